Source: an optimization exercise on an open RTL-to-GDS flow (aim: small area, a short achievable clock period and few clock cycles per item). Production flows keep margins and buffers that such runs may drop. Where RTL was checked, it was by simulation tests only, not by an equivalence proof against the original. Runs are listed by start time; runs that overlapped did not see each other's results, and the first one shown may already differ from the original design. Not every run is shown, and edits may drop behaviour that the tests do not exercise. No functional check of the RTL was part of run 3.

<file path="config.mk">
export PLATFORM = sky130hd
export DESIGN_NAME = comb_mgr
export DESIGN_NICKNAME = comb_mgr
export VERILOG_FILES = /design/flow/design.v
export SDC_FILE = /design/flow/constraint.sdc
export NUM_CORES = 4
export LEC_CHECK = 0
export ABC_CLOCK_PERIOD_IN_PS = 3500
export CAP_MARGIN = 20
export CORE_MARGIN = 2
export CORE_UTILIZATION = 40
export SLEW_MARGIN = 20
</file>
<file path="constraint.sdc">
create_clock -name core_clock -period 12.0 [get_ports {clk}]
set_input_delay 2.4000 -clock core_clock [delete_from_list [all_inputs] [get_ports {clk}]]
set_output_delay 2.4000 -clock core_clock [all_outputs]
set_load 0.01 [all_outputs]
</file>
<file path="design.v">
module comb_mgr (
    input             clk,
    input             rst,
    input             cmd_valid,
    output            cmd_ready,
    input      [2:0]  cmd_op,
    input      [23:0] cmd_arg,
    input      [7:0]  cmd_tag,
    input             cmd_fallback,
    output reg        rsp_valid,
    output reg        rsp_ok,
    output reg [31:0] rsp_data
);
    localparam NCELL = 16;
    integer c, i;
    reg         rdy_q;
    reg  [7:0]  do_q;         
    reg  [23:0] arg_q;
    reg  [7:0]  tag_q;
    reg         fb_q;
    reg  [7:0]  le_q;         
    reg         hinz_q;       
    assign cmd_ready = rdy_q;
    reg [7:0] le_d;
    always @* begin
        for (c = 0; c < 8; c = c + 1)
            le_d[c] = (cmd_arg <= (24'd256 << (2 * c)));
    end
    always @(posedge clk) begin
        if (rst) begin
            rdy_q <= 1'b0;
            do_q  <= 8'd0;
        end else begin
            rdy_q <= 1'b1;
            do_q  <= 8'd0;
            if (cmd_valid && rdy_q)
                do_q[cmd_op] <= 1'b1;
        end
        arg_q  <= cmd_arg;
        tag_q  <= cmd_tag;
        fb_q   <= cmd_fallback;
        le_q   <= le_d;
        hinz_q <= |cmd_arg[20:5];
    end
    wire op_alloc   = do_q[0];
    wire op_free    = do_q[1];
    wire op_reclaim = do_q[2];
    wire op_config  = do_q[4];
    wire op_build   = do_q[5];
    reg  [NCELL-1:0] free_bit [0:7];    
    reg  [7:0]       cell_tag [0:7][0:NCELL-1];  
    reg  [4:0]       count     [0:7];    
    reg  [4:0]       cfg_count [0:7];    
    reg  [4:0]       low_thr   [0:7];
    reg  [4:0]       eff_high  [0:7];    
    reg  [7:0]       fail_cnt  [0:7];
    reg              built;
    reg              build_err;
    reg  [31:0]      last_err;
    wire [2:0] a_comb = arg_q[23:21];
    wire [3:0] a_idx  = arg_q[3:0];
    wire       big = !le_q[7];
    reg  [7:0] elig;
    reg  [2:0] req;
    always @* begin
        req = 3'd7;
        for (c = 7; c >= 0; c = c - 1)
            if (le_q[c]) req = c[2:0];
        for (c = 0; c < 8; c = c + 1)
            elig[c] = !big && (c == 0 ? le_q[0] :
                               ((le_q[c] && !le_q[c-1]) || (fb_q && le_q[c-1])));
    end
    reg [NCELL-1:0] sel [0:7];
    always @* begin
        for (c = 0; c < 8; c = c + 1)
            for (i = 0; i < NCELL; i = i + 1)
                sel[c][i] = (a_comb == c) && (a_idx == i);
    end
    reg [NCELL-1:0] match [0:7];
    reg [NCELL-1:0] rc_mask [0:7];
    always @* begin
        for (c = 0; c < 8; c = c + 1)
            for (i = 0; i < NCELL; i = i + 1) begin
                match[c][i]   = (cell_tag[c][i] == tag_q);
                rc_mask[c][i] = match[c][i] && !free_bit[c][i] && (i < count[c]);
            end
    end
    reg [7:0]       has_free, cand, srv_oh;
    reg [NCELL-1:0] first_oh [0:7];
    reg [3:0]       first_idx [0:7];
    reg             seen;
    reg [2:0]       srv_comb;
    reg [3:0]       srv_idx;
    reg             srv_found;
    always @* begin
        for (c = 0; c < 8; c = c + 1) begin
            has_free[c] = |free_bit[c];
            seen = 1'b0;
            first_idx[c] = 4'd0;
            for (i = 0; i < NCELL; i = i + 1) begin
                first_oh[c][i] = free_bit[c][i] && !seen;
                if (free_bit[c][i] && !seen)
                    first_idx[c] = i[3:0];
                seen = seen || free_bit[c][i];
            end
        end
        cand = has_free & elig;
        seen = 1'b0;
        srv_comb = 3'd0;
        srv_idx  = 4'd0;
        for (c = 0; c < 8; c = c + 1) begin
            srv_oh[c] = cand[c] && !seen;
            seen = seen || cand[c];
            if (srv_oh[c]) begin
                srv_comb = c[2:0];
                srv_idx  = first_idx[c];
            end
        end
        srv_found = |cand;
    end
    reg       a_free, a_match;
    always @* begin
        a_free  = 1'b0;
        a_match = 1'b0;
        for (c = 0; c < 8; c = c + 1) begin
            a_free  = a_free  | (|(sel[c] & free_bit[c]));
            a_match = a_match | (|(sel[c] & match[c]));
        end
    end
    wire fr_invalid = hinz_q || (arg_q[4:0] >= count[a_comb]);
    wire fr_ok      = !fr_invalid && !a_free && a_match;
    reg cfg_bad;
    always @* begin
        cfg_bad = 1'b0;
        for (c = 0; c < 8; c = c + 1)
            if (cfg_count[c] > 5'd16)
                cfg_bad = 1'b1;
    end
    wire [4:0] cf_low  = arg_q[12:8];
    wire [4:0] cf_high = arg_q[20:16];
    reg        v1, tick1, query1, lowclr1, build1, reclaim1, lasterr1, ok1;
    reg [2:0]  comb1;
    reg [23:0] data1;
    always @(posedge clk) begin
        if (op_alloc)
            for (c = 0; c < 8; c = c + 1)
                for (i = 0; i < NCELL; i = i + 1)
                    if (srv_oh[c] && first_oh[c][i])
                        cell_tag[c][i] <= tag_q;
        comb1 <= a_comb;
        if (rst) begin
            v1        <= 1'b0;
            tick1     <= 1'b0;
            query1    <= 1'b0;
            lowclr1   <= 1'b0;
            build1    <= 1'b0;
            reclaim1  <= 1'b0;
            lasterr1  <= 1'b0;
            ok1       <= 1'b0;
            data1     <= 24'd0;
            built     <= 1'b0;
            build_err <= 1'b0;
            last_err  <= 32'd0;
            for (c = 0; c < 8; c = c + 1) begin
                free_bit[c]  <= {NCELL{1'b0}};
                count[c]     <= 5'd0;
                cfg_count[c] <= 5'd0;
                low_thr[c]   <= 5'd0;
                eff_high[c]  <= 5'd0;
                fail_cnt[c]  <= 8'd0;
            end
        end else begin
            v1       <= |do_q;
            tick1    <= do_q[3];
            query1   <= do_q[6];
            lowclr1  <= op_config && cf_low == 5'd0;
            build1   <= op_build;
            reclaim1 <= op_reclaim;
            lasterr1 <= do_q[7];
            ok1      <= 1'b1;
            data1    <= 24'd0;
            if (op_alloc) begin
                if (srv_found) begin
                    for (c = 0; c < 8; c = c + 1)
                        if (srv_oh[c])
                            free_bit[c] <= free_bit[c] & ~first_oh[c];
                    data1 <= {srv_comb, 17'd0, srv_idx};
                end else begin
                    ok1   <= 1'b0;
                    data1 <= {21'd0, req};
                    if (fail_cnt[req] != 8'hFF)
                        fail_cnt[req] <= fail_cnt[req] + 8'd1;
                end
            end
            if (op_free) begin
                if (fr_ok) begin
                    free_bit[a_comb][a_idx] <= 1'b1;
                end else begin
                    ok1      <= 1'b0;
                    data1    <= fr_invalid ? 24'd1 : a_free ? 24'd2 : 24'd3;
                    last_err <= {tag_q, arg_q};
                end
            end
            if (op_reclaim) begin
                for (c = 0; c < 8; c = c + 1)
                    free_bit[c] <= free_bit[c] | rc_mask[c];
            end
            if (op_config) begin
                cfg_count[a_comb] <= arg_q[4:0];
                low_thr[a_comb]   <= cf_low;
                eff_high[a_comb]  <= (cf_high < cf_low) ? cf_low : cf_high;
            end
            if (op_build) begin
                built     <= !cfg_bad;
                build_err <= cfg_bad;
                ok1       <= !cfg_bad;
                for (c = 0; c < 8; c = c + 1) begin
                    count[c] <= cfg_bad ? 5'd0 : cfg_count[c];
                    for (i = 0; i < NCELL; i = i + 1)
                        free_bit[c][i] <= !cfg_bad && (i < cfg_count[c]);
                end
            end
        end
    end
    reg [4:0] fcnt     [0:7];
    reg [4:0] run_min  [0:7];    
    reg [4:0] prev_min [0:7];
    reg [7:0] low_state;
    reg [7:0] ftot;               
    reg [4:0] pc [0:7];
    reg [4:0] minrun [0:7];
    reg [7:0] tk_set, tk_clr, tk_low;
    always @* begin
        for (c = 0; c < 8; c = c + 1) begin
            pc[c] = 5'd0;
            for (i = 0; i < NCELL; i = i + 1)
                pc[c] = pc[c] + {4'd0, free_bit[c][i]};
            minrun[c] = (fcnt[c] < run_min[c]) ? fcnt[c] : run_min[c];
            tk_low[c] = low_state[c];
            tk_set[c] = 1'b0;
            tk_clr[c] = 1'b0;
            if (minrun[c] < low_thr[c] && !tk_low[c]) begin
                tk_set[c] = 1'b1;
                tk_low[c] = 1'b1;
            end
            if (tk_low[c] && fcnt[c] >= eff_high[c]) begin
                tk_clr[c] = 1'b1;
                tk_low[c] = 1'b0;
            end
        end
    end
    reg        v2, ok2, reclaim2;
    reg [31:0] data2;
    always @(posedge clk) begin
        for (c = 0; c < 8; c = c + 1)
            fcnt[c] <= pc[c];
        ftot <= ((fcnt[0] + fcnt[1]) + (fcnt[2] + fcnt[3])) +
                ((fcnt[4] + fcnt[5]) + (fcnt[6] + fcnt[7]));
        if (rst) begin
            v2        <= 1'b0;
            ok2       <= 1'b0;
            reclaim2  <= 1'b0;
            data2     <= 32'd0;
            low_state <= 8'd0;
            for (c = 0; c < 8; c = c + 1) begin
                run_min[c]  <= 5'd0;
                prev_min[c] <= 5'd0;
            end
        end else begin
            v2       <= v1;
            ok2      <= ok1;
            reclaim2 <= reclaim1;
            data2    <= {8'd0, data1};
            for (c = 0; c < 8; c = c + 1)
                run_min[c] <= minrun[c];
            if (tick1) begin
                low_state <= tk_low;
                for (c = 0; c < 8; c = c + 1) begin
                    prev_min[c] <= minrun[c];
                    run_min[c]  <= fcnt[c];
                end
                data2 <= {16'd0, tk_clr, tk_set};
            end
            if (lowclr1)
                low_state[comb1] <= 1'b0;
            if (build1)
                for (c = 0; c < 8; c = c + 1)
                    run_min[c] <= 5'd31;
            if (query1)
                data2 <= {fail_cnt[comb1], 5'd0, build_err, built,
                          low_state[comb1], 3'd0, prev_min[comb1],
                          3'd0, fcnt[comb1]};
            if (lasterr1)
                data2 <= last_err;
        end
    end
    wire [7:0] fsum = ((fcnt[0] + fcnt[1]) + (fcnt[2] + fcnt[3])) +
                      ((fcnt[4] + fcnt[5]) + (fcnt[6] + fcnt[7]));
    always @(posedge clk) begin
        if (rst) begin
            rsp_valid <= 1'b0;
            rsp_ok    <= 1'b0;
            rsp_data  <= 32'd0;
        end else begin
            rsp_valid <= v2;
            rsp_ok    <= ok2;
            rsp_data  <= reclaim2 ? {24'd0, fsum - ftot} : data2;
        end
    end
endmodule
</file>
<file path="flow/run.sh">
#!/bin/bash
# Standard ORFS layout, with timing repair aimed at a slack margin below the
# clock period and clock tree synthesis without dummy loads.
set -euo pipefail
bash standard.sh SETUP_SLACK_MARGIN=8.2 TNS_END_PERCENT=20 \
  "CTS_ARGS=-sink_clustering_enable -repair_clock_nets -dont_use_dummy_load" \
  finish > standard_make.log 2>&1
</file>
<file path="standard.sh">
#!/bin/bash
# synth_recipe.tcl (not shown) runs the flow's synth.tcl, then flattens the netlist and writes it again
# the make line also repeats each setting of config.mk as NAME=value (left out here)
make -C /OpenROAD-flow-scripts/flow DESIGN_CONFIG=/design/flow/config.mk WORK_HOME=/design/flow/orfs CLKGATE_MAP_FILE= SYNTH_SCRIPT=/design/flow/synth_recipe.tcl "${@:-finish}"
</file>
==> flow_metrics.py, run 1 <==
metrics = {
    "run_status": {
        "status": "complete, no violations",
    },
    "synthesis": {
        "synthTopCellsByArea": "edfxtp_1, xnor2_1, dfxtp_1",
        "seq_area_frac_synth_pct": 54.1,
        "yosysUniqueCellTypes": 99,
        "syn_area_mm2": 0.0871,
        "synth_top_area_share_pct": 46.1,
        "ys_seq_elements": 1684,
        "synth_flop_cell": "edfxtp_1",
        "synth_edf_count": 1336,
        "synth_top_cell_by_area": "edfxtp_1",
        "ys_async_sr_fraction_pct": 0,
        "syn_inst": 7636,
        "yosys_warnings": 13,
        "syn_nets": 7986,
        "syn_avg_cell_area_um2": 11.4,
    },
    "min_path": {
        "worst_hold_path.num_cells": 1,
        "hold_path_end": "rsp_data[26]$_SDFF_PP0_",
        "hold_start": "data2[26]$_SDFF_PP0_",
        "hp-class": "reg2reg",
    },
    "floorplan": {
        "io_pins": 74,
        "fp.coreArea_mm2": 0.217,
        "die_w_um": 471,
        "dieArea_mm2": 0.221,
        "rows": 171,
        "start_util_pct": 40.2,
        "dieHeight_um": 471,
    },
    "setup_path": {
        "crit_family": "simple AND/OR/NAND/NOR gates",
        "cp-start-kind": "flop",
        "worst_ep_required_time_ns": 12.55,
        "cp-end-kind": "flop",
        "path_class": "reg2reg",
        "crit_path_top_delay_cell": "nor4_2",
        "worstReg2RegStart": "arg_q[2]$_DFF_P_",
        "crit_path_max_incr_delay_ns": 0.69,
        "crit_fanout": 30,
        "timing.rr.end": "free_bit[4][10]$_DFFE_PP_",
        "cp.arrival_ns": 5.16,
        "crit_path_cell_trace": "buf_8, buf_12, nor2b_2, nand2_1, buf_4, nor4_2, a2111oi_0, nand4_1, nor4_2, buf_4, nand4_1, buf_4, buf_4, nand4_1, buf_4, clkbuf_16, o21ai_1",
        "rr_worst_depth": 17,
        "worst-path-buf-inv": 8,
        "r2r_slack_ns": 7.39,
        "cp_common_cell": "buf_4",
    },
    "drt": {
        "drtIter0Drc": 10548,
        "num_vias": 68927,
        "drc": 0,
        "routed_via_density": 6.38,
        "wl_per_cell_um": 34.3,
        "ant_nets": 0,
        "drt-pass1-iter-count": 9,
        "drt-total-wl_um": 371000,
    },
    "placed_design": {
        "port_buffers": 73,
        "dpl.hpwl_um": 228000,
        "place_congestion": 1.08,
    },
    "global_route": {
        "track_usage_pct": 32.4,
        "antenna_found_initial": 46,
        "grt_pass1_vias": 64321,
        "grt_first_pass_wirelength_um": 509000,
        "grt_overflow_total": 0,
        "grt_max_degree": 85,
    },
    "sta": {
        "finalCriticalPeriod_ns": 4.61,
        "tightest_slew_ns": 1.28,
        "fin_worst_skew_ns": 0.131,
        "slew_headroom_pct": 14.5,
        "fin_crit_sh_pct": 38.4,
        "hold_violations": 0,
        "max_freq_ghz": 0.217,
        "rsz0062_at_grt": "yes",
        "fin_tns_setup_ns": 0,
        "slew_viol_final": 0,
        "setup_viol": 0,
    },
    "clock_tree": {
        "cts_tree": "done",
        "h-tree-depth": 4,
        "clk_latency_ns": 0.92,
        "cts_made_buffers": 183,
        "cts.sinks": 1684,
        "path_clk_slew_ns": 0.05,
        "cts_buffer_depth": 3,
        "cts-root-buf": "clkbuf_16",
    },
    "layout": {
        "finalNetCount": 8269,
        "layout-drive-gt1-share_pct": 16.4,
        "areaGrowthSynthToFinish_pct": 19.7,
        "fillers": 19302,
    },
    "run": {
        "cap_violations": 0,
    },
}
[cell type report]
| class | count | area [um^2] | share of cell area [%] |
|---|---|---|---|
| inverters | 366 | 1400 | 1.35 |
| flip-flops and latches | 1684 | 47200 | 45.3 |
| repair buffers | 600 | 7870 | 7.55 |
| multi-input cells | 5084 | 39600 | 37.9 |
| well taps | 2854 | 3570 | 3.43 |
| diodes | 34 | 85.1 | 0.0816 |
| clock buffers | 183 | 4580 | 4.39 |
[registers in the layout, summed over array words and instances (netlist names), 3 cells and up]
signal     cells
comb1          3
cfg_count     40
last_err      32
count         40
data1          7
low_thr       40
rsp_data      32
ftot           8
cell_tag    1024
fcnt          40
tag_q          8
fail_cnt      64
le_q           8
low_state      8
prev_min      40
do_q           8
run_min       40
eff_high      40
free_bit     128
data2         32
arg_q         24
[through the flow]
stage | hold slack [ns] | utilization, % | instances | setup WS (ns) | area [um^2]
after floorplan | 0.342 | - | 7636 | 7.72 | 87300
after global placement | 0.400 | 42.0 | 10233 | 5.64 | 91100
after detailed placement | 0.410 | 42.1 | 10234 | 5.53 | 91200
after CTS | 0.427 | 47.3 | 10700 | 7.52 | 102000
after global routing | 0.433 | 48.1 | 10777 | 7.43 | 104000
final | 0.426 | 48.1 | 10805 | 7.39 | 104000
[synthesized netlist by cell type, types with 35 or more instances]
cell type  instances
xor2_1           114
a31o_2            92
a22oi_1           44
and2_1            42
nor2_1           526
a21o_1            58
a2111oi_0         38
a21oi_1          320
fa_1             110
a31oi_1           72
and3_1           100
nor3_1           148
nand3_1           85
a211oi_1          45
nand2_1          397
nand4_1          257
inv_1            359
a22o_1            35
o22ai_1           44
clkbuf_1         338
nor4_1           156
edfxtp_1        1336
mux2i_1          147
nand2b_1          77
or3_1             36
ha_1             201
o21ai_0          384
buf_2            133
dfxtp_1          348
xnor2_1          943
nor2b_1           52
[how the worst max path moves through the flow]
stage	start	to	slack, ns	depth (start not counted)
after floorplan	fcnt[1][2]$_DFF_P_	rsp_data[7]$_SDFF_PP0_	7.72	14
after global placement	rst	free_bit[4][9]$_DFFE_PP_	5.64	8
after detailed placement	rst	free_bit[4][10]$_DFFE_PP_	5.53	8
after CTS	fcnt[4][1]$_DFF_P_	rsp_data[7]$_SDFF_PP0_	7.52	18
after global routing	fcnt[3][2]$_DFF_P_	rsp_data[7]$_SDFF_PP0_	7.43	15
final	arg_q[2]$_DFF_P_	free_bit[4][10]$_DFFE_PP_	7.39	17
[cell usage in the layout (no fill, tap or decap), types with 121 or more instances in the layout]
master / n
edfxtp_1: 1336
xnor2_1: 935
ha_1: 192
buf_4: 292
nor2_1: 501
mux2i_1: 146
clkbuf_16: 190
nand2_1: 364
inv_1: 344
dfxtp_1: 312
a21oi_1: 305
nand4_1: 260
o21ai_0: 298
nor3_1: 121
[cell families after synthesis]
group / after synthesis / synth area share [%]
AND/OR/NAND/NOR: 2042 / 12.1
flip-flops: 1684 / 54.1
AO/OA/AOI/OAI: 1482 / 11.3
XOR/XNOR: 1057 / 10.6
buffers and inverters: 874 / 4.08
adder cells (fa/ha/maj): 311 / 5.42
multiplexers: 186 / 2.43
[what timing repair did]
action | 4_1_cts | 5_1_grt
resized for setup | 638 | 202
pin swaps | 135 | 87
hold buffers | 0 | 0
gates cloned | 68 | 10
setup buffers | 215 | 59
endpoints found under the setup margin | 1631 | 1379
[worst register-to-register path: cells and delay by family, from the launching register on]
kind                   cells  cell delay (ns)
AO/OA/AOI/OAI              2             0.31
flip-flops                 1             0.33
AND/OR/NAND/NOR            7             1.91
buffers and inverters      8             1.76
[routing by layer]
| layer | vias to the layer above | global-route usage [%] | wire, um |
|---|---|---|---|
| li1 | 28532 | - | - |
| met1 | 34137 | 40.7 | 140000 |
| met2 | 4823 | 47.3 | 156000 |
| met3 | 1403 | 11.7 | 45300 |
| met4 | 32 | 20.0 | 29000 |
| met5 | - | 0.800 | 529 |
Testbench counts, summed over its fixed seeds: cycles 24,104, items 24,072.
Power of run 1 is not shown: the default activity estimate is doubtful for this run.
==> run 2, diff against run 1 <==
==> run.sh (new file) <==
#!/bin/bash
# synth_recipe.tcl (not shown) runs the flow's synth.tcl, then flattens the netlist and writes it again
# the make line also repeats each setting of config.mk as NAME=value (left out here)
make -C /OpenROAD-flow-scripts/flow DESIGN_CONFIG=/design/flow/config.mk WORK_HOME=/design/flow/orfs CLKGATE_MAP_FILE= SYNTH_SCRIPT=/design/flow/synth_recipe.tcl finish
--- a/config.mk
+++ b/config.mk
@@ -7,3 +7,2 @@
 export LEC_CHECK = 0
-export ABC_CLOCK_PERIOD_IN_PS = 3500
 export CAP_MARGIN = 20
removed: flow/run.sh
removed: standard.sh
==> run 2 against run 1 <==
Net effect: still clean on timing, DRC and antenna; synthesized cell count unchanged; first-iteration DRC count decreased by 10%; die area unchanged; maximum frequency decreased by 31%; critical path depth decreased by 5; sequential cell count unchanged; sequential share of layout area increased by 3.0 points; highest routed layer unchanged.
==> flow_metrics.py, run 2 <==
metrics = {
    "run_status": {
        "status": "complete, no violations",
    },
    "synthesis": {
        "ys_async_sr_fraction_pct": 0,
        "synth-compound-area-share_pct": 11.3,
        "seq_area_frac_synth_pct": 54.1,
        "synthTopCellsByArea": "edfxtp_1, xnor2_1, dfxtp_1",
        "synthAdderAreaFrac_pct": 5.42,
        "syn_inst": 7636,
        "synth_comb_area_leader": "simple AND/OR/NAND/NOR gates",
        "synth-simple-area-share_pct": 12.1,
        "syn_nets": 7986,
        "synth.area.mux_share_pct": 2.43,
        "synth_edf_count": 1336,
        "synth_flop_cell": "edfxtp_1",
        "yosys_warnings": 13,
        "syn_area_mm2": 0.0871,
        "synth_common_cells": "edfxtp_1, xnor2_1, nor2_1",
        "syn_avg_cell_area_um2": 11.4,
        "synth_top_cell_by_area": "edfxtp_1",
        "yosysUniqueCellTypes": 99,
        "ys_seq_elements": 1684,
        "synth_xor_area_share_pct": 10.6,
        "yosysMostFrequentCell": "edfxtp_1",
        "synth_top_area_share_pct": 46.1,
    },
    "drt": {
        "routed_via_density": 6.14,
        "drt-pass1-iter-count": 9,
        "num_vias": 65246,
        "drtIter0Drc": 9471,
        "drc": 0,
        "ant_nets": 0,
        "drt-total-wl_um": 339000,
        "wl_per_cell_um": 31.9,
    },
    "clock_tree": {
        "hold_buffers": 0,
        "cts_tree": "done",
        "cts_setup_buffers": 0,
        "h-tree-depth": 4,
        "path_clk_slew_ns": 0.06,
        "cts_made_buffers": 186,
        "clk_latency_ns": 0.89,
        "cts.sinks": 1684,
        "cts-root-buf": "clkbuf_16",
        "cts_resized": 0,
        "cts_buffer_depth": 3,
    },
    "sta": {
        "hold_violations": 0,
        "fin_worst_skew_ns": 0.0666,
        "finalCriticalPeriod_ns": 6.67,
        "slew_headroom_pct": 11.8,
        "slew_viol_final": 0,
        "setup_viol": 0,
        "rsz0062_at_grt": "no",
        "tightest_slew_ns": 1.31,
        "fin_tns_setup_ns": 0,
        "fin_crit_sh_pct": 55.5,
        "max_freq_ghz": 0.150,
    },
    "min_path": {
        "worst_hold_path.num_cells": 0,
        "hold_path_end": "comb1[2]$_DFF_P_",
        "hp-class": "reg2reg",
        "hold_start": "arg_q[23]$_DFF_P_",
    },
    "setup_path": {
        "crit_family": "simple AND/OR/NAND/NOR gates",
        "cp-start-kind": "flop",
        "crit_path_max_incr_delay_ns": 0.65,
        "path_class": "reg2reg",
        "timing.rr.end": "fail_cnt[0][2]$_SDFFCE_PN0P_",
        "crit_fanout": 13,
        "worst_ep_required_time_ns": 12.50,
        "startpoint": "free_bit[0][0]$_DFFE_PP_",
        "cp-end-kind": "flop",
        "r2r_slack_ns": 5.33,
        "worst-path-buf-inv": 2,
        "rr_worst_depth": 12,
        "crit_path_cell_trace": "inv_1, ha_1, nor3b_2, a41o_1, o21ai_1, nor3_2, nand3_1, buf_4, nor3_2, o311a_1, nand2_1, nand2_1",
        "crit_path_top_delay_cell": "o311a_1",
        "worstReg2RegStart": "free_bit[0][0]$_DFFE_PP_",
        "cp.arrival_ns": 7.17,
    },
    "run": {
        "cap_violations": 0,
    },
    "placed_design": {
        "place_congestion": 1.14,
        "dpl.hpwl_um": 239000,
        "dp.cells": 10262,
        "port_buffers": 73,
    },
    "global_route": {
        "grt_pass1_vias": 61553,
        "track_usage_pct": 29.8,
        "grt_max_degree": 118,
        "grt_first_pass_wirelength_um": 474000,
        "grt_overflow_total": 0,
        "antenna_found_initial": 34,
    },
    "layout": {
        "finalNetCount": 7948,
        "fillers": 19834,
        "reg.largest.list": "cell_tag: 1024 flops, free_bit: 128 flops, fail_cnt: 64 flops",
        "final_cells": 10632,
        "layout-drive-gt1-share_pct": 9.86,
        "regMostFlops": "cell_tag",
        "largest_register_ffs": 1024,
        "layout_common_cells": "edfxtp_1, xnor2_1, nor2_1",
        "areaGrowthSynthToFinish_pct": 12.1,
        "final_common_cell": "edfxtp_1",
    },
    "floorplan": {
        "die_w_um": 471,
        "start_util_pct": 40.2,
        "rows": 171,
        "io_pins": 74,
        "dieHeight_um": 471,
        "fp.coreArea_mm2": 0.217,
        "dieArea_mm2": 0.221,
    },
}
==> run 2: worst max-delay path by stage <==
| stage | slack, ns | cells past startpoint | endpoint |
|---|---|---|---|
| 3_5_place_dp | 5.32 | 12 | fail_cnt[0][0]$_SDFFCE_PN0P_ |
| 3_3_place_gp | 5.30 | 12 | fail_cnt[5][2]$_SDFFCE_PN0P_ |
| 5_1_grt | 5.33 | 12 | fail_cnt[0][3]$_SDFFCE_PN0P_ |
| 6_report | 5.33 | 12 | fail_cnt[0][2]$_SDFFCE_PN0P_ |
| 4_1_cts | 5.29 | 12 | fail_cnt[0][6]$_SDFFCE_PN0P_ |
| 2_1_floorplan | 7.08 | 16 | free_bit[7][9]$_DFFE_PP_ |
==> run 2: per-layer routing <==
| metal | up-vias | wire length [um] | global-route usage (%) |
|---|---|---|---|
| met4 | 20 | 22000 | 16.3 |
| li1 | 27928 | - | - |
| met2 | 3844 | 144000 | 43.8 |
| met5 | - | 184 | 0.195 |
| met1 | 32409 | 136000 | 39.0 |
| met3 | 1045 | 36700 | 9.10 |
==> run 2: final cells by class <==
type                            instances  area [um^2]  area share (%)
Antenna cell                           29         72.6          0.0743
Clock buffer                          245         5060            5.18
Clock inverter                         94          978            1.00
Inverter                              366         1380            1.41
Multi-Input combinational cell       5078        37000            37.8
Sequential cell                      1684        47100            48.3
Tap cell                             2854         3570            3.66
Timing Repair Buffer                  282         2520            2.58
==> run 2: cells by family after synthesis <==
group | count (synthesis)
xor gates and xnor gates | 1057
muxes | 186
buffers and inverters | 874
adders and majority gates | 311
AOI/OAI and AO/OA | 1482
DFF | 1684
and+or+nand+nor | 2042
==> run 2: worst register-to-register path: stages, from the launching register on <==
cell      delay [ns]
edfxtp_1        0.48
inv_1           0.41
ha_1            0.47
nor3b_2         0.64
a41o_1          0.64
o21ai_1         0.46
nor3_2          0.48
nand3_1         0.21
buf_4           0.25
nor3_2          0.61
o311a_1         0.65
nand2_1         0.44
nand2_1         0.54
==> run 2: metrics by stage <==
| step | hold slack (ns) | utilization (%) | setup WS [ns] | instance area [um^2] |
|---|---|---|---|---|
| after floorplan | 0.342 | - | 7.08 | 87100 |
| after global placement | 0.373 | 42.2 | 5.30 | 91400 |
| after detailed placement | 0.383 | 42.2 | 5.32 | 91500 |
| after CTS | 0.393 | 45.0 | 5.29 | 97500 |
| after global routing | 0.402 | 45.0 | 5.33 | 97600 |
| final | 0.397 | 45.1 | 5.33 | 97700 |
Power of run 2 is not shown: the default activity estimate is doubtful for this run.
==> run 3, diff against run 2 <==
--- a/design.v
+++ b/design.v
@@ -28,3 +28,5 @@
     end
+    reg rst_q;
     always @(posedge clk) begin
+        rst_q <= rst;
         if (rst) begin
@@ -78,10 +80,8 @@
     end
-    reg [NCELL-1:0] match [0:7];
-    reg [NCELL-1:0] rc_mask [0:7];
+    reg cfg_bad;
     always @* begin
+        cfg_bad = 1'b0;
         for (c = 0; c < 8; c = c + 1)
-            for (i = 0; i < NCELL; i = i + 1) begin
-                match[c][i]   = (cell_tag[c][i] == tag_q);
-                rc_mask[c][i] = match[c][i] && !free_bit[c][i] && (i < count[c]);
-            end
+            if (cfg_count[c] > 5'd16)
+                cfg_bad = 1'b1;
     end
@@ -120,20 +120,28 @@
     end
-    reg       a_free, a_match;
+    wire fr_pre = op_free && !hinz_q && !arg_q[4];
+    reg [NCELL-1:0] valid [0:7];      
+    reg [NCELL-1:0] am    [0:7];      
+    reg [NCELL-1:0] we    [0:7];      
+    reg [NCELL-1:0] free_nx [0:7];
+    reg             a_free, a_am, setf;
     always @* begin
-        a_free  = 1'b0;
-        a_match = 1'b0;
-        for (c = 0; c < 8; c = c + 1) begin
-            a_free  = a_free  | (|(sel[c] & free_bit[c]));
-            a_match = a_match | (|(sel[c] & match[c]));
-        end
-    end
-    wire fr_invalid = hinz_q || (arg_q[4:0] >= count[a_comb]);
-    wire fr_ok      = !fr_invalid && !a_free && a_match;
-    reg cfg_bad;
-    always @* begin
-        cfg_bad = 1'b0;
+        a_free = 1'b0;
+        a_am   = 1'b0;
         for (c = 0; c < 8; c = c + 1)
-            if (cfg_count[c] > 5'd16)
-                cfg_bad = 1'b1;
+            for (i = 0; i < NCELL; i = i + 1) begin
+                valid[c][i] = (i < count[c]);
+                am[c][i]    = (cell_tag[c][i] == tag_q) && valid[c][i] && !free_bit[c][i];
+                we[c][i]    = op_alloc && srv_oh[c] && first_oh[c][i];
+                setf        = (op_reclaim && am[c][i]) ||
+                              (fr_pre && sel[c][i] && am[c][i]);
+                if (op_build)
+                    free_nx[c][i] = !cfg_bad && (i < cfg_count[c]);
+                else
+                    free_nx[c][i] = (free_bit[c][i] || setf) && !we[c][i];
+                a_free = a_free | (sel[c][i] & free_bit[c][i]);
+                a_am   = a_am   | (sel[c][i] & am[c][i]);
+            end
     end
+    wire fr_invalid = hinz_q || (arg_q[4:0] >= count[a_comb]);
+    wire fr_ok      = !fr_invalid && a_am;
     wire [4:0] cf_low  = arg_q[12:8];
@@ -141,21 +149,44 @@
     reg        v1, tick1, query1, lowclr1, build1, reclaim1, lasterr1, ok1;
-    reg [2:0]  comb1;
-    reg [23:0] data1;
+    reg [2:0]  comb1;    
+    reg [6:0]  data1;    
     always @(posedge clk) begin
-        if (op_alloc)
-            for (c = 0; c < 8; c = c + 1)
-                for (i = 0; i < NCELL; i = i + 1)
-                    if (srv_oh[c] && first_oh[c][i])
-                        cell_tag[c][i] <= tag_q;
+        for (c = 0; c < 8; c = c + 1)
+            for (i = 0; i < NCELL; i = i + 1)
+                if (we[c][i])
+                    cell_tag[c][i] <= tag_q;
+        ok1   <= 1'b1;
         comb1 <= a_comb;
+        data1 <= 7'd0;
+        if (op_alloc) begin
+            if (srv_found) begin
+                data1 <= {srv_comb, srv_idx};
+            end else begin
+                ok1   <= 1'b0;
+                data1 <= {4'd0, req};
+            end
+        end
+        if (op_free && !fr_ok) begin
+            ok1   <= 1'b0;
+            data1 <= {5'd0, fr_invalid ? 2'd1 : a_free ? 2'd2 : 2'd3};
+        end
+        if (op_build)
+            ok1 <= !cfg_bad;
         if (rst) begin
-            v1        <= 1'b0;
-            tick1     <= 1'b0;
-            query1    <= 1'b0;
-            lowclr1   <= 1'b0;
-            build1    <= 1'b0;
-            reclaim1  <= 1'b0;
-            lasterr1  <= 1'b0;
-            ok1       <= 1'b0;
-            data1     <= 24'd0;
+            v1       <= 1'b0;
+            tick1    <= 1'b0;
+            query1   <= 1'b0;
+            lowclr1  <= 1'b0;
+            build1   <= 1'b0;
+            reclaim1 <= 1'b0;
+            lasterr1 <= 1'b0;
+        end else begin
+            v1       <= |do_q;
+            tick1    <= do_q[3];
+            query1   <= do_q[6];
+            lowclr1  <= op_config && cf_low == 5'd0;
+            build1   <= op_build;
+            reclaim1 <= op_reclaim;
+            lasterr1 <= do_q[7];
+        end
+        if (rst_q) begin
             built     <= 1'b0;
@@ -172,37 +203,8 @@
         end else begin
-            v1       <= |do_q;
-            tick1    <= do_q[3];
-            query1   <= do_q[6];
-            lowclr1  <= op_config && cf_low == 5'd0;
-            build1   <= op_build;
-            reclaim1 <= op_reclaim;
-            lasterr1 <= do_q[7];
-            ok1      <= 1'b1;
-            data1    <= 24'd0;
-            if (op_alloc) begin
-                if (srv_found) begin
-                    for (c = 0; c < 8; c = c + 1)
-                        if (srv_oh[c])
-                            free_bit[c] <= free_bit[c] & ~first_oh[c];
-                    data1 <= {srv_comb, 17'd0, srv_idx};
-                end else begin
-                    ok1   <= 1'b0;
-                    data1 <= {21'd0, req};
-                    if (fail_cnt[req] != 8'hFF)
-                        fail_cnt[req] <= fail_cnt[req] + 8'd1;
-                end
-            end
-            if (op_free) begin
-                if (fr_ok) begin
-                    free_bit[a_comb][a_idx] <= 1'b1;
-                end else begin
-                    ok1      <= 1'b0;
-                    data1    <= fr_invalid ? 24'd1 : a_free ? 24'd2 : 24'd3;
-                    last_err <= {tag_q, arg_q};
-                end
-            end
-            if (op_reclaim) begin
-                for (c = 0; c < 8; c = c + 1)
-                    free_bit[c] <= free_bit[c] | rc_mask[c];
-            end
+            for (c = 0; c < 8; c = c + 1)
+                free_bit[c] <= free_nx[c];
+            if (op_alloc && !srv_found && fail_cnt[req] != 8'hFF)
+                fail_cnt[req] <= fail_cnt[req] + 8'd1;
+            if (op_free && !fr_ok)
+                last_err <= {tag_q, arg_q};
             if (op_config) begin
@@ -215,8 +217,4 @@
                 build_err <= cfg_bad;
-                ok1       <= !cfg_bad;
-                for (c = 0; c < 8; c = c + 1) begin
+                for (c = 0; c < 8; c = c + 1)
                     count[c] <= cfg_bad ? 5'd0 : cfg_count[c];
-                    for (i = 0; i < NCELL; i = i + 1)
-                        free_bit[c][i] <= !cfg_bad && (i < cfg_count[c]);
-                end
             end
@@ -229,2 +227,20 @@
     reg [7:0] ftot;               
+    function [2:0] pop4(input [3:0] v);
+        reg s01, c01, s23, c23;
+        begin
+            s01  = v[0] ^ v[1];
+            c01  = v[0] & v[1];
+            s23  = v[2] ^ v[3];
+            c23  = v[2] & v[3];
+            pop4 = {c01 & c23, c01 ^ c23 ^ (s01 & s23), s01 ^ s23};
+        end
+    endfunction
+    function [4:0] pop16(input [15:0] v);
+        reg [3:0] lo, hi;
+        begin
+            lo    = {1'b0, pop4(v[3:0])}  + {1'b0, pop4(v[7:4])};
+            hi    = {1'b0, pop4(v[11:8])} + {1'b0, pop4(v[15:12])};
+            pop16 = {1'b0, lo} + {1'b0, hi};
+        end
+    endfunction
     reg [4:0] pc [0:7];
@@ -234,5 +250,3 @@
         for (c = 0; c < 8; c = c + 1) begin
-            pc[c] = 5'd0;
-            for (i = 0; i < NCELL; i = i + 1)
-                pc[c] = pc[c] + {4'd0, free_bit[c][i]};
+            pc[c] = pop16(free_bit[c]);
             minrun[c] = (fcnt[c] < run_min[c]) ? fcnt[c] : run_min[c];
@@ -254,11 +268,19 @@
     always @(posedge clk) begin
+        ok2   <= ok1;
+        data2 <= {8'd0, data1[6:4], 17'd0, data1[3:0]};
+        if (tick1)
+            data2 <= {16'd0, tk_clr, tk_set};
+        if (query1)
+            data2 <= {fail_cnt[comb1], 5'd0, build_err, built,
+                      low_state[comb1], 3'd0, prev_min[comb1],
+                      3'd0, fcnt[comb1]};
+        if (lasterr1)
+            data2 <= last_err;
         for (c = 0; c < 8; c = c + 1)
             fcnt[c] <= pc[c];
-        ftot <= ((fcnt[0] + fcnt[1]) + (fcnt[2] + fcnt[3])) +
-                ((fcnt[4] + fcnt[5]) + (fcnt[6] + fcnt[7]));
-        if (rst) begin
-            v2        <= 1'b0;
-            ok2       <= 1'b0;
-            reclaim2  <= 1'b0;
-            data2     <= 32'd0;
+        ftot <= (({3'd0, fcnt[0]} + {3'd0, fcnt[1]}) + ({3'd0, fcnt[2]} + {3'd0, fcnt[3]})) +
+                (({3'd0, fcnt[4]} + {3'd0, fcnt[5]}) + ({3'd0, fcnt[6]} + {3'd0, fcnt[7]}));
+        v2       <= !rst && v1;
+        reclaim2 <= reclaim1;
+        if (rst_q) begin
             low_state <= 8'd0;
@@ -269,6 +291,2 @@
         end else begin
-            v2       <= v1;
-            ok2      <= ok1;
-            reclaim2 <= reclaim1;
-            data2    <= {8'd0, data1};
             for (c = 0; c < 8; c = c + 1)
@@ -281,3 +299,2 @@
                 end
-                data2 <= {16'd0, tk_clr, tk_set};
             end
@@ -288,22 +305,18 @@
                     run_min[c] <= 5'd31;
-            if (query1)
-                data2 <= {fail_cnt[comb1], 5'd0, build_err, built,
-                          low_state[comb1], 3'd0, prev_min[comb1],
-                          3'd0, fcnt[comb1]};
-            if (lasterr1)
-                data2 <= last_err;
         end
     end
-    wire [7:0] fsum = ((fcnt[0] + fcnt[1]) + (fcnt[2] + fcnt[3])) +
-                      ((fcnt[4] + fcnt[5]) + (fcnt[6] + fcnt[7]));
+    reg [7:0]  ftot_p;
+    reg        v3, ok3, reclaim3;
+    reg [31:0] data3;
     always @(posedge clk) begin
-        if (rst) begin
-            rsp_valid <= 1'b0;
-            rsp_ok    <= 1'b0;
-            rsp_data  <= 32'd0;
-        end else begin
-            rsp_valid <= v2;
-            rsp_ok    <= ok2;
-            rsp_data  <= reclaim2 ? {24'd0, fsum - ftot} : data2;
-        end
+        ftot_p   <= ftot;
+        ok3      <= ok2;
+        reclaim3 <= reclaim2;
+        data3    <= data2;
+        v3       <= !rst && v2;
+    end
+    always @(posedge clk) begin
+        rsp_valid <= !rst && v3;
+        rsp_ok    <= ok3;
+        rsp_data  <= reclaim3 ? {24'd0, ftot - ftot_p} : data3;
     end
==> flow/run.sh (new file) <==
#!/bin/bash
# Standard ORFS layout (standard.sh), with two changes made through make
# variables: timing repair aims at a setup slack margin well inside the
# clock period, and clock tree synthesis uses larger sink clusters and no
# dummy loads. make's full output goes to standard_make.log; each ORFS step
# keeps its own log under orfs/logs/.
set -euo pipefail
bash standard.sh SETUP_SLACK_MARGIN=8.3 TNS_END_PERCENT=100 \
  "CTS_ARGS=-sink_clustering_enable -repair_clock_nets -dont_use_dummy_load -sink_clustering_size 22 -sink_clustering_max_diameter 100" \
  finish > standard_make.log 2>&1
==> standard.sh (new file) <==
#!/bin/bash
# synth_recipe.tcl (not shown) runs the flow's synth.tcl, then flattens the netlist and writes it again
# the make line also repeats each setting of config.mk as NAME=value (left out here)
make -C /OpenROAD-flow-scripts/flow DESIGN_CONFIG=/design/flow/config.mk WORK_HOME=/design/flow/orfs CLKGATE_MAP_FILE= SYNTH_SCRIPT=/design/flow/synth_recipe.tcl "${@:-finish}"
--- a/config.mk
+++ b/config.mk
@@ -7,2 +7,3 @@
 export LEC_CHECK = 0
+export ABC_CLOCK_PERIOD_IN_PS = 3500
 export CAP_MARGIN = 20
removed: run.sh
==> run 3 against run 2 <==
Net effect: clock skew grew 0.033 ns; first-iteration DRC count grew 3.6%; global-route usage grew 1.4 points; wire length grew 7.9%; die area shrank 0.54%; sequential share of layout area shrank 1.6 points; via count grew 2.2%; area after synthesis shrank 0.55%; critical endpoint is now last_err[28]$_SDFFE_PP0P_.
==> flow_metrics.py, run 3 <==
metrics = {
    "layout": {
        "final_common_cell": "edfxtp_1",
        "design_area_mm2": 0.101,
        "final_cells": 10791,
        "finalNetCount": 8422,
        "largest_register_ffs": 1024,
        "areaGrowthSynthToFinish_pct": 16.1,
        "layout-drive-gt1-share_pct": 15.0,
        "fillers": 19571,
        "regMostFlops": "cell_tag",
        "layout_common_cells": "edfxtp_1, xor2_1, nor2_1",
        "reg.largest.list": "cell_tag: 1024 flops, free_bit: 128 flops, fail_cnt: 64 flops",
    },
    "floorplan": {
        "fp.coreArea_mm2": 0.215,
        "io_pins": 74,
        "rows": 170,
        "dieArea_mm2": 0.220,
        "dieHeight_um": 469,
        "start_util_pct": 40.3,
        "die_w_um": 469,
    },
    "drt": {
        "drc": 0,
        "drt-pass1-iter-count": 6,
        "num_vias": 66664,
        "wl_per_cell_um": 33.9,
        "drtIter0Drc": 9813,
        "drt-total-wl_um": 365000,
        "ant_nets": 0,
        "routed_via_density": 6.18,
    },
    "setup_path": {
        "cp-end-kind": "flop",
        "crit_fanout": 9,
        "worstReg2RegStart": "tag_q[2]$_DFF_P_",
        "path_class": "reg2reg",
        "cp-start-kind": "flop",
        "cp.arrival_ns": 4.57,
        "r2r_slack_ns": 8.08,
        "worst_ep_required_time_ns": 12.66,
        "timing.rr.end": "last_err[28]$_SDFFE_PP0P_",
        "rr_worst_depth": 14,
    },
    "placed_design": {
        "dpl.hpwl_um": 223000,
        "place_area_mm2": 0.0907,
        "place_congestion": 1.01,
        "dp.cells": 10328,
        "port_buffers": 73,
    },
    "synthesis": {
        "ys_async_sr_fraction_pct": 0,
        "synth-simple-area-share_pct": 11.7,
        "yosysUniqueCellTypes": 92,
        "synth_top_cell_by_area": "edfxtp_1",
        "synth_edf_count": 1208,
        "synth_comb_area_leader": "simple AND/OR/NAND/NOR gates",
        "synth_xor_area_share_pct": 10.9,
        "synth_flop_cell": "edfxtp_1",
        "syn_inst": 7651,
        "syn_avg_cell_area_um2": 11.3,
        "synthAdderAreaFrac_pct": 7.15,
        "seq_area_frac_synth_pct": 53.9,
        "yosys_warnings": 16,
        "synth-compound-area-share_pct": 9.99,
        "syn_nets": 8138,
        "yosysMostFrequentCell": "edfxtp_1",
        "synth.area.mux_share_pct": 1.97,
        "ys_seq_elements": 1728,
        "synth_common_cells": "edfxtp_1, xor2_1, nor2_1",
        "synth_top_area_share_pct": 41.9,
        "synthTopCellsByArea": "edfxtp_1, dfxtp_1, xor2_1",
        "syn_area_mm2": 0.0866,
    },
    "clock_tree": {
        "clk_latency_ns": 0.83,
        "cts_tree": "done",
        "path_clk_slew_ns": 0.09,
        "cts.sinks": 1728,
        "cts-root-buf": "clkbuf_16",
        "h-tree-depth": 3,
        "cts_buffer_depth": 3,
        "cts_made_buffers": 96,
        "hold_buffers": 0,
    },
    "global_route": {
        "grt_first_pass_wirelength_um": 491000,
        "grt_pass1_vias": 61959,
        "grt_max_degree": 132,
        "antenna_found_initial": 31,
        "track_usage_pct": 31.2,
        "grt_overflow_total": 0,
    },
    "sta": {
        "max_freq_ghz": 0.255,
        "slew_viol_final": 0,
        "rsz0062_at_grt": "yes",
        "fin_worst_skew_ns": 0.0992,
        "tightest_slew_ns": 1.31,
        "fin_tns_setup_ns": 0,
        "fin_crit_sh_pct": 32.6,
        "hold_violations": 0,
        "finalCriticalPeriod_ns": 3.92,
        "setup_viol": 0,
        "fin_hold_ws_ns": 0.324,
        "slew_headroom_pct": 12.4,
    },
    "run": {
        "cap_violations": 0,
    },
    "run_status": {
        "status": "complete, no violations",
    },
    "min_path": {
        "worst_hold_path.num_cells": 0,
        "hold_start": "data2[9]$_DFF_P_",
        "hold_path_end": "data3[9]$_DFF_P_",
        "hp-class": "reg2reg",
    },
}
## run 3: cell types whose count changed after synthesis, moves of 62 or more
cell and change:
xor2_1 +773, xnor2_1 -749, nor2_1 +186, o21ai_0 -174, dfxtp_1 +172, ha_1 +169
nand4_1 -145, edfxtp_1 -128, nor3_1 +123, a21oi_1 +106, buf_2 -106, nand2_1 -96
a31o_2 -90, buf_4 +62
## run 3: final cells by class
type / instances / area [um^2] / area share, %
inverter: 414 / 1580 / 1.57
antenna: 20 / 50.0 / 0.0498
sequential: 1728 / 46900 / 46.6
clock buffer: 96 / 2400 / 2.39
timing repair buffer: 630 / 7790 / 7.75
multi-input combinational: 5065 / 38300 / 38.1
tap: 2838 / 3550 / 3.53
## run 3: per-stage QoR
stage / setup slack [ns] / utilization [%]
CTS: 8.22 / 45.4
global placement: 6.34 / 42.2
detailed placement: 6.24 / 42.2
floorplan: 8.33 / -
global route: 8.12 / 46.8
finish: 8.08 / 46.8
## run 3: how the worst max path moves through the flow
stage,start,endpoint,slack (ns),depth (start not counted)
after global placement,tag_q[4]$_DFF_P_,data1[3]$_SDFF_PP0_,6.34,13
after global routing,tag_q[2]$_DFF_P_,last_err[25]$_SDFFE_PP0P_,8.12,14
after CTS,free_bit[0][12]$_SDFF_PP0_,free_bit[4][2]$_SDFF_PP0_,8.22,13
final,tag_q[2]$_DFF_P_,last_err[28]$_SDFFE_PP0P_,8.08,14
after detailed placement,tag_q[4]$_DFF_P_,data1[3]$_SDFF_PP0_,6.24,13
after floorplan,cmd_arg[14],le_q[5]$_DFF_P_,8.33,4
## run 3: per-layer routing
layer | GRT usage [%] | part of all wire, % | up-vias
li1 | - | - | 27951
met1 | 41.9 | 40 | 33352
met2 | 46.6 | 43 | 4373
met3 | 7.31 | 11 | 970
met4 | 16.6 | 6.2 | 18
met5 | 0.324 | 0.054 | -
## run 3: timing repair
item | 4_1_cts | 5_1_grt
setup buffers | 107 | 162
gates cloned | 49 | 28
pin swaps | 43 | 60
endpoints found under the setup margin | 1128 | 733
resized for setup | 597 | 221
## run 3: cells by family after synthesis
group	after synthesis
AOI/OAI and AO/OA	1314
xor gates and xnor gates	1081
adders and majority gates	448
buffers and inverters	860
DFF	1728
muxes	145
and+or+nand+nor	2075
## run 3: critical path, stage by stage (launching register included)
cell and delay, ns:
dfxtp_4 0.40, buf_12 0.15, buf_16 0.16, xor2_1 0.29
nor4_4 0.10, nand4_1 0.30, o2111ai_2 0.22, a2111oi_4 0.64
nand4_1 0.26, a2111oi_4 0.46, a31oi_4 0.14, buf_12 0.19
clkbuf_16 0.22, mux2i_1 0.16, nor2_1 0.05
Power of run 3 is not shown: the default activity estimate is doubtful for this run.
==> run 4, diff against run 3 <==
--- a/design.v
+++ b/design.v
@@ -60,3 +60,2 @@
     reg              build_err;
-    reg  [31:0]      last_err;
     wire [2:0] a_comb = arg_q[23:21];
@@ -149,2 +148,4 @@
     reg        v1, tick1, query1, lowclr1, build1, reclaim1, lasterr1, ok1;
+    reg        frfail1;    
+    reg [31:0] lerr1;      
     reg [2:0]  comb1;    
@@ -181,2 +182,3 @@
             lasterr1 <= 1'b0;
+            frfail1  <= 1'b0;
         end else begin
@@ -189,3 +191,5 @@
             lasterr1 <= do_q[7];
+            frfail1  <= op_free && !fr_ok;
         end
+        lerr1 <= {tag_q, arg_q};
         if (rst_q) begin
@@ -193,3 +197,2 @@
             build_err <= 1'b0;
-            last_err  <= 32'd0;
             for (c = 0; c < 8; c = c + 1) begin
@@ -207,4 +210,2 @@
                 fail_cnt[req] <= fail_cnt[req] + 8'd1;
-            if (op_free && !fr_ok)
-                last_err <= {tag_q, arg_q};
             if (op_config) begin
@@ -227,2 +228,3 @@
     reg [7:0] ftot;               
+    reg [31:0] last_err;
     function [2:0] pop4(input [3:0] v);
@@ -285,2 +287,3 @@
         if (rst_q) begin
+            last_err  <= 32'd0;
             low_state <= 8'd0;
@@ -291,2 +294,4 @@
         end else begin
+            if (frfail1)
+                last_err <= lerr1;
             for (c = 0; c < 8; c = c + 1)
==> run 4 against run 3 <==
Net effect: cell count is 1.9% lower; design area down 4.0%; register-to-register slack improved by 0.02 ns; die area grew 1.1%; first-iteration DRC count fell by 16%; global-route usage decreased by 3.3 points; critical path type unchanged; critical path depth fell by 2; still clean on timing, DRC and antenna; critical endpoint is now data1[0]$_DFF_P_; worst hold slack improved by 0.0032 ns; count of clock-buffer cells in the layout is 1 higher.
==> flow_metrics.py, run 4 <==
metrics = {
    "run_status": {
        "status": "complete, no violations",
    },
    "setup_path": {
        "timing.rr.end": "data1[0]$_DFF_P_",
        "cp-start-kind": "flop",
        "rr_worst_depth": 12,
        "worst_ep_required_time_ns": 12.73,
        "crit_path_top_delay_cell": "or4b_2",
        "crit_path_cell_trace": "buf_6, or4b_2, buf_4, nor2_1, nand4_1, o2111ai_1, nor4_1, nand4_1, a2111oi_4, buf_4, a31o_4, mux2_4",
        "cp-end-kind": "flop",
        "path_class": "reg2reg",
        "r2r_slack_ns": 8.10,
        "crit_fanout": 27,
        "crit_path_max_incr_delay_ns": 0.77,
        "cp.arrival_ns": 4.63,
        "worstReg2RegStart": "arg_q[3]$_DFF_P_",
    },
    "sta": {
        "tightest_slew_ns": 1.17,
        "setup_viol": 0,
        "fin_worst_skew_ns": 0.132,
        "slew_viol_final": 0,
        "rsz0062_at_grt": "yes",
        "fin_tns_setup_ns": 0,
        "hold_violations": 0,
        "max_freq_ghz": 0.257,
        "fin_crit_sh_pct": 32.5,
        "finalCriticalPeriod_ns": 3.90,
        "slew_headroom_pct": 22.1,
    },
    "clock_tree": {
        "cts_made_buffers": 97,
        "cts_tree": "done",
        "cts.sinks": 1758,
        "cts_buffer_depth": 3,
        "cts-root-buf": "clkbuf_16",
        "path_clk_slew_ns": 0.09,
        "clk_latency_ns": 0.83,
        "hold_buffers": 0,
        "h-tree-depth": 3,
    },
    "drt": {
        "ant_nets": 0,
        "routed_via_density": 6.00,
        "num_vias": 63529,
        "wl_per_cell_um": 30.5,
        "drtIter0Drc": 8279,
        "drt-total-wl_um": 323000,
        "drc": 0,
        "drt-pass1-iter-count": 9,
    },
    "global_route": {
        "grt_use_met3_pct": 5.06,
        "grt-busiest-layer": "met2",
        "met2_usage_pct": 42.4,
        "track_usage_pct": 27.9,
        "grt_overflow_total": 0,
        "grt_pass1_vias": 60116,
        "grt_first_pass_wirelength_um": 452000,
        "use_met1_pct": 38.9,
        "grt_max_degree": 111,
        "antenna_found_initial": 23,
    },
    "placed_design": {
        "place_congestion": 1.02,
        "dpl.hpwl_um": 217000,
        "port_buffers": 73,
    },
    "synthesis": {
        "syn_nets": 8219,
        "synth_top_cell_by_area": "edfxtp_1",
        "synthTopCellsByArea": "edfxtp_1, dfxtp_1, xor2_1",
        "yosysMostFrequentCell": "edfxtp_1",
        "syn_inst": 7733,
        "ys_async_sr_fraction_pct": 0,
        "synth_flop_cell": "edfxtp_1",
        "synth_top_area_share_pct": 41.4,
        "ys_seq_elements": 1758,
        "yosysUniqueCellTypes": 105,
        "yosys_warnings": 16,
        "syn_avg_cell_area_um2": 11.3,
        "syn_area_mm2": 0.0876,
        "synth_edf_count": 1208,
        "synth_common_cells": "edfxtp_1, xor2_1, nor2_1",
        "seq_area_frac_synth_pct": 54.0,
    },
    "floorplan": {
        "rows": 171,
        "fp.coreArea_mm2": 0.217,
        "io_pins": 74,
        "dieHeight_um": 472,
        "die_w_um": 472,
        "dieArea_mm2": 0.223,
        "start_util_pct": 40.3,
    },
    "layout": {
        "final_common_cell": "edfxtp_1",
        "regMostFlops": "cell_tag",
        "finalNetCount": 8211,
        "areaGrowthSynthToFinish_pct": 10.1,
        "fillers": 20094,
        "largest_register_ffs": 1024,
        "utilization_pct": 44.4,
        "layout_common_cells": "edfxtp_1, xor2_1, nor2_1",
        "reg.largest.list": "cell_tag: 1024 flops, free_bit: 128 flops, fail_cnt: 64 flops",
        "layout-drive-gt1-share_pct": 10.1,
    },
    "run": {
        "cap_violations": 0,
    },
    "min_path": {
        "hold_path_end": "data3[27]$_DFF_P_",
        "hold_start": "data2[27]$_DFF_P_",
        "worst_hold_path.num_cells": 0,
        "hp-class": "reg2reg",
    },
}
## run 4: cell count changes after synthesis, moves of 29 or more
cell     change
dfxtp_1     +30
nand2_1     +46
o21ai_0     +55
o32a_1      -29
xnor2_1     +70
xor2_1      -70
## run 4: cell families after synthesis
logic type	count (synthesis)	share of synthesized area [%]
xor+xnor	1081	10.8
fa+ha+maj	447	7.05
flops	1758	54.0
simple gates	2084	11.6
buf+inv	869	4.53
mux	160	2.12
compound gates	1334	9.95
## run 4: worst max-delay path: cells and delay by family (launching register included)
kind / cells / cell delay, ns
compound gates: 3 / 0.63
buf+inv: 3 / 0.85
flops: 1 / 0.41
mux: 1 / 0.30
simple gates: 5 / 1.56
## run 4: final cells by class
cell class / instances / area [um^2] / share of cell area, %
antenna: 9 / 22.5 / 0.0233
multi-input combinational: 5106 / 37800 / 39.1
timing repair buffer: 350 / 3750 / 3.89
sequential: 1758 / 47400 / 49.1
inverter: 412 / 1550 / 1.61
tap: 2854 / 3570 / 3.70
clock buffer: 97 / 2430 / 2.52
## run 4: how the worst max path moves through the flow
stage / from / to / slack (ns) / cells past startpoint
finish: arg_q[3]$_DFF_P_ / data1[0]$_DFF_P_ / 8.10 / 12
global route: arg_q[2]$_DFF_P_ / data1[0]$_DFF_P_ / 8.13 / 9
CTS: free_bit[0][0]$_SDFF_PP0_ / data1[0]$_DFF_P_ / 8.15 / 11
detailed placement: tag_q[7]$_DFF_P_ / data1[0]$_DFF_P_ / 6.93 / 11
global placement: tag_q[0]$_DFF_P_ / data1[0]$_DFF_P_ / 6.96 / 11
floorplan: cmd_arg[14] / le_q[7]$_DFF_P_ / 8.25 / 6
## run 4: routing by layer
layer,wire length [um],vias up
li1,-,27628
met1,135000,31740
met2,141000,3465
met3,30300,682
met4,16300,14
met5,94,-
## run 4: stage by stage
stage	worst slack (ns)	hold WS [ns]	cell area, um^2	instances
5_1_grt	8.13	0.335	96500	10579
6_report	8.10	0.328	96500	10586
2_1_floorplan	8.25	0.310	87600	7733
3_3_place_gp	6.96	0.312	91200	10379
3_5_place_dp	6.93	0.312	91300	10380
4_1_cts	8.15	0.331	95400	10533
## run 4: what timing repair did
item | CTS | global route
endpoints found under the setup margin | 947 | 581
pin swaps | 18 | 15
cloned | 10 | 6
resized for setup | 370 | 158
setup buffers | 46 | 38
Testbench counts for the RTL of run 4, summed over its fixed seeds: cycles 24,112, items 24,072.
Power of run 4 is not shown: the default activity estimate is doubtful for this run.
==> run 5, diff against run 4 <==
--- a/config.mk
+++ b/config.mk
@@ -10,3 +10,3 @@
 export CORE_MARGIN = 2
-export CORE_UTILIZATION = 40
+export CORE_UTILIZATION = 55
 export SLEW_MARGIN = 20
==> run 5 against run 4 <==
Net effect: worst hold slack lost 0.0049 ns; maximum frequency down 2.8%; count of clock-buffer cells in the layout fell by 6; via count is 2.2% higher; critical endpoint is now data1[2]$_SDFF_PP0_.
==> flow_metrics.py, run 5 <==
metrics = {
    "synthesis": {
        "syn_inst": 7733,
        "syn_nets": 8219,
        "yosys_warnings": 16,
        "synthTopCellsByArea": "edfxtp_1, dfxtp_1, xor2_1",
        "synth_edf_count": 1208,
        "yosysUniqueCellTypes": 105,
        "synth_top_area_share_pct": 41.4,
        "seq_area_frac_synth_pct": 54.0,
        "yosysMostFrequentCell": "edfxtp_1",
        "synth_top_cell_by_area": "edfxtp_1",
        "ys_async_sr_fraction_pct": 0,
        "ys_seq_elements": 1758,
        "synth_common_cells": "edfxtp_1, xor2_1, nor2_1",
        "synth_flop_cell": "edfxtp_1",
        "syn_area_mm2": 0.0876,
        "syn_avg_cell_area_um2": 11.3,
    },
    "setup_path": {
        "crit_path_max_incr_delay_ns": 0.75,
        "r2r_slack_ns": 7.99,
        "crit_path_cell_trace": "inv_1, ha_2, nand4_1, o221ai_2, buf_4, nand3_2, nor3_2, o2111ai_1, nand3_1, o22ai_1, nor3b_1",
        "cp-end-kind": "flop",
        "worstReg2RegStart": "free_bit[1][0]$_SDFF_PP0_",
        "crit_path_top_delay_cell": "nor3_2",
        "timing.rr.end": "data1[2]$_SDFF_PP0_",
        "cp-start-kind": "flop",
        "worst_ep_required_time_ns": 12.63,
        "rr_worst_depth": 11,
        "crit_fanout": 7,
        "path_class": "reg2reg",
        "cp.arrival_ns": 4.64,
    },
    "placed_design": {
        "port_buffers": 73,
        "dp.cells": 9607,
        "dpl.hpwl_um": 214000,
        "place_congestion": 1.08,
        "place_ws_ns": 7.18,
    },
    "layout": {
        "seq_area_mm2": 0.0474,
        "largest_register_ffs": 1024,
        "areaGrowthSynthToFinish_pct": 9.03,
        "fillers": 12935,
        "reg.largest.list": "cell_tag: 1024 flops, free_bit: 128 flops, fail_cnt: 64 flops",
        "layout-drive-gt1-share_pct": 10.1,
        "finalNetCount": 8207,
        "final_cells": 9810,
        "multi_input_area_mm2": 0.0378,
        "regMostFlops": "cell_tag",
        "layout_common_cells": "edfxtp_1, xor2_1, nor2_1",
        "final_common_cell": "edfxtp_1",
    },
    "run": {
        "cap_violations": 0,
    },
    "clock_tree": {
        "hold_buffers": 0,
        "cts.sinks": 1758,
        "h-tree-depth": 3,
        "path_clk_slew_ns": 0.09,
        "cts-root-buf": "clkbuf_16",
        "cts_tree": "done",
        "clk_latency_ns": 0.79,
        "cts_made_buffers": 91,
        "cts_buffer_depth": 3,
    },
    "drt": {
        "ant_nets": 0,
        "drc": 0,
        "num_vias": 64935,
        "wl_per_cell_um": 33.5,
        "drt-pass1-iter-count": 7,
        "drtIter0Drc": 9438,
        "routed_via_density": 6.62,
        "drt-total-wl_um": 329000,
    },
    "floorplan": {
        "io_pins": 74,
        "dieHeight_um": 403,
        "die_w_um": 403,
        "start_util_pct": 55.3,
        "dieArea_mm2": 0.163,
        "fp.coreArea_mm2": 0.158,
        "rows": 146,
    },
    "global_route": {
        "grt_overflow_total": 0,
        "grt_max_degree": 88,
        "antenna_found_initial": 41,
        "grt_pass1_vias": 60652,
        "track_usage_pct": 39.4,
        "grt_first_pass_wirelength_um": 457000,
    },
    "sta": {
        "tightest_slew_ns": 1.30,
        "finalCriticalPeriod_ns": 4.01,
        "finalWorstSetupSlack_ns": 7.99,
        "fin_tns_setup_ns": 0,
        "fin_crit_sh_pct": 33.4,
        "rsz0062_at_grt": "yes",
        "fin_worst_skew_ns": 0.0939,
        "setup_viol": 0,
        "hold_violations": 0,
        "slew_viol_final": 0,
        "max_freq_ghz": 0.249,
        "slew_headroom_pct": 13.2,
    },
    "min_path": {
        "hold_path_end": "lerr1[13]$_DFF_P_",
        "hp-class": "reg2reg",
        "hold_start": "arg_q[13]$_DFF_P_",
        "worst_hold_path.num_cells": 0,
    },
    "run_status": {
        "status": "complete, no violations",
    },
}
## run 5: cell counts after synthesis
No cell type changed its count.
## run 5: repair_timing
action,CTS,global route
resized for setup,354,155
setup buffers,42,31
pin swaps,10,23
endpoints found under the setup margin,949,466
gates cloned,14,6
## run 5: worst max path at each step
stage / start / to / slack [ns] / depth (start not counted)
after floorplan: cmd_arg[14] / le_q[7]$_DFF_P_ / 8.25 / 6
after global placement: tag_q[3]$_DFF_P_ / data1[0]$_DFF_P_ / 7.07 / 10
after detailed placement: free_bit[3][0]$_SDFF_PP0_ / cell_tag[69][7]$_DFFE_PP_ / 7.18 / 8
after CTS: arg_q[1]$_DFF_P_ / data1[0]$_DFF_P_ / 8.30 / 11
after global routing: free_bit[2][0]$_SDFF_PP0_ / data1[2]$_SDFF_PP0_ / 8.19 / 10
final: free_bit[1][0]$_SDFF_PP0_ / data1[2]$_SDFF_PP0_ / 7.99 / 11
## run 5: metrics by stage
step | hold slack [ns] | area (um^2) | util [%]
floorplan | 0.310 | 87600 | -
global placement | 0.310 | 90300 | 57.0
detailed placement | 0.312 | 90400 | 57.1
CTS | 0.310 | 94500 | 59.7
global route | 0.334 | 95500 | 60.3
finish | 0.323 | 95500 | 60.3
## run 5: final cells by class
| type | count | area share [%] |
|---|---|---|
| Antenna cell | 19 | 0.0498 |
| Clock buffer | 91 | 2.38 |
| Timing Repair Buffer | 352 | 4.08 |
| Multi-Input combinational cell | 5106 | 39.5 |
| Inverter | 412 | 1.63 |
| Tap cell | 2072 | 2.71 |
| Sequential cell | 1758 | 49.6 |
## run 5: worst max-delay path: cells and delay by family (launching register included)
family,cells,cell delay (ns)
adders and majority gates,1,0.28
buffers and inverters,2,0.38
and+or+nand+nor,5,1.71
AOI/OAI and AO/OA,3,1.16
DFF,1,0.38
## run 5: cell families after synthesis
kind of cell / Yosys count / synth area share (%)
AND/OR/NAND/NOR: 2084 / 11.6
multiplexers: 160 / 2.12
adder cells (fa/ha/maj): 447 / 7.05
AO/OA/AOI/OAI: 1334 / 9.95
buffers and inverters: 869 / 4.53
flip-flops: 1758 / 54.0
XOR/XNOR: 1081 / 10.8
## run 5: routing by layer
metal | vias to the layer above | global-route usage, % | routed length, um | part of all wire, %
li1 | 27629 | - | - | -
met1 | 32061 | 53.0 | 128000 | 39
met2 | 4195 | 58.3 | 141000 | 43
met3 | 1021 | 10.8 | 37800 | 11
met4 | 29 | 20.8 | 21800 | 6.6
met5 | - | 0 | 291 | 0.088
Power of run 5 is not shown: the default activity estimate is doubtful for this run.
==> run 6, diff against run 5 <==
--- a/design.v
+++ b/design.v
@@ -22,2 +22,4 @@
     reg         hinz_q;       
+    reg  [7:0]  cdec_q;       
+    reg  [15:0] idec_q;       
     assign cmd_ready = rdy_q;
@@ -45,2 +47,6 @@
         hinz_q <= |cmd_arg[20:5];
+        for (c = 0; c < 8; c = c + 1)
+            cdec_q[c] <= cmd_arg[23:21] == c;
+        for (i = 0; i < NCELL; i = i + 1)
+            idec_q[i] <= cmd_arg[3:0] == i;
     end
@@ -57,3 +63,2 @@
     reg  [4:0]       eff_high  [0:7];    
-    reg  [7:0]       fail_cnt  [0:7];
     reg              built;
@@ -77,11 +82,6 @@
             for (i = 0; i < NCELL; i = i + 1)
-                sel[c][i] = (a_comb == c) && (a_idx == i);
-    end
-    reg cfg_bad;
-    always @* begin
-        cfg_bad = 1'b0;
-        for (c = 0; c < 8; c = c + 1)
-            if (cfg_count[c] > 5'd16)
-                cfg_bad = 1'b1;
+                sel[c][i] = cdec_q[c] && idec_q[i];
     end
+    reg  [7:0] cfg_big;
+    wire       cfg_bad = |cfg_big;
     reg [7:0]       has_free, cand, srv_oh;
@@ -144,3 +144,3 @@
     wire fr_invalid = hinz_q || (arg_q[4:0] >= count[a_comb]);
-    wire fr_ok      = !fr_invalid && a_am;
+    wire fr_ok      = !hinz_q && !arg_q[4] && a_am;    
     wire [4:0] cf_low  = arg_q[12:8];
@@ -152,2 +152,5 @@
     reg [6:0]  data1;    
+    reg        afail1;   
+    reg [2:0]  req1;
+    reg        inv1, free1;    
     always @(posedge clk) begin
@@ -157,19 +160,8 @@
                     cell_tag[c][i] <= tag_q;
-        ok1   <= 1'b1;
+        ok1   <= !(op_build && cfg_bad);
         comb1 <= a_comb;
-        data1 <= 7'd0;
-        if (op_alloc) begin
-            if (srv_found) begin
-                data1 <= {srv_comb, srv_idx};
-            end else begin
-                ok1   <= 1'b0;
-                data1 <= {4'd0, req};
-            end
-        end
-        if (op_free && !fr_ok) begin
-            ok1   <= 1'b0;
-            data1 <= {5'd0, fr_invalid ? 2'd1 : a_free ? 2'd2 : 2'd3};
-        end
-        if (op_build)
-            ok1 <= !cfg_bad;
+        data1 <= op_alloc ? {srv_comb, srv_idx} : 7'd0;
+        req1  <= req;
+        inv1  <= fr_invalid;
+        free1 <= a_free;
         if (rst) begin
@@ -183,2 +175,3 @@
             frfail1  <= 1'b0;
+            afail1   <= 1'b0;
         end else begin
@@ -192,2 +185,3 @@
             frfail1  <= op_free && !fr_ok;
+            afail1   <= op_alloc && !srv_found;
         end
@@ -201,5 +195,5 @@
                 cfg_count[c] <= 5'd0;
+                cfg_big[c]   <= 1'b0;
                 low_thr[c]   <= 5'd0;
                 eff_high[c]  <= 5'd0;
-                fail_cnt[c]  <= 8'd0;
             end
@@ -208,6 +202,5 @@
                 free_bit[c] <= free_nx[c];
-            if (op_alloc && !srv_found && fail_cnt[req] != 8'hFF)
-                fail_cnt[req] <= fail_cnt[req] + 8'd1;
             if (op_config) begin
                 cfg_count[a_comb] <= arg_q[4:0];
+                cfg_big[a_comb]   <= arg_q[4:0] > 5'd16;
                 low_thr[a_comb]   <= cf_low;
@@ -229,2 +222,3 @@
     reg [31:0] last_err;
+    reg [7:0]  fail_cnt [0:7];
     function [2:0] pop4(input [3:0] v);
@@ -270,4 +264,8 @@
     always @(posedge clk) begin
-        ok2   <= ok1;
+        ok2   <= ok1 && !afail1 && !frfail1;
         data2 <= {8'd0, data1[6:4], 17'd0, data1[3:0]};
+        if (afail1)
+            data2 <= {29'd0, req1};
+        if (frfail1)
+            data2 <= {30'd0, inv1 ? 2'd1 : free1 ? 2'd2 : 2'd3};
         if (tick1)
@@ -288,2 +286,4 @@
             last_err  <= 32'd0;
+            for (c = 0; c < 8; c = c + 1)
+                fail_cnt[c] <= 8'd0;
             low_state <= 8'd0;
@@ -296,2 +296,4 @@
                 last_err <= lerr1;
+            if (afail1 && fail_cnt[req1] != 8'hFF)
+                fail_cnt[req1] <= fail_cnt[req1] + 8'd1;
             for (c = 0; c < 8; c = c + 1)
--- a/config.mk
+++ b/config.mk
@@ -10,3 +10,3 @@
 export CORE_MARGIN = 2
-export CORE_UTILIZATION = 55
+export CORE_UTILIZATION = 40
 export SLEW_MARGIN = 20
==> run 6 against run 5 <==
Net effect: still clean; die area increased by 39%; setup slack improved by 0.23 ns; global-route usage decreased by 12 points; sequential share of layout area about the same; maximum frequency increased by 6.0%; clock skew increased by 0.014 ns; sequential cell count increased by 38; design area increased by 1.7%; wire length decreased by 2.2%.
==> flow_metrics.py, run 6 <==
metrics = {
    "synthesis": {
        "syn_area_mm2": 0.0890,
        "synthTopCellsByArea": "edfxtp_1, dfxtp_1, xor2_1",
        "ys_async_sr_fraction_pct": 0,
        "synth_flop_cell": "edfxtp_1",
        "yosys_warnings": 16,
        "seq_area_frac_synth_pct": 54.0,
        "synth_top_area_share_pct": 40.8,
        "syn_inst": 7715,
        "yosysMostFrequentCell": "edfxtp_1",
        "syn_nets": 8206,
        "yosysUniqueCellTypes": 104,
        "ys_seq_elements": 1796,
        "synth_top_cell_by_area": "edfxtp_1",
        "syn_avg_cell_area_um2": 11.5,
        "synth_edf_count": 1208,
        "synth_common_cells": "edfxtp_1, xor2_1, dfxtp_1",
    },
    "floorplan": {
        "dieHeight_um": 476,
        "start_util_pct": 40.2,
        "io_pins": 74,
        "die_w_um": 476,
        "fp.coreArea_mm2": 0.222,
        "dieArea_mm2": 0.226,
        "rows": 173,
    },
    "setup_path": {
        "cp.arrival_ns": 4.47,
        "crit_fanout": 7,
        "startpoint": "le_q[0]$_DFF_P_",
        "cp-end-kind": "flop",
        "worst_ep_required_time_ns": 12.68,
        "worstReg2RegStart": "le_q[0]$_DFF_P_",
        "path_class": "reg2reg",
        "cp-start-kind": "flop",
    },
    "sta": {
        "tightest_slew_ns": 1.27,
        "slew_headroom_pct": 15.4,
        "finalCriticalPeriod_ns": 3.79,
        "fin_worst_skew_ns": 0.108,
        "fin_tns_setup_ns": 0,
        "slew_viol_final": 0,
        "setup_viol": 0,
        "fin_crit_sh_pct": 31.5,
        "finalWorstSetupSlack_ns": 8.21,
        "hold_violations": 0,
        "rsz0062_at_grt": "yes",
        "max_freq_ghz": 0.264,
    },
    "layout": {
        "areaGrowthSynthToFinish_pct": 9.19,
        "largest_register_ffs": 1024,
        "layout-drive-gt1-share_pct": 9.23,
        "final_common_cell": "edfxtp_1",
        "finalNetCount": 8142,
        "reg.largest.list": "cell_tag: 1024 flops, free_bit: 128 flops, fail_cnt: 64 flops",
        "regMostFlops": "cell_tag",
        "utilization_pct": 43.8,
        "fillers": 20573,
        "layout_common_cells": "edfxtp_1, xor2_1, dfxtp_1",
    },
    "drt": {
        "drt-pass1-iter-count": 9,
        "ant_nets": 0,
        "routed_via_density": 5.90,
        "drc": 0,
        "drtIter0Drc": 7785,
        "num_vias": 62766,
        "wl_per_cell_um": 30.3,
        "drt-total-wl_um": 322000,
    },
    "clock_tree": {
        "cts-root-buf": "clkbuf_16",
        "cts_tree": "done",
        "path_clk_slew_ns": 0.10,
        "clk_latency_ns": 0.82,
        "cts.sinks": 1796,
        "hold_buffers": 0,
        "cts_made_buffers": 98,
        "cts_buffer_depth": 3,
        "h-tree-depth": 3,
    },
    "min_path": {
        "hold_start": "data2[1]$_DFF_P_",
        "hp-class": "reg2reg",
    },
    "global_route": {
        "antenna_found_initial": 28,
        "grt_max_degree": 126,
        "grt_pass1_vias": 60446,
        "track_usage_pct": 27.8,
        "grt_first_pass_wirelength_um": 454000,
        "grt_overflow_total": 0,
    },
    "placed_design": {
        "place_congestion": 0.984,
        "dpl.hpwl_um": 218000,
        "place_ws_ns": 6.99,
        "port_buffers": 73,
    },
    "run": {
        "cap_violations": 0,
    },
    "run_status": {
        "status": "complete, no violations",
    },
}
## run 6: cell types whose count changed in the layout (fill, tap and decap cells not counted), moves of 55 or more
cell / previous run / this run
nor3_1: 220 / 154
xnor2_1: 262 / 396
xor2_1: 816 / 681
o21ai_0: 260 / 186
nand3_1: 129 / 184
nor2_1: 653 / 516
## run 6: metal layers
metal,share of wire [%],track usage (%),vias to the layer above
li1,-,-,27535
met1,42,38.1,31482
met2,44,42.5,3082
met3,8.6,5.12,657
met4,5.2,13.1,10
met5,0.019,0,-
## run 6: path summary, 6_finish.rpt
path	endpoint	slack, ns	cells past startpoint
worst max-delay path	data1[3]$_SDFF_PN0_	8.21	8
worst min-delay path	data3[1]$_DFF_P_	0.33	0
worst max register to register	data1[3]$_SDFF_PN0_	8.21	8
worst min register to register	data3[1]$_DFF_P_	0.33	0
## run 6: metrics by stage
| step | area (um^2) | instances | hold slack [ns] |
|---|---|---|---|
| 3_3_place_gp | 92800 | 10469 | 0.311 |
| 6_report | 97200 | 10641 | 0.329 |
| 5_1_grt | 97100 | 10626 | 0.335 |
| 4_1_cts | 96600 | 10611 | 0.329 |
| 2_1_floorplan | 89000 | 7715 | 0.310 |
| 3_5_place_dp | 92900 | 10472 | 0.312 |
## run 6: worst max-delay path: stages (launching register included)
cell and delay [ns]:
dfxtp_1 0.85, nand2b_1 0.37, o2111a_1 0.37, or3_1 0.56
a21oi_2 0.37, a211oi_2 0.18, or3_1 0.43, a21oi_1 0.32
o22ai_1 0.20
## run 6: cell families after synthesis
family                   synth area share (%)
AO/OA/AOI/OAI                            10.1
AND/OR/NAND/NOR                          11.0
XOR/XNOR                                 10.6
adder cells (fa/ha/maj)                  7.01
buffers and inverters                    4.33
flip-flops                               54.0
multiplexers                             2.94
## run 6: repair_timing
| item | 4_1_cts | 5_1_grt |
|---|---|---|
| pin swaps | 16 | 25 |
| setup buffers | 38 | 12 |
| endpoints found under the setup margin | 778 | 382 |
| gates resized for setup | 343 | 114 |
| gates cloned | 3 | 1 |
## run 6: area by class of cell
cell class / instances / area [um^2] / share of cell area [%]
flip-flops and latches: 1796 / 48200 / 49.6
multi-input cells: 5030 / 38200 / 39.3
well taps: 2975 / 3720 / 3.83
repair buffers: 288 / 2930 / 3.01
clock buffers: 98 / 2450 / 2.52
inverters: 437 / 1650 / 1.70
diodes: 17 / 42.5 / 0.0438
Testbench counts for the RTL of run 6, summed over its fixed seeds: cycles 24,112, items 24,072.
Power of run 6 is not shown: the default activity estimate is doubtful for this run.
==> run 7, diff against run 6 <==
--- a/flow/run.sh
+++ b/flow/run.sh
@@ -7,3 +7,3 @@
 set -euo pipefail
-bash standard.sh SETUP_SLACK_MARGIN=8.3 TNS_END_PERCENT=100 \
+bash standard.sh SETUP_SLACK_MARGIN=8.5 TNS_END_PERCENT=100 \
   "CTS_ARGS=-sink_clustering_enable -repair_clock_nets -dont_use_dummy_load -sink_clustering_size 22 -sink_clustering_max_diameter 100" \
==> run 7 against run 6 <==
Net effect: cell count up 0.38%; still clean; sequential share of layout area fell by 0.35 points; first-iteration DRC count grew 7.9%; critical path type is now reg2out; synthesized cell count unchanged; via count is 0.51% higher; global-route usage fell by 0.35 points; area after synthesis unchanged; register-to-register slack better by 0.15 ns; maximum frequency up 3.5%.
==> flow_metrics.py, run 7 <==
metrics = {
    "clock_tree": {
        "path_clk_slew_ns": 0.09,
        "cts.sinks": 1796,
        "cts_made_buffers": 102,
        "h-tree-depth": 3,
        "cts_buffer_depth": 3,
        "cts-root-buf": "clkbuf_16",
        "clk_latency_ns": 0.81,
        "cts_tree": "done",
    },
    "sta": {
        "slew_headroom_pct": 20.4,
        "fin_crit_sh_pct": 30.5,
        "max_freq_ghz": 0.273,
        "setup_viol": 0,
        "hold_violations": 0,
        "slew_viol_final": 0,
        "finalCriticalPeriod_ns": 3.66,
        "tightest_slew_ns": 1.18,
        "fin_tns_setup_ns": 0,
        "rsz0062_at_grt": "yes",
        "fin_worst_skew_ns": 0.120,
    },
    "layout": {
        "largest_register_ffs": 1024,
        "final_common_cell": "edfxtp_1",
        "regMostFlops": "cell_tag",
        "layout_common_cells": "edfxtp_1, xor2_1, nor2_1",
        "fillers": 20444,
        "layout-drive-gt1-share_pct": 11.1,
        "finalNetCount": 8183,
        "areaGrowthSynthToFinish_pct": 10.2,
        "reg.largest.list": "cell_tag: 1024 flops, free_bit: 128 flops, fail_cnt: 64 flops",
        "design_area_mm2": 0.0981,
    },
    "setup_path": {
        "crit_path_cell_trace": "buf_6",
        "r2r_slack_ns": 8.36,
        "cp-start-kind": "flop",
        "crit_path_max_incr_delay_ns": 0.33,
        "path_class": "reg2out",
        "crit_path_top_delay_cell": "dfxtp_2",
        "worst_ep_required_time_ns": 9.60,
        "cp-end-kind": "primary output",
        "crit_fanout": 1,
        "cp.arrival_ns": 1.26,
        "worst-path-buf-inv": 1,
        "crit_family": "flip-flops",
    },
    "floorplan": {
        "rows": 173,
        "io_pins": 74,
        "fp.coreArea_mm2": 0.222,
        "start_util_pct": 40.2,
        "die_w_um": 476,
        "dieHeight_um": 476,
        "dieArea_mm2": 0.226,
    },
    "synthesis": {
        "syn_nets": 8206,
        "syn_area_mm2": 0.0890,
        "yosysUniqueCellTypes": 104,
        "yosysMostFrequentCell": "edfxtp_1",
        "yosys_warnings": 16,
        "ys_seq_elements": 1796,
        "synthTopCellsByArea": "edfxtp_1, dfxtp_1, xor2_1",
        "synth_edf_count": 1208,
        "synth_flop_cell": "edfxtp_1",
        "syn_inst": 7715,
        "synth_common_cells": "edfxtp_1, xor2_1, dfxtp_1",
        "seq_area_frac_synth_pct": 54.0,
        "syn_avg_cell_area_um2": 11.5,
        "synth_top_area_share_pct": 40.8,
        "synth_top_cell_by_area": "edfxtp_1",
        "ys_async_sr_fraction_pct": 0,
    },
    "drt": {
        "routed_via_density": 5.91,
        "ant_nets": 0,
        "drc": 0,
        "drtIter0Drc": 8397,
        "wl_per_cell_um": 29.7,
        "drt-total-wl_um": 318000,
        "num_vias": 63088,
        "drt-pass1-iter-count": 10,
    },
    "global_route": {
        "grt_max_degree": 148,
        "grt_overflow_total": 0,
        "grt_first_pass_wirelength_um": 449000,
        "antenna_found_initial": 29,
        "track_usage_pct": 27.4,
        "grt_pass1_vias": 60247,
    },
    "placed_design": {
        "place_congestion": 0.997,
        "place_area_mm2": 0.0928,
        "dpl.hpwl_um": 213000,
        "port_buffers": 73,
    },
    "min_path": {
        "hp-class": "reg2reg",
    },
    "run": {
        "cap_violations": 0,
    },
    "run_status": {
        "status": "complete, no violations",
    },
}
==> run 7: final cells by class <==
| cell class | instances | area, um^2 | share of cell area, % |
|---|---|---|---|
| diodes | 16 | 40.0 | 0.0408 |
| clock buffers | 102 | 2550 | 2.60 |
| inverters | 437 | 1650 | 1.68 |
| multi-input cells | 5031 | 38500 | 39.2 |
| flip-flops and latches | 1796 | 48300 | 49.2 |
| well taps | 2975 | 3720 | 3.80 |
| repair buffers | 324 | 3350 | 3.42 |
==> run 7: path summary, 6_finish.rpt <==
kind | start | endpoint | cells past startpoint
max reg2reg | tag_q[2]$_DFF_P_ | frfail1$_SDFF_PP0_ | 10
min reg2reg | data2[2]$_DFF_P_ | data3[2]$_DFF_P_ | 0
max | rsp_data[3]$_DFF_P_ | rsp_data[3] | 1
min | data2[2]$_DFF_P_ | data3[2]$_DFF_P_ | 0
==> run 7: cells by family after synthesis <==
| kind of cell | count (synthesis) | synth area share [%] |
|---|---|---|
| compound gates | 1332 | 10.1 |
| xor+xnor | 1080 | 10.6 |
| fa+ha+maj | 452 | 7.01 |
| buf+inv | 889 | 4.33 |
| flops | 1796 | 54.0 |
| mux | 231 | 2.94 |
| simple gates | 1935 | 11.0 |
==> run 7: what timing repair did <==
action | 4_1_cts | 5_1_grt
setup buffers | 53 | 31
pin swaps | 41 | 46
resized for setup | 446 | 190
hold buffers | 0 | 0
setup endpoints to repair | 1087 | 762
gates cloned | 5 | 0
==> run 7: worst register-to-register path, cell delays in order (launching register included) <==
cell,delay (ns)
dfxtp_4,0.67
buf_6,0.48
xnor2_1,0.18
nand2_1,0.12
nor4_1,0.08
a2111oi_2,0.71
buf_4,0.26
o21ai_0,0.14
a211oi_4,0.42
nand4_1,0.17
o41ai_2,0.38
==> run 7: stage by stage <==
step / hold WS, ns / worst slack (ns) / util [%] / std cells
finish: 0.295 / 8.34 / 44.2 / 10681
global route: 0.289 / 8.30 / 44.2 / 10667
CTS: 0.296 / 8.16 / 43.8 / 10634
detailed placement: 0.312 / 6.71 / 41.9 / 10474
global placement: 0.311 / 6.65 / 41.9 / 10471
floorplan: 0.310 / 8.16 / - / 7715
==> run 7: layer usage <==
layer	wire, um	vias up	GRT usage [%]
met5	67	-	0
met4	15600	10	12.3
met3	28900	690	4.82
met2	140000	3268	41.7
met1	133000	31498	38.2
li1	-	27622	-
Power of run 7 is not shown: the default activity estimate is doubtful for this run.
==> run 8, diff against run 7 <==
--- a/design.v
+++ b/design.v
@@ -65,2 +65,3 @@
     reg              build_err;
+    reg  [31:0]      last_err;
     wire [2:0] a_comb = arg_q[23:21];
@@ -149,3 +150,2 @@
     reg        frfail1;    
-    reg [31:0] lerr1;      
     reg [2:0]  comb1;    
@@ -187,4 +187,4 @@
         end
-        lerr1 <= {tag_q, arg_q};
         if (rst_q) begin
+            last_err  <= 32'd0;
             built     <= 1'b0;
@@ -202,2 +202,4 @@
                 free_bit[c] <= free_nx[c];
+            if (op_free && !fr_ok)
+                last_err <= {tag_q, arg_q};
             if (op_config) begin
@@ -221,3 +223,2 @@
     reg [7:0] ftot;               
-    reg [31:0] last_err;
     reg [7:0]  fail_cnt [0:7];
@@ -285,3 +286,2 @@
         if (rst_q) begin
-            last_err  <= 32'd0;
             for (c = 0; c < 8; c = c + 1)
@@ -294,4 +294,2 @@
         end else begin
-            if (frfail1)
-                last_err <= lerr1;
             if (afail1 && fail_cnt[req1] != 8'hFF)
==> run 8 against run 7 <==
Net effect: cell count increased by 2.0%; wire length increased by 15%; worst hold slack improved by 0.034 ns; first-iteration DRC count increased by 19%; global-route usage increased by 4.2 points; count of clock-buffer cells in the layout decreased by 4.
==> flow_metrics.py, run 8 <==
metrics = {
    "sta": {
        "max_freq_ghz": 0.250,
        "fin_worst_skew_ns": 0.0939,
        "tightest_slew_ns": 1.29,
        "slew_viol_final": 0,
        "fin_tns_setup_ns": 0,
        "rsz0062_at_grt": "yes",
        "finalCriticalPeriod_ns": 4.00,
        "setup_viol": 0,
        "slew_headroom_pct": 14.1,
        "fin_crit_sh_pct": 33.4,
        "finalWorstSetupSlack_ns": 8.00,
        "hold_violations": 0,
    },
    "synthesis": {
        "synth_comb_area_leader": "simple AND/OR/NAND/NOR gates",
        "synthAdderAreaFrac_pct": 7.07,
        "synth_flop_cell": "edfxtp_1",
        "synth-compound-area-share_pct": 10.1,
        "ys_async_sr_fraction_pct": 0,
        "yosys_warnings": 16,
        "synthTopCellsByArea": "edfxtp_1, dfxtp_1, xor2_1",
        "syn_inst": 7814,
        "synth_edf_count": 1208,
        "syn_area_mm2": 0.0883,
        "seq_area_frac_synth_pct": 53.8,
        "synth-simple-area-share_pct": 12.0,
        "syn_nets": 8305,
        "yosysMostFrequentCell": "edfxtp_1",
        "synth_top_area_share_pct": 41.1,
        "yosysUniqueCellTypes": 91,
        "syn_avg_cell_area_um2": 11.3,
        "ys_seq_elements": 1767,
        "synth_top_cell_by_area": "edfxtp_1",
        "synth.area.mux_share_pct": 1.87,
        "synth_xor_area_share_pct": 10.7,
        "synth_common_cells": "edfxtp_1, xor2_1, nor2_1",
    },
    "setup_path": {
        "worst-path-buf-inv": 4,
        "path_class": "reg2reg",
        "worst_ep_required_time_ns": 12.73,
        "cp-end-kind": "flop",
        "cp_common_cell": "nand3_2",
        "crit_family": "simple AND/OR/NAND/NOR gates",
        "crit_path_cell_trace": "buf_4, bufbuf_16, xor2_1, nor3_1, nand3_1, o32ai_1, nor4_4, nand3_2, or4_4, buf_6, buf_16, nand3_2, a21oi_2",
        "crit_fanout": 10,
        "crit_path_top_delay_cell": "o32ai_1",
        "cp.arrival_ns": 4.74,
        "cp-start-kind": "flop",
        "crit_path_max_incr_delay_ns": 0.84,
    },
    "clock_tree": {
        "cts_tree": "done",
        "path_clk_slew_ns": 0.09,
        "clk_latency_ns": 0.82,
        "cts.sinks": 1767,
        "cts_made_buffers": 98,
        "cts-root-buf": "clkbuf_16",
        "h-tree-depth": 3,
        "hold_buffers": 0,
        "cts_buffer_depth": 3,
    },
    "drt": {
        "ant_nets": 0,
        "num_vias": 67550,
        "wl_per_cell_um": 33.5,
        "drt-pass1-iter-count": 8,
        "drtIter0Drc": 10033,
        "drc": 0,
        "drt-total-wl_um": 365000,
        "routed_via_density": 6.20,
    },
    "placed_design": {
        "dpl.hpwl_um": 224000,
        "place_ws_ns": 6.58,
        "port_buffers": 73,
        "place_congestion": 1.04,
    },
    "global_route": {
        "grt_first_pass_wirelength_um": 503000,
        "grt_max_degree": 65,
        "track_usage_pct": 31.6,
        "antenna_found_initial": 35,
        "grt_pass1_vias": 63324,
        "grt_overflow_total": 0,
    },
    "floorplan": {
        "dieHeight_um": 474,
        "io_pins": 74,
        "die_w_um": 474,
        "rows": 172,
        "dieArea_mm2": 0.224,
        "fp.coreArea_mm2": 0.220,
        "start_util_pct": 40.2,
    },
    "layout": {
        "layout-drive-gt1-share_pct": 15.6,
        "finalNetCount": 8496,
        "final_common_cell": "edfxtp_1",
        "areaGrowthSynthToFinish_pct": 15.5,
        "largest_register_ffs": 1024,
        "layout_common_cells": "edfxtp_1, xor2_1, nor2_1",
        "regMostFlops": "cell_tag",
        "reg.largest.list": "cell_tag: 1024 flops, free_bit: 128 flops, fail_cnt: 64 flops",
    },
    "run_status": {
        "status": "complete, no violations",
    },
    "run": {
        "cap_violations": 0,
    },
    "min_path": {
        "hp-class": "reg2reg",
    },
}
## run 8: kinds of logic (layout without fill, tap and decap cells)
group | Yosys count | in the layout
fa+ha+maj | 452 | 452
compound gates | 1361 | 1361
buf+inv | 883 | 1071
flops | 1767 | 1767
mux | 134 | 134
xor+xnor | 1081 | 1081
simple gates | 2136 | 2137
other cells | 0 | 25
## run 8: final cells by class
type | count | area, um^2
fill | 19875 | 118000
sequential | 1767 | 47700
multi-input combinational | 5165 | 39400
timing repair buffer | 545 | 7070
tap | 2871 | 3590
clock buffer | 98 | 2450
inverter | 428 | 1650
antenna | 25 | 62.6
## run 8: through the flow
stage | hold slack [ns] | cell area, um^2 | cells | util (%)
6_report | 0.329 | 102000 | 10899 | 46.5
5_1_grt | 0.330 | 102000 | 10879 | 46.4
4_1_cts | 0.330 | 100000 | 10806 | 45.7
3_5_place_dp | 0.312 | 92200 | 10487 | 42.0
3_3_place_gp | 0.311 | 92100 | 10485 | 41.9
2_1_floorplan | 0.310 | 88300 | 7814 | -
## run 8: final timing paths
check	end	from	depth (start not counted)	slack (ns)
setup / recovery	last_err[20]$_SDFFE_PP0P_	tag_q[2]$_DFF_P_	13	8.00
hold / removal	rsp_ok$_DFF_P_	ok3$_DFF_P_	0	0.33
setup reg to reg	last_err[20]$_SDFFE_PP0P_	tag_q[2]$_DFF_P_	13	8.00
hold reg to reg	rsp_ok$_DFF_P_	ok3$_DFF_P_	0	0.33
## run 8: repair_timing
item	4_1_cts	5_1_grt
setup endpoints to repair	1068	655
setup buffers	156	61
cloned	65	7
pin swaps	109	113
resized for setup	725	309
endpoints found under the hold margin	0	0
## run 8: per-layer routing
layer	vias to the layer above	wire [um]	track usage, %
li1	28447	-	-
met1	33977	146000	42.9
met2	4206	155000	46.9
met3	910	41300	7.97
met4	10	22000	15.6
met5	-	63	0
Testbench counts for the RTL of run 8, summed over its fixed seeds: cycles 24,112, items 24,072.
Power of run 8 is not shown: the default activity estimate is doubtful for this run.
==> run 9, diff against run 8 <==
--- a/design.v
+++ b/design.v
@@ -65,3 +65,2 @@
     reg              build_err;
-    reg  [31:0]      last_err;
     wire [2:0] a_comb = arg_q[23:21];
@@ -90,20 +89,19 @@
     reg [3:0]       first_idx [0:7];
-    reg             seen;
     reg [2:0]       srv_comb;
     reg [3:0]       srv_idx;
-    reg             srv_found;
+    wire            srv_found = |cand;
     always @* begin
         for (c = 0; c < 8; c = c + 1) begin
-            has_free[c] = |free_bit[c];
-            seen = 1'b0;
+            has_free[c]    = |free_bit[c];
+            first_oh[c][0] = free_bit[c][0];
+            for (i = 1; i < NCELL; i = i + 1)
+                first_oh[c][i] = free_bit[c][i] && !(|(free_bit[c] & ((16'd1 << i) - 16'd1)));
             first_idx[c] = 4'd0;
-            for (i = 0; i < NCELL; i = i + 1) begin
-                first_oh[c][i] = free_bit[c][i] && !seen;
-                if (free_bit[c][i] && !seen)
-                    first_idx[c] = i[3:0];
-                seen = seen || free_bit[c][i];
-            end
+            for (i = 0; i < NCELL; i = i + 1)
+                first_idx[c] = first_idx[c] | (first_oh[c][i] ? i[3:0] : 4'd0);
         end
         cand = has_free & elig;
-        seen = 1'b0;
+        srv_oh[0] = cand[0];
+        for (c = 1; c < 8; c = c + 1)
+            srv_oh[c] = cand[c] && !(|(cand & ((8'd1 << c) - 8'd1)));
         srv_comb = 3'd0;
@@ -111,10 +109,5 @@
         for (c = 0; c < 8; c = c + 1) begin
-            srv_oh[c] = cand[c] && !seen;
-            seen = seen || cand[c];
-            if (srv_oh[c]) begin
-                srv_comb = c[2:0];
-                srv_idx  = first_idx[c];
-            end
+            srv_comb = srv_comb | (srv_oh[c] ? c[2:0] : 3'd0);
+            srv_idx  = srv_idx  | (srv_oh[c] ? first_idx[c] : 4'd0);
         end
-        srv_found = |cand;
     end
@@ -125,6 +118,7 @@
     reg [NCELL-1:0] free_nx [0:7];
-    reg             a_free, a_am, setf;
+    reg [7:0]       c_free, c_am;     
+    reg             setf;
     always @* begin
-        a_free = 1'b0;
-        a_am   = 1'b0;
+        c_free = 8'd0;
+        c_am   = 8'd0;
         for (c = 0; c < 8; c = c + 1)
@@ -140,4 +134,4 @@
                     free_nx[c][i] = (free_bit[c][i] || setf) && !we[c][i];
-                a_free = a_free | (sel[c][i] & free_bit[c][i]);
-                a_am   = a_am   | (sel[c][i] & am[c][i]);
+                c_free[c] = c_free[c] | (sel[c][i] & free_bit[c][i]);
+                c_am[c]   = c_am[c]   | (sel[c][i] & am[c][i]);
             end
@@ -145,3 +139,2 @@
     wire fr_invalid = hinz_q || (arg_q[4:0] >= count[a_comb]);
-    wire fr_ok      = !hinz_q && !arg_q[4] && a_am;    
     wire [4:0] cf_low  = arg_q[12:8];
@@ -149,3 +142,6 @@
     reg        v1, tick1, query1, lowclr1, build1, reclaim1, lasterr1, ok1;
-    reg        frfail1;    
+    reg        free_op1;   
+    reg        fr_idx1;    
+    reg [7:0]  c_free1, c_am1;
+    reg [31:0] lerr1;      
     reg [2:0]  comb1;    
@@ -154,3 +150,3 @@
     reg [2:0]  req1;
-    reg        inv1, free1;    
+    reg        inv1;           
     always @(posedge clk) begin
@@ -164,4 +160,6 @@
         req1  <= req;
-        inv1  <= fr_invalid;
-        free1 <= a_free;
+        inv1    <= fr_invalid;
+        fr_idx1 <= !hinz_q && !arg_q[4];
+        c_free1 <= c_free;
+        c_am1   <= c_am;
         if (rst) begin
@@ -174,3 +172,3 @@
             lasterr1 <= 1'b0;
-            frfail1  <= 1'b0;
+            free_op1 <= 1'b0;
             afail1   <= 1'b0;
@@ -184,7 +182,7 @@
             lasterr1 <= do_q[7];
-            frfail1  <= op_free && !fr_ok;
+            free_op1 <= op_free;
             afail1   <= op_alloc && !srv_found;
         end
+        lerr1 <= {tag_q, arg_q};
         if (rst_q) begin
-            last_err  <= 32'd0;
             built     <= 1'b0;
@@ -202,4 +200,2 @@
                 free_bit[c] <= free_nx[c];
-            if (op_free && !fr_ok)
-                last_err <= {tag_q, arg_q};
             if (op_config) begin
@@ -223,2 +219,3 @@
     reg [7:0] ftot;               
+    reg [31:0] last_err;
     reg [7:0]  fail_cnt [0:7];
@@ -262,2 +259,4 @@
     end
+    wire frfail1 = free_op1 && !(fr_idx1 && |c_am1);
+    wire free1   = |c_free1;
     reg        v2, ok2, reclaim2;
@@ -286,2 +285,3 @@
         if (rst_q) begin
+            last_err  <= 32'd0;
             for (c = 0; c < 8; c = c + 1)
@@ -294,2 +294,4 @@
         end else begin
+            if (frfail1)
+                last_err <= lerr1;
             if (afail1 && fail_cnt[req1] != 8'hFF)
==> run 9 against run 8 <==
Net effect: clock skew grew 0.018 ns; cell count fell by 3.5%; area after synthesis about the same; setup slack gained 0.20 ns; via count fell by 8.8%; sequential cell count increased by 45; synthesized cell count is 1.8% lower; worst hold slack got worse by 0.075 ns; maximum frequency is 5.3% higher; critical endpoint is now le_q[7]$_DFF_P_; largest cell class unchanged.
==> flow_metrics.py, run 9 <==
metrics = {
    "placed_design": {
        "dp.cells": 10337,
        "dpl.hpwl_um": 194000,
        "place_area_mm2": 0.0922,
        "place_congestion": 0.958,
        "port_buffers": 73,
    },
    "drt": {
        "dr.max_layer_used": "met5",
        "wl_met1_um": 125000,
        "drt-total-wl_um": 290000,
        "routed_via_density": 5.86,
        "drtIter0Drc": 6978,
        "num_vias": 61606,
        "wl_per_cell_um": 27.5,
        "drt-pass1-iter-count": 8,
        "ant_nets": 0,
        "drc": 0,
        "wl_met3_um": 24000,
        "dr_wl_met2_um": 128000,
    },
    "sta": {
        "fin_hold_ws_ns": 0.254,
        "finalCriticalPeriod_ns": 3.80,
        "tightest_slew_ns": 1.14,
        "fin_worst_skew_ns": 0.112,
        "max_freq_ghz": 0.263,
        "slew_viol_final": 0,
        "setup_viol": 0,
        "fin_tns_setup_ns": 0,
        "hold_violations": 0,
        "fin_crit_sh_pct": 31.7,
        "rsz0062_at_grt": "yes",
        "slew_headroom_pct": 23.0,
    },
    "synthesis": {
        "synth_common_cells": "edfxtp_1, xor2_1, dfxtp_1",
        "syn_nets": 8161,
        "syn_area_mm2": 0.0883,
        "yosysUniqueCellTypes": 95,
        "ys_seq_elements": 1812,
        "synthTopCellsByArea": "edfxtp_1, dfxtp_1, xor2_1",
        "syn_inst": 7670,
        "synth_edf_count": 1208,
        "synth_top_cell_by_area": "edfxtp_1",
        "yosys_warnings": 16,
        "synth_top_area_share_pct": 41.1,
        "yosysMostFrequentCell": "edfxtp_1",
        "ys_async_sr_fraction_pct": 0,
        "syn_avg_cell_area_um2": 11.5,
        "synth_flop_cell": "edfxtp_1",
        "seq_area_frac_synth_pct": 54.8,
    },
    "layout": {
        "reg.largest.list": "cell_tag: 1024 flops, free_bit: 128 flops, fail_cnt: 64 flops",
        "layout-drive-gt1-share_pct": 10.3,
        "regMostFlops": "cell_tag",
        "design_area_mm2": 0.0969,
        "layout_common_cells": "edfxtp_1, xor2_1, dfxtp_1",
        "seq_area_mm2": 0.0485,
        "final_cells": 10517,
        "finalNetCount": 8124,
        "final_common_cell": "edfxtp_1",
        "areaGrowthSynthToFinish_pct": 9.77,
        "fillers": 20255,
        "multi_input_area_mm2": 0.0380,
        "largest_register_ffs": 1024,
    },
    "global_route": {
        "grt_max_degree": 100,
        "grt_overflow_total": 0,
        "track_usage_pct": 25.0,
        "antenna_found_initial": 21,
        "grt_pass1_vias": 58902,
        "grt_first_pass_wirelength_um": 416000,
    },
    "run": {
        "cap_violations": 0,
    },
    "floorplan": {
        "io_pins": 74,
        "dieHeight_um": 474,
        "rows": 172,
        "fp.coreArea_mm2": 0.220,
        "dieArea_mm2": 0.224,
        "start_util_pct": 40.2,
        "die_w_um": 474,
    },
    "clock_tree": {
        "clk_latency_ns": 0.80,
        "cts_made_buffers": 97,
        "cts_tree": "done",
        "cts-root-buf": "clkbuf_16",
        "cts_buffer_depth": 3,
        "h-tree-depth": 3,
        "hold_buffers": 0,
        "cts.sinks": 1812,
        "path_clk_slew_ns": 0.09,
    },
    "setup_path": {
        "r2r_slack_ns": 8.32,
        "cp.arrival_ns": 4.54,
        "timing.rr.end": "ftot[6]$_DFF_P_",
        "crit_path_top_delay_cell": "or3b_4",
        "rr_worst_depth": 15,
        "cp_common_cell": "buf_12",
        "crit_fanout": 4,
        "cp-start-kind": "input pin",
        "cp-endpoint": "le_q[7]$_DFF_P_",
        "startpoint": "cmd_arg[1]",
        "path_class": "in2reg",
        "crit_path_max_incr_delay_ns": 0.40,
        "worst_ep_required_time_ns": 12.73,
        "cp-end-kind": "flop",
        "worstReg2RegStart": "fcnt[5][1]$_DFF_P_",
        "crit_path_cell_trace": "buf_12, nor4_4, buf_12, or3b_4, nor3_4, nand2_2, or3_4, or3b_1, a21oi_1",
    },
    "run_status": {
        "status": "complete, no violations",
    },
    "min_path": {
        "hp-class": "reg2reg",
    },
}
run 9: cell count changes after synthesis, moves of 45 or more:
| cell | change |
|---|---|
| dfxtp_1 | +45 |
| nor3_1 | -77 |
| buf_4 | -75 |
| buf_2 | +99 |
| xor2_1 | -246 |
| a21o_1 | +48 |
| nor2_1 | -118 |
| xnor2_1 | +246 |
run 9: kinds of logic (layout without fill, tap and decap cells):
| group | Yosys count | count (layout) | synth area share, % |
|---|---|---|---|
| fa+ha+maj | 452 | 452 | 7.07 |
| xor+xnor | 1081 | 1081 | 10.7 |
| simple gates | 1932 | 1932 | 11.1 |
| flops | 1812 | 1812 | 54.8 |
| buf+inv | 835 | 796 | 3.72 |
| mux | 159 | 159 | 2.14 |
| other cells | 0 | 15 | 0 |
| compound gates | 1399 | 1399 | 10.5 |
run 9: timing repair:
| action | CTS | global route |
|---|---|---|
| pin swaps | 40 | 39 |
| setup endpoints to repair | 1164 | 602 |
| setup buffers | 42 | 25 |
| gates resized for setup | 436 | 170 |
| cloned | 0 | 1 |
run 9: worst min path at each step:
stage	slack [ns]	to	cells after the start	from
after floorplan	0.31	data3[0]$_DFF_P_	0	data2[0]$_DFF_P_
final	0.25	data3[4]$_DFF_P_	0	data2[4]$_DFF_P_
after global routing	0.26	data3[4]$_DFF_P_	0	data2[4]$_DFF_P_
after CTS	0.25	data3[4]$_DFF_P_	0	data2[4]$_DFF_P_
after global placement	0.31	data3[30]$_DFF_P_	0	data2[30]$_DFF_P_
after detailed placement	0.31	data3[11]$_DFF_P_	0	data2[11]$_DFF_P_
run 9: metrics by stage:
| step | util [%] | setup slack [ns] |
|---|---|---|
| after global placement | 42.0 | 6.24 |
| after detailed placement | 42.0 | 6.54 |
| after CTS | 43.7 | 8.22 |
| final | 44.1 | 8.20 |
| after floorplan | - | 7.72 |
| after global routing | 44.1 | 8.18 |
run 9: per-layer routing:
metal / GRT usage [%] / vias up
met5: 0 / -
li1: - / 27477
met3: 4.49 / 529
met4: 9.59 / 10
met1: 35.1 / 30957
met2: 38.5 / 2633
run 9: cell type report:
cell class              instances  share of cell area [%]
multi-input cells            5023                    39.2
inverters                     417                    1.63
diodes                         15                  0.0387
repair buffers                282                    2.81
well taps                    2871                    3.71
flip-flops and latches       1812                    50.1
clock buffers                  97                    2.50
run 9: worst max-delay path, delay by kind of cell:
kind / cells / cell delay, ns
simple gates: 6 / 1.69
compound gates: 1 / 0.15
buf+inv: 2 / 0.28
Testbench counts for the RTL of run 9, summed over its fixed seeds: cycles 24,112, items 24,072.
Power of run 9 is not shown: the default activity estimate is doubtful for this run.
==> run 10, diff against run 9 <==
--- a/flow/run.sh
+++ b/flow/run.sh
@@ -7,3 +7,3 @@
 set -euo pipefail
-bash standard.sh SETUP_SLACK_MARGIN=8.5 TNS_END_PERCENT=100 \
+bash standard.sh SETUP_SLACK_MARGIN=8.65 TNS_END_PERCENT=100 \
   "CTS_ARGS=-sink_clustering_enable -repair_clock_nets -dont_use_dummy_load -sink_clustering_size 22 -sink_clustering_max_diameter 100" \
==> run 10 against run 9 <==
Net effect: global-route usage increased by 0.49 points; setup slack got worse by 0.074 ns; maximum frequency decreased by 1.9%; still clean on timing, DRC and antenna.
==> flow_metrics.py, run 10 <==
metrics = {
    "floorplan": {
        "dieArea_mm2": 0.224,
        "io_pins": 74,
        "dieHeight_um": 474,
        "die_w_um": 474,
        "rows": 172,
        "fp.coreArea_mm2": 0.220,
        "start_util_pct": 40.2,
    },
    "sta": {
        "fin_worst_skew_ns": 0.123,
        "fin_tns_setup_ns": 0,
        "hold_violations": 0,
        "max_freq_ghz": 0.258,
        "slew_headroom_pct": 19.5,
        "setup_viol": 0,
        "tightest_slew_ns": 1.20,
        "slew_viol_final": 0,
        "rsz0062_at_grt": "yes",
        "finalCriticalPeriod_ns": 3.88,
        "fin_crit_sh_pct": 32.3,
    },
    "clock_tree": {
        "cts.sinks": 1812,
        "cts_tree": "done",
        "cts-root-buf": "clkbuf_16",
        "cts_made_buffers": 96,
        "path_clk_slew_ns": 0.09,
        "cts_buffer_depth": 3,
        "h-tree-depth": 3,
        "hold_buffers": 0,
        "clk_latency_ns": 0.80,
    },
    "run": {
        "cap_violations": 0,
    },
    "drt": {
        "routed_via_density": 5.89,
        "drt-total-wl_um": 296000,
        "ant_nets": 0,
        "num_vias": 62540,
        "wl_per_cell_um": 27.9,
        "drc": 0,
        "drtIter0Drc": 7153,
        "drt-pass1-iter-count": 7,
    },
    "global_route": {
        "grt_max_degree": 94,
        "track_usage_pct": 25.5,
        "grt_overflow_total": 0,
        "grt_pass1_vias": 59874,
        "antenna_found_initial": 20,
        "grt_first_pass_wirelength_um": 422000,
    },
    "layout": {
        "final_cells": 10617,
        "finalNetCount": 8231,
        "final_common_cell": "edfxtp_1",
        "layout-drive-gt1-share_pct": 13.2,
        "reg.largest.list": "cell_tag: 1024 flops, free_bit: 128 flops, fail_cnt: 64 flops",
        "regMostFlops": "cell_tag",
        "fillers": 20135,
        "areaGrowthSynthToFinish_pct": 11.9,
        "layout_common_cells": "edfxtp_1, xor2_1, dfxtp_1",
        "largest_register_ffs": 1024,
    },
    "synthesis": {
        "yosysMostFrequentCell": "edfxtp_1",
        "syn_area_mm2": 0.0883,
        "syn_nets": 8161,
        "yosys_warnings": 16,
        "yosysUniqueCellTypes": 95,
        "synth_edf_count": 1208,
        "synth_flop_cell": "edfxtp_1",
        "syn_inst": 7670,
        "synth_top_cell_by_area": "edfxtp_1",
        "syn_avg_cell_area_um2": 11.5,
        "synth_top_area_share_pct": 41.1,
        "synthTopCellsByArea": "edfxtp_1, dfxtp_1, xor2_1",
        "seq_area_frac_synth_pct": 54.8,
        "synth_common_cells": "edfxtp_1, xor2_1, dfxtp_1",
        "ys_async_sr_fraction_pct": 0,
        "ys_seq_elements": 1812,
    },
    "placed_design": {
        "port_buffers": 73,
        "dpl.hpwl_um": 192000,
        "dp.cells": 10333,
        "place_congestion": 0.969,
    },
    "setup_path": {
        "cp-end-kind": "flop",
        "cp-start-kind": "input pin",
        "crit_fanout": 7,
        "worst_ep_required_time_ns": 12.72,
        "path_class": "in2reg",
        "cp.arrival_ns": 4.60,
    },
    "run_status": {
        "status": "complete, no violations",
    },
    "min_path": {
        "hp-class": "reg2reg",
    },
}
run 10: changes by cell type in the layout (fill, tap and decap cells not counted), sizes merged:
cell / previous run / this run
bufbuf: 0 / 6
diode: 15 / 8
clkinv: 5 / 6
buf: 246 / 347
clkdlybuf4s50: 30 / 27
dlymetal6s2s: 1 / 4
clkinvlp: 3 / 5
inv: 409 / 406
run 10: final cells by class:
| cell class | instances | area [um^2] | share of cell area, % |
|---|---|---|---|
| tap | 2871 | 3590 | 3.64 |
| sequential | 1812 | 48700 | 49.3 |
| multi-input combinational | 5023 | 38500 | 39.0 |
| inverter | 417 | 1590 | 1.61 |
| antenna | 8 | 20.0 | 0.0203 |
| clock buffer | 96 | 2400 | 2.43 |
| timing repair buffer | 390 | 3950 | 4.00 |
run 10: what timing repair did:
action                     4_1_cts  5_1_grt
gates resized for setup        554      265
pin swaps                       43       87
setup buffers                   55      117
setup endpoints to repair     1276      902
cloned                           6        2
run 10: worst max-delay path, cell delays in order:
cell,delay [ns]
buf_12,0.11
nor4_4,0.31
buf_6,0.19
or3b_4,0.41
nor3_4,0.14
nand2_1,0.10
or3_4,0.40
or3b_1,0.39
a21oi_1,0.14
run 10: layer usage:
| layer | track usage, % | part of all wire [%] | up-vias |
|---|---|---|---|
| li1 | - | - | 27679 |
| met1 | 35.2 | 42 | 31316 |
| met2 | 39.6 | 44 | 2928 |
| met3 | 4.86 | 8.8 | 613 |
| met4 | 9.99 | 4.7 | 4 |
| met5 | 0 | 0.011 | - |
run 10: final timing paths:
kind	slack, ns	start	cells past startpoint	endpoint
hold / removal	0.33	reclaim2$_DFF_P_	0	reclaim3$_DFF_P_
hold reg to reg	0.33	reclaim2$_DFF_P_	0	reclaim3$_DFF_P_
setup / recovery	8.13	cmd_arg[1]	9	le_q[7]$_DFF_P_
setup reg to reg	8.44	fcnt[3][1]$_DFF_P_	15	ftot[6]$_DFF_P_
run 10: logic make-up (layout without fill, tap and decap cells):
kind of cell	Yosys count	after routing	share of synthesized area [%]
AOI/OAI and AO/OA	1399	1399	10.5
DFF	1812	1812	54.8
adders and majority gates	452	452	7.07
other	0	8	0
and+or+nand+nor	1932	1932	11.1
muxes	159	159	2.14
xor gates and xnor gates	1081	1081	10.7
buffers and inverters	835	903	3.72
run 10: per-stage QoR:
stage          setup slack [ns]  utilization [%]  instance area [um^2]  hold slack [ns]
6_report                   8.13             45.0                 98700            0.329
5_1_grt                    8.12             45.0                 98700            0.339
4_1_cts                    8.18             44.0                 96700            0.328
3_5_place_dp               6.74             42.0                 92200            0.312
3_3_place_gp               6.75             42.0                 92200            0.310
2_1_floorplan              7.72                -                 88400            0.310
Power of run 10 is not shown: the default activity estimate is doubtful for this run.
==> run 11, diff against run 10 <==
--- a/design.v
+++ b/design.v
@@ -25,6 +25,10 @@
     assign cmd_ready = rdy_q;
-    reg [7:0] le_d;
+    reg [11:0] pz;            
+    reg [7:0]  le_d;
     always @* begin
+        for (i = 0; i < 12; i = i + 1)
+            pz[i] = !(cmd_arg[2*i+1] | cmd_arg[2*i]);
         for (c = 0; c < 8; c = c + 1)
-            le_d[c] = (cmd_arg <= (24'd256 << (2 * c)));
+            le_d[c] = !cmd_arg[9+2*c] && (&(pz | ((12'd1 << (c + 5)) - 12'd1))) &&
+                      (!cmd_arg[8+2*c] || (&(pz | (12'hFFF << (c + 4)))));
     end
--- a/flow/run.sh
+++ b/flow/run.sh
@@ -7,3 +7,3 @@
 set -euo pipefail
-bash standard.sh SETUP_SLACK_MARGIN=8.65 TNS_END_PERCENT=100 \
+bash standard.sh SETUP_SLACK_MARGIN=8.5 TNS_END_PERCENT=100 \
   "CTS_ARGS=-sink_clustering_enable -repair_clock_nets -dont_use_dummy_load -sink_clustering_size 22 -sink_clustering_max_diameter 100" \
==> run 11 against run 10 <==
Net effect: die area increased by 0.18%; global-route usage decreased by 0.21 points; cell count down 0.49%; sequential share of layout area increased by 0.69 points.
==> flow_metrics.py, run 11 <==
metrics = {
    "synthesis": {
        "syn_inst": 7635,
        "synth_top_cell_by_area": "edfxtp_1",
        "yosysMostFrequentCell": "edfxtp_1",
        "seq_area_frac_synth_pct": 54.7,
        "synth_edf_count": 1208,
        "syn_avg_cell_area_um2": 11.6,
        "synth_top_area_share_pct": 41.0,
        "synth_common_cells": "edfxtp_1, xor2_1, dfxtp_1",
        "ys_async_sr_fraction_pct": 0,
        "yosysUniqueCellTypes": 104,
        "ys_seq_elements": 1812,
        "synth_flop_cell": "edfxtp_1",
        "yosys_warnings": 16,
        "syn_area_mm2": 0.0884,
        "synthTopCellsByArea": "edfxtp_1, dfxtp_1, xor2_1",
        "syn_nets": 8127,
    },
    "sta": {
        "fin_tns_setup_ns": 0,
        "fin_worst_skew_ns": 0.113,
        "rsz0062_at_grt": "yes",
        "slew_viol_final": 0,
        "hold_violations": 0,
        "fin_crit_sh_pct": 31.5,
        "tightest_slew_ns": 1.14,
        "setup_viol": 0,
        "max_freq_ghz": 0.265,
        "fin_hold_ws_ns": 0.301,
        "slew_headroom_pct": 23.6,
        "finalCriticalPeriod_ns": 3.78,
    },
    "layout": {
        "layout-drive-gt1-share_pct": 10.0,
        "layout_common_cells": "edfxtp_1, xor2_1, dfxtp_1",
        "multi_input_area_mm2": 0.0379,
        "final_cells": 10565,
        "areaGrowthSynthToFinish_pct": 9.74,
        "reg.largest.list": "cell_tag: 1024 flops, free_bit: 128 flops, fail_cnt: 64 flops",
        "largest_register_ffs": 1024,
        "fillers": 20169,
        "final_common_cell": "edfxtp_1",
        "regMostFlops": "cell_tag",
        "finalNetCount": 8093,
        "utilization_pct": 44.2,
        "seq_area_mm2": 0.0485,
    },
    "min_path": {
        "worst_hold_path.num_cells": 0,
        "hp-class": "reg2reg",
    },
    "floorplan": {
        "start_util_pct": 40.2,
        "rows": 172,
        "io_pins": 74,
        "dieHeight_um": 474,
        "dieArea_mm2": 0.225,
        "fp.coreArea_mm2": 0.220,
        "die_w_um": 474,
    },
    "run_status": {
        "status": "complete, no violations",
    },
    "setup_path": {
        "cp.depth": 9,
        "crit_family": "simple AND/OR/NAND/NOR gates",
        "cp-end-kind": "flop",
        "cp-start-kind": "input pin",
        "crit_path_top_delay_cell": "or3b_4",
        "crit_path_cell_trace": "buf_12, nor4_4, buf_12, or3b_4, nor3_4, nand2b_1, or3_4, or3_4, a21oi_2",
        "rr_worst_depth": 15,
        "crit_path_max_incr_delay_ns": 0.41,
        "worst_ep_required_time_ns": 12.74,
        "path_class": "in2reg",
        "crit_fanout": 7,
        "worst-path-buf-inv": 2,
        "cp.arrival_ns": 4.51,
    },
    "clock_tree": {
        "h-tree-depth": 3,
        "cts-root-buf": "clkbuf_16",
        "cts_made_buffers": 100,
        "cts_buffer_depth": 3,
        "clk_latency_ns": 0.81,
        "cts_tree": "done",
        "path_clk_slew_ns": 0.09,
        "cts.sinks": 1812,
    },
    "global_route": {
        "grt_pass1_vias": 58845,
        "grt_max_degree": 109,
        "grt_overflow_total": 0,
        "antenna_found_initial": 13,
        "track_usage_pct": 25.3,
        "grt_first_pass_wirelength_um": 420000,
    },
    "placed_design": {
        "dp.cells": 10388,
        "place_congestion": 0.970,
        "dpl.hpwl_um": 198000,
        "port_buffers": 73,
    },
    "drt": {
        "num_vias": 61533,
        "dr_wl_met2_um": 129000,
        "routed_via_density": 5.82,
        "wl_per_cell_um": 27.6,
        "drtIter0Drc": 7135,
        "wl_met1_um": 125000,
        "dr.max_layer_used": "met5",
        "ant_nets": 0,
        "wl_met3_um": 23700,
        "drt-total-wl_um": 292000,
        "drt-pass1-iter-count": 9,
        "drc": 0,
    },
    "run": {
        "cap_violations": 0,
    },
}
## run 11: cell types whose count changed in the layout (fill, tap and decap cells not counted), sizes merged, moves of 14 or more
cell / delta
a41oi: -14
nor4: +27
o22ai: +21
o21ai: -21
o21a: +14
xnor2: -41
xor2: +40
buf: -108
a31oi: -23
## run 11: kinds of logic after synthesis
family / Yosys count / synth area share, %
multiplexers: 149 / 1.97
AND/OR/NAND/NOR: 1899 / 11.1
buffers and inverters: 829 / 3.80
adder cells (fa/ha/maj): 453 / 7.07
flip-flops: 1812 / 54.7
AO/OA/AOI/OAI: 1413 / 10.7
XOR/XNOR: 1080 / 10.7
## run 11: worst paths after layout
check | slack [ns] | end | from
setup / recovery | 8.22 | le_q[5]$_DFF_P_ | cmd_arg[1]
hold / removal | 0.30 | reclaim3$_DFF_P_ | reclaim2$_DFF_P_
setup reg to reg | 8.35 | ftot[6]$_DFF_P_ | fcnt[4][1]$_DFF_P_
hold reg to reg | 0.30 | reclaim3$_DFF_P_ | reclaim2$_DFF_P_
## run 11: metrics by stage
stage | instance area [um^2] | worst slack [ns]
detailed placement | 92400 | 6.34
finish | 97000 | 8.22
floorplan | 88500 | 7.78
global placement | 92400 | 6.29
global route | 97000 | 8.18
CTS | 96100 | 8.19
## run 11: timing repair
item / CTS / global route
hold buffers: 0 / 0
setup buffers: 37 / 30
pin swaps: 34 / 42
resized for setup: 426 / 146
cloned: 1 / 1
setup endpoints to repair: 883 / 764
## run 11: worst reg2reg max path, cell delays in order (launching register included)
cell and delay (ns):
dfxtp_4 0.43, inv_4 0.05, fa_2 0.57, inv_2 0.06, fa_2 0.52, inv_2 0.04
fa_2 0.53, inv_2 0.04, fa_2 0.37, ha_4 0.18, inv_2 0.05, fa_2 0.21
inv_1 0.05, a21o_1 0.18, a21oi_2 0.12, xnor2_1 0.14
## run 11: layout make-up
type | instances | share of cell area (%)
tap | 2958 | 3.81
sequential | 1812 | 50.0
timing repair buffer | 275 | 2.95
antenna | 8 | 0.0206
clock buffer | 100 | 2.58
inverter | 418 | 1.62
multi-input combinational | 4994 | 39.0
## run 11: routing by layer
metal	up-vias	global-route usage (%)
met5	-	0
met2	2815	38.5
li1	27366	-
met1	30785	35.4
met3	563	4.15
met4	4	11.5
Testbench counts for the RTL of run 11, summed over its fixed seeds: cycles 24,112, items 24,072.
Power of run 11 is not shown: the default activity estimate is doubtful for this run.
==> run 12, diff against run 11 <==
--- a/design.v
+++ b/design.v
@@ -20,3 +20,3 @@
     reg         fb_q;
-    reg  [7:0]  le_q;         
+    reg  [11:0] pz_q;         
     reg         hinz_q;       
@@ -25,11 +25,2 @@
     assign cmd_ready = rdy_q;
-    reg [11:0] pz;            
-    reg [7:0]  le_d;
-    always @* begin
-        for (i = 0; i < 12; i = i + 1)
-            pz[i] = !(cmd_arg[2*i+1] | cmd_arg[2*i]);
-        for (c = 0; c < 8; c = c + 1)
-            le_d[c] = !cmd_arg[9+2*c] && (&(pz | ((12'd1 << (c + 5)) - 12'd1))) &&
-                      (!cmd_arg[8+2*c] || (&(pz | (12'hFFF << (c + 4)))));
-    end
     reg rst_q;
@@ -49,3 +40,4 @@
         fb_q   <= cmd_fallback;
-        le_q   <= le_d;
+        for (i = 0; i < 12; i = i + 1)
+            pz_q[i] <= !(cmd_arg[2*i+1] | cmd_arg[2*i]);
         hinz_q <= |cmd_arg[20:5];
@@ -71,12 +63,11 @@
     wire [3:0] a_idx  = arg_q[3:0];
-    wire       big = !le_q[7];
-    reg  [7:0] elig;
+    reg  [7:0] le;
     reg  [2:0] req;
     always @* begin
+        for (c = 0; c < 8; c = c + 1)
+            le[c] = !arg_q[9+2*c] && (&(pz_q | ((12'd1 << (c + 5)) - 12'd1))) &&
+                    (!arg_q[8+2*c] || (&(pz_q | (12'hFFF << (c + 4)))));
         req = 3'd7;
         for (c = 7; c >= 0; c = c - 1)
-            if (le_q[c]) req = c[2:0];
-        for (c = 0; c < 8; c = c + 1)
-            elig[c] = !big && (c == 0 ? le_q[0] :
-                               ((le_q[c] && !le_q[c-1]) || (fb_q && le_q[c-1])));
+            if (le[c]) req = c[2:0];
     end
@@ -95,3 +86,3 @@
     reg [3:0]       srv_idx;
-    wire            srv_found = |cand;
+    wire            srv_found = |srv_oh;
     always @* begin
@@ -106,6 +97,6 @@
         end
-        cand = has_free & elig;
-        srv_oh[0] = cand[0];
-        for (c = 1; c < 8; c = c + 1)
-            srv_oh[c] = cand[c] && !(|(cand & ((8'd1 << c) - 8'd1)));
+        cand = has_free & le;
+        for (c = 0; c < 8; c = c + 1)
+            srv_oh[c] = cand[c] && (fb_q ? !(|(cand & ((8'd1 << c) - 8'd1)))
+                                         : (c == 0 || !le[c-1]));
         srv_comb = 3'd0;
@@ -222,3 +213,3 @@
     reg [7:0] low_state;
-    reg [7:0] ftot;               
+    reg [6:0] ftot_a, ftot_b;     
     reg [31:0] last_err;
@@ -284,4 +275,4 @@
             fcnt[c] <= pc[c];
-        ftot <= (({3'd0, fcnt[0]} + {3'd0, fcnt[1]}) + ({3'd0, fcnt[2]} + {3'd0, fcnt[3]})) +
-                (({3'd0, fcnt[4]} + {3'd0, fcnt[5]}) + ({3'd0, fcnt[6]} + {3'd0, fcnt[7]}));
+        ftot_a <= ({2'd0, fcnt[0]} + {2'd0, fcnt[1]}) + ({2'd0, fcnt[2]} + {2'd0, fcnt[3]});
+        ftot_b <= ({2'd0, fcnt[4]} + {2'd0, fcnt[5]}) + ({2'd0, fcnt[6]} + {2'd0, fcnt[7]});
         v2       <= !rst && v1;
@@ -318,3 +309,3 @@
     end
-    reg [7:0]  ftot_p;
+    reg [6:0]  ftot_ap, ftot_bp;
     reg        v3, ok3, reclaim3;
@@ -322,3 +313,4 @@
     always @(posedge clk) begin
-        ftot_p   <= ftot;
+        ftot_ap  <= ftot_a;
+        ftot_bp  <= ftot_b;
         ok3      <= ok2;
@@ -331,3 +323,4 @@
         rsp_ok    <= ok3;
-        rsp_data  <= reclaim3 ? {24'd0, ftot - ftot_p} : data3;
+        rsp_data  <= reclaim3 ? {24'd0, ({1'b0, ftot_a} - {1'b0, ftot_ap}) +
+                                        ({1'b0, ftot_b} - {1'b0, ftot_bp})} : data3;
     end
==> run 12 against run 11 <==
Net effect: first-iteration DRC count fell by 9.8%; synthesized cell count barely moved; design area fell by 0.29%; worst hold slack improved by 0.0012 ns; critical endpoint is now rsp_ok; register-to-register slack improved by 0.16 ns; critical path depth fell by 8; sequential cell count rose by 16; non-clock buffer count fell by 18; wire length fell by 0.66%; still clean; clock skew rose by 0.0038 ns; via count fell by 0.90%; count of clock-buffer cells in the layout fell by 1.
==> flow_metrics.py, run 12 <==
metrics = {
    "drt": {
        "ant_nets": 0,
        "num_vias": 60977,
        "drt-total-wl_um": 290000,
        "drtIter0Drc": 6433,
        "drc": 0,
        "drt-pass1-iter-count": 10,
        "wl_per_cell_um": 27.5,
        "routed_via_density": 5.79,
    },
    "layout": {
        "areaGrowthSynthToFinish_pct": 9.42,
        "reg.largest.list": "cell_tag: 1024 flops, free_bit: 128 flops, fail_cnt: 64 flops",
        "largest_register_ffs": 1024,
        "final_common_cell": "edfxtp_1",
        "finalNetCount": 8068,
        "layout_common_cells": "edfxtp_1, xor2_1, dfxtp_1",
        "layout-drive-gt1-share_pct": 9.45,
        "regMostFlops": "cell_tag",
        "fillers": 20302,
        "design_area_mm2": 0.0968,
    },
    "synthesis": {
        "synth-compound-area-share_pct": 10.6,
        "synthAdderAreaFrac_pct": 7.22,
        "synth_edf_count": 1208,
        "synth.area.mux_share_pct": 1.52,
        "ys_async_sr_fraction_pct": 0,
        "synth_comb_area_leader": "simple AND/OR/NAND/NOR gates",
        "syn_avg_cell_area_um2": 11.6,
        "synth_flop_cell": "edfxtp_1",
        "ys_seq_elements": 1828,
        "syn_inst": 7639,
        "synth_top_cell_by_area": "edfxtp_1",
        "syn_area_mm2": 0.0884,
        "synthTopCellsByArea": "edfxtp_1, dfxtp_1, xor2_1",
        "yosysMostFrequentCell": "edfxtp_1",
        "synth_common_cells": "edfxtp_1, xor2_1, dfxtp_1",
        "synth-simple-area-share_pct": 10.8,
        "syn_nets": 8139,
        "seq_area_frac_synth_pct": 55.1,
        "yosys_warnings": 17,
        "synth_top_area_share_pct": 41.0,
        "synth_xor_area_share_pct": 10.8,
        "yosysUniqueCellTypes": 111,
    },
    "clock_tree": {
        "cts_made_buffers": 99,
        "clk_latency_ns": 0.83,
        "cts_buffer_depth": 3,
        "h-tree-depth": 3,
        "cts-root-buf": "clkbuf_16",
        "cts.sinks": 1828,
        "cts_tree": "done",
        "path_clk_slew_ns": 0.09,
        "hold_buffers": 0,
    },
    "placed_design": {
        "port_buffers": 73,
        "place_area_mm2": 0.0922,
        "dpl.hpwl_um": 199000,
        "place_congestion": 0.951,
    },
    "sta": {
        "fin_crit_sh_pct": 30.5,
        "finalCriticalPeriod_ns": 3.66,
        "fin_worst_skew_ns": 0.117,
        "rsz0062_at_grt": "yes",
        "fin_tns_setup_ns": 0,
        "max_freq_ghz": 0.273,
        "slew_headroom_pct": 14.9,
        "tightest_slew_ns": 1.27,
        "hold_violations": 0,
        "slew_viol_final": 0,
        "setup_viol": 0,
    },
    "floorplan": {
        "rows": 172,
        "die_w_um": 474,
        "dieArea_mm2": 0.225,
        "io_pins": 74,
        "fp.coreArea_mm2": 0.220,
        "start_util_pct": 40.2,
        "dieHeight_um": 474,
    },
    "setup_path": {
        "crit_path_max_incr_delay_ns": 0.33,
        "crit_path_top_delay_cell": "dfxtp_2",
        "crit_path_cell_trace": "buf_6",
        "cp-end-kind": "primary output",
        "path_class": "reg2out",
        "crit_fanout": 1,
        "cp-start-kind": "flop",
        "startpoint": "rsp_ok$_DFF_P_",
        "worstReg2RegStart": "c_am1[1]$_DFF_P_",
        "cp.arrival_ns": 1.26,
        "crit_family": "flip-flops",
        "worst-path-buf-inv": 1,
        "worst_ep_required_time_ns": 9.60,
    },
    "run_status": {
        "status": "complete, no violations",
    },
    "run": {
        "cap_violations": 0,
    },
    "global_route": {
        "grt_first_pass_wirelength_um": 416000,
        "track_usage_pct": 25.1,
        "grt_overflow_total": 0,
        "antenna_found_initial": 12,
        "grt_pass1_vias": 58560,
        "grt_max_degree": 85,
    },
    "min_path": {
        "hp-class": "reg2reg",
        "hold_start": "data2[27]$_DFF_P_",
    },
}
-- run 12: cell types whose count changed after synthesis, moves of 20 or more --
cell	change
inv_1	+37
o22ai_1	-23
a211oi_1	+62
nand2_1	+38
xnor2_1	-36
a31oi_1	+23
nor3_1	-25
nand3_1	-21
a21oi_1	-41
o21a_1	-35
mux2_2	-47
xor2_1	+40
o31ai_1	-20
-- run 12: worst reg2reg max path, stage by stage (launching register included) --
cell and delay, ns:
dfxtp_1 0.39, or4_1 0.70, o21ai_1 0.56, and2_1 0.22, buf_4 0.43, a211oi_1 0.17, a2111oi_2 0.58, nor3_1 0.10
or2_1 0.24, o41ai_2 0.06
-- run 12: routing by layer --
metal	track usage (%)	up-vias	share of wire [%]
li1	-	27215	-
met1	35.1	30623	43
met2	38.8	2612	45
met3	3.92	523	7.8
met4	10.3	4	4.4
met5	0	-	0.0086
-- run 12: repair_timing --
| action | 4_1_cts | 5_1_grt |
|---|---|---|
| setup buffers | 20 | 26 |
| setup endpoints to repair | 1171 | 728 |
| gates cloned | 1 | 2 |
| pin swaps | 22 | 20 |
| endpoints found under the hold margin | 0 | 0 |
| gates resized for setup | 390 | 181 |
-- run 12: layout make-up --
cell class | instances | area, um^2 | share of cell area (%)
clock buffer | 99 | 2480 | 2.56
multi-input combinational | 4929 | 37500 | 38.7
tap | 2958 | 3700 | 3.82
antenna | 10 | 25.0 | 0.0259
timing repair buffer | 257 | 2510 | 2.60
sequential | 1828 | 48800 | 50.5
inverter | 453 | 1710 | 1.77
-- run 12: final timing paths --
path	slack, ns	cells after the start	end
setup / recovery	8.34	1	rsp_ok
hold / removal	0.30	0	data3[27]$_DFF_P_
setup reg to reg	8.51	9	data2[1]$_DFF_P_
hold reg to reg	0.30	0	data3[27]$_DFF_P_
-- run 12: cell families after synthesis --
logic type / count (synthesis)
mux: 111
buf+inv: 882
fa+ha+maj: 461
flops: 1828
compound gates: 1385
xor+xnor: 1085
simple gates: 1887
-- run 12: per-stage QoR --
step,setup WS [ns],instances,hold slack [ns],utilization (%)
after global routing,8.30,10526,0.324,44.0
after CTS,8.27,10496,0.308,43.6
after global placement,7.42,10375,0.310,42.0
after floorplan,8.68,7639,0.310,-
after detailed placement,7.31,10376,0.312,42.0
final,8.34,10534,0.302,44.0
Testbench counts for the RTL of run 12, summed over its fixed seeds: cycles 24,112, items 24,072.
Power of run 12 is not shown: the default activity estimate is doubtful for this run.
==> run 13, diff against run 12 <==
--- a/flow/run.sh
+++ b/flow/run.sh
@@ -7,3 +7,3 @@
 set -euo pipefail
-bash standard.sh SETUP_SLACK_MARGIN=8.5 TNS_END_PERCENT=100 \
+bash standard.sh SETUP_SLACK_MARGIN=8.4 TNS_END_PERCENT=100 \
   "CTS_ARGS=-sink_clustering_enable -repair_clock_nets -dont_use_dummy_load -sink_clustering_size 22 -sink_clustering_max_diameter 100" \
==> run 13 against run 12 <==
Net effect: still clean on timing, DRC and antenna; wire length shrank 0.80%; cell count shrank 0.23%; via count shrank 0.44%; count of clock-buffer cells in the layout is the same.
==> flow_metrics.py, run 13 <==
metrics = {
    "run_status": {
        "status": "complete, no violations",
    },
    "drt": {
        "drt-pass1-iter-count": 10,
        "drtIter0Drc": 6485,
        "drt-total-wl_um": 288000,
        "num_vias": 60708,
        "drc": 0,
        "ant_nets": 0,
        "routed_via_density": 5.78,
        "wl_per_cell_um": 27.4,
    },
    "floorplan": {
        "fp.coreArea_mm2": 0.220,
        "start_util_pct": 40.2,
        "dieArea_mm2": 0.225,
        "io_pins": 74,
        "dieHeight_um": 474,
        "die_w_um": 474,
        "rows": 172,
    },
    "clock_tree": {
        "cts-root-buf": "clkbuf_16",
        "cts.sinks": 1828,
        "h-tree-depth": 3,
        "cts_buffer_depth": 3,
        "clk_latency_ns": 0.82,
        "path_clk_slew_ns": 0.09,
        "cts_tree": "done",
        "hold_buffers": 0,
        "cts_made_buffers": 99,
    },
    "synthesis": {
        "syn_inst": 7639,
        "ys_async_sr_fraction_pct": 0,
        "yosysUniqueCellTypes": 111,
        "syn_area_mm2": 0.0884,
        "yosys_warnings": 17,
        "synth_flop_cell": "edfxtp_1",
        "syn_nets": 8139,
        "synth_top_area_share_pct": 41.0,
        "synthTopCellsByArea": "edfxtp_1, dfxtp_1, xor2_1",
        "seq_area_frac_synth_pct": 55.1,
        "synth_edf_count": 1208,
        "ys_seq_elements": 1828,
        "synth_top_cell_by_area": "edfxtp_1",
        "synth_common_cells": "edfxtp_1, xor2_1, dfxtp_1",
        "yosysMostFrequentCell": "edfxtp_1",
        "syn_avg_cell_area_um2": 11.6,
    },
    "setup_path": {
        "cp.depth": 1,
        "path_class": "reg2out",
        "worst_ep_required_time_ns": 9.60,
        "cp-endpoint": "rsp_ok",
        "crit_path_cell_trace": "buf_6",
        "worstReg2RegStart": "req1[0]$_SDFF_PP0_",
        "worst-path-buf-inv": 1,
        "crit_family": "flip-flops",
        "startpoint": "rsp_ok$_DFF_P_",
        "crit_path_top_delay_cell": "dfxtp_2",
        "cp-end-kind": "primary output",
        "cp.arrival_ns": 1.26,
        "r2r_slack_ns": 8.40,
        "rr_worst_depth": 9,
        "cp-start-kind": "flop",
        "timing.rr.end": "fail_cnt[4][7]$_SDFFCE_PN0P_",
        "crit_path_max_incr_delay_ns": 0.33,
        "crit_fanout": 1,
    },
    "global_route": {
        "track_usage_pct": 24.9,
        "met2_usage_pct": 38.4,
        "grt_pass1_vias": 58343,
        "grt_first_pass_wirelength_um": 414000,
        "grt-busiest-layer": "met2",
        "grt_use_met3_pct": 3.83,
        "antenna_found_initial": 12,
        "grt_overflow_total": 0,
        "use_met1_pct": 35.0,
        "grt_max_degree": 87,
    },
    "layout": {
        "layout_common_cells": "edfxtp_1, xor2_1, dfxtp_1",
        "utilization_pct": 43.7,
        "fillers": 20367,
        "largest_register_ffs": 1024,
        "multi_input_area_mm2": 0.0372,
        "regMostFlops": "cell_tag",
        "seq_area_mm2": 0.0488,
        "final_common_cell": "edfxtp_1",
        "layout-drive-gt1-share_pct": 8.34,
        "reg.largest.list": "cell_tag: 1024 flops, free_bit: 128 flops, fail_cnt: 64 flops",
        "areaGrowthSynthToFinish_pct": 8.70,
        "finalNetCount": 8048,
    },
    "sta": {
        "max_freq_ghz": 0.274,
        "rsz0062_at_grt": "yes",
        "hold_violations": 0,
        "finalCriticalPeriod_ns": 3.66,
        "fin_crit_sh_pct": 30.5,
        "setup_viol": 0,
        "slew_viol_final": 0,
        "tightest_slew_ns": 1.20,
        "fin_tns_setup_ns": 0,
        "fin_worst_skew_ns": 0.112,
        "slew_headroom_pct": 19.5,
    },
    "placed_design": {
        "dpl.hpwl_um": 199000,
        "port_buffers": 73,
        "place_congestion": 0.951,
    },
    "run": {
        "cap_violations": 0,
    },
    "min_path": {
        "hp-class": "reg2reg",
    },
}
run 13: cell count changes in the layout (fill, tap and decap cells not counted), moves of 7 or more:
cell     delta
buf_4      -12
dfxtp_1    +16
dfxtp_4    -11
inv_1       +9
inv_2       -7
nor2_2     +10
nor2_4     -14
run 13: worst min-delay path by stage:
stage | cells past startpoint | startpoint | slack (ns) | endpoint
2_1_floorplan | 0 | data2[0]$_DFF_P_ | 0.31 | data3[0]$_DFF_P_
3_3_place_gp | 0 | reclaim1$_SDFF_PP0_ | 0.31 | reclaim2$_DFF_P_
3_5_place_dp | 0 | data2[20]$_SDFF_PN0_ | 0.31 | data3[20]$_DFF_P_
4_1_cts | 0 | data2[27]$_DFF_P_ | 0.31 | data3[27]$_DFF_P_
5_1_grt | 0 | data2[27]$_DFF_P_ | 0.32 | data3[27]$_DFF_P_
6_report | 0 | data2[27]$_DFF_P_ | 0.30 | data3[27]$_DFF_P_
run 13: cells by family after synthesis:
kind of cell,synth area share (%)
simple gates,10.8
flops,55.1
compound gates,10.6
xor+xnor,10.8
buf+inv,4.06
fa+ha+maj,7.22
mux,1.52
run 13: metrics by stage:
step	hold slack (ns)	instance area [um^2]	setup slack, ns	std cells
5_1_grt	0.324	96100	8.30	10505
4_1_cts	0.308	95500	8.27	10493
3_5_place_dp	0.312	92200	7.31	10376
2_1_floorplan	0.310	88400	8.68	7639
6_report	0.303	96100	8.34	10510
3_3_place_gp	0.310	92200	7.42	10375
run 13: area by class of cell:
cell class | count | share of cell area, %
Timing Repair Buffer | 237 | 2.37
Multi-Input combinational cell | 4929 | 38.7
Tap cell | 2958 | 3.85
Antenna cell | 6 | 0.0156
Inverter | 453 | 1.77
Sequential cell | 1828 | 50.8
Clock buffer | 99 | 2.58
run 13: timing repair:
action,in CTS,in global routing
endpoints found under the setup margin,1116,884
pin swaps,16,10
cloned,0,1
setup buffers,18,10
resized for setup,328,119
run 13: per-layer routing:
metal  vias up  wire length (um)
met5         -                47
met4         8             13100
met3       519             22100
met2      2541            128000
met1     30476            124000
li1      27164                 -
Power of run 13 is not shown: the default activity estimate is doubtful for this run.
==> run 14, diff against run 13 <==
--- a/flow/run.sh
+++ b/flow/run.sh
@@ -7,3 +7,3 @@
 set -euo pipefail
-bash standard.sh SETUP_SLACK_MARGIN=8.4 TNS_END_PERCENT=100 \
+bash standard.sh SETUP_SLACK_MARGIN=8.3 TNS_END_PERCENT=100 \
   "CTS_ARGS=-sink_clustering_enable -repair_clock_nets -dont_use_dummy_load -sink_clustering_size 22 -sink_clustering_max_diameter 100" \
==> run 14 against run 13 <==
Net effect: critical endpoint is now cell_tag[45][7]$_DFFE_PP_; non-clock buffer count decreased by 12; maximum frequency decreased by 2.8%; area after synthesis unchanged; register-to-register slack got worse by 0.16 ns; count of clock-buffer cells in the layout unchanged; synthesized cell count unchanged; cell count decreased by 0.10%; wire length decreased by 0.44%; global-route usage about the same; design area decreased by 0.48%; clock skew decreased by 0.0025 ns; still clean on timing, DRC and antenna; first-iteration DRC count increased by 2.2%.
==> flow_metrics.py, run 14 <==
metrics = {
    "run_status": {
        "status": "complete, no violations",
    },
    "layout": {
        "regMostFlops": "cell_tag",
        "layout_common_cells": "edfxtp_1, xor2_1, dfxtp_1",
        "final_common_cell": "edfxtp_1",
        "areaGrowthSynthToFinish_pct": 8.18,
        "finalNetCount": 8036,
        "largest_register_ffs": 1024,
        "reg.largest.list": "cell_tag: 1024 flops, free_bit: 128 flops, fail_cnt: 64 flops",
        "layout-drive-gt1-share_pct": 7.57,
        "utilization_pct": 43.5,
    },
    "setup_path": {
        "cp-start-kind": "flop",
        "worst_ep_required_time_ns": 12.40,
        "worstReg2RegStart": "free_bit[1][0]$_SDFF_PP0_",
        "startpoint": "free_bit[1][0]$_SDFF_PP0_",
        "cp.arrival_ns": 4.16,
        "cp-end-kind": "flop",
        "crit_path_cell_trace": "inv_1, ha_1, nand4_2, or3_4, nand3_2, o2111ai_2, or2_1, nor2_1",
        "crit_path_max_incr_delay_ns": 0.71,
        "path_class": "reg2reg",
        "crit_family": "simple AND/OR/NAND/NOR gates",
        "crit_fanout": 8,
        "worst-path-buf-inv": 1,
        "crit_path_top_delay_cell": "nor2_1",
    },
    "sta": {
        "finalCriticalPeriod_ns": 3.76,
        "fin_crit_sh_pct": 31.3,
        "slew_headroom_pct": 15.8,
        "setup_viol": 0,
        "max_freq_ghz": 0.266,
        "rsz0062_at_grt": "yes",
        "fin_worst_skew_ns": 0.110,
        "tightest_slew_ns": 1.25,
        "fin_tns_setup_ns": 0,
        "slew_viol_final": 0,
        "hold_violations": 0,
    },
    "floorplan": {
        "rows": 172,
        "dieArea_mm2": 0.225,
        "dieHeight_um": 474,
        "io_pins": 74,
        "die_w_um": 474,
        "fp.coreArea_mm2": 0.220,
        "start_util_pct": 40.2,
    },
    "clock_tree": {
        "cts_made_buffers": 99,
        "clk_latency_ns": 0.82,
        "hold_buffers": 0,
        "cts-root-buf": "clkbuf_16",
        "path_clk_slew_ns": 0.09,
        "cts_buffer_depth": 3,
        "h-tree-depth": 3,
        "cts.sinks": 1828,
        "cts_tree": "done",
    },
    "synthesis": {
        "ys_seq_elements": 1828,
        "ys_async_sr_fraction_pct": 0,
        "synthTopCellsByArea": "edfxtp_1, dfxtp_1, xor2_1",
        "yosysMostFrequentCell": "edfxtp_1",
        "syn_inst": 7639,
        "synth_flop_cell": "edfxtp_1",
        "yosysUniqueCellTypes": 111,
        "yosys_warnings": 17,
        "synth_top_area_share_pct": 41.0,
        "synth_edf_count": 1208,
        "synth_common_cells": "edfxtp_1, xor2_1, dfxtp_1",
        "syn_nets": 8139,
        "synth_top_cell_by_area": "edfxtp_1",
        "syn_avg_cell_area_um2": 11.6,
        "syn_area_mm2": 0.0884,
        "seq_area_frac_synth_pct": 55.1,
    },
    "min_path": {
        "hp-class": "reg2reg",
        "hold_start": "data2[27]$_DFF_P_",
    },
    "drt": {
        "ant_nets": 0,
        "routed_via_density": 5.76,
        "drc": 0,
        "num_vias": 60523,
        "drt-pass1-iter-count": 11,
        "wl_per_cell_um": 27.3,
        "drt-total-wl_um": 286000,
        "drtIter0Drc": 6629,
    },
    "global_route": {
        "grt_pass1_vias": 58333,
        "track_usage_pct": 24.9,
        "grt_first_pass_wirelength_um": 414000,
        "grt_overflow_total": 0,
        "antenna_found_initial": 13,
        "grt_max_degree": 87,
    },
    "placed_design": {
        "place_congestion": 0.951,
        "port_buffers": 73,
        "dpl.hpwl_um": 199000,
    },
    "run": {
        "cap_violations": 0,
    },
}
==> run 14: cell counts after synthesis <==
Identical to the previous run, type by type.
==> run 14: timing repair <==
item                                    in CTS  in global routing
gates cloned                                 0                  1
pin swaps                                    9                 10
setup buffers                               11                  5
endpoints found under the setup margin     942                495
resized for setup                          290                 74
==> run 14: cells by family after synthesis <==
group	count (synthesis)	synth area share [%]
AO/OA/AOI/OAI	1385	10.6
XOR/XNOR	1085	10.8
adder cells (fa/ha/maj)	461	7.22
buffers and inverters	882	4.06
flip-flops	1828	55.1
multiplexers	111	1.52
AND/OR/NAND/NOR	1887	10.8
==> run 14: layout make-up <==
| cell class | count | area, um^2 |
|---|---|---|
| sequential | 1828 | 48800 |
| inverter | 453 | 1700 |
| multi-input combinational | 4929 | 37000 |
| antenna | 7 | 17.5 |
| fill | 20398 | 124000 |
| clock buffer | 99 | 2480 |
| tap | 2958 | 3700 |
| timing repair buffer | 225 | 2040 |
==> run 14: metrics by stage <==
stage / instances / worst slack [ns] / instance area [um^2] / hold WS (ns)
floorplan: 7639 / 8.68 / 88400 / 0.310
global placement: 10375 / 7.42 / 92200 / 0.310
detailed placement: 10376 / 7.31 / 92200 / 0.312
CTS: 10486 / 8.27 / 95300 / 0.308
global route: 10493 / 8.18 / 95600 / 0.324
finish: 10499 / 8.24 / 95700 / 0.304
==> run 14: worst paths after layout <==
kind / end / slack, ns / cells past startpoint
setup reg to reg: cell_tag[45][7]$_DFFE_PP_ / 8.24 / 8
hold / removal: data3[27]$_DFF_P_ / 0.30 / 0
hold reg to reg: data3[27]$_DFF_P_ / 0.30 / 0
setup / recovery: cell_tag[45][7]$_DFFE_PP_ / 8.24 / 8
==> run 14: layer usage <==
layer,vias to the layer above,GRT usage [%],part of all wire (%)
met1,30318,34.8,43
li1,27124,-,-
met3,520,4.07,7.7
met4,4,10.2,4.4
met2,2557,38.5,45
met5,-,0,0.0091
Power of run 14 is not shown: the default activity estimate is doubtful for this run.

-- afterwards: timing with drivers on the ports --
In the flow no input, the clock included, has a driving cell. The finished layouts below were timed again as built, in two steps.
Step 1: set_driving_cell puts a clkbuf_16 on clk and a buf_2 on each other input, an assumption about the parent block.
Step 2, shift: input delay + t, output delay - t, t = (earliest + latest rising clock arrival at the registers) / 2. This alone moves slack from input paths to output paths.
Three values: no drivers, after step 1, after step 2; two values: the first two.
| run | t, ns | slack for setup (ns) | clock arrival spread, ns | worst slew at a driven data input, ns | cell pins on the clock port's net |
|---|---|---|---|---|---|
| run 1 | 0.944 | 7.393 / 7.393 / 6.642 | 0.134 / 0.134 | 0.13 | 1 |
| run 2 | 0.943 | 5.334 / 5.334 / 5.249 | 0.067 / 0.067 | 0.08 | 1 |
| run 3 | 0.869 | 8.083 / 8.083 / 7.541 | 0.099 / 0.099 | 0.08 | 1 |
| run 4 | 0.854 | 8.102 / 8.102 / 7.595 | 0.135 / 0.135 | 0.05 | 1 |
| run 5 | 0.832 | 7.988 / 7.988 / 7.534 | 0.094 / 0.094 | 0.09 | 1 |
| run 6 | 0.864 | 8.214 / 8.214 / 7.558 | 0.108 / 0.108 | 0.22 | 1 |
| run 7 | 0.852 | 8.344 / 8.247 / 7.622 | 0.124 / 0.124 | 0.20 | 1 |
| run 8 | 0.871 | 7.997 / 7.997 / 7.650 | 0.095 / 0.095 | 0.24 | 1 |
| run 9 | 0.838 | 8.199 / 8.234 / 7.397 | 0.123 / 0.123 | 0.14 | 1 |
| run 10 | 0.831 | 8.125 / 8.156 / 7.326 | 0.134 / 0.133 | 0.13 | 1 |
| run 11 | 0.843 | 8.224 / 8.256 / 7.424 | 0.119 / 0.119 | 0.17 | 1 |
| run 12 | 0.861 | 8.337 / 8.247 / 8.012 | 0.118 / 0.117 | 0.21 | 1 |
| run 13 | 0.855 | 8.344 / 8.253 / 8.016 | 0.112 / 0.112 | 0.21 | 1 |
| run 14 | 0.853 | 8.239 / 8.239 / 7.719 | 0.110 / 0.110 | 0.22 | 1 |
After both steps every run listed still meets setup and hold. For run 9, which loses most, drivers alone change the setup slack by +0.035 ns; drivers and shift together by -0.802 ns.
